Background: an optimization exercise with open tools, aiming at a short achievable clock period and few clock cycles per item. Do not read the settings as production practice. The RTL was checked by simulation tests, not by an equivalence proof against the original design. The runs stand in the order in which they began. Some may have run side by side, so a run need not build on the results above it, and the first need not be the original design. Some runs may be left out. An edit can pass the tests and still lose a function that they never use. Power figures rest on the tool's default switching activity, not on a simulated workload.

===== design/flow/run.sh =====
#!/bin/bash
# synth_recipe.tcl (not shown) runs the flow's synth.tcl, then flattens the netlist and writes it again
# the make line also repeats each setting of config.mk as NAME=value (left out here)
make -C /OpenROAD-flow-scripts/flow DESIGN_CONFIG=/design/flow/config.mk WORK_HOME=/design/flow/orfs CLKGATE_MAP_FILE= SYNTH_SCRIPT=/design/flow/synth_recipe.tcl finish

===== design/flow/config.mk =====
export PLATFORM = sky130hd
export DESIGN_NAME = galley_decoder
export DESIGN_NICKNAME = galley_decoder
export VERILOG_FILES = /design/flow/design.v
export SDC_FILE = /design/flow/constraint.sdc
export NUM_CORES = 4
export LEC_CHECK = 0
export CAP_MARGIN = 20
export CORE_MARGIN = 2
export CORE_UTILIZATION = 40
export PLACE_DENSITY = 0.6
export SLEW_MARGIN = 20

===== design/flow/constraint.sdc =====
create_clock -name core_clock -period 8.0 [get_ports {clk}]
set_input_delay 1.6000 -clock core_clock [delete_from_list [all_inputs] [get_ports {clk}]]
set_output_delay 1.6000 -clock core_clock [all_outputs]
set_load 0.01 [all_outputs]

===== design/flow/design.v =====
module galley_decoder (
    input  wire        clk,
    input  wire        rst,
    input  wire        start,
    input  wire [1:0]  exp_ratio,
    input  wire [12:0] exp_len,
    output wire        busy,
    input  wire        in_valid,
    input  wire [31:0] in_data,
    output wire        in_ready,
    output wire        wr_en,
    output wire [11:0] wr_addr,
    output wire [7:0]  wr_data,
    output wire        rd_en,
    output wire [11:0] rd_addr,
    input  wire [7:0]  rd_data,
    output reg         done,
    output reg         ok,
    output reg  [2:0]  fail_check,
    output reg  [12:0] len_out
);
    localparam [3:0] S_IDLE  = 4'd0,
                     S_HDR   = 4'd1,
                     S_TOK   = 4'd2,
                     S_MB1   = 4'd3,
                     S_MB2   = 4'd4,
                     S_LIT   = 4'd5,
                     S_CRD   = 4'd6,
                     S_CWR   = 4'd7,
                     S_PAD   = 4'd8,
                     S_TRL   = 4'd9,
                     S_DRAIN = 4'd10;
    reg [3:0]  state;
    reg [1:0]  ratio;
    reg [12:0] elen;
    reg [12:0] len;
    reg [31:0] wbuf;
    reg        wbuf_v;
    reg [1:0]  widx;
    reg [11:0] pos;
    reg [55:0] hdr;
    reg [12:0] out_cnt;
    reg [8:0]  cnt;
    reg [3:0]  dhi;
    reg        islong;
    reg [12:0] mdist;
    reg [31:0] crc;
    reg [23:0] trl;
    reg [2:0]  fcode;
    reg [11:0] gsize;
    always @(*) begin
        case (ratio)
            2'd1:    gsize = 12'd2048;
            2'd2:    gsize = 12'd3072;
            default: gsize = 12'd3584;
        endcase
    end
    wire [11:0] lim  = gsize - 12'd4;
    wire [11:0] last = gsize - 12'd1;
    wire       b_valid = wbuf_v;
    wire [7:0] b       = wbuf[8*widx +: 8];
    reg take;
    always @(*) begin
        case (state)
            S_HDR, S_MB1, S_MB2, S_LIT, S_TRL, S_DRAIN:
                take = b_valid;
            S_TOK:
                take = b_valid && (out_cnt != len) && (pos < lim);
            S_PAD:
                take = b_valid && (pos != lim);
            default:
                take = 1'b0;
        endcase
    end
    assign busy     = (state != S_IDLE);
    assign in_ready = busy && (!wbuf_v || (take && widx == 2'd3));
    assign wr_en   = (state == S_LIT && b_valid) || (state == S_CWR);
    assign wr_addr = out_cnt[11:0];
    assign wr_data = (state == S_CWR) ? rd_data : b;
    assign rd_en   = (state == S_CRD);
    assign rd_addr = out_cnt[11:0] - mdist[11:0];
    function [31:0] crc32c_byte;
        input [31:0] c;
        input [7:0]  d;
        integer k;
        reg [31:0] x;
        begin
            x = c ^ {24'd0, d};
            for (k = 0; k < 8; k = k + 1)
                x = x[0] ? ((x >> 1) ^ 32'h82F63B78) : (x >> 1);
            crc32c_byte = x;
        end
    endfunction
    wire [7:0]  h0 = hdr[7:0];
    wire [7:0]  h1 = hdr[15:8];
    wire [7:0]  h2 = hdr[23:16];
    wire [7:0]  h3 = hdr[31:24];
    wire [7:0]  h4 = hdr[39:32];
    wire [7:0]  h5 = hdr[47:40];
    wire [7:0]  h6 = hdr[55:48];
    wire [15:0] hlen = {b, h6};
    wire chk1 = (h0 == 8'h59) && (h1 == 8'h47) && (h2 == 8'h01) && (h5 == 8'h00);
    wire chk2 = (h3 == {6'd0, ratio});
    wire chk3 = ((elen == 13'd0) || (hlen == {3'd0, elen})) &&
                (hlen >= 16'd1) && (hlen <= 16'd4096) &&
                (h4[0] == (hlen < 16'd4096)) && (h4[7:1] == 7'd0);
    wire [8:0]  lit_n    = {1'b0, b} + 9'd1;
    wire        b_long   = (b[7:4] == 4'hF);
    wire [12:0] tok_size = b[7] ? (b_long ? 13'd3 : 13'd2) : ({4'd0, lit_n} + 13'd1);
    wire [12:0] mb1_dist = {1'b0, dhi, b} + 13'd1;
    wire [8:0]  mb2_len  = {1'b0, b} + 9'd10;
    always @(posedge clk) begin
        done <= 1'b0;
        if (rst) begin
            state      <= S_IDLE;
            wbuf_v     <= 1'b0;
            widx       <= 2'd0;
            ok         <= 1'b0;
            fail_check <= 3'd0;
            len_out    <= 13'd0;
        end else begin
            if (in_valid && in_ready) begin
                wbuf   <= in_data;
                wbuf_v <= 1'b1;
                widx   <= 2'd0;
            end else if (take) begin
                widx <= widx + 2'd1;
                if (widx == 2'd3)
                    wbuf_v <= 1'b0;
            end
            if (take)
                pos <= pos + 12'd1;
            if (wr_en)
                crc <= crc32c_byte(crc, wr_data);
            case (state)
                S_IDLE: begin
                    if (start) begin
                        ratio   <= exp_ratio;
                        elen    <= exp_len;
                        pos     <= 12'd0;
                        out_cnt <= 13'd0;
                        crc     <= 32'hFFFFFFFF;
                        fcode   <= 3'd0;
                        wbuf_v  <= 1'b0;
                        state   <= S_HDR;
                    end
                end
                S_HDR: begin
                    if (take) begin
                        if (pos[2:0] == 3'd7) begin
                            if (!chk1) begin
                                fcode <= 3'd1;
                                state <= S_DRAIN;
                            end else if (!chk2) begin
                                fcode <= 3'd2;
                                state <= S_DRAIN;
                            end else if (!chk3) begin
                                fcode <= 3'd3;
                                state <= S_DRAIN;
                            end else begin
                                len   <= hlen[12:0];
                                state <= S_TOK;
                            end
                        end else begin
                            hdr[8*pos[2:0] +: 8] <= b;
                        end
                    end
                end
                S_TOK: begin
                    if (out_cnt == len) begin
                        state <= S_PAD;
                    end else if (pos >= lim) begin
                        fcode <= 3'd4;
                        state <= S_DRAIN;
                    end else if (take) begin
                        if ({1'b0, pos} + tok_size > {1'b0, lim}) begin
                            fcode <= 3'd4;
                            state <= S_DRAIN;
                        end else if (!b[7]) begin
                            if (out_cnt + {4'd0, lit_n} > len) begin
                                fcode <= 3'd4;
                                state <= S_DRAIN;
                            end else begin
                                cnt   <= lit_n;
                                state <= S_LIT;
                            end
                        end else begin
                            dhi    <= b[3:0];
                            islong <= b_long;
                            cnt    <= {6'd0, b[6:4]} + 9'd3;
                            state  <= S_MB1;
                        end
                    end
                end
                S_MB1: begin
                    if (take) begin
                        mdist <= mb1_dist;
                        if (islong) begin
                            state <= S_MB2;
                        end else if (mb1_dist > out_cnt || out_cnt + {4'd0, cnt} > len) begin
                            fcode <= 3'd4;
                            state <= S_DRAIN;
                        end else begin
                            state <= S_CRD;
                        end
                    end
                end
                S_MB2: begin
                    if (take) begin
                        cnt <= mb2_len;
                        if (mdist > out_cnt || out_cnt + {4'd0, mb2_len} > len) begin
                            fcode <= 3'd4;
                            state <= S_DRAIN;
                        end else begin
                            state <= S_CRD;
                        end
                    end
                end
                S_LIT: begin
                    if (take) begin
                        out_cnt <= out_cnt + 13'd1;
                        cnt     <= cnt - 9'd1;
                        if (cnt == 9'd1)
                            state <= S_TOK;
                    end
                end
                S_CRD: begin
                    state <= S_CWR;
                end
                S_CWR: begin
                    out_cnt <= out_cnt + 13'd1;
                    cnt     <= cnt - 9'd1;
                    if (cnt == 9'd1)
                        state <= S_TOK;
                    else
                        state <= S_CRD;
                end
                S_PAD: begin
                    if (pos == lim) begin
                        state <= S_TRL;
                    end else if (take && b != 8'h00) begin
                        fcode <= 3'd5;
                        state <= S_DRAIN;
                    end
                end
                S_TRL: begin
                    if (take) begin
                        trl <= {b, trl[23:8]};
                        if (pos == last) begin
                            done       <= 1'b1;
                            ok         <= ({b, trl} == ~crc);
                            fail_check <= ({b, trl} == ~crc) ? 3'd0 : 3'd6;
                            len_out    <= ({b, trl} == ~crc) ? len : 13'd0;
                            state      <= S_IDLE;
                        end
                    end
                end
                S_DRAIN: begin
                    if (take && pos == last) begin
                        done       <= 1'b1;
                        ok         <= 1'b0;
                        fail_check <= fcode;
                        len_out    <= 13'd0;
                        state      <= S_IDLE;
                    end
                end
                default: state <= S_IDLE;
            endcase
        end
    end
endmodule

==> results of run 1 <==
[routing by layer]
layer / vias up / track usage, % / part of all wire, % / wire length (um)
met5: - / 0 / 0 / 0
met4: 0 / 5.21 / 2.1 / 1000
met3: 66 / 2.14 / 4.8 / 2280
met2: 314 / 34.9 / 47 / 22000
met1: 6237 / 30.5 / 46 / 21900
li1: 5986 / - / - / -
[Yosys cell counts, drive strengths merged (4+ instances only)]
master,count
a211o,5
a211oi,8
a21boi,7
a21o,18
a21oi,80
a221o,5
a22o,57
a22oi,15
a31oi,4
and2,7
and3,13
buf,22
clkbuf,36
dfxtp,25
edfxtp,227
fa,5
ha,139
inv,101
mux2,6
mux2i,8
mux4,8
nand2,92
nand2b,12
nand3,39
nand4,27
nor2,130
nor2b,23
nor3,37
nor4,27
nor4b,5
o2111ai,8
o211ai,16
o21a,7
o21ai,63
o21bai,9
o31ai,4
or2,4
or3,9
xnor2,159
xor2,67
[flip-flops by register name, summed over array words and instances (netlist names), 2 cells and up]
| signal | cells |
|---|---|
| hdr | 56 |
| crc | 32 |
| wbuf | 32 |
| trl | 24 |
| elen | 13 |
| len | 13 |
| len_out | 13 |
| mdist | 13 |
| out_cnt | 13 |
| pos | 12 |
| cnt | 9 |
| dhi | 4 |
| state | 4 |
| fail_check | 3 |
| fcode | 3 |
| ratio | 2 |
| widx | 2 |
[cell type report]
type | count | share of cell area (%)
Sequential cell | 252 | 37.7
Tap cell | 532 | 3.43
Inverter | 102 | 1.97
Timing Repair Buffer | 135 | 6.66
Clock inverter | 23 | 1.30
Multi-Input combinational cell | 1164 | 45.2
Clock buffer | 31 | 3.77
[worst min-delay path, delay by kind of cell, from the launching register on]
kind             cells  cell delay, ns
flip-flops           1            0.31
AND/OR/NAND/NOR      1            0.05
AO/OA/AOI/OAI        1            0.06
[worst max-delay path by stage]
stage | from | to | slack, ns | cells past startpoint
after global placement | widx[0] | cnt[4] | 0.87 | 25
after floorplan | rst | hdr[0] | 0.63 | 4
final | widx[0] | cnt[8] | 0.65 | 25
after global routing | widx[0] | cnt[6] | 0.06 | 25
after CTS | widx[0] | cnt[6] | 0.61 | 25
after detailed placement | widx[0] | cnt[7] | 0.69 | 25
[per-stage QoR]
stage | setup WS (ns) | total power, W | area [um2] | util, %
floorplan | 0.628 | 0.00345 | 16700 | -
global placement | 0.873 | 0.00410 | 18400 | 45.0
detailed placement | 0.685 | 0.00412 | 18400 | 45.0
CTS | 0.614 | 0.00552 | 19400 | 47.4
global route | 0.0555 | 0.00584 | 19400 | 47.4
finish | 0.646 | 0.00549 | 19400 | 47.4
[power groups by stage]
stage	clock network, W	logic, W	registers, W
floorplan	0	0.00176	0.00168
global placement	0	0.00233	0.00177
detailed placement	0	0.00235	0.00177
CTS	0.00140	0.00237	0.00175
global route	0.00146	0.00261	0.00176
finish	0.00138	0.00237	0.00175
[cells by family (layout without fill, tap and decap cells)]
| kind of cell | after synthesis | count (layout) | synth area share, % |
|---|---|---|---|
| AND/OR/NAND/NOR | 440 | 440 | 12.9 |
| AO/OA/AOI/OAI | 331 | 331 | 13.4 |
| flip-flops | 252 | 252 | 43.7 |
| XOR/XNOR | 226 | 226 | 12.9 |
| buffers and inverters | 160 | 291 | 3.98 |
| adder cells (fa/ha/maj) | 144 | 144 | 11.0 |
| multiplexers | 22 | 22 | 2.03 |
| other | 1 | 1 | 0.0224 |
==> summary.txt, run 1 <==
Outcome:
- The flow ran to the end and the layout has no timing, DRC or antenna violations.

Yosys:
- The share of synthesized area in the top cell type comes to 40.7%.
- The cell taking the most area after synthesis is edfxtp_1.
- The synthesized netlist occupies a cell area of 16700 um2.
- The fraction of the yosys area taken by sequential cells is 43.7%.
- The leading register cell type out of synthesis is edfxtp_1.
- A synthesized cell averages 10.6 um2.
- The count of state elements after synthesis is 252.
- The count of warnings emitted by yosys is 1.
- Yosys mapped a number of flops with a built-in enable equal to 227.
- The number of nets produced by synthesis is 1779.
- Yosys mapped the design onto 73 distinct sky130hd cell types.
- For this run, asynchronously set or reset flops after synthesis account for 0%.
- Synthesis produced a netlist whose cell count is 1576.
- By area the synthesized netlist is led by edfxtp_1 (41%), ha_1 (10%), xnor2_1 (7.8%), xor2_1 (3.1%), dfxtp_1 (3.0%).

Critical path:
- The number of cell instances on the worst register-to-register path is 25.
- The worst setup path is of the flop to flop kind.
- The beginning of the worst register-to-register path is widx[0].
- The worst register-to-register path has a setup slack of 0.65 ns.
- The cell type of the slowest stage on the worst timing path is nor4b_2.
- In this run the worst path has a maximum fanout of 11.
- The type of element launching the critical path is a flop.
- The critical path contains buffers and inverters numbering 0 combined.
- At the worst endpoint, the arrival time is 7.55 ns.
- The worst register-to-register path ends at cnt[8].
- The kind of end point of the critical path is a flop.
- In this design, the largest share of critical-path delay is due to simple AND/OR/NAND/NOR gates.
- Data on the critical path is required at its endpoint by 8.20 ns.
- The peak per-stage delay on the critical path is 0.84 ns.

Power and ir drop:
- Of the total power, combinational logic draws 43.1%.
- In this run switching power makes up 38.0% of total power.
- The peak supply drop is 196 uV.
- The clock network power share is 25.1%.
- The static leakage is 7.35 nW.
- The power density over the cells is 283 nW/um2.
- In this run the power spent charging and discharging nets is 0.00209 W.
- The internal power of the cells is 0.00341 W.
- The share of power burned in registers is 31.8%.

CTS:
- The number of hold buffers added after CTS was 0.
- The CTS tree is built.
- The post-CTS repair timing setup buffer count is 0.
- For the worst-skew pair, the clock arrives at the later sink with an insertion delay of 0.59 ns.
- In this run the deepest clock path goes through 3 buffers.
- The total of cells resized after clock tree synthesis is 0.
- The deepest level of the CTS H-tree is 1.
- The clock drives 252 sinks.
- The clock transition at the registers of the reported paths is 0.06 ns.
- Buffers inserted during clock tree synthesis total 29.
- The cell sitting at the root of the clock tree is a clkbuf_16.

GRT:
- The first global-routing pass estimated 72.7 mm of wire.
- The total overflow left after global routing is 0.
- The initial antenna violation count was 0.
- The largest net degree at the start of global routing is 57.
- The number of global-route vias before repair was 12300.
- The total routing resource utilization after global routing is 21.4%.

STA:
- The worst-case headroom to the max-slew limit is 31.8%.
- The part of the cycle the worst path needs is 91.9%.
- Setup violations remaining at the end of the flow were counted as 0.
- The fmax is 136 MHz.
- The count of final max-slew check failures was 0.
- Setup repair after global routing left no endpoint under its margin.
- The hold violation count in the final report is 0.
- The shortest period the worst path allows is 7.35 ns.
- The clock tree skew after final layout is 0.0243 ns.
- The total negative slack is 0 ns.
- The actual transition at the worst max-transition pin is 1.02 ns.
- Final hold analysis gives a worst-case slack of 0.474 ns.

Drt:
- The count of TritonRoute iterations in the first routing pass is 5.
- The wire length per cell after detailed routing is 21.1 um.
- The routed layout has 12600 vias.
- Wires add up to 47.2 mm.
- The number of nets with antenna violations after routing is 0.
- The per-cell via count in the routed design is 5.63.
- In the routed design, unresolved DRC markers number 0.
- The first-iteration detailed-routing DRC count is 1255.

Layout:
- The antenna diode count is 0.
- Relative to the synthesized area, the layout overhead comes to 16.1%.
- After the last flow step, the layout net total stands at 1887.
- Once layout is complete, the cells apart from fillers number 2239.
- In the layout the commonest cells are edfxtp_1 (227), xnor2_1 (149), ha_1 (139).
- The leading cell type in the layout, fill and taps excluded is edfxtp_1.
- The sequential cells in the finished layout cover a total of 7320 um2.
- The multi-input combinational cells in the finished layout cover a total of 8780 um2.
- The filler cells instantiated in the layout total 3718.
- Cells with a size suffix above 1 make up 6.97% of the layout.

Hold path:
- The worst min-delay path endpoint is len_out[11].
- The path type of the worst min-delay path is flop to flop.
- Along the worst hold path, the cell count comes to 2.
- In this run the most critical hold path is launched from len_out[11].

Floorplanning:
- The standard cell core area is 41000 um2.
- Measured along the x axis, the die boundary spans 209 um.
- Pin placement for this block handled 113 I/O pins.
- The effective utilization at floorplan is 40.8%.
- After floorplanning, the core was divided into 74 placement rows.
- The full die area is 43500 um2.
- The height of the die is 209 um.

Run:
- Max-cap violations in this run came to 0.

Place:
- The number of cells after detailed placement is 2185.
- The placer's final routability congestion estimate is 0.920.
- The HPWL after detailed placement is 35.4 mm.
- Port buffering added 112 buffers.
Testbench counts, summed over its fixed seeds: cycles 660,316, galleys 72.
==> run 2, diff against run 1 <==
==> design/flow/design.v (replaced) <==
module galley_decoder (
    input  wire        clk,
    input  wire        rst,
    input  wire        start,
    input  wire [1:0]  exp_ratio,
    input  wire [12:0] exp_len,
    output wire        busy,
    input  wire        in_valid,
    input  wire [31:0] in_data,
    output wire        in_ready,
    output wire        wr_en,
    output wire [11:0] wr_addr,
    output wire [7:0]  wr_data,
    output wire        rd_en,
    output wire [11:0] rd_addr,
    input  wire [7:0]  rd_data,
    output reg         done,
    output reg         ok,
    output reg  [2:0]  fail_check,
    output reg  [12:0] len_out
);
    localparam LF = 6;                
    localparam F  = 1 << LF;
    localparam [3:0] P_IDLE  = 4'd0,
                     P_HDR0  = 4'd1,
                     P_HDR1  = 4'd2,
                     P_CHK   = 4'd3,
                     P_TOK   = 4'd4,
                     P_LIT   = 4'd5,
                     P_PAD   = 4'd6,
                     P_DRAIN = 4'd7,
                     P_FIN   = 4'd8;
    reg        busy_r;
    reg [3:0]  pstate;
    reg [1:0]  ratio;
    reg [12:0] elen;
    reg [9:0]  nw_m1;             
    assign busy = busy_r;
    wire accept = start && !busy_r;
    reg [9:0] nw_m1_in;
    always @(*) begin
        case (exp_ratio)
            2'd1:    nw_m1_in = 10'd511;
            2'd2:    nw_m1_in = 10'd767;
            default: nw_m1_in = 10'd895;
        endcase
    end
    reg        in_ready_r;
    reg        more;              
    reg [9:0]  wcnt;
    reg        ir_v;
    reg        ir_trl;
    reg [31:0] ir_w;
    assign in_ready = in_ready_r;
    wire take_in = in_valid && in_ready_r;
    reg [43:0]  fmem [0:F-1];
    reg [LF-1:0] fwp, frp;
    reg [LF:0]   fcnt;
    reg [9:0]    zacc;
    wire ir_zero = (ir_w == 32'd0);
    wire fpush   = ir_v && (!ir_zero || ir_trl);
    reg        h_v;
    reg        h_trl;
    reg        h_zcnz;
    reg [9:0]  h_zc;
    reg [31:0] h_w;
    wire        h_wavail = h_v && (h_zcnz || !h_trl);
    wire [31:0] h_word   = h_zcnz ? 32'd0 : h_w;
    reg [7:0] q [0:7];
    reg [3:0] qcnt;
    reg [11:0] rem;               
    reg [12:0] rlen;              
    reg [11:0] pout;              
    reg [6:0]  litcnt;
    reg [31:0] hw0, hw1;
    reg [2:0]  fcode;
    reg        pad_bad;
    reg [31:0] trl;
    reg [12:0] len;
    reg [23:0] cmem [0:3];
    reg [1:0]  cwp, crp;
    reg [2:0]  ccnt;
    wire       c_full  = ccnt[2];
    wire       c_avail = (ccnt != 3'd0);
    wire [23:0] ch     = cmem[crp];
    reg        s_act;
    reg [11:0] s_src;
    reg [8:0]  s_left;
    reg        s_d1, s_d2;
    reg [11:0] s_out;
    reg        r_v, r_lit, r_d1, r_d2;
    reg [7:0]  r_byte;
    reg [11:0] r_wa;
    reg        rd_en_r;
    reg [11:0] rd_addr_r;
    reg        m_v, m_lit, m_d1, m_d2;
    reg [7:0]  m_byte;
    reg [11:0] m_wa;
    reg        w_v;
    reg [11:0] w_wa;
    reg [7:0]  w_d;
    reg [7:0]  hist1;
    reg [31:0] crc;
    assign wr_en   = w_v;
    assign wr_addr = w_wa;
    assign wr_data = w_d;
    assign rd_en   = rd_en_r;
    assign rd_addr = rd_addr_r;
    wire eng_idle = !c_avail && !s_act && !r_v && !m_v && !w_v;
    function [31:0] crc32c_byte;
        input [31:0] c;
        input [7:0]  d;
        integer k;
        reg [31:0] x;
        begin
            x = c ^ {24'd0, d};
            for (k = 0; k < 8; k = k + 1)
                x = x[0] ? ((x >> 1) ^ 32'h82F63B78) : (x >> 1);
            crc32c_byte = x;
        end
    endfunction
    wire [7:0]  h0 = hw0[7:0];
    wire [7:0]  h1 = hw0[15:8];
    wire [7:0]  h2 = hw0[23:16];
    wire [7:0]  h3 = hw0[31:24];
    wire [7:0]  h4 = hw1[7:0];
    wire [7:0]  h5 = hw1[15:8];
    wire [15:0] hlen = hw1[31:16];
    wire chk1 = (h0 == 8'h59) && (h1 == 8'h47) && (h2 == 8'h01) && (h5 == 8'h00);
    wire chk2 = (h3 == {6'd0, ratio});
    wire chk3 = ((elen == 13'd0) || (hlen == {3'd0, elen})) &&
                (hlen >= 16'd1) && (hlen <= 16'd4096) &&
                (h4[0] == (hlen < 16'd4096)) && (h4[7:1] == 7'd0);
    reg [11:0] rem0;
    always @(*) begin
        case (ratio)
            2'd1:    rem0 = 12'd2036;
            2'd2:    rem0 = 12'd3060;
            default: rem0 = 12'd3572;
        endcase
    end
    wire [7:0]  q0 = q[0];
    wire [7:0]  q1 = q[1];
    wire [7:0]  q2 = q[2];
    wire        t_lit  = !q0[7];
    wire        t_long = (q0[7:4] == 4'hF);
    wire [7:0]  lit_n  = {1'b0, q0[6:0]} + 8'd1;
    wire [11:0] dm1    = {q0[3:0], q1};
    wire [8:0]  m_n    = t_long ? ({1'b0, q2} + 9'd10) : ({6'd0, q0[6:4]} + 9'd3);
    wire [3:0]  t_need = t_long ? 4'd3 : 4'd2;
    wire        fp_lit = ({1'b0, rem} < {6'd0, q0[6:0]} + 13'd2);
    wire        fp_m   = (rem < {10'd0, t_need[1:0]});
    wire        rlen_z = (rlen == 13'd0);
    wire        rem_z  = (rem == 12'd0);
    wire        q_has_need = (qcnt >= t_need);
    wire        q_has_one  = (qcnt != 4'd0);
    wire tok_go = (pstate == P_TOK) && !rlen_z && !rem_z && q_has_need && !c_full;
    wire lit_go = (pstate == P_LIT) && q_has_one && !c_full;
    wire lit_fail = (fp_lit || ({5'd0, lit_n} > rlen));
    wire m_fail   = (fp_m || (dm1 >= pout) || ({4'd0, m_n} > rlen));
    wire [1:0] qc = tok_go ? t_need[1:0] : lit_go ? 2'd1 : 2'd0;
    wire qload_st = (pstate == P_CHK) || (pstate == P_TOK) || (pstate == P_LIT);
    wire qload    = qload_st && (qcnt <= 4'd4) && h_wavail;
    wire [3:0] qp = qcnt - {2'd0, qc};
    reg        cpush;
    reg [23:0] cdata;
    always @(*) begin
        cpush = 1'b0;
        cdata = 24'd0;
        if (tok_go) begin
            if (t_lit) begin
                cpush = !lit_fail;
                cdata = {3'b000, 9'd0, 4'd0, q1};
            end else begin
                cpush = !m_fail;
                cdata = {1'b1, (dm1 == 12'd0), (dm1 == 12'd1), m_n, pout - dm1 - 12'd1};
            end
        end else if (lit_go) begin
            cpush = 1'b1;
            cdata = {3'b000, 9'd0, 4'd0, q0};
        end
    end
    wire hdr_take = ((pstate == P_HDR0) || (pstate == P_HDR1)) && h_wavail;
    wire w_take   = qload || hdr_take;
    wire skip_st  = (pstate == P_PAD) || (pstate == P_DRAIN);
    wire h_pop    = (w_take && !h_zcnz) || (skip_st && h_v);
    wire fpop     = (fcnt != 0) && (!h_v || h_pop);
    wire c_pop = !s_act && c_avail;
    wire s_emit = s_act || c_avail;
    reg qbad;
    integer j;
    always @(*) begin
        qbad = 1'b0;
        for (j = 0; j < 8; j = j + 1)
            if (j < qcnt && q[j] != 8'd0)
                qbad = 1'b1;
    end
    wire [LF:0] fcnt_next = fcnt + {{LF{1'b0}}, fpush} - {{LF{1'b0}}, fpop};
    integer k;
    always @(posedge clk) begin
        done <= 1'b0;
        if (rst) begin
            busy_r     <= 1'b0;
            pstate     <= P_IDLE;
            in_ready_r <= 1'b0;
            more       <= 1'b0;
            ir_v       <= 1'b0;
            fcnt       <= 0;
            fwp        <= 0;
            frp        <= 0;
            zacc       <= 10'd0;
            h_v        <= 1'b0;
            qcnt       <= 4'd0;
            ccnt       <= 3'd0;
            cwp        <= 2'd0;
            crp        <= 2'd0;
            s_act      <= 1'b0;
            r_v        <= 1'b0;
            rd_en_r    <= 1'b0;
            m_v        <= 1'b0;
            w_v        <= 1'b0;
            ok         <= 1'b0;
            fail_check <= 3'd0;
            len_out    <= 13'd0;
        end else begin
            ir_v <= take_in;
            if (take_in) begin
                ir_w   <= in_data;
                ir_trl <= (wcnt == nw_m1);
                wcnt   <= wcnt + 10'd1;
                if (wcnt == nw_m1)
                    more <= 1'b0;
            end
            in_ready_r <= (accept || (busy_r && more && !(take_in && wcnt == nw_m1))) &&
                          ({1'b0, fcnt_next} + {{LF{1'b0}}, take_in} + 1 <= F);
            if (ir_v) begin
                if (fpush) begin
                    fmem[fwp] <= {ir_trl, (zacc != 10'd0), zacc, ir_w};
                    fwp       <= fwp + 1'b1;
                    zacc      <= 10'd0;
                end else begin
                    zacc <= zacc + 10'd1;
                end
            end
            fcnt <= fcnt_next;
            if (fpop) begin
                {h_trl, h_zcnz, h_zc, h_w} <= fmem[frp];
                frp <= frp + 1'b1;
                h_v <= 1'b1;
            end else if (h_pop) begin
                h_v <= 1'b0;
            end else if (w_take && h_zcnz) begin
                h_zc   <= h_zc - 10'd1;
                h_zcnz <= (h_zc != 10'd1);
            end
            for (k = 0; k < 8; k = k + 1) begin
                if (qload && k >= qp && k < qp + 4)
                    q[k] <= h_word[8*(k-qp) +: 8];
                else if (k + qc < 8)
                    q[k] <= q[k + qc];
            end
            qcnt <= qp + (qload ? 4'd4 : 4'd0);
            if (cpush) begin
                cmem[cwp] <= cdata;
                cwp <= cwp + 2'd1;
            end
            if (c_pop)
                crp <= crp + 2'd1;
            ccnt <= ccnt + {2'd0, cpush} - {2'd0, c_pop};
            case (pstate)
                P_IDLE: begin
                    if (start) begin
                        busy_r     <= 1'b1;
                        ratio      <= exp_ratio;
                        elen       <= exp_len;
                        nw_m1      <= nw_m1_in;
                        wcnt       <= 10'd0;
                        more       <= 1'b1;
                        qcnt       <= 4'd0;
                        fcode      <= 3'd0;
                        pad_bad    <= 1'b0;
                        s_out      <= 12'd0;
                        crc        <= 32'hFFFFFFFF;
                        pstate     <= P_HDR0;
                    end
                end
                P_HDR0: if (h_wavail) begin
                    hw0    <= h_word;
                    pstate <= P_HDR1;
                end
                P_HDR1: if (h_wavail) begin
                    hw1    <= h_word;
                    pstate <= P_CHK;
                end
                P_CHK: begin
                    rem  <= rem0;
                    rlen <= hlen[12:0];
                    len  <= hlen[12:0];
                    pout <= 12'd0;
                    if (!chk1) begin
                        fcode  <= 3'd1;
                        pstate <= P_DRAIN;
                    end else if (!chk2) begin
                        fcode  <= 3'd2;
                        pstate <= P_DRAIN;
                    end else if (!chk3) begin
                        fcode  <= 3'd3;
                        pstate <= P_DRAIN;
                    end else begin
                        pstate <= P_TOK;
                    end
                end
                P_TOK: begin
                    if (rlen_z) begin
                        pstate <= P_PAD;
                    end else if (rem_z || (q_has_one && (t_lit ? fp_lit : fp_m))) begin
                        fcode  <= 3'd4;
                        pstate <= P_DRAIN;
                    end else if (tok_go) begin
                        if (t_lit) begin
                            if (lit_fail) begin
                                fcode  <= 3'd4;
                                pstate <= P_DRAIN;
                            end else begin
                                rem    <= rem - {5'd0, q0[6:0]} - 12'd2;
                                rlen   <= rlen - {5'd0, lit_n};
                                pout   <= pout + {4'd0, lit_n};
                                litcnt <= q0[6:0];
                                if (q0[6:0] != 7'd0)
                                    pstate <= P_LIT;
                            end
                        end else begin
                            if (m_fail) begin
                                fcode  <= 3'd4;
                                pstate <= P_DRAIN;
                            end else begin
                                rem  <= rem - {10'd0, t_need[1:0]};
                                rlen <= rlen - {4'd0, m_n};
                                pout <= pout + {3'd0, m_n};
                            end
                        end
                    end
                end
                P_LIT: begin
                    if (lit_go) begin
                        litcnt <= litcnt - 7'd1;
                        if (litcnt == 7'd1)
                            pstate <= P_TOK;
                    end
                end
                P_PAD: begin
                    qcnt <= 4'd0;
                    if (qbad)
                        pad_bad <= 1'b1;
                    if (h_v) begin
                        if (h_trl) begin
                            trl    <= h_w;
                            pstate <= P_FIN;
                        end else begin
                            pad_bad <= 1'b1;
                        end
                    end
                end
                P_DRAIN: begin
                    qcnt <= 4'd0;
                    if (h_v && h_trl)
                        pstate <= P_FIN;
                end
                P_FIN: begin
                    if (eng_idle) begin
                        done   <= 1'b1;
                        busy_r <= 1'b0;
                        pstate <= P_IDLE;
                        if (fcode != 3'd0) begin
                            ok         <= 1'b0;
                            fail_check <= fcode;
                            len_out    <= 13'd0;
                        end else if (pad_bad) begin
                            ok         <= 1'b0;
                            fail_check <= 3'd5;
                            len_out    <= 13'd0;
                        end else if (trl != ~crc) begin
                            ok         <= 1'b0;
                            fail_check <= 3'd6;
                            len_out    <= 13'd0;
                        end else begin
                            ok         <= 1'b1;
                            fail_check <= 3'd0;
                            len_out    <= len;
                        end
                    end
                end
                default: pstate <= P_IDLE;
            endcase
            r_v <= s_emit;
            rd_en_r <= 1'b0;
            if (s_act) begin
                r_lit     <= 1'b0;
                r_d1      <= s_d1;
                r_d2      <= s_d2;
                rd_en_r   <= 1'b1;
                rd_addr_r <= s_src;
                r_wa      <= s_out;
                s_src     <= s_src + 12'd1;
                s_left    <= s_left - 9'd1;
                s_act     <= (s_left != 9'd1);
                s_out     <= s_out + 12'd1;
            end else if (c_avail) begin
                r_lit     <= !ch[23];
                r_d1      <= ch[22];
                r_d2      <= ch[21];
                r_byte    <= ch[7:0];
                rd_en_r   <= ch[23];
                rd_addr_r <= ch[11:0];
                r_wa      <= s_out;
                s_src     <= ch[11:0] + 12'd1;
                s_left    <= ch[20:12] - 9'd1;
                s_d1      <= ch[22];
                s_d2      <= ch[21];
                s_act     <= ch[23];
                s_out     <= s_out + 12'd1;
            end
            m_v    <= r_v;
            m_lit  <= r_lit;
            m_d1   <= r_d1;
            m_d2   <= r_d2;
            m_byte <= r_byte;
            m_wa   <= r_wa;
            w_v    <= m_v;
            if (m_v) begin
                w_wa  <= m_wa;
                hist1 <= w_d;
                w_d   <= m_lit ? m_byte : m_d1 ? w_d : m_d2 ? hist1 : rd_data;
            end
            if (w_v)
                crc <= crc32c_byte(crc, w_d);
        end
    end
endmodule
==> run 2 against run 1 <==
Against the previous run: via count rose to 5.5 times the previous value; clock power rose to 12 times the previous value; cell count rose to 5.4 times the previous value; global-route usage fell by 0.55 points; worst setup slack improved by 1.2 ns; still clean on timing, DRC and antenna; synthesized cell count rose to 4.3 times the previous value; core utilization fell by 1.5 points; critical path depth fell by 4; synthesized area rose to 8.3 times the previous value; largest power group is now sequential cells; flip-flop and latch count rose by 3219.
==> summary.txt, run 2 <==
Critical path:
- The critical path data arrival time is 6.74 ns (-0.81 ns).
- The worst setup path is captured at a flop.
- On the critical path the largest part of the delay comes from simple AND/OR/NAND/NOR gates.
- The peak per-stage delay on the critical path came to 0.68 ns (-0.16 ns).
- The number of cell instances on the worst register-to-register path is 21 (-16%).
- The cell type of the slowest stage on the worst timing path is a21boi_1.
- The total stage count of the critical path is 21 (-16%).
- The data required time of the critical path is 8.54 ns (+0.34 ns).
- The type of element launching the critical path is a flop.
- The highest fanout seen on the critical path is 46 (+35).
- The worst setup path category is flop to flop.
- Walking the worst path, the cells encountered are nand2b_1, or3_1, buf_4, inv_2, and2_1, and2_1, inv_2, nor2_1, nor2_2, inv_1, ha_1, inv_1, fa_1, buf_4, inv_1, ha_1, ha_1, a21oi_1, a21boi_1, nor2_1, nor2_1.
- The number of buffers and inverters on the critical path is 7 (+7).

Yosys:
- The largest total area in the synthesized netlist belongs to edfxtp_1.
- The fraction of synthesis flops using an asynchronous set or reset pin came to 0% (unchanged).
- The cell count after synthesis is 6843 (+330%).
- Sorting the synthesized cells by area gives the leading types as edfxtp_1 (73%), mux4_2 (15%), ha_1 (1.2%), dfxtp_1 (1.1%), xnor2_1 (1.0%).
- The number of nets produced by synthesis is 7043 (+300%).
- The number of synthesized flops with an enable pin came to 3391 (+1400%).
- The count of state elements after synthesis is 3471 (+1300%).
- The count of warnings emitted by yosys is 2 (+1).
- The portion of synthesized cell area occupied by the leading cell type is 73.0% (+32 points).
- The synthesized area per cell was 20.4 um2 (+92%).
- The fraction of the yosys area taken by sequential cells is 74.2% (+30 points).
- The post-synthesis cell area is 139000 um2 (+730%).
- After synthesis, the most frequently instantiated cells are edfxtp_1 (3391), mux4_2 (935), nor2_1 (294).
- Among all flip-flop cells after synthesis, the most frequent one is edfxtp_1.
- The count of unique library cells instantiated by Yosys is 73 (unchanged).
- The most frequent cell after synthesis is edfxtp_1.

Hold path:
- The count of cells along the worst hold path is 0 (-2).
- The path type of the worst min-delay path is flop to flop.

CTS:
- TritonCTS built the clock tree.
- The root buffer selected by CTS is clkbuf_16.
- The worst-skew pair later-pin latency is 0.97 ns (+0.38 ns).
- The TritonCTS sink count is 3471 (+1300%).
- The clock transition at the registers of the reported paths is 0.06 ns (about the same).
- The post-CTS repair timing setup buffer count was 0 (unchanged).
- The buffer depth of the longest clock path is 4 (+1).
- The number of hold buffers added after cts was 0 (unchanged).
- The TritonCTS buffer count is 356 (+1100%).
- The total of cells resized after clock tree synthesis came to 0 (unchanged).
- The deepest level of the CTS H-tree is 5 (+4).

Place:
- The placer's final routability congestion estimate was 0.928 (+0.87%).
- The half-perimeter wire length after detailed placement is 222 mm (+530%).
- The worst setup slack before clock tree synthesis is 1.94 ns (+1.25 ns).
- The count of buffers from port buffering is 112 (unchanged).

STA:
- The shortest period the worst path allows came to 6.20 ns (-1.15 ns).
- The hold violation count in the final report was 0 (unchanged).
- Setup repair after global routing left no endpoint under its margin.
- The total negative slack was 0 ns (unchanged).
- The count of final max-slew check failures was 0 (unchanged).
- The worst-case headroom to the max-slew limit was 16.6% (-15 points).
- The clock tree skew after final layout is 0.0865 ns (+0.0623 ns).
- The fmax was 161 MHz (+19%).
- The final worst-path setup slack is 1.80 ns (+1.15 ns).
- The part of the cycle the worst path needs is 77.5% (-14 points).
- The actual transition at the worst max-transition pin is 1.24 ns (+0.216 ns).
- The setup-violating endpoint count in the final report is 0 (unchanged).

Floorplanning:
- The standard cell core area is 347000 um2 (+750%).
- The number of placement rows was 216 (+190%).
- The full die area came to 353000 um2 (+710%).
- The height of the die is 595 um (+190%).
- The effective utilization at floorplan was 40.2% (-0.57 points).
- The die extent in x came to 595 um (+190%).
- The number of primary I/O pins is 113 (unchanged).

Power and ir drop:
- The peak supply drop is 226 uV (+16%).
- The power density over the cells is 291 nW/um2 (+2.8%).
- The static leakage was 49.0 nW (+570%).

Drt:
- The per-cell via count in the routed design is 5.78 (+2.7%).
- The number of vias in the routed layout is 69900 (+450%).
- The final routed DRC violation total is 0 (unchanged).
- The total wire length is 372 mm (+690%).
- The first-iteration detailed-routing DRC count is 8584 (+580%).
- The wire length per cell after detailed routing is 30.8 um (+46%).
- The number of nets with antenna violations after routing is 0 (unchanged).
- The count of TritonRoute iterations in the first routing pass was 7 (+2).

Layout:
- The number of flip-flops under the largest register name is 2816 (+4900%).
- The total number of nets in the final design is 7407 (+290%).
- The library cells used most frequently in the layout, excluding fill and tap cells, are edfxtp_1 (3391), mux4_2 (935), clkbuf_16 (366).
- The number of filler cells placed in the layout is 28900 (+680%).
- From synthesis to final layout, the design area changed by 14.1%.
- The leading cell type in the layout, fill and taps excluded is edfxtp_1.
- The fraction of final layout cells sized beyond drive strength 1 is 24.4% (+17 points).

GRT:
- The remaining global-route overflow is 0 (unchanged).
- The initial antenna violation count is 20 (+20).
- The largest net degree at the start of global routing is 106 (+86%).
- The total routing resource utilization after global routing was 20.8% (-0.55 points).
- The number of global-route vias before repair is 70500 (+470%).
- The first-pass GRT wire length was 530 mm (+630%).

Outcome:
- The run finished with no timing, DRC or antenna violations.

Run:
- The max-cap check violation count is 0 (unchanged).
## run 2: report_power, final
part	leakage [nW]	switching, W	internal [W]
clock	5.60	0.00708	0.00933
combinational	12.2	0.00469	0.00417
sequential	31.2	0.000464	0.0205
## run 2: area by class of cell
type | count | area (um2) | area share [%]
Sequential cell | 3471 | 103000 | 65.0
Multi-Input combinational cell | 2900 | 34700 | 21.8
Clock buffer | 453 | 9560 | 6.00
Tap cell | 4578 | 5730 | 3.60
Timing Repair Buffer | 342 | 3160 | 1.99
Clock inverter | 202 | 1990 | 1.25
Inverter | 136 | 510 | 0.321
Antenna cell | 6 | 15.0 | 0.00943
## run 2: logic make-up (layout without fill, tap and decap cells)
logic type	after synthesis	in the layout	synth area share, %
flops	3471	3471	74.2
mux	1065	1065	16.1
simple gates	923	923	3.10
compound gates	489	489	2.22
buf+inv	472	1133	1.36
xor+xnor	282	282	1.79
fa+ha+maj	141	141	1.31
other cells	0	6	0
## run 2: routing by layer
| layer | GRT usage, % | part of all wire (%) | vias to the layer above |
|---|---|---|---|
| met1 | 28.8 | 41 | 37600 |
| met5 | 0 | 0.0091 | - |
| met3 | 2.89 | 6.7 | 581 |
| met2 | 34.3 | 49 | 2789 |
| li1 | - | - | 28900 |
| met4 | 6.65 | 3.3 | 4 |
## run 2: worst paths after layout
kind | to | slack (ns) | startpoint
setup / recovery | q[2][2] | 1.80 | pstate[1]
hold / removal | m_byte[7] | 0.41 | r_byte[7]
setup reg to reg | q[2][2] | 1.80 | pstate[1]
hold reg to reg | m_byte[7] | 0.41 | r_byte[7]
## run 2: stage by stage
stage | cell area [um2] | hold WS (ns) | instances | util, % | total power, W
after floorplan | 139000 | 0.400 | 6843 | - | 0.0275
after global placement | 147000 | 0.401 | 11400 | 42.5 | 0.0303
after detailed placement | 148000 | 0.405 | 11400 | 42.6 | 0.0304
after CTS | 159000 | 0.415 | 12100 | 45.9 | 0.0467
after global routing | 159000 | 0.421 | 12100 | 45.9 | 0.0479
final | 159000 | 0.414 | 12100 | 45.9 | 0.0463
## run 2: worst register-to-register path, stage by stage (launching register included)
cell	delay (ns)
dfxtp_1	0.59
nand2b_1	0.24
or3_1	0.13
buf_4	0.41
inv_2	0.29
and2_1	0.23
and2_1	0.16
inv_2	0.06
nor2_1	0.06
nor2_2	0.33
inv_1	0.09
ha_1	0.19
inv_1	0.11
fa_1	0.43
buf_4	0.22
inv_1	0.44
ha_1	0.29
ha_1	0.20
a21oi_1	0.05
a21boi_1	0.68
nor2_1	0.09
nor2_1	0.52
Testbench counts for the RTL of run 2, summed over its fixed seeds: cycles 276,335, galleys 72.
==> run 3, diff against run 2 <==
==> design/flow/design.v (replaced) <==
module galley_decoder (
    input  wire        clk,
    input  wire        rst,
    input  wire        start,
    input  wire [1:0]  exp_ratio,
    input  wire [12:0] exp_len,
    output wire        busy,
    input  wire        in_valid,
    input  wire [31:0] in_data,
    output wire        in_ready,
    output wire        wr_en,
    output wire [11:0] wr_addr,
    output wire [7:0]  wr_data,
    output wire        rd_en,
    output wire [11:0] rd_addr,
    input  wire [7:0]  rd_data,
    output reg         done,
    output reg         ok,
    output reg  [2:0]  fail_check,
    output reg  [12:0] len_out
);
    localparam LF = 6;                
    localparam F  = 1 << LF;
    localparam [2:0] P_IDLE  = 3'd0,
                     P_HDR0  = 3'd1,
                     P_HDR1  = 3'd2,
                     P_CHK   = 3'd3,
                     P_RUN   = 3'd4,
                     P_PAD   = 3'd5,
                     P_DRAIN = 3'd6,
                     P_FIN   = 3'd7;
    localparam [1:0] K_LITHEAD = 2'd0,    
                     K_LITBYTE = 2'd1,    
                     K_MATCH   = 2'd2,    
                     K_BAD     = 2'd3;    
    reg        busy_r;
    reg [2:0]  pstate;
    reg [1:0]  ratio;
    reg [12:0] elen;
    reg [9:0]  nw_m1;             
    assign busy = busy_r;
    wire accept = start && !busy_r;
    reg [9:0] nw_m1_in;
    always @(*) begin
        case (exp_ratio)
            2'd1:    nw_m1_in = 10'd511;
            2'd2:    nw_m1_in = 10'd767;
            default: nw_m1_in = 10'd895;
        endcase
    end
    wire st_hdr0  = (pstate == P_HDR0);
    wire st_hdr1  = (pstate == P_HDR1);
    wire st_chk   = (pstate == P_CHK);
    wire st_run   = (pstate == P_RUN);
    wire st_pad   = (pstate == P_PAD);
    wire st_drain = (pstate == P_DRAIN);
    reg        in_ready_r;
    reg        more;              
    reg [9:0]  wcnt;
    reg        ir_v;
    reg        ir_trl;
    reg        ir_zero;
    reg [31:0] ir_w;
    assign in_ready = in_ready_r;
    wire take_in = in_valid && in_ready_r;
    wire wlast   = (wcnt == nw_m1);
    reg [43:0]  fmem [0:F-1];
    reg [F-1:0] fwp, frp;         
    reg [LF:0]  fcnt;
    reg         f_ne;             
    reg [9:0]   zacc;
    wire fpush = ir_v && (!ir_zero || ir_trl);
    reg [43:0] fhead;
    integer fi;
    always @(*) begin
        fhead = 44'd0;
        for (fi = 0; fi < F; fi = fi + 1)
            fhead = fhead | (frp[fi] ? fmem[fi] : 44'd0);
    end
    reg        h_v;
    reg        h_trl;
    reg        h_zcnz;
    reg [9:0]  h_zc;
    reg [31:0] h_w;
    wire        h_wavail = h_v && (h_zcnz || !h_trl);
    wire [31:0] h_word   = h_zcnz ? 32'd0 : h_w;
    reg [7:0] q [0:7];
    reg [7:0] qv;
    reg [31:0] hw0, hw1;
    reg [12:0] len;
    reg        a_lit;             
    reg [6:0]  a_litcnt;          
    reg        a_stop;
    reg        b_v;
    reg [1:0]  b_kind;
    reg [7:0]  b_byte;
    reg [6:0]  b_l;
    reg [7:0]  b_size;            
    reg [8:0]  b_n;
    reg [11:0] b_dm1;
    reg        b_d1, b_d2;
    reg [23:0] b_raw;
    reg [2:0]  b_rawv;
    reg [11:0] b_rem;             
    reg [11:0] pout;              
    reg [12:0] rlen;              
    reg [6:0]  b_left;            
    reg [2:0]  fcode;
    reg        halt;              
    reg        pad_bad;
    reg [31:0] trl;
    reg [23:0] cmem [0:3];
    reg [1:0]  cwp, crp;
    reg [2:0]  ccnt;
    wire       c_full  = ccnt[2];
    wire       c_avail = (ccnt != 3'd0);
    wire [23:0] ch     = cmem[crp];
    reg        s_act;
    reg [11:0] s_src;
    reg [8:0]  s_left;
    reg        s_d1, s_d2;
    reg [11:0] s_out;
    reg        r_v, r_lit, r_d1, r_d2;
    reg [7:0]  r_byte;
    reg [11:0] r_wa;
    reg        rd_en_r;
    reg [11:0] rd_addr_r;
    reg        m_v, m_lit, m_d1, m_d2;
    reg [7:0]  m_byte;
    reg [11:0] m_wa;
    reg        w_v;
    reg [11:0] w_wa;
    reg [7:0]  w_d;
    reg [7:0]  lastb;             
    reg [7:0]  hist1;             
    reg [31:0] crc;
    assign wr_en   = w_v;
    assign wr_addr = w_wa;
    assign wr_data = w_d;
    assign rd_en   = rd_en_r;
    assign rd_addr = rd_addr_r;
    wire eng_idle = !c_avail && !s_act && !r_v && !m_v && !w_v;
    function [31:0] crc32c_byte;
        input [31:0] c;
        input [7:0]  d;
        integer k;
        reg [31:0] x;
        begin
            x = c ^ {24'd0, d};
            for (k = 0; k < 8; k = k + 1)
                x = x[0] ? ((x >> 1) ^ 32'h82F63B78) : (x >> 1);
            crc32c_byte = x;
        end
    endfunction
    wire [7:0]  h0 = hw0[7:0];
    wire [7:0]  h1 = hw0[15:8];
    wire [7:0]  h2 = hw0[23:16];
    wire [7:0]  h3 = hw0[31:24];
    wire [7:0]  h4 = hw1[7:0];
    wire [7:0]  h5 = hw1[15:8];
    wire [15:0] hlen = hw1[31:16];
    wire chk1 = (h0 == 8'h59) && (h1 == 8'h47) && (h2 == 8'h01) && (h5 == 8'h00);
    wire chk2 = (h3 == {6'd0, ratio});
    wire chk3 = ((elen == 13'd0) || (hlen == {3'd0, elen})) &&
                (hlen >= 16'd1) && (hlen <= 16'd4096) &&
                (h4[0] == (hlen < 16'd4096)) && (h4[7:1] == 7'd0);
    reg [11:0] rem0;
    always @(*) begin
        case (ratio)
            2'd1:    rem0 = 12'd2036;
            2'd2:    rem0 = 12'd3060;
            default: rem0 = 12'd3572;
        endcase
    end
    wire rlen_z  = (rlen == 13'd0);
    wire b_end   = rlen_z && (b_left == 7'd0);    
    wire b_stall = b_v && c_full;
    wire [7:0]  q0 = q[0];
    wire [7:0]  q1 = q[1];
    wire [7:0]  q2 = q[2];
    wire        t_lit  = !q0[7];
    wire        t_long = (q0[7:4] == 4'hF);
    wire [11:0] dm1    = {q0[3:0], q1};
    wire [8:0]  m_n    = t_long ? ({1'b0, q2} + 9'd10) : ({6'd0, q0[6:4]} + 9'd3);
    wire a_en    = st_run && !a_stop && !b_stall && !b_end;
    wire a_tok   = a_en && !a_lit;
    wire a_lb    = a_en && a_lit && qv[0];
    wire no_more = h_v && h_trl && !h_zcnz;
    wire a_have  = qv[0] && (t_long ? qv[2] : qv[1]);
    wire a_bad   = a_tok && no_more && !a_have;
    wire a_tokgo = a_tok && a_have;
    wire a_item  = a_tokgo || a_lb || a_bad;
    wire qc3 = a_tokgo && t_long;
    wire qc2 = a_tokgo && !t_long;
    wire qc1 = a_lb;
    wire qload = (st_chk || st_run) && !qv[4] && h_wavail;
    reg [7:0]  vq [0:11];
    reg [11:0] vv;
    integer a, b;
    always @(*) begin
        for (a = 0; a < 12; a = a + 1) begin
            vq[a] = (a < 8) ? q[a % 8] : 8'd0;
            if (a < 8)
                vv[a] = qv[a] || (qload && (a < 4 || qv[(a + 4) % 8]));
            else
                vv[a] = qload && qv[(a + 4) % 8];
            for (b = 0; b < 5; b = b + 1) begin
                if (a >= b && a < b + 4 && (b == 0 ? !qv[0] : (qv[(b + 7) % 8] && (b == 8 || !qv[b % 8]))))
                    vq[a] = h_word[8*((a - b) % 4) +: 8];
            end
        end
    end
    wire b_go  = b_v && !b_end && !c_full;
    wire b_pad = b_v && b_end;
    wire b_lit_fail = (b_rem < {4'd0, b_size}) || ({4'd0, b_n} > rlen);
    wire b_m_fail   = (b_dm1 >= pout) || ({4'd0, b_n} > rlen);
    wire b_fail = b_go && ((b_kind == K_LITHEAD) ? b_lit_fail :
                           (b_kind == K_MATCH)   ? b_m_fail :
                           (b_kind == K_BAD));
    wire b_adv  = b_go && ((b_kind == K_LITHEAD) || (b_kind == K_MATCH));
    wire b_rawbad = (b_rawv[0] && b_raw[7:0]   != 8'd0) ||
                    (b_rawv[1] && b_raw[15:8]  != 8'd0) ||
                    (b_rawv[2] && b_raw[23:16] != 8'd0);
    wire        cpush = b_go && (b_kind != K_BAD);
    wire [23:0] cdata = (b_kind == K_MATCH) ? {1'b1, b_d1, b_d2, b_n, pout + ~b_dm1} :
                                              {3'b000, 9'd0, 4'd0, b_byte};
    wire hdr_take = (st_hdr0 || st_hdr1) && h_wavail;
    wire w_take   = qload || hdr_take;
    wire skip_st  = st_pad || st_drain;
    wire h_pop    = (w_take && !h_zcnz) || (skip_st && h_v);
    wire fpop     = f_ne && (!h_v || h_pop);
    wire c_pop  = !s_act && c_avail && !halt;
    wire s_emit = (s_act || c_avail) && !halt;
    reg qbad;
    integer j;
    always @(*) begin
        qbad = 1'b0;
        for (j = 0; j < 8; j = j + 1)
            if (qv[j] && q[j] != 8'd0)
                qbad = 1'b1;
    end
    wire       fin_now = (pstate == P_FIN) && eng_idle;
    wire [2:0] res_fc  = (fcode != 3'd0) ? fcode :
                         pad_bad         ? 3'd5 :
                         (trl != ~crc)   ? 3'd6 : 3'd0;
    wire [7:0] w_sel = m_lit ? m_byte : m_d1 ? lastb : m_d2 ? hist1 : rd_data;
    always @(posedge clk) begin
        busy_r     <= !rst && (accept || (busy_r && !fin_now));
        in_ready_r <= !rst && (accept || (busy_r && more && !(take_in && wlast))) &&
                      (fcnt <= F - 3);
        done       <= !rst && fin_now;
        ok         <= (res_fc == 3'd0);
        fail_check <= res_fc;
        len_out    <= (res_fc == 3'd0) ? len : 13'd0;
        w_v        <= !rst && m_v;
        w_wa       <= m_wa;
        w_d        <= w_sel;
        rd_en_r    <= !rst && !halt && (s_act || (c_avail && ch[23]));
        rd_addr_r  <= s_act ? s_src : ch[11:0];
    end
    integer k;
    always @(posedge clk) begin
        if (rst) begin
            pstate     <= P_IDLE;
            more       <= 1'b0;
            ir_v       <= 1'b0;
            fcnt       <= 0;
            f_ne       <= 1'b0;
            fwp        <= {{(F-1){1'b0}}, 1'b1};
            frp        <= {{(F-1){1'b0}}, 1'b1};
            zacc       <= 10'd0;
            h_v        <= 1'b0;
            qv         <= 8'd0;
            b_v        <= 1'b0;
            ccnt       <= 3'd0;
            cwp        <= 2'd0;
            crp        <= 2'd0;
            halt       <= 1'b0;
            s_act      <= 1'b0;
            r_v        <= 1'b0;
            m_v        <= 1'b0;
        end else begin
            ir_v <= take_in;
            if (take_in) begin
                ir_w    <= in_data;
                ir_zero <= (in_data == 32'd0);
                ir_trl  <= wlast;
                wcnt    <= wcnt + 10'd1;
                if (wlast)
                    more <= 1'b0;
            end
            if (ir_v) begin
                if (fpush) begin
                    zacc <= 10'd0;
                    fwp  <= {fwp[F-2:0], fwp[F-1]};
                end else begin
                    zacc <= zacc + 10'd1;
                end
            end
            for (fi = 0; fi < F; fi = fi + 1)
                if (fpush && fwp[fi])
                    fmem[fi] <= {ir_trl, (zacc != 10'd0), zacc, ir_w};
            if (fpush && !fpop) begin
                fcnt <= fcnt + 1'b1;
                f_ne <= 1'b1;
            end else if (!fpush && fpop) begin
                fcnt <= fcnt - 1'b1;
                f_ne <= (fcnt != 1);
            end
            if (fpop) begin
                {h_trl, h_zcnz, h_zc, h_w} <= fhead;
                frp <= {frp[F-2:0], frp[F-1]};
                h_v <= 1'b1;
            end else if (h_pop) begin
                h_v <= 1'b0;
            end else if (w_take && h_zcnz) begin
                h_zc   <= h_zc - 10'd1;
                h_zcnz <= (h_zc != 10'd1);
            end
            for (k = 0; k < 8; k = k + 1) begin
                q[k]  <= qc3 ? vq[k + 3] : qc2 ? vq[k + 2] : qc1 ? vq[k + 1] : vq[k];
                qv[k] <= qc3 ? vv[k + 3] : qc2 ? vv[k + 2] : qc1 ? vv[k + 1] : vv[k];
            end
            if (a_tokgo && t_lit) begin
                a_lit    <= (q0[6:0] != 7'd0);
                a_litcnt <= q0[6:0];
            end
            if (a_lb) begin
                a_litcnt <= a_litcnt - 7'd1;
                if (a_litcnt == 7'd1)
                    a_lit <= 1'b0;
            end
            if (a_bad)
                a_stop <= 1'b1;
            if (!b_stall) begin
                b_v    <= a_item;
                b_kind <= a_lb ? K_LITBYTE : a_bad ? K_BAD : t_lit ? K_LITHEAD : K_MATCH;
                b_byte <= a_lb ? q0 : q1;
                b_l    <= q0[6:0];
                b_size <= t_lit ? ({1'b0, q0[6:0]} + 8'd2) : t_long ? 8'd3 : 8'd2;
                b_n    <= t_lit ? ({2'd0, q0[6:0]} + 9'd1) : m_n;
                b_dm1  <= dm1;
                b_d1   <= (dm1 == 12'd0);
                b_d2   <= (dm1 == 12'd1);
                b_raw  <= {q2, q1, q0};
                b_rawv <= {qc3, qc3 | qc2, qc3 | qc2 | qc1};
            end
            if (b_adv) begin
                b_rem <= b_rem - {4'd0, b_size};
                pout <= pout + {3'd0, b_n};
                rlen <= rlen - {4'd0, b_n};
            end
            if (b_go && b_kind == K_LITHEAD)
                b_left <= b_l;
            if (b_go && b_kind == K_LITBYTE)
                b_left <= b_left - 7'd1;
            if (cpush) begin
                cmem[cwp] <= cdata;
                cwp <= cwp + 2'd1;
            end
            if (c_pop)
                crp <= crp + 2'd1;
            if (cpush && !c_pop)
                ccnt <= ccnt + 3'd1;
            else if (!cpush && c_pop)
                ccnt <= ccnt - 3'd1;
            case (pstate)
                P_IDLE: begin
                    if (start) begin
                        ratio      <= exp_ratio;
                        elen       <= exp_len;
                        nw_m1      <= nw_m1_in;
                        wcnt       <= 10'd0;
                        more       <= 1'b1;
                        qv         <= 8'd0;
                        fcode      <= 3'd0;
                        halt       <= 1'b0;
                        pad_bad    <= 1'b0;
                        s_out      <= 12'd0;
                        crc        <= 32'hFFFFFFFF;
                        pstate     <= P_HDR0;
                    end
                end
                P_HDR0: if (h_wavail) begin
                    hw0    <= h_word;
                    pstate <= P_HDR1;
                end
                P_HDR1: if (h_wavail) begin
                    hw1    <= h_word;
                    pstate <= P_CHK;
                end
                P_CHK: begin
                    b_rem  <= rem0;
                    a_lit  <= 1'b0;
                    a_stop <= 1'b0;
                    b_v    <= 1'b0;
                    b_left <= 7'd0;
                    rlen   <= hlen[12:0];
                    len    <= hlen[12:0];
                    pout   <= 12'd0;
                    if (!chk1) begin
                        fcode  <= 3'd1;
                        pstate <= P_DRAIN;
                    end else if (!chk2) begin
                        fcode  <= 3'd2;
                        pstate <= P_DRAIN;
                    end else if (!chk3) begin
                        fcode  <= 3'd3;
                        pstate <= P_DRAIN;
                    end else begin
                        pstate <= P_RUN;
                    end
                end
                P_RUN: begin
                    if (b_end) begin
                        if (b_pad && b_rawbad)
                            pad_bad <= 1'b1;
                        pstate <= P_PAD;
                    end else if (b_fail) begin
                        fcode  <= 3'd4;
                        halt   <= 1'b1;
                        pstate <= P_DRAIN;
                    end
                end
                P_PAD: begin
                    qv   <= 8'd0;
                    b_v  <= 1'b0;
                    if (qbad)
                        pad_bad <= 1'b1;
                    if (h_v) begin
                        if (h_trl) begin
                            trl    <= h_w;
                            pstate <= P_FIN;
                        end else begin
                            pad_bad <= 1'b1;
                        end
                    end
                end
                P_DRAIN: begin
                    qv   <= 8'd0;
                    b_v  <= 1'b0;
                    ccnt <= 3'd0;
                    crp  <= cwp;
                    if (h_v && h_trl)
                        pstate <= P_FIN;
                end
                P_FIN: begin
                    if (eng_idle)
                        pstate <= P_IDLE;
                end
                default: pstate <= P_IDLE;
            endcase
            r_v <= s_emit;
            if (halt) begin
                s_act <= 1'b0;
            end else if (s_act) begin
                r_lit     <= 1'b0;
                r_d1      <= s_d1;
                r_d2      <= s_d2;
                r_wa      <= s_out;
                s_src     <= s_src + 12'd1;
                s_left    <= s_left - 9'd1;
                s_act     <= (s_left != 9'd1);
                s_out     <= s_out + 12'd1;
            end else if (c_avail) begin
                r_lit     <= !ch[23];
                r_d1      <= ch[22];
                r_d2      <= ch[21];
                r_byte    <= ch[7:0];
                r_wa      <= s_out;
                s_src     <= ch[11:0] + 12'd1;
                s_left    <= ch[20:12] - 9'd1;
                s_d1      <= ch[22];
                s_d2      <= ch[21];
                s_act     <= ch[23];
                s_out     <= s_out + 12'd1;
            end
            m_v    <= r_v;
            m_lit  <= r_lit;
            m_d1   <= r_d1;
            m_d2   <= r_d2;
            m_byte <= r_byte;
            m_wa   <= r_wa;
            if (m_v) begin
                hist1 <= lastb;
                lastb <= w_sel;
            end
            if (w_v)
                crc <= crc32c_byte(crc, w_d);
        end
    end
endmodule
--- a/design/flow/config.mk
+++ b/design/flow/config.mk
@@ -11,2 +11,4 @@
 export PLACE_DENSITY = 0.6
+export SETUP_SLACK_MARGIN = 5
 export SLEW_MARGIN = 20
+export TNS_END_PERCENT = 100
==> run 3 against run 2 <==
Against the previous run: core utilization grew 1.1 points; sequential power grew 3%; hold slack lost 0.073 ns; synthesized cell count grew 18%; via count grew 34%; critical path type unchanged; flip-flop and latch count grew 190; largest cell class unchanged; power shrank 8.2%.
==> summary.txt, run 3 <==
Drt:
- The total wire length is 586 mm (+57%).
- The first-iteration detailed-routing DRC count is 19800 (+130%).
- The wire length per cell after detailed routing is 43.6 um (+42%).
- The final routed DRC violation total was 0 (unchanged).
- The number of nets with antenna violations after routing is 0 (unchanged).
- The per-cell via count in the routed design is 7.00 (+21%).
- The count of TritonRoute iterations in the first routing pass is 8 (+1).
- The number of vias in the routed layout is 93900 (+34%).

Yosys:
- The number of nets produced by synthesis came to 8240 (+17%).
- The synthesized design spends more area on one cell type than any other, namely edfxtp_1.
- For this run, the leading register cell type out of synthesis is edfxtp_1.
- After synthesis, the most frequently instantiated cells are edfxtp_1 (3433), a221oi_1 (637), a22o_1 (636).
- The portion of synthesized cell area occupied by the leading cell type is 74.9% (+1.9 points).
- The count of state elements after synthesis is 3661 (+5.5%).
- The count of unique library cells instantiated by Yosys is 81 (+11%).
- The number of synthesized flops with an enable pin is 3433 (+1.2%).
- The synthesized area per cell is 17.0 um2 (-17%).
- Yosys attributes the largest share of cell area to edfxtp_1 (75%), a221oi_1 (4.1%), a22o_1 (4.0%), dfxtp_1 (3.3%), nand2_1 (1.2%).
- The post-synthesis cell area came to 138000 um2 (-1.4%).
- The fraction of the yosys area taken by sequential cells is 78.3% (+4.1 points).
- The count of warnings emitted by yosys was 13 (+11).
- The fraction of synthesis flops using an asynchronous set or reset pin came to 0% (unchanged).
- edfxtp_1 is the most common cell in the netlist.
- The cell count after synthesis is 8094 (+18%).

CTS:
- The clock transition at the registers of the reported paths is 0.06 ns (about the same).
- The deepest level of the CTS H-tree is 5 (unchanged).
- The TritonCTS buffer count is 364 (+2.2%).
- The TritonCTS sink count came to 3661 (+5.5%).
- The number of hold buffers added after cts came to 0 (unchanged).
- The root buffer selected by CTS is clkbuf_16.
- TritonCTS built the clock tree.
- The buffer depth of the longest clock path was 4 (unchanged).
- The worst-skew pair later-pin latency is 0.97 ns (about the same).

Floorplanning:
- The number of primary I/O pins is 113 (unchanged).
- The standard cell core area is 343000 um2 (-1.2%).
- The full die area was 349000 um2 (-1.4%).
- The number of placement rows is 215 (-0.46%).
- The die extent in x is 590 um (-0.68%).
- The effective utilization at floorplan came to 40.1% (-0.086 points).
- The height of the die is 590 um (-0.68%).

Critical path:
- The number of cell instances on the worst register-to-register path came to 4 (-81%).
- The worst setup path is launched from a flop.
- The peak per-stage delay on the critical path was 1.04 ns (+0.36 ns).
- The slowest stage of the critical path belongs to the cell a221oi_1.
- The critical path data arrival time was 3.84 ns (-2.90 ns).
- The setup slack of the most critical reg-to-reg path is 4.76 ns (+2.96 ns).
- The endpoint of the worst register-to-register path is h_w[25].
- The worst setup path category is flop to flop.
- Walking the worst path, the cells encountered are buf_4, a221oi_1, nand4_1, or4_1.
- The startpoint identified for the worst register-to-register timing path is frp[27].
- The worst setup path is captured at a flop.
- The highest fanout seen on the critical path is 15 (-67%).
- The data required time of the critical path is 8.60 ns (+0.06 ns).

GRT:
- The number of global-route vias before repair was 84600 (+20%).
- The largest net degree at the start of global routing came to 79 (-25%).
- The first-pass GRT wire length is 762 mm (+44%).
- The total routing resource utilization after global routing is 32.4% (+12 points).
- The initial antenna violation count is 56 (+180%).
- The remaining global-route overflow came to 0 (unchanged).

Power and ir drop:
- The internal power of the cells was 0.0326 W (-4.2%).
- The power share of the combinational group is 7.4% (-12 points).
- The static leakage is 53.1 nW (+8.5%).
- The clock network power share is 41.5% (+6.0 points).
- The peak supply drop is 241 uV (+6.6%).
- The net load switching power is 0.00987 W (-19%).
- The share of power burned in registers is 51.1% (+5.7 points).
- The power density over the cells came to 264 nW/um2 (-9.3%).
- The switching power as a share of total power was 23.2% (-3.2 points).

Run:
- The max-cap check violation count is 0 (unchanged).

STA:
- The fmax is 309 MHz (+91%).
- The worst slack on hold paths is 0.341 ns (-0.0735 ns).
- The setup-violating endpoint count in the final report is 0 (unchanged).
- The total negative slack is 0 ns (unchanged).
- The worst-case headroom to the max-slew limit came to 12.0% (-4.6 points).
- The clock tree skew after final layout is 0.121 ns (+0.0347 ns).
- Setup repair after global routing could not meet its margin everywhere.
- The count of final max-slew check failures is 0 (unchanged).
- The shortest period the worst path allows was 3.24 ns (-2.96 ns).
- The hold violation count in the final report came to 0 (unchanged).
- The actual transition at the worst max-transition pin was 1.32 ns (+0.0828 ns).
- The part of the cycle the worst path needs came to 40.5% (-37 points).

Layout:
- In the layout the commonest cells are edfxtp_1 (3433), a22o_1 (636), a221oi_1 (585).
- Leaving out fill and tap cells, the most frequent cell in the layout is edfxtp_1.
- The signed area change from the synthesized netlist to the final layout is 17.0%.
- The fraction of final layout cells sized beyond drive strength 1 came to 16.1% (-8.4 points).
- The total number of nets in the final design is 8665 (+17%).
- The area of the multi-input gates is 29000 um2 (-16%).
- The number of filler cells placed in the layout is 28800 (-0.62%).
- The area used by sequential logic in the layout is 108000 um2 (+4.4%).
- The number of flip-flops under the largest register name was 2816 (unchanged).

Outcome:
- The flow ran to the end and the layout has no timing, DRC or antenna violations.

Place:
- The half-perimeter wire length after detailed placement is 314 mm (+42%).
- The placer's final routability congestion estimate came to 0.927 (-0.14%).
- The count of buffers from port buffering is 112 (unchanged).

Hold path:
- The startpoint of the worst hold path is m_wa[2].
- The count of cells along the worst hold path is 0 (unchanged).
- In this run the worst hold path is classified as flop to flop.
- The worst min-delay path endpoint is w_wa[2].
[run 3: final cells by class]
cell class | count | share of cell area [%]
clock buffers | 447 | 6.12
diodes | 46 | 0.0715
flip-flops and latches | 3661 | 67.1
repair buffers | 526 | 3.45
repair inverters | 3 | 0.0163
clock inverters | 218 | 1.38
multi-input cells | 3841 | 18.0
inverters | 122 | 0.322
well taps | 4557 | 3.54
[run 3: kinds of logic (layout without fill, tap and decap cells)]
kind of cell	after synthesis	after routing	share of synthesized area, %
flip-flops	3661	3661	78.3
AO/OA/AOI/OAI	2063	2063	11.9
AND/OR/NAND/NOR	1321	1356	4.81
other	0	46	0
XOR/XNOR	233	233	1.51
buffers and inverters	627	1316	1.73
multiplexers	102	102	0.973
adder cells (fa/ha/maj)	87	87	0.819
[run 3: worst max-delay path by stage]
stage,to,depth (start not counted),start,slack (ns)
2_1_floorplan,hw1[0],3,rst,4.53
3_3_place_gp,fmem[51][6],5,rst,2.93
3_5_place_dp,fmem[51][6],5,rst,2.88
4_1_cts,h_w[25],5,frp[59],4.96
5_1_grt,q[0][2],9,q[0][5],4.91
6_report,h_w[25],4,frp[27],4.76
[run 3: metal layers]
layer / share of wire [%] / global-route usage (%)
met1: 32 / 39.8
met2: 41 / 46.6
met3: 18 / 14.2
met4: 8.4 / 20.9
met5: 0.058 / 0
[run 3: power by group through the flow]
stage	Clock, W	Combinational, W	Sequential (W)
3_3_place_gp	0	0.00296	0.0221
6_report	0.0176	0.00316	0.0217
4_1_cts	0.0176	0.00308	0.0217
5_1_grt	0.0183	0.00337	0.0217
3_5_place_dp	0	0.00299	0.0221
2_1_floorplan	0	0.00198	0.0220
[run 3: stage by stage]
| step | util, % | instance area (um2) | instances | power [W] | setup WS, ns |
|---|---|---|---|---|---|
| after floorplan | - | 138000 | 8094 | 0.0239 | 4.53 |
| after global placement | 42.3 | 145000 | 12500 | 0.0251 | 2.93 |
| after detailed placement | 42.4 | 145000 | 12500 | 0.0251 | 2.88 |
| after CTS | 46.7 | 160000 | 13300 | 0.0423 | 4.96 |
| after global routing | 46.9 | 161000 | 13400 | 0.0434 | 4.91 |
| final | 47.0 | 161000 | 13400 | 0.0425 | 4.76 |
[run 3: timing repair]
item / 4_1_cts / 5_1_grt
endpoints found under the setup margin: 3249 / 367
resized for setup: 533 / 81
cloned: 41 / 6
pin swaps: 64 / 27
setup buffers: 92 / 50
[run 3: critical path: cells and delay by family, from the launching register on]
| family | cells | cell delay, ns |
|---|---|---|
| buf+inv | 1 | 0.35 |
| simple gates | 2 | 1.00 |
| flops | 1 | 0.45 |
| compound gates | 1 | 1.04 |
Testbench counts for the RTL of run 3, summed over its fixed seeds: cycles 276,470, galleys 72.
==> run 4, diff against run 3 <==
--- a/design/flow/design.v
+++ b/design/flow/design.v
@@ -23,10 +23,10 @@
     localparam F  = 1 << LF;
-    localparam [2:0] P_IDLE  = 3'd0,
-                     P_HDR0  = 3'd1,
-                     P_HDR1  = 3'd2,
-                     P_CHK   = 3'd3,
-                     P_RUN   = 3'd4,
-                     P_PAD   = 3'd5,
-                     P_DRAIN = 3'd6,
-                     P_FIN   = 3'd7;
+    localparam [7:0] P_IDLE  = 8'b00000001,
+                     P_HDR0  = 8'b00000010,
+                     P_HDR1  = 8'b00000100,
+                     P_CHK   = 8'b00001000,
+                     P_RUN   = 8'b00010000,
+                     P_PAD   = 8'b00100000,
+                     P_DRAIN = 8'b01000000,
+                     P_FIN   = 8'b10000000;
     localparam [1:0] K_LITHEAD = 2'd0,    
@@ -36,3 +36,3 @@
     reg        busy_r;
-    reg [2:0]  pstate;
+    reg [7:0]  pstate;
     reg [1:0]  ratio;
@@ -41,3 +41,3 @@
     assign busy = busy_r;
-    wire accept = start && !busy_r;
+    wire accept = start && pstate[0];     
     reg [9:0] nw_m1_in;
@@ -50,8 +50,10 @@
     end
-    wire st_hdr0  = (pstate == P_HDR0);
-    wire st_hdr1  = (pstate == P_HDR1);
-    wire st_chk   = (pstate == P_CHK);
-    wire st_run   = (pstate == P_RUN);
-    wire st_pad   = (pstate == P_PAD);
-    wire st_drain = (pstate == P_DRAIN);
+    wire st_idle  = pstate[0];
+    wire st_hdr0  = pstate[1];
+    wire st_hdr1  = pstate[2];
+    wire st_chk   = pstate[3];
+    wire st_run   = pstate[4];
+    wire st_pad   = pstate[5];
+    wire st_drain = pstate[6];
+    wire st_fin   = pstate[7];
     reg        in_ready_r;
@@ -64,17 +66,16 @@
     assign in_ready = in_ready_r;
-    wire take_in = in_valid && in_ready_r;
+    reg        rdy;               
+    wire take_in = in_valid && rdy;
     wire wlast   = (wcnt == nw_m1);
-    reg [43:0]  fmem [0:F-1];
-    reg [F-1:0] fwp, frp;         
-    reg [LF:0]  fcnt;
-    reg         f_ne;             
-    reg [9:0]   zacc;
+    reg [33:0]  fmem [0:F-1];
+    reg [F-1:0] ft;               
+    wire        f_ne = ft[0];
+    reg [9:0]   zacc;             
+    reg [9:0]   zmem [0:3];
+    reg [1:0]   zwp, zrp;
+    reg [2:0]   zcnt;
     wire fpush = ir_v && (!ir_zero || ir_trl);
-    reg [43:0] fhead;
+    wire [33:0] fhead = fmem[0];
     integer fi;
-    always @(*) begin
-        fhead = 44'd0;
-        for (fi = 0; fi < F; fi = fi + 1)
-            fhead = fhead | (frp[fi] ? fmem[fi] : 44'd0);
-    end
+    wire zpush = fpush && (zacc != 10'd0);
     reg        h_v;
@@ -141,3 +142,3 @@
     assign rd_addr = rd_addr_r;
-    wire eng_idle = !c_avail && !s_act && !r_v && !m_v && !w_v;
+    wire eng_idle = !c_avail && !s_act && !r_v && !m_v;
     function [31:0] crc32c_byte;
@@ -241,3 +242,3 @@
     end
-    wire       fin_now = (pstate == P_FIN) && eng_idle;
+    wire       fin_now = st_fin && eng_idle;
     wire [2:0] res_fc  = (fcode != 3'd0) ? fcode :
@@ -249,3 +250,5 @@
         in_ready_r <= !rst && (accept || (busy_r && more && !(take_in && wlast))) &&
-                      (fcnt <= F - 3);
+                      !ft[F-3] && (zcnt <= 3'd1);
+        rdy        <= !rst && (accept || (!pstate[0] && more && !(take_in && wlast))) &&
+                      !ft[F-3] && (zcnt <= 3'd1);
         done       <= !rst && fin_now;
@@ -266,7 +269,7 @@
             ir_v       <= 1'b0;
-            fcnt       <= 0;
-            f_ne       <= 1'b0;
-            fwp        <= {{(F-1){1'b0}}, 1'b1};
-            frp        <= {{(F-1){1'b0}}, 1'b1};
+            ft         <= {F{1'b0}};
             zacc       <= 10'd0;
+            zcnt       <= 3'd0;
+            zwp        <= 2'd0;
+            zrp        <= 2'd0;
             h_v        <= 1'b0;
@@ -282,7 +285,7 @@
         end else begin
-            ir_v <= take_in;
+            ir_v    <= take_in;
+            ir_w    <= in_data;
+            ir_zero <= (in_data == 32'd0);
+            ir_trl  <= wlast;
             if (take_in) begin
-                ir_w    <= in_data;
-                ir_zero <= (in_data == 32'd0);
-                ir_trl  <= wlast;
                 wcnt    <= wcnt + 10'd1;
@@ -294,3 +297,2 @@
                     zacc <= 10'd0;
-                    fwp  <= {fwp[F-2:0], fwp[F-1]};
                 end else begin
@@ -299,15 +301,29 @@
             end
-            for (fi = 0; fi < F; fi = fi + 1)
-                if (fpush && fwp[fi])
-                    fmem[fi] <= {ir_trl, (zacc != 10'd0), zacc, ir_w};
-            if (fpush && !fpop) begin
-                fcnt <= fcnt + 1'b1;
-                f_ne <= 1'b1;
-            end else if (!fpush && fpop) begin
-                fcnt <= fcnt - 1'b1;
-                f_ne <= (fcnt != 1);
+            for (fi = 0; fi < F; fi = fi + 1) begin
+                if (fpop) begin
+                    if (fpush && ft[fi] && (fi == F - 1 || !ft[(fi + 1) % F]))
+                        fmem[fi] <= {ir_trl, (zacc != 10'd0), ir_w};
+                    else if (fi < F - 1)
+                        fmem[fi] <= fmem[(fi + 1) % F];
+                end else if (fpush && !ft[fi] && (fi == 0 || ft[(fi + F - 1) % F])) begin
+                    fmem[fi] <= {ir_trl, (zacc != 10'd0), ir_w};
+                end
             end
+            if (zpush) begin
+                zmem[zwp] <= zacc;
+                zwp <= zwp + 2'd1;
+            end
+            if (zpush && !(fpop && fhead[32]))
+                zcnt <= zcnt + 3'd1;
+            else if (!zpush && fpop && fhead[32])
+                zcnt <= zcnt - 3'd1;
+            if (fpush && !fpop)
+                ft <= {ft[F-2:0], 1'b1};
+            else if (!fpush && fpop)
+                ft <= {1'b0, ft[F-1:1]};
             if (fpop) begin
-                {h_trl, h_zcnz, h_zc, h_w} <= fhead;
-                frp <= {frp[F-2:0], frp[F-1]};
+                {h_trl, h_zcnz, h_w} <= fhead;
+                h_zc <= zmem[zrp];
+                if (fhead[32])
+                    zrp <= zrp + 2'd1;
                 h_v <= 1'b1;
@@ -366,4 +382,3 @@
                 ccnt <= ccnt - 3'd1;
-            case (pstate)
-                P_IDLE: begin
+                if (st_idle) begin
                     if (start) begin
@@ -383,3 +398,3 @@
                 end
-                P_HDR0: if (h_wavail) begin
+                if (st_hdr0) if (h_wavail) begin
                     hw0    <= h_word;
@@ -387,3 +402,3 @@
                 end
-                P_HDR1: if (h_wavail) begin
+                if (st_hdr1) if (h_wavail) begin
                     hw1    <= h_word;
@@ -391,3 +406,3 @@
                 end
-                P_CHK: begin
+                if (st_chk) begin
                     b_rem  <= rem0;
@@ -413,3 +428,3 @@
                 end
-                P_RUN: begin
+                if (st_run) begin
                     if (b_end) begin
@@ -424,3 +439,3 @@
                 end
-                P_PAD: begin
+                if (st_pad) begin
                     qv   <= 8'd0;
@@ -438,3 +453,3 @@
                 end
-                P_DRAIN: begin
+                if (st_drain) begin
                     qv   <= 8'd0;
@@ -446,3 +461,3 @@
                 end
-                P_FIN: begin
+                if (st_fin) begin
                     if (eng_idle)
@@ -450,4 +465,2 @@
                 end
-                default: pstate <= P_IDLE;
-            endcase
             r_v <= s_emit;
@@ -487,4 +500,4 @@
             end
-            if (w_v)
-                crc <= crc32c_byte(crc, w_d);
+            if (m_v)
+                crc <= crc32c_byte(crc, w_sel);
         end
==> run 4 against run 3 <==
Against the previous run: worst setup slack improved by 0.22 ns; synthesized cell count increased by 3.1%; register-to-register slack improved by 0.22 ns; still clean; sequential share of layout area decreased by 9.6 points.
==> summary.txt, run 4 <==
CTS:
- The TritonCTS buffer count is 320 (-12%).
- CTS placed an instance of clkbuf_16 at the clock tree root.
- TritonCTS built the clock tree.
- The TritonCTS sink count came to 3004 (-18%).
- The buffer depth of the longest clock path is 4 (unchanged).
- The worst-skew pair later-pin latency is 0.88 ns (-0.09 ns).
- The deepest level of the CTS H-tree is 5 (unchanged).
- The clock transition at the registers of the reported paths is 0.07 ns (about the same).

GRT:
- The number of global-route vias before repair was 73900 (-13%).
- The first-pass GRT wire length was 492 mm (-35%).
- The largest net degree at the start of global routing is 89 (+13%).
- The remaining global-route overflow came to 0 (unchanged).
- The total routing resource utilization after global routing is 19.5% (-13 points).
- The initial antenna violation count is 10 (-82%).

Critical path:
- Traced cell by cell, the critical path runs through buf_12, o21ba_1, o311ai_2, o211ai_1, and2_4, buf_12, buf_16, buf_16, buf_16, buf_12, nand2_4, mux2_2.
- The highest fanout seen on the critical path is 15 (unchanged).
- The data required time of the critical path was 8.64 ns (+0.04 ns).
- The setup slack of the most critical reg-to-reg path is 4.98 ns (+0.22 ns).
- The timing startpoint of the critical path is pstate[3].
- The startpoint identified for the worst register-to-register timing path is pstate[3].
- The worst setup path is of the flop to flop kind.
- In this design, the largest share of critical-path delay is due to buffers and inverters.
- The number of buffers and inverters on the critical path is 6 (+5).
- The endpoint of the worst register-to-register path is fmem[31][10].
- The number of cell instances on the worst register-to-register path came to 12 (+8).
- The peak per-stage delay on the critical path is 0.35 ns (-0.69 ns).
- The total stage count of the critical path was 12 (+8).
- The cell type of the slowest stage on the worst timing path is dfxtp_4.
- The kind of end point of the critical path is a flop.
- The critical path data arrival time is 3.66 ns (-0.18 ns).
- STA classifies the critical path startpoint as a flop.

Floorplanning:
- The die extent in x was 577 um (-2.3%).
- The standard cell core area is 327000 um2 (-4.6%).
- The number of placement rows is 210 (-2.3%).
- The effective utilization at floorplan is 40.1% (about the same).
- The full die area is 333000 um2 (-4.6%).
- The height of the die was 577 um (-2.3%).
- The number of primary I/O pins is 113 (unchanged).

Layout:
- The leading cell type in the layout, fill and taps excluded is edfxtp_1.
- The area growth from synthesis to layout is 17.4%.
- The library cells used most frequently in the layout, excluding fill and tap cells, are edfxtp_1 (2833), mux2_2 (2006), nor2_1 (497).
- The number of flip-flops under the largest register name was 2176 (-23%).
- The count of placed standard cells in the final layout, fillers left out is 13300 (-1.0%).
- The final non-filler cell area is 154000 um2 (-4.4%).
- The fraction of final layout cells sized beyond drive strength 1 came to 37.1% (+21 points).
- The total number of nets in the final design is 8839 (+2.0%).
- The number of filler cells placed in the layout is 27600 (-3.9%).

Outcome:
- The flow ran to the end and the layout has no timing, DRC or antenna violations.

Yosys:
- The fraction of synthesis flops using an asynchronous set or reset pin is 0% (unchanged).
- The count of unique library cells instantiated by Yosys is 98 (+21%).
- The number of nets produced by synthesis was 8490 (+3.0%).
- Sorting the synthesized cells by how often they occur yields edfxtp_1 (2833), mux2_2 (2007), nor2_1 (511).
- The count of state elements after synthesis is 3004 (-18%).
- Yosys attributes the largest share of cell area to edfxtp_1 (65%), mux2_2 (17%), dfxtp_1 (2.6%), nor2_1 (1.5%), a21oi_1 (1.4%).
- edfxtp_1 takes more of the synthesized area than any other cell.
- The leading register cell type out of synthesis is edfxtp_1.
- The portion of synthesized cell area occupied by the leading cell type is 64.8% (-10 points).
- The fraction of the yosys area taken by sequential cells is 67.5% (-11 points).
- The post-synthesis cell area is 131000 um2 (-4.6%).
- The cell count after synthesis was 8342 (+3.1%).
- The number of synthesized flops with an enable pin came to 2833 (-17%).
- The count of warnings emitted by yosys is 13 (unchanged).
- The synthesized area per cell is 15.7 um2 (-7.5%).
- The most frequent cell after synthesis is edfxtp_1.

Power and ir drop:
- The peak supply drop is 180 uV (-25%).
- The power density over the cells is 281 nW/um2 (+6.6%).
- The static leakage is 51.1 nW (-3.8%).

Place:
- The placer's final routability congestion estimate is 0.868 (-6.4%).
- The half-perimeter wire length after detailed placement is 195 mm (-38%).
- The placed standard-cell area came to 138000 um2 (-5.1%).
- The worst setup slack before clock tree synthesis is 3.27 ns (+0.392 ns).
- The number of cells after detailed placement is 12400 (-1.3%).
- The count of buffers from port buffering was 112 (unchanged).

Drt:
- The wire length on met3 is 18.6 mm (-82%).
- The top routing layer in use is met4.
- The detailed-route wire length on metal 1 is 142 mm (-25%).
- The final routed DRC violation total was 0 (unchanged).
- The wire length per cell after detailed routing was 25.6 um (-41%).
- The count of TritonRoute iterations in the first routing pass is 5 (-3).
- The number of nets with antenna violations after routing is 0 (unchanged).
- The met2 layer wire length in the routed design is 167 mm (-31%).
- The number of vias in the routed layout came to 73000 (-22%).
- The per-cell via count in the routed design is 5.50 (-21%).
- The first-iteration detailed-routing DRC count is 6724 (-66%).
- The total wire length is 340 mm (-42%).

Hold path:
- The count of cells along the worst hold path is 0 (unchanged).
- The worst min-delay path endpoint is w_wa[9].
- The path type of the worst min-delay path is flop to flop.
- The worst hold path begins at m_wa[9].

STA:
- The total negative slack is 0 ns (unchanged).
- The fmax is 331 MHz (+7.3%).
- The shortest period the worst path allows is 3.02 ns (-0.220 ns).
- Setup repair after global routing could not meet its margin everywhere.
- The clock tree skew after final layout was 0.0498 ns (-0.0715 ns).
- The count of final max-slew check failures is 0 (unchanged).
- The final worst-path setup slack was 4.98 ns (+0.220 ns).
- The setup-violating endpoint count in the final report was 0 (unchanged).
- The actual transition at the worst max-transition pin is 1.05 ns (-0.272 ns).
- The hold violation count in the final report is 0 (unchanged).
- The worst-case headroom to the max-slew limit was 30.2% (+18 points).
- The part of the cycle the worst path needs is 37.8% (-2.8 points).

Run:
- The max-cap check violation count is 0 (unchanged).
run 4: cell types whose count changed after synthesis, moves of 119 or more:
| cell | previous run | this run |
|---|---|---|
| edfxtp_1 | 3433 | 2833 |
| buf_4 | 2 | 122 |
| a21oi_1 | 183 | 368 |
| a221oi_1 | 637 | 2 |
| mux2_2 | 14 | 2007 |
| a22o_1 | 636 | 0 |
| nor2_1 | 244 | 511 |
| a22oi_1 | 154 | 4 |
| nand4_1 | 225 | 27 |
| nand2_1 | 422 | 303 |
run 4: cell families after synthesis:
kind of cell	count (synthesis)	share of synthesized area, %
AOI/OAI and AO/OA	733	3.20
and+or+nand+nor	1297	4.71
xor gates and xnor gates	229	1.71
DFF	3004	67.5
buffers and inverters	757	2.67
muxes	2233	19.4
adders and majority gates	89	0.877
run 4: per-stage QoR:
step / hold slack, ns / util [%] / total power [W]
finish: 0.334 / 47.1 / 0.0433
global route: 0.350 / 47.1 / 0.0448
CTS: 0.335 / 46.5 / 0.0431
detailed placement: 0.331 / 42.2 / 0.0279
global placement: 0.331 / 41.8 / 0.0276
floorplan: 0.323 / - / 0.0258
run 4: per-layer routing:
layer | vias up | GRT usage (%)
met5 | - | 0
met4 | 0 | 7.03
met3 | 592 | 2.41
met2 | 2387 | 33.0
met1 | 37800 | 25.8
li1 | 32300 | -
run 4: layout make-up:
type | instances | area (um2) | share of cell area (%)
Sequential cell | 3004 | 88500 | 57.5
Timing Repair Buffer | 565 | 7050 | 4.57
Antenna cell | 4 | 10.0 | 0.00650
Clock buffer | 413 | 8650 | 5.61
Inverter | 131 | 513 | 0.333
Clock inverter | 151 | 1330 | 0.861
Multi-Input combinational cell | 4669 | 42500 | 27.6
Tap cell | 4346 | 5440 | 3.53
run 4: timing repair:
item,CTS,global route
setup buffers,183,63
pin swaps,138,98
endpoints found under the setup margin,4773,2646
cloned,68,47
resized for setup,471,114
hold buffers,0,0
run 4: where the power goes:
group	total [W]	internal, W	switching [W]	leakage (nW)
combinational	0.00909	0.00425	0.00484	19.0
clock	0.0144	0.00823	0.00619	4.87
sequential	0.0198	0.0193	0.000494	27.2
total	0.0433	0.0318	0.0115	51.1
run 4: how the worst max path moves through the flow:
stage              endpoint
3_5_place_dp   fmem[17][32]
6_report       fmem[31][10]
4_1_cts        fmem[18][15]
2_1_floorplan       crc[20]
3_3_place_gp   fmem[17][32]
5_1_grt               ft[3]
Testbench counts for the RTL of run 4, summed over its fixed seeds: cycles 276,405, galleys 72.
==> run 5, diff against run 4 <==
--- a/design/flow/design.v
+++ b/design/flow/design.v
@@ -21,3 +21,3 @@
 );
-    localparam LF = 6;                
+    localparam LF = 5;                
     localparam F  = 1 << LF;
==> run 5 against run 4 <==
Against the previous run: still clean on timing, DRC and antenna; highest routed layer unchanged; combinational power decreased by 37%; synthesized area fell by 37%; wire length down 40%; largest power group unchanged; global-route usage fell by 0.51 points.
==> summary.txt, run 5 <==
Outcome:
- The flow ran to the end and the layout has no timing, DRC or antenna violations.

Place:
- The count of buffers from port buffering is 112 (unchanged).
- The half-perimeter wire length after detailed placement is 123 mm (-37%).
- The placed standard-cell area came to 87600 um2 (-36%).
- The placer's final routability congestion estimate came to 0.876 (+0.92%).

CTS:
- The worst-skew pair later-pin latency is 0.84 ns (-0.04 ns).
- The buffer depth of the longest clock path is 3 (-1).
- The TritonCTS buffer count was 196 (-39%).
- The clock transition at the registers of the reported paths was 0.06 ns (about the same).
- The TritonCTS sink count is 1884 (-37%).
- The tree is rooted in a clkbuf_16.
- The deepest level of the CTS H-tree was 4 (-1).
- The CTS tree is built.
- The number of hold buffers added after cts came to 0 (unchanged).

Drt:
- The count of TritonRoute iterations in the first routing pass was 6 (+1).
- The number of nets with antenna violations after routing is 0 (unchanged).
- The wire length per cell after detailed routing is 23.5 um (-8.2%).
- The final routed DRC violation total is 0 (unchanged).
- The total wire length is 205 mm (-40%).
- The per-cell via count in the routed design was 5.42 (-1.4%).
- The first-iteration detailed-routing DRC count is 4743 (-29%).
- The number of vias in the routed layout came to 47300 (-35%).

Yosys:
- The count of unique library cells instantiated by Yosys is 91 (-7.1%).
- The synthesized area per cell was 14.9 um2 (-5.0%).
- The fraction of the yosys area taken by sequential cells is 66.3% (-1.1 points).
- The cell taking the most area after synthesis is edfxtp_1.
- The portion of synthesized cell area occupied by the leading cell type came to 63.0% (-1.9 points).
- Yosys instantiated no cell more often than edfxtp_1.
- The count of warnings emitted by yosys is 13 (unchanged).
- The post-synthesis cell area came to 83200 um2 (-37%).
- In the synthesized netlist, the cells that appear most often are edfxtp_1 (1745), mux2_2 (1007), nor2_1 (348).
- The leading register cell type out of synthesis is edfxtp_1.
- The fraction of synthesis flops using an asynchronous set or reset pin is 0% (unchanged).
- The number of synthesized flops with an enable pin is 1745 (-38%).
- After synthesis, the cell types taking the most area are edfxtp_1 (63%), mux2_2 (14%), dfxtp_1 (3.3%), nor2_1 (1.6%), xnor2_1 (1.5%).
- The cell count after synthesis is 5572 (-33%).
- The count of state elements after synthesis came to 1884 (-37%).
- The number of nets produced by synthesis is 5720 (-33%).

GRT:
- The remaining global-route overflow came to 0 (unchanged).
- The initial antenna violation count is 12 (+2).
- The number of global-route vias before repair is 47900 (-35%).
- The largest net degree at the start of global routing is 148 (+66%).
- The total routing resource utilization after global routing is 19.0% (-0.51 points).
- The first-pass GRT wire length is 306 mm (-38%).

Layout:
- Leaving out fill and tap cells, the most frequent cells in the layout are edfxtp_1 (1745), mux2_2 (1006), nor2_1 (338).
- The number of flip-flops under the largest register name is 1088 (-50%).
- The total number of nets in the final design was 5993 (-32%).
- The number of filler cells placed in the layout is 17700 (-36%).
- The library cell used most frequently in the layout, excluding fill and tap cells, is edfxtp_1.
- The area of the multi-input gates came to 27700 um2 (-35%).
- The signed area change from the synthesized netlist to the final layout is 17.5%.
- The area used by sequential logic in the layout came to 55200 um2 (-38%).
- The fraction of final layout cells sized beyond drive strength 1 is 32.2% (-4.9 points).
- The final non-filler cell area is 97800 um2 (-36%).

Floorplanning:
- The effective utilization at floorplan came to 40.2% (+0.094 points).
- The number of placement rows is 167 (-20%).
- The number of primary I/O pins is 113 (unchanged).
- The standard cell core area came to 207000 um2 (-37%).
- The full die area is 212000 um2 (-36%).
- The height of the die is 460 um (-20%).
- The die extent in x came to 460 um (-20%).

Critical path:
- The worst setup path category is flop to flop.
- The critical path data arrival time is 3.68 ns (+0.02 ns).
- The type of element launching the critical path is a flop.
- The family of cells with the greatest summed delay on the critical path is simple AND/OR/NAND/NOR gates.
- The number of buffers and inverters on the critical path is 2 (-4).
- The kind of end point of the critical path is a flop.
- The cell type of the slowest stage on the worst timing path is nor2b_1.
- The peak per-stage delay on the critical path was 0.79 ns (+0.44 ns).
- The setup slack of the most critical reg-to-reg path is 4.98 ns (about the same).
- The data required time of the critical path is 8.66 ns (+0.02 ns).
- The highest fanout seen on the critical path is 10 (-5).
- Walking the worst path, the cells encountered are buf_12, buf_12, nor2b_1, mux2i_1, a211o_1, a31oi_1, and2_1, a211oi_1, a31oi_1.

Power and ir drop:
- The static leakage is 33.1 nW (-35%).
- The peak supply drop was 260 uV (+45%).
- The power density over the cells was 282 nW/um2 (+0.22%).

STA:
- The fmax is 332 MHz (+0.18%).
- Setup repair after global routing could not meet its margin everywhere.
- The shortest period the worst path allows was 3.02 ns (-0.00533 ns).
- The hold violation count in the final report came to 0 (unchanged).
- The clock tree skew after final layout came to 0.0439 ns (-0.00585 ns).
- The setup-violating endpoint count in the final report is 0 (unchanged).
- The total negative slack is 0 ns (unchanged).
- The count of final max-slew check failures is 0 (unchanged).
- The part of the cycle the worst path needs is 37.7% (-0.067 points).
- The worst-case headroom to the max-slew limit is 23.0% (-7.1 points).
- The actual transition at the worst max-transition pin is 1.15 ns (+0.107 ns).

Run:
- The max-cap check violation count is 0 (unchanged).

Hold path:
- The tightest min-delay check is of the flop to flop type.
[run 5: changes by cell type in the layout (fill, tap and decap cells not counted), sizes merged, moves of 37 or more]
cell    before   now
nand2      402   347
clkbuf     430   259
a21oi      393   203
edfxtp    2833  1745
buf        485   357
nor2       513   349
o21ai      177   140
mux2      2095  1069
[run 5: report_power, final]
| part | switching, W | internal [W] |
|---|---|---|
| registers | 0.000396 | 0.0121 |
| logic | 0.00300 | 0.00274 |
| clock network | 0.00397 | 0.00533 |
| total | 0.00737 | 0.0202 |
[run 5: repair_timing]
item,in CTS,in global routing
cloned,34,10
gates resized for setup,371,72
setup buffers,139,63
pin swaps,96,31
setup endpoints to repair,2387,1115
[run 5: area by class of cell]
| class | count | share of cell area [%] |
|---|---|---|
| repair inverters | 1 | 0.0166 |
| clock buffers | 250 | 5.45 |
| clock inverters | 118 | 1.25 |
| inverters | 111 | 0.492 |
| well taps | 2704 | 3.46 |
| multi-input cells | 3223 | 28.4 |
| repair buffers | 428 | 4.54 |
| diodes | 1 | 0.00256 |
| flip-flops and latches | 1884 | 56.4 |
[run 5: per-layer routing]
layer	share of wire, %	global-route usage (%)	wire length [um]	vias up
met4	2.4	5.03	4870	0
met5	0	0	0	-
met2	49	32.4	101000	1291
met3	4.9	2.80	10000	321
met1	43	25.3	88700	24100
li1	-	-	-	21500
[run 5: metrics by stage]
step / hold slack [ns] / utilization, % / cells / setup slack (ns) / total power (W)
after floorplan: 0.323 / - / 5572 / 4.54 / 0.0164
after global placement: 0.327 / 42.3 / 8099 / 3.55 / 0.0177
after detailed placement: 0.327 / 42.3 / 8104 / 3.46 / 0.0177
after CTS: 0.341 / 46.8 / 8645 / 4.91 / 0.0276
after global routing: 0.346 / 47.3 / 8719 / 4.90 / 0.0286
final: 0.341 / 47.3 / 8720 / 4.98 / 0.0275
[run 5: worst paths after layout]
path                start      end  cells after the start
setup / recovery   h_zcnz  q[1][1]                      9
hold / removal    m_wa[4]  w_wa[4]                      0
setup reg to reg   h_zcnz  q[1][1]                      9
hold reg to reg   m_wa[4]  w_wa[4]                      0
[run 5: logic make-up after synthesis]
group	Yosys count	synth area share, %
compound gates	566	4.22
mux	1212	16.7
xor+xnor	218	2.45
flops	1884	66.3
fa+ha+maj	89	1.38
simple gates	1106	6.44
buf+inv	497	2.49
[run 5: worst register-to-register path: cells and delay by family (launching register included)]
family	cells	cell delay, ns
and+or+nand+nor	2	0.98
AOI/OAI and AO/OA	4	0.95
muxes	1	0.18
DFF	1	0.43
buffers and inverters	2	0.30
Testbench counts for the RTL of run 5, summed over its fixed seeds: cycles 280,737, galleys 72.
==> run 6, diff against run 5 <==
--- a/design/flow/design.v
+++ b/design/flow/design.v
@@ -21,3 +21,3 @@
 );
-    localparam LF = 5;                
+    localparam LF = 6;                
     localparam F  = 1 << LF;
@@ -78,2 +78,4 @@
     wire [33:0] fhead = fmem[0];
+    reg [33:0] pf0, pf1;
+    reg [1:0]  pf_cnt;
     integer fi;
@@ -108,2 +110,4 @@
     reg [6:0]  b_left;            
+    reg        rz;                
+    reg        bl0;               
     reg [2:0]  fcode;
@@ -175,4 +179,3 @@
     end
-    wire rlen_z  = (rlen == 13'd0);
-    wire b_end   = rlen_z && (b_left == 7'd0);    
+    wire b_end   = rz && bl0;     
     wire b_stall = b_v && c_full;
@@ -231,3 +234,4 @@
     wire h_pop    = (w_take && !h_zcnz) || (skip_st && h_v);
-    wire fpop     = f_ne && (!h_v || h_pop);
+    wire fpop     = f_ne && (pf_cnt != 2'd2);
+    wire h_load   = (pf_cnt != 2'd0) && (!h_v || h_pop);
     wire c_pop  = !s_act && c_avail && !halt;
@@ -274,2 +278,3 @@
             zrp        <= 2'd0;
+            pf_cnt     <= 2'd0;
             h_v        <= 1'b0;
@@ -315,6 +320,23 @@
             end
-            if (zpush && !(fpop && fhead[32]))
+            if (zpush && !(h_load && pf0[32]))
                 zcnt <= zcnt + 3'd1;
-            else if (!zpush && fpop && fhead[32])
+            else if (!zpush && h_load && pf0[32])
                 zcnt <= zcnt - 3'd1;
+            if (fpop && !h_load) begin
+                if (pf_cnt == 2'd0)
+                    pf0 <= fhead;
+                else
+                    pf1 <= fhead;
+                pf_cnt <= pf_cnt + 2'd1;
+            end else if (!fpop && h_load) begin
+                pf0 <= pf1;
+                pf_cnt <= pf_cnt - 2'd1;
+            end else if (fpop && h_load) begin
+                if (pf_cnt == 2'd1) begin
+                    pf0 <= fhead;
+                end else begin
+                    pf0 <= pf1;
+                    pf1 <= fhead;
+                end
+            end
             if (fpush && !fpop)
@@ -323,6 +345,6 @@
                 ft <= {1'b0, ft[F-1:1]};
-            if (fpop) begin
-                {h_trl, h_zcnz, h_w} <= fhead;
+            if (h_load) begin
+                {h_trl, h_zcnz, h_w} <= pf0;
                 h_zc <= zmem[zrp];
-                if (fhead[32])
+                if (pf0[32])
                     zrp <= zrp + 2'd1;
@@ -364,2 +386,3 @@
             if (b_adv) begin
+                rz    <= (rlen == {4'd0, b_n});
                 b_rem <= b_rem - {4'd0, b_size};
@@ -368,6 +391,10 @@
             end
-            if (b_go && b_kind == K_LITHEAD)
+            if (b_go && b_kind == K_LITHEAD) begin
                 b_left <= b_l;
-            if (b_go && b_kind == K_LITBYTE)
+                bl0    <= (b_l == 7'd0);
+            end
+            if (b_go && b_kind == K_LITBYTE) begin
                 b_left <= b_left - 7'd1;
+                bl0    <= (b_left == 7'd1);
+            end
             if (cpush) begin
@@ -412,2 +439,4 @@
                     b_left <= 7'd0;
+                    bl0    <= 1'b1;
+                    rz     <= 1'b0;
                     rlen   <= hlen[12:0];
==> run 6 against run 5 <==
Against the previous run: still clean on timing, DRC and antenna; worst setup slack got worse by 0.044 ns; register-to-register slack improved by 0.096 ns; combinational power down 23%; sequential power rose by about 50%; critical path type is now input pin to flop.
==> summary.txt, run 6 <==
Outcome:
- The run finished with no timing, DRC or antenna violations.

Layout:
- The signed area change from the synthesized netlist to the final layout is 14.0%.
- The fraction of final layout cells sized beyond drive strength 1 came to 37.0% (+4.7 points).
- The number of filler cells placed in the layout came to 28500 (+61%).
- The utilization after layout was 45.8% (-1.5 points).
- The total number of nets in the final design was 8668 (+45%).
- The final non-filler cell area was 153000 um2 (+56%).
- The count of placed standard cells in the final layout, fillers left out is 13200 (+51%).
- The library cell used most frequently in the layout, excluding fill and tap cells, is edfxtp_1.
- The number of flip-flops under the largest register name is 2176 (+100%).
- Leaving out fill and tap cells, the most frequent cells in the layout are edfxtp_1 (2903), mux2_2 (2186), nor2_1 (414).

Yosys:
- The fraction of the yosys area taken by sequential cells is 67.6% (+1.3 points).
- The fraction of synthesis flops using an asynchronous set or reset pin came to 0% (unchanged).
- The most frequent cell after synthesis is edfxtp_1.
- The portion of synthesized cell area occupied by the leading cell type came to 65.0% (+2.0 points).
- Of all cell types, the one taking the most synthesized area is edfxtp_1.
- In the synthesized netlist, the cells that appear most often are edfxtp_1 (2903), mux2_2 (2187), clkbuf_1 (451).
- The count of warnings emitted by yosys is 13 (unchanged).
- The number of synthesized flops with an enable pin is 2903 (+66%).
- The synthesized area per cell came to 15.9 um2 (+6.2%).
- The count of unique library cells instantiated by Yosys is 85 (-6.6%).
- The post-synthesis cell area is 134000 um2 (+61%).
- The cell count after synthesis was 8457 (+52%).
- The number of nets produced by synthesis came to 8611 (+51%).
- The count of state elements after synthesis is 3076 (+63%).
- The leading register cell type out of synthesis is edfxtp_1.
- By area the synthesized netlist is led by edfxtp_1 (65%), mux2_2 (18%), dfxtp_1 (2.6%), clkbuf_1 (1.3%), mux2i_1 (1.3%).

Place:
- The half-perimeter wire length after detailed placement was 189 mm (+54%).
- The number of cells after detailed placement came to 12400 (+54%).
- The placer's final routability congestion estimate was 0.832 (-5.0%).
- The worst setup slack before clock tree synthesis is 3.46 ns (-0.000450 ns).
- The count of buffers from port buffering was 112 (unchanged).
- The placed standard-cell area came to 141000 um2 (+61%).

Critical path:
- The cell type of the slowest stage on the worst timing path is or4_4.
- The critical path is of the input pin to flop type.
- The data required time of the critical path is 8.62 ns (-0.04 ns).
- The critical path data arrival time came to 3.68 ns (about the same).
- The highest fanout seen on the critical path is 4 (-6).
- The kind of end point of the critical path is a flop.
- The critical path goes through buf_6, mux2_4, or4_4, o311ai_4, buf_4, buf_12, xor3_1, or2_4, mux2_4.
- The cell seen most often among critical-path stages is mux2_4.
- The worst setup path is launched from an input pin.
- The peak per-stage delay on the critical path was 0.49 ns (-0.30 ns).

GRT:
- met2 is the most crowded layer.
- The total routing resource utilization after global routing was 18.4% (-0.65 points).
- The initial antenna violation count is 19 (+7).
- The remaining global-route overflow is 0 (unchanged).
- The number of global-route vias before repair is 74000 (+55%).
- The first-pass GRT wire length is 477 mm (+56%).
- The met3 global-route usage is 1.91% (-0.89 points).
- The global-route track usage on met2 came to 32.9% (+0.56 points).
- The largest net degree at the start of global routing is 96 (-35%).
- The met1 routing resource usage after global routing is 23.3% (-2.0 points).

STA:
- The count of final max-slew check failures came to 0 (unchanged).
- The shortest period the worst path allows is 3.06 ns (+0.0442 ns).
- The total negative slack is 0 ns (unchanged).
- The actual transition at the worst max-transition pin is 1.12 ns (-0.0378 ns).
- Setup repair after global routing could not meet its margin everywhere.
- The hold violation count in the final report is 0 (unchanged).
- The final worst-path setup slack is 4.94 ns (-0.0442 ns).
- The worst-case headroom to the max-slew limit was 25.4% (+2.4 points).
- The setup-violating endpoint count in the final report is 0 (unchanged).
- The clock tree skew after final layout is 0.0528 ns (+0.00889 ns).
- The part of the cycle the worst path needs is 38.2% (+0.55 points).
- The fmax is 327 MHz (-1.4%).

CTS:
- The number of hold buffers added after cts was 0 (unchanged).
- In this run the clock root is driven by a clkbuf_16.
- The TritonCTS buffer count was 326 (+66%).
- The deepest level of the CTS H-tree came to 5 (+1).
- The CTS tree is built.
- The TritonCTS sink count is 3076 (+63%).
- The buffer depth of the longest clock path was 4 (+1).
- The clock transition at the registers of the reported paths is 0.06 ns (about the same).
- The worst-skew pair later-pin latency is 0.88 ns (+0.04 ns).

Run:
- The max-cap check violation count came to 0 (unchanged).

Drt:
- The count of TritonRoute iterations in the first routing pass was 6 (unchanged).
- The total wire length was 319 mm (+55%).
- The number of nets with antenna violations after routing is 0 (unchanged).
- The final routed DRC violation total is 0 (unchanged).
- The wire length per cell after detailed routing was 24.2 um (+3.1%).
- The first-iteration detailed-routing DRC count came to 6155 (+30%).
- The per-cell via count in the routed design is 5.39 (-0.56%).
- The number of vias in the routed layout is 70900 (+50%).

Power and ir drop:
- The static leakage is 49.2 nW (+49%).
- The power density over the cells is 247 nW/um2 (-12%).
- The peak supply drop was 194 uV (-26%).

Floorplanning:
- The effective utilization at floorplan is 40.2% (about the same).
- The standard cell core area came to 334000 um2 (+61%).
- The number of placement rows was 212 (+27%).
- The number of primary I/O pins is 113 (unchanged).
- The die extent in x came to 583 um (+27%).
- The height of the die was 583 um (+27%).
- The full die area is 340000 um2 (+61%).

Hold path:
- The path type of the worst min-delay path is flop to flop.
-- run 6: cell types whose count changed in the layout (fill, tap and decap cells not counted), moves of 48 or more --
cell and delta:
mux2_1 -60, clkbuf_16 +124, and2_1 +60, clkbuf_1 +48, mux2_2 +1180, a21oi_1 +51
mux2i_1 +55, nor2_1 +76, edfxtp_1 +1158
-- run 6: metrics by stage --
stage	hold slack [ns]	power (W)
after detailed placement	0.327	0.0231
after floorplan	0.323	0.0218
after global placement	0.331	0.0230
final	0.342	0.0378
after global routing	0.354	0.0391
after CTS	0.343	0.0380
-- run 6: worst paths after layout --
path	slack, ns	depth (start not counted)	start	end
max	4.94	9	rd_data[0]	crc[16]
min	0.34	0	m_wa[11]	w_wa[11]
max reg2reg	5.08	11	b_raw[8]	cmem[2][10]
min reg2reg	0.34	0	m_wa[11]	w_wa[11]
-- run 6: what timing repair did --
item                                    4_1_cts  5_1_grt
endpoints found under the setup margin     4556     1464
pin swaps                                    49       17
gates resized for setup                     337       53
cloned                                       18        1
setup buffers                                75       24
endpoints found under the hold margin         0        0
-- run 6: per-layer routing --
| metal | share of wire [%] | wire, um | vias up |
|---|---|---|---|
| met5 | 0 | 0 | - |
| met1 | 42 | 133000 | 36400 |
| met4 | 2.9 | 9100 | 0 |
| li1 | - | - | 32200 |
| met2 | 51 | 164000 | 1762 |
| met3 | 4.0 | 12600 | 543 |
-- run 6: area by class of cell --
| cell class | instances | area (um2) | share of cell area [%] |
|---|---|---|---|
| Multi-Input combinational cell | 4553 | 41700 | 27.3 |
| Sequential cell | 3076 | 90600 | 59.3 |
| Antenna cell | 4 | 10.0 | 0.00655 |
| Tap cell | 4387 | 5490 | 3.59 |
| Inverter | 129 | 543 | 0.355 |
| Clock inverter | 145 | 1450 | 0.945 |
| Timing Repair inverter | 1 | 5.00 | 0.00327 |
| Timing Repair Buffer | 427 | 4230 | 2.77 |
| Clock buffer | 429 | 8760 | 5.73 |
-- run 6: where the power goes --
part	switching [W]	internal (W)	total (W)
logic	0.00237	0.00205	0.00442
registers	0.000355	0.0183	0.0187
clock network	0.00626	0.00847	0.0147
total	0.00899	0.0288	0.0378
-- run 6: kinds of logic after synthesis --
logic type | count (synthesis) | synth area share, %
AO/OA/AOI/OAI | 625 | 2.77
XOR/XNOR | 216 | 1.54
adder cells (fa/ha/maj) | 95 | 0.914
buffers and inverters | 843 | 2.56
flip-flops | 3076 | 67.6
multiplexers | 2391 | 20.2
AND/OR/NAND/NOR | 1211 | 4.43
-- run 6: critical path, delay by kind of cell --
| family | cells | cell delay, ns |
|---|---|---|
| mux | 2 | 0.54 |
| compound gates | 1 | 0.15 |
| simple gates | 2 | 0.77 |
| xor+xnor | 1 | 0.23 |
| buf+inv | 3 | 0.38 |
Testbench counts for the RTL of run 6, summed over its fixed seeds: cycles 276,398, galleys 72.
==> run 7, diff against run 6 <==
--- a/design/flow/design.v
+++ b/design/flow/design.v
@@ -146,3 +146,4 @@
     assign rd_addr = rd_addr_r;
-    wire eng_idle = !c_avail && !s_act && !r_v && !m_v;
+    reg lv;                       
+    wire eng_idle = !c_avail && !s_act && !r_v && !m_v && !lv;
     function [31:0] crc32c_byte;
@@ -289,2 +290,3 @@
             m_v        <= 1'b0;
+            lv         <= 1'b0;
         end else begin
@@ -410,16 +412,15 @@
                 if (st_idle) begin
-                    if (start) begin
-                        ratio      <= exp_ratio;
-                        elen       <= exp_len;
-                        nw_m1      <= nw_m1_in;
-                        wcnt       <= 10'd0;
-                        more       <= 1'b1;
-                        qv         <= 8'd0;
-                        fcode      <= 3'd0;
-                        halt       <= 1'b0;
-                        pad_bad    <= 1'b0;
-                        s_out      <= 12'd0;
-                        crc        <= 32'hFFFFFFFF;
-                        pstate     <= P_HDR0;
-                    end
+                    ratio      <= exp_ratio;
+                    elen       <= exp_len;
+                    nw_m1      <= nw_m1_in;
+                    wcnt       <= 10'd0;
+                    more       <= 1'b1;
+                    qv         <= 8'd0;
+                    fcode      <= 3'd0;
+                    halt       <= 1'b0;
+                    pad_bad    <= 1'b0;
+                    s_out      <= 12'd0;
+                    crc        <= 32'hFFFFFFFF;
+                    if (start)
+                        pstate <= P_HDR0;
                 end
@@ -529,4 +530,5 @@
             end
-            if (m_v)
-                crc <= crc32c_byte(crc, w_sel);
+            lv <= m_v;
+            if (lv)
+                crc <= crc32c_byte(crc, lastb);
         end
==> run 7 against run 6 <==
Against the previous run: synthesized area down 0.36%; non-clock buffer count down 65; die area is 0.36% lower; count of clock-buffer cells in the layout is 3 higher; critical endpoint is now fmem[36][15].
==> summary.txt, run 7 <==
Outcome:
- The run finished with no timing, DRC or antenna violations.

Place:
- The placed standard-cell area is 140000 um2 (-0.30%).
- The half-perimeter wire length after detailed placement came to 193 mm (+2.3%).
- The count of buffers from port buffering came to 112 (unchanged).
- The placer's final routability congestion estimate is 0.830 (-0.18%).
- The number of cells after detailed placement is 12400 (-0.46%).
- The worst setup slack before clock tree synthesis is 3.68 ns (+0.218 ns).

GRT:
- The remaining global-route overflow was 0 (unchanged).
- The first-pass GRT wire length was 480 mm (+0.59%).
- The number of global-route vias before repair is 74400 (+0.48%).
- The initial antenna violation count is 24 (+5).
- The largest net degree at the start of global routing is 140 (+46%).
- The total routing resource utilization after global routing was 18.5% (+0.15 points).

Yosys:
- The number of nets produced by synthesis is 8538 (-0.85%).
- The count of warnings emitted by yosys is 13 (unchanged).
- The count of unique library cells instantiated by Yosys is 80 (-5.9%).
- The count of state elements after synthesis came to 3077 (+0.033%).
- The fraction of synthesis flops using an asynchronous set or reset pin is 0% (unchanged).
- The synthesized area per cell came to 15.9 um2 (+0.51%).
- Sorting the synthesized cells by how often they occur yields edfxtp_1 (2903), mux2_2 (2192), nor2_1 (436).
- By instance count, the leading cell after synthesis is edfxtp_1.
- After synthesis, the cell types taking the most area are edfxtp_1 (65%), mux2_2 (18%), dfxtp_1 (2.6%), nor2_1 (1.2%), a21oi_1 (1.1%).
- Summed over all instances, the cell type with the most area after synthesis is edfxtp_1.
- The number of synthesized flops with an enable pin is 2903 (unchanged).
- The leading register cell type out of synthesis is edfxtp_1.
- The fraction of the yosys area taken by sequential cells was 67.8% (+0.26 points).
- The cell count after synthesis is 8384 (-0.86%).
- The portion of synthesized cell area occupied by the leading cell type was 65.2% (+0.24 points).
- The post-synthesis cell area came to 134000 um2 (-0.36%).

Power and ir drop:
- The switching power as a share of total power came to 23.6% (-0.18 points).
- The net load switching power was 0.00872 W (-3.1%).
- The power share of the combinational group is 9.3% (-2.4 points).
- The total power is 0.0370 W (-2.3%).
- The share of power burned in registers is 50.5% (+1.1 points).
- The power density over the cells is 243 nW/um2 (-1.9%).
- The static leakage came to 48.8 nW (-0.96%).
- The peak supply drop was 184 uV (-4.8%).
- The clock network power share was 40.1% (+1.2 points).
- The internal power of the cells is 0.0282 W (-2.1%).

STA:
- The final worst-path setup slack is 5.00 ns (+0.0643 ns).
- The total negative slack is 0 ns (unchanged).
- The setup-violating endpoint count in the final report was 0 (unchanged).
- The clock tree skew after final layout is 0.0534 ns (+0.000633 ns).
- Setup repair after global routing could not meet its margin everywhere.
- The part of the cycle the worst path needs is 37.4% (-0.80 points).
- The hold violation count in the final report is 0 (unchanged).
- The fmax came to 334 MHz (+2.1%).
- The worst-case headroom to the max-slew limit was 22.4% (-3.0 points).
- The count of final max-slew check failures is 0 (unchanged).
- The actual transition at the worst max-transition pin was 1.16 ns (+0.0448 ns).
- The shortest period the worst path allows is 3.00 ns (-0.0643 ns).

Critical path:
- The number of cell instances on the worst register-to-register path is 8 (-3).
- The data required time of the critical path is 8.66 ns (+0.04 ns).
- The endpoint of the worst register-to-register path is fmem[36][15].
- In this run the critical register-to-register path is launched from ir_trl.
- The worst setup path is launched from a flop.
- The kind of end point of the critical path is a flop.
- The critical path data arrival time is 3.65 ns (-0.03 ns).
- The setup slack of the most critical reg-to-reg path is 5.00 ns (-0.08 ns).
- The highest fanout seen on the critical path is 34 (+30).
- The critical path in this run is classified as flop to flop.

Layout:
- Relative to the synthesized area, the layout overhead comes to 13.8%.
- The number of flip-flops under the largest register name was 2176 (unchanged).
- The leading cell type in the layout, fill and taps excluded is edfxtp_1.
- The count of placed standard cells in the final layout, fillers left out is 13100 (-0.56%).
- The final non-filler cell area is 152000 um2 (-0.47%).
- In the layout the commonest cells are edfxtp_1 (2903), mux2_2 (2192), nor2_1 (425).
- The total number of nets in the final design is 8568 (-1.2%).
- The fraction of final layout cells sized beyond drive strength 1 came to 36.6% (-0.39 points).

Drt:
- The number of nets with antenna violations after routing is 0 (unchanged).
- The detailed-route wire length on metal 1 is 132 mm (-0.75%).
- The total wire length is 323 mm (+1.3%).
- The top routing layer in use is met5.
- The met2 layer wire length in the routed design is 167 mm (+1.5%).
- The number of vias in the routed layout is 70600 (-0.47%).
- The per-cell via count in the routed design was 5.40 (about the same).
- The first-iteration detailed-routing DRC count came to 5572 (-9.5%).
- The final routed DRC violation total is 0 (unchanged).
- The wire length on met3 is 14.6 mm (+15%).
- The wire length per cell after detailed routing is 24.7 um (+1.9%).
- The count of TritonRoute iterations in the first routing pass is 6 (unchanged).

CTS:
- The deepest level of the CTS H-tree was 5 (unchanged).
- TritonCTS built the clock tree.
- The worst-skew pair later-pin latency is 0.94 ns (+0.06 ns).
- The root buffer selected by CTS is clkbuf_16.
- The TritonCTS buffer count came to 328 (+0.61%).
- The number of hold buffers added after cts is 0 (unchanged).
- The TritonCTS sink count is 3077 (+0.033%).
- The buffer depth of the longest clock path is 4 (unchanged).
- The clock transition at the registers of the reported paths was 0.06 ns (about the same).

Hold path:
- The startpoint of the worst hold path is m_wa[9].
- The count of cells along the worst hold path was 0 (unchanged).
- The path type of the worst min-delay path is flop to flop.
- The worst min-delay path endpoint is w_wa[9].

Run:
- The max-cap check violation count is 0 (unchanged).

Floorplanning:
- The effective utilization at floorplan is 40.1% (-0.049 points).
- The number of placement rows is 212 (unchanged).
- The standard cell core area is 333000 um2 (-0.24%).
- The full die area came to 339000 um2 (-0.36%).
- The die extent in x was 582 um (-0.18%).
- The number of primary I/O pins is 113 (unchanged).
- The height of the die is 582 um (-0.18%).
## run 7: cell types whose count changed after synthesis, moves of 19 or more
cell,change
buf_2,+82
mux2i_1,-44
xnor2_1,+32
clkbuf_1,-91
a21oi_1,+38
o21ai_0,+19
## run 7: stage by stage
stage	hold WS [ns]	util (%)
after detailed placement	0.327	42.2
after global routing	0.347	45.7
after CTS	0.341	45.5
after floorplan	0.323	-
after global placement	0.328	41.9
final	0.340	45.7
## run 7: final cells by class
class / count / area [um2]
multi-input cells: 4513 / 40900
flip-flops and latches: 3077 / 90700
inverters: 132 / 517
fillers: 28200 / 181000
clock buffers: 432 / 8820
clock inverters: 171 / 1550
well taps: 4387 / 5490
diodes: 4 / 10.0
repair buffers: 362 / 4160
## run 7: logic make-up (layout without fill, tap and decap cells)
| kind of cell | count (synthesis) | count (layout) | share of synthesized area, % |
|---|---|---|---|
| AO/OA/AOI/OAI | 650 | 673 | 2.84 |
| AND/OR/NAND/NOR | 1160 | 1160 | 4.20 |
| buffers and inverters | 817 | 1097 | 2.56 |
| other | 0 | 4 | 0 |
| XOR/XNOR | 235 | 235 | 1.69 |
| multiplexers | 2350 | 2350 | 20.0 |
| flip-flops | 3077 | 3077 | 67.8 |
| adder cells (fa/ha/maj) | 95 | 95 | 0.917 |
## run 7: worst max path at each step
stage	cells past startpoint	end	slack, ns	start
2_1_floorplan	3	pf1[0]	4.48	rst
3_3_place_gp	10	ft[22]	3.73	ir_trl
3_5_place_dp	10	ft[20]	3.68	ir_trl
4_1_cts	1	busy	4.96	busy_r
5_1_grt	8	fmem[34][18]	4.89	ir_trl
6_report	8	fmem[36][15]	5.00	ir_trl
## run 7: timing repair
action	in CTS	in global routing
setup buffers	34	11
endpoints found under the setup margin	4555	869
pin swaps	27	10
endpoints found under the hold margin	0	0
gates cloned	23	8
gates resized for setup	306	46
## run 7: power by group through the flow
stage | sequential [W] | combinational [W] | clock, W
finish | 0.0187 | 0.00344 | 0.0148
global route | 0.0187 | 0.00373 | 0.0157
CTS | 0.0187 | 0.00345 | 0.0151
detailed placement | 0.0190 | 0.00341 | 0
global placement | 0.0190 | 0.00334 | 0
floorplan | 0.0188 | 0.00233 | 0
## run 7: critical path: stages (launching register included)
cell and delay (ns):
edfxtp_1 0.39, buf_12 0.29, o21ai_2 0.16, inv_6 0.28, buf_8 0.30, nand3b_1 0.38
and2_1 0.30, buf_4 0.25, mux2_2 0.33
## run 7: layer usage
metal  vias to the layer above  GRT usage (%)
met2                      1958           33.2
met3                       613           2.29
met1                     36100           23.2
met4                         4           5.78
met5                         -              0
li1                      31900              -
Testbench counts for the RTL of run 7, summed over its fixed seeds: cycles 276,464, galleys 72.
==> run 8, diff against run 7 <==
--- a/design/flow/design.v
+++ b/design/flow/design.v
@@ -270,2 +270,94 @@
     always @(posedge clk) begin
+        ir_w    <= in_data;
+        ir_zero <= (in_data == 32'd0);
+        ir_trl  <= wlast;
+        for (fi = 0; fi < F; fi = fi + 1) begin
+            if (fpop) begin
+                if (fpush && ft[fi] && (fi == F - 1 || !ft[(fi + 1) % F]))
+                    fmem[fi] <= {ir_trl, (zacc != 10'd0), ir_w};
+                else if (fi < F - 1)
+                    fmem[fi] <= fmem[(fi + 1) % F];
+            end else if (fpush && !ft[fi] && (fi == 0 || ft[(fi + F - 1) % F])) begin
+                fmem[fi] <= {ir_trl, (zacc != 10'd0), ir_w};
+            end
+        end
+        if (zpush)
+            zmem[zwp] <= zacc;
+        if (fpop && !h_load) begin
+            if (pf_cnt == 2'd0)
+                pf0 <= fhead;
+            else
+                pf1 <= fhead;
+        end else if (!fpop && h_load) begin
+            pf0 <= pf1;
+        end else if (fpop && h_load) begin
+            if (pf_cnt == 2'd1) begin
+                pf0 <= fhead;
+            end else begin
+                pf0 <= pf1;
+                pf1 <= fhead;
+            end
+        end
+        if (h_load) begin
+            {h_trl, h_zcnz, h_w} <= pf0;
+            h_zc <= zmem[zrp];
+        end else if (!h_pop && w_take && h_zcnz) begin
+            h_zc   <= h_zc - 10'd1;
+            h_zcnz <= (h_zc != 10'd1);
+        end
+        for (k = 0; k < 8; k = k + 1)
+            q[k] <= qc3 ? vq[k + 3] : qc2 ? vq[k + 2] : qc1 ? vq[k + 1] : vq[k];
+        if (a_tokgo && t_lit)
+            a_litcnt <= q0[6:0];
+        if (a_lb)
+            a_litcnt <= a_litcnt - 7'd1;
+        if (!b_stall) begin
+            b_kind <= a_lb ? K_LITBYTE : a_bad ? K_BAD : t_lit ? K_LITHEAD : K_MATCH;
+            b_byte <= a_lb ? q0 : q1;
+            b_l    <= q0[6:0];
+            b_size <= t_lit ? ({1'b0, q0[6:0]} + 8'd2) : t_long ? 8'd3 : 8'd2;
+            b_n    <= t_lit ? ({2'd0, q0[6:0]} + 9'd1) : m_n;
+            b_dm1  <= dm1;
+            b_d1   <= (dm1 == 12'd0);
+            b_d2   <= (dm1 == 12'd1);
+            b_raw  <= {q2, q1, q0};
+            b_rawv <= {qc3, qc3 | qc2, qc3 | qc2 | qc1};
+        end
+        if (cpush)
+            cmem[cwp] <= cdata;
+        if (st_hdr0)
+            hw0 <= h_word;
+        if (st_hdr1)
+            hw1 <= h_word;
+        if (st_pad)
+            trl <= h_w;
+        if (s_act) begin
+            r_lit     <= 1'b0;
+            r_d1      <= s_d1;
+            r_d2      <= s_d2;
+            r_wa      <= s_out;
+            s_src     <= s_src + 12'd1;
+            s_left    <= s_left - 9'd1;
+        end else begin
+            r_lit     <= !ch[23];
+            r_d1      <= ch[22];
+            r_d2      <= ch[21];
+            r_byte    <= ch[7:0];
+            r_wa      <= s_out;
+            s_src     <= ch[11:0] + 12'd1;
+            s_left    <= ch[20:12] - 9'd1;
+            s_d1      <= ch[22];
+            s_d2      <= ch[21];
+        end
+        m_lit  <= r_lit;
+        m_d1   <= r_d1;
+        m_d2   <= r_d2;
+        m_byte <= r_byte;
+        m_wa   <= r_wa;
+        if (m_v) begin
+            hist1 <= lastb;
+            lastb <= w_sel;
+        end
+    end
+    always @(posedge clk) begin
         if (rst) begin
@@ -293,5 +385,2 @@
             ir_v    <= take_in;
-            ir_w    <= in_data;
-            ir_zero <= (in_data == 32'd0);
-            ir_trl  <= wlast;
             if (take_in) begin
@@ -308,16 +397,4 @@
             end
-            for (fi = 0; fi < F; fi = fi + 1) begin
-                if (fpop) begin
-                    if (fpush && ft[fi] && (fi == F - 1 || !ft[(fi + 1) % F]))
-                        fmem[fi] <= {ir_trl, (zacc != 10'd0), ir_w};
-                    else if (fi < F - 1)
-                        fmem[fi] <= fmem[(fi + 1) % F];
-                end else if (fpush && !ft[fi] && (fi == 0 || ft[(fi + F - 1) % F])) begin
-                    fmem[fi] <= {ir_trl, (zacc != 10'd0), ir_w};
-                end
-            end
-            if (zpush) begin
-                zmem[zwp] <= zacc;
+            if (zpush)
                 zwp <= zwp + 2'd1;
-            end
             if (zpush && !(h_load && pf0[32]))
@@ -326,19 +403,6 @@
                 zcnt <= zcnt - 3'd1;
-            if (fpop && !h_load) begin
-                if (pf_cnt == 2'd0)
-                    pf0 <= fhead;
-                else
-                    pf1 <= fhead;
+            if (fpop && !h_load)
                 pf_cnt <= pf_cnt + 2'd1;
-            end else if (!fpop && h_load) begin
-                pf0 <= pf1;
+            else if (!fpop && h_load)
                 pf_cnt <= pf_cnt - 2'd1;
-            end else if (fpop && h_load) begin
-                if (pf_cnt == 2'd1) begin
-                    pf0 <= fhead;
-                end else begin
-                    pf0 <= pf1;
-                    pf1 <= fhead;
-                end
-            end
             if (fpush && !fpop)
@@ -348,4 +412,2 @@
             if (h_load) begin
-                {h_trl, h_zcnz, h_w} <= pf0;
-                h_zc <= zmem[zrp];
                 if (pf0[32])
@@ -355,34 +417,14 @@
                 h_v <= 1'b0;
-            end else if (w_take && h_zcnz) begin
-                h_zc   <= h_zc - 10'd1;
-                h_zcnz <= (h_zc != 10'd1);
             end
             for (k = 0; k < 8; k = k + 1) begin
-                q[k]  <= qc3 ? vq[k + 3] : qc2 ? vq[k + 2] : qc1 ? vq[k + 1] : vq[k];
                 qv[k] <= qc3 ? vv[k + 3] : qc2 ? vv[k + 2] : qc1 ? vv[k + 1] : vv[k];
             end
-            if (a_tokgo && t_lit) begin
-                a_lit    <= (q0[6:0] != 7'd0);
-                a_litcnt <= q0[6:0];
-            end
-            if (a_lb) begin
-                a_litcnt <= a_litcnt - 7'd1;
-                if (a_litcnt == 7'd1)
-                    a_lit <= 1'b0;
-            end
+            if (a_tokgo && t_lit)
+                a_lit <= (q0[6:0] != 7'd0);
+            if (a_lb && a_litcnt == 7'd1)
+                a_lit <= 1'b0;
             if (a_bad)
                 a_stop <= 1'b1;
-            if (!b_stall) begin
+            if (!b_stall)
                 b_v    <= a_item;
-                b_kind <= a_lb ? K_LITBYTE : a_bad ? K_BAD : t_lit ? K_LITHEAD : K_MATCH;
-                b_byte <= a_lb ? q0 : q1;
-                b_l    <= q0[6:0];
-                b_size <= t_lit ? ({1'b0, q0[6:0]} + 8'd2) : t_long ? 8'd3 : 8'd2;
-                b_n    <= t_lit ? ({2'd0, q0[6:0]} + 9'd1) : m_n;
-                b_dm1  <= dm1;
-                b_d1   <= (dm1 == 12'd0);
-                b_d2   <= (dm1 == 12'd1);
-                b_raw  <= {q2, q1, q0};
-                b_rawv <= {qc3, qc3 | qc2, qc3 | qc2 | qc1};
-            end
             if (b_adv) begin
@@ -401,6 +443,4 @@
             end
-            if (cpush) begin
-                cmem[cwp] <= cdata;
+            if (cpush)
                 cwp <= cwp + 2'd1;
-            end
             if (c_pop)
@@ -426,10 +466,6 @@
                 end
-                if (st_hdr0) if (h_wavail) begin
-                    hw0    <= h_word;
+                if (st_hdr0 && h_wavail)
                     pstate <= P_HDR1;
-                end
-                if (st_hdr1) if (h_wavail) begin
-                    hw1    <= h_word;
+                if (st_hdr1 && h_wavail)
                     pstate <= P_CHK;
-                end
                 if (st_chk) begin
@@ -476,3 +512,2 @@
                         if (h_trl) begin
-                            trl    <= h_w;
                             pstate <= P_FIN;
@@ -499,8 +534,2 @@
             end else if (s_act) begin
-                r_lit     <= 1'b0;
-                r_d1      <= s_d1;
-                r_d2      <= s_d2;
-                r_wa      <= s_out;
-                s_src     <= s_src + 12'd1;
-                s_left    <= s_left - 9'd1;
                 s_act     <= (s_left != 9'd1);
@@ -508,11 +537,2 @@
             end else if (c_avail) begin
-                r_lit     <= !ch[23];
-                r_d1      <= ch[22];
-                r_d2      <= ch[21];
-                r_byte    <= ch[7:0];
-                r_wa      <= s_out;
-                s_src     <= ch[11:0] + 12'd1;
-                s_left    <= ch[20:12] - 9'd1;
-                s_d1      <= ch[22];
-                s_d2      <= ch[21];
                 s_act     <= ch[23];
@@ -521,12 +541,3 @@
             m_v    <= r_v;
-            m_lit  <= r_lit;
-            m_d1   <= r_d1;
-            m_d2   <= r_d2;
-            m_byte <= r_byte;
-            m_wa   <= r_wa;
-            if (m_v) begin
-                hist1 <= lastb;
-                lastb <= w_sel;
-            end
-            lv <= m_v;
+            lv     <= m_v;
             if (lv)
==> run 8 against run 7 <==
Against the previous run: non-clock buffer count shrank 51; count of clock-buffer cells in the layout grew 2; design area fell by 2.7%; register-to-register slack gained 0.08 ns; synthesized cell count did not move; cell count shrank 0.73%; first-iteration DRC count increased by 1.1%; via count down 2.2%; flip-flop and latch count shrank 2; worst setup slack better by 0.040 ns; core utilization is 0.58 points lower; largest power group unchanged.
==> summary.txt, run 8 <==
Yosys:
- The post-synthesis cell area is 132000 um2 (-1.2%).
- The number of synthesized flops with an enable pin came to 2754 (-5.1%).
- The share of synthesized area spent on multiplexers was 19.9% (-0.062 points).
- The count of state elements after synthesis is 3075 (-0.065%).
- The most common cell in the synthesized netlist is edfxtp_1.
- The cell count after synthesis is 8384 (unchanged).
- The number of nets produced by synthesis is 8537 (-0.012%).
- The synthesized design spends more area on one cell type than any other, namely edfxtp_1.
- Ranked by total cell area, the synthesized netlist is headed by edfxtp_1 (63%), mux2_2 (18%), dfxtp_1 (4.9%), nor2_1 (1.1%), nand2_1 (1.0%).
- The fraction of synthesis flops using an asynchronous set or reset pin is 0% (unchanged).
- The count of warnings emitted by yosys is 13 (unchanged).
- The synthesized area per cell is 15.7 um2 (-1.2%).
- The fraction of the yosys area taken by sequential cells came to 67.5% (-0.31 points).
- The portion of synthesized cell area occupied by the leading cell type was 62.7% (-2.6 points).
- By area, the combinational part of the netlist is dominated by multiplexers.
- The area share of fa/ha/maj cells after synthesis came to 0.919% (+0.0020 points).
- After synthesis, the most frequently instantiated cells are edfxtp_1 (2754), mux2_2 (2064), nor2_1 (400).
- The synthesized-area fraction occupied by and/or/nand/nor cells is 4.32% (+0.13 points).
- The post-synthesis share of cell area spent on xor and xnor gates is 1.78% (+0.090 points).
- The compound-cell area share of the yosys netlist came to 2.84% (+0.0033 points).
- The most used flip-flop cell after synthesis is edfxtp_1.
- The count of unique library cells instantiated by Yosys came to 79 (-1.3%).

Critical path:
- STA classifies the critical path startpoint as a flop.
- The peak per-stage delay on the critical path came to 0.33 ns (-0.06 ns).
- The data required time of the critical path was 6.40 ns (-2.26 ns).
- The family of cells with the greatest summed delay on the critical path is flip-flops.
- The highest fanout seen on the critical path was 2 (-94%).
- The worst setup path category is flop to primary output.
- The worst setup path is captured at a primary output.
- Traced cell by cell, the critical path runs through buf_6.
- The number of cell instances on the worst register-to-register path was 7 (-1).
- The number of buffers and inverters on the critical path is 1 (-3).
- The largest individual stage delay along the critical path comes from the cell dfxtp_2.
- The worst register-to-register path begins at bl0.
- The critical path data arrival time is 1.36 ns (-2.29 ns).
- The endpoint identified for the worst register-to-register timing path is q[0][4].
- The setup slack of the most critical reg-to-reg path is 5.08 ns (+0.08 ns).

GRT:
- The total routing resource utilization after global routing was 17.5% (-0.99 points).
- The remaining global-route overflow is 0 (unchanged).
- The initial antenna violation count is 25 (+4.2%).
- The largest net degree at the start of global routing is 80 (-43%).
- The number of global-route vias before repair is 72400 (-2.7%).
- The first-pass GRT wire length is 454 mm (-5.5%).

Drt:
- The final routed DRC violation total is 0 (unchanged).
- The per-cell via count in the routed design is 5.32 (-1.5%).
- The first-iteration detailed-routing DRC count came to 5635 (+1.1%).
- The count of TritonRoute iterations in the first routing pass is 6 (unchanged).
- The number of nets with antenna violations after routing is 0 (unchanged).
- The total wire length was 298 mm (-7.7%).
- The wire length per cell after detailed routing is 23.0 um (-7.0%).
- The number of vias in the routed layout is 69000 (-2.2%).

Layout:
- In the layout the commonest cells are edfxtp_1 (2754), mux2_2 (2064), nor2_1 (393).
- The count of placed standard cells in the final layout, fillers left out is 13000 (-0.73%).
- The signed area change from the synthesized netlist to the final layout is 12.1%.
- Leaving out fill and tap cells, the most frequent cell in the layout is edfxtp_1.
- The number of flip-flops under the largest register name was 2176 (unchanged).
- The total number of nets in the final design is 8508 (-0.70%).
- The number of filler cells placed in the layout is 28300 (+0.21%).
- The fraction of final layout cells sized beyond drive strength 1 was 33.9% (-2.6 points).

Run:
- The max-cap check violation count was 0 (unchanged).

Place:
- The number of cells after detailed placement is 12300 (-0.40%).
- The half-perimeter wire length after detailed placement is 176 mm (-9.0%).
- The count of buffers from port buffering is 112 (unchanged).
- The placer's final routability congestion estimate is 0.861 (+3.7%).

Floorplanning:
- The height of the die came to 578 um (-0.62%).
- The die extent in x is 578 um (-0.62%).
- The number of primary I/O pins is 113 (unchanged).
- The full die area is 335000 um2 (-1.2%).
- The effective utilization at floorplan came to 40.3% (+0.11 points).
- The number of placement rows is 210 (-0.94%).
- The standard cell core area is 328000 um2 (-1.5%).

Power and ir drop:
- The net load switching power is 0.00932 W (+6.9%).
- The share of power burned in registers is 50.8% (+0.3 points).
- The power share of the combinational group is 10.0% (+0.7 points).
- The peak supply drop is 185 uV (about the same).
- The switching power as a share of total power is 24.6% (+0.98 points).
- The power density over the cells is 256 nW/um2 (+5.6%).
- The clock network power share was 39.2% (-0.9 points).
- The static leakage is 48.4 nW (-0.67%).
- The internal power of the cells is 0.0286 W (+1.4%).

CTS:
- The worst-skew pair later-pin latency is 0.93 ns (about the same).
- The CTS tree is built.
- In this run the clock root is driven by a clkbuf_16.
- The deepest level of the CTS H-tree is 5 (unchanged).
- The buffer depth of the longest clock path is 4 (unchanged).
- The clock transition at the registers of the reported paths came to 0.06 ns (about the same).
- The TritonCTS buffer count is 330 (+0.61%).
- The TritonCTS sink count is 3075 (-0.065%).

STA:
- The actual transition at the worst max-transition pin was 1.12 ns (-0.0463 ns).
- The worst-case headroom to the max-slew limit is 25.7% (+3.2 points).
- The clock tree skew after final layout is 0.0957 ns (+0.0422 ns).
- The total negative slack is 0 ns (unchanged).
- The fmax was 338 MHz (+1.4%).
- The part of the cycle the worst path needs is 36.9% (-0.50 points).
- The hold violation count in the final report was 0 (unchanged).
- The setup-violating endpoint count in the final report is 0 (unchanged).
- The shortest period the worst path allows was 2.96 ns (-0.0400 ns).
- The count of final max-slew check failures came to 0 (unchanged).
- Setup repair after global routing could not meet its margin everywhere.

Hold path:
- The startpoint of the worst hold path is r_wa[10].
- In this run the worst hold path is classified as flop to flop.
- The worst hold path terminates at m_wa[10].
- The count of cells along the worst hold path is 0 (unchanged).

Outcome:
- The flow ran to the end and the layout has no timing, DRC or antenna violations.
==> run 8: logic make-up (layout without fill, tap and decap cells) <==
| logic type | after synthesis | in the layout |
|---|---|---|
| AOI/OAI and AO/OA | 646 | 648 |
| other | 0 | 4 |
| and+or+nand+nor | 1207 | 1208 |
| DFF | 3075 | 3075 |
| adders and majority gates | 94 | 94 |
| buffers and inverters | 808 | 1053 |
| muxes | 2307 | 2307 |
| xor gates and xnor gates | 247 | 247 |
==> run 8: per-stage QoR <==
stage	util [%]	hold WS [ns]	power, W	area (um2)	worst slack, ns
2_1_floorplan	-	0.310	0.0219	132000	5.00
3_3_place_gp	41.8	0.311	0.0232	137000	3.72
3_5_place_dp	41.8	0.312	0.0233	137000	3.57
4_1_cts	45.0	0.326	0.0383	148000	4.97
5_1_grt	45.1	0.328	0.0393	148000	4.99
6_report	45.1	0.326	0.0379	148000	5.04
==> run 8: power by group through the flow <==
stage | clock network, W | logic, W | registers, W
global route | 0.0158 | 0.00417 | 0.0193
CTS | 0.0152 | 0.00377 | 0.0193
floorplan | 0 | 0.00284 | 0.0191
global placement | 0 | 0.00362 | 0.0196
detailed placement | 0 | 0.00370 | 0.0196
finish | 0.0149 | 0.00378 | 0.0193
==> run 8: what timing repair did <==
action,in CTS,in global routing
endpoints found under the setup margin,3356,552
hold buffers,0,0
pin swaps,6,3
resized for setup,269,33
cloned,5,0
setup buffers,13,11
==> run 8: final cells by class <==
type	instances	area [um2]	share of cell area, %
multi-input cells	4504	39600	26.7
repair buffers	311	2650	1.79
inverters	131	513	0.347
well taps	4346	5440	3.68
clock inverters	175	1680	1.13
diodes	4	10.0	0.00677
clock buffers	434	8820	5.96
flip-flops and latches	3075	89300	60.3
repair inverters	2	10.0	0.00677
==> run 8: how the worst max path moves through the flow <==
stage,startpoint,end,slack [ns],depth (start not counted)
final,busy_r,busy,5.04,1
after detailed placement,pstate[5],pf0[27],3.57,8
after CTS,rd_addr_r[1],rd_addr[1],4.97,1
after global placement,pstate[5],pf0[1],3.72,8
after global routing,pf_cnt[0],fmem[8][9],4.99,7
after floorplan,pstate[1],pf1[0],5.00,6
==> run 8: per-layer routing <==
metal / GRT usage [%] / share of wire, % / up-vias
li1: - / - / 31600
met1: 23.3 / 44 / 35200
met2: 29.7 / 48 / 1700
met3: 2.16 / 4.5 / 544
met4: 5.97 / 3.4 / 0
met5: 0 / 0 / -
Testbench counts for the RTL of run 8, summed over its fixed seeds: cycles 276,464, galleys 72.
==> run 9, diff against run 8 <==
--- a/design/flow/design.v
+++ b/design/flow/design.v
@@ -88,3 +88,3 @@
     wire        h_wavail = h_v && (h_zcnz || !h_trl);
-    wire [31:0] h_word   = h_zcnz ? 32'd0 : h_w;
+    reg  [31:0] h_word;           
     reg [7:0] q [0:7];
@@ -302,2 +302,3 @@
             {h_trl, h_zcnz, h_w} <= pf0;
+            h_word <= pf0[32] ? 32'd0 : pf0[31:0];
             h_zc <= zmem[zrp];
@@ -306,2 +307,4 @@
             h_zcnz <= (h_zc != 10'd1);
+            if (h_zc == 10'd1)
+                h_word <= h_w;
         end
==> run 9 against run 8 <==
Against the previous run: synthesized cell count grew 0.73%; wire length grew 4.7%; design area grew 1.3%; synthesized area grew 0.95%; sequential share of layout area shrank 0.11 points.
==> summary.txt, run 9 <==
STA:
- The actual transition at the worst max-transition pin is 1.16 ns (+0.0469 ns).
- The fmax is 338 MHz (about the same).
- The total negative slack is 0 ns (unchanged).
- The setup-violating endpoint count in the final report is 0 (unchanged).
- The count of final max-slew check failures is 0 (unchanged).
- The clock tree skew after final layout is 0.0662 ns (-0.0295 ns).
- Setup repair after global routing could not meet its margin everywhere.
- The worst-case headroom to the max-slew limit is 22.5% (-3.1 points).
- The part of the cycle the worst path needs is 37.0% (about the same).
- The shortest period the worst path allows is 2.96 ns (+0.00110 ns).
- The hold violation count in the final report is 0 (unchanged).

Layout:
- The library cell used most frequently in the layout, excluding fill and tap cells, is edfxtp_1.
- From synthesis to final layout, the design area changed by 12.4%.
- The total number of nets in the final design is 8574 (+0.78%).
- The number of flip-flops under the largest register name is 2176 (unchanged).
- The final non-filler cell area is 150000 um2 (+1.3%).
- In the layout the commonest cells are edfxtp_1 (2786), mux2_2 (2192), nand2_1 (459).
- The fraction of final layout cells sized beyond drive strength 1 is 35.8% (+1.8 points).
- The utilization after layout is 45.3% (+0.14 points).

Outcome:
- The run finished with no timing, DRC or antenna violations.

Critical path:
- The highest fanout seen on the critical path is 1 (-1).
- The cell type of the slowest stage on the worst timing path is dfxtp_2.
- The family of cells with the greatest summed delay on the critical path is flip-flops.
- The data required time of the critical path is 6.40 ns (about the same).
- Traced cell by cell, the critical path runs through buf_6.
- The number of buffers and inverters on the critical path is 1 (unchanged).
- STA classifies the critical path startpoint as a flop.
- The critical path data arrival time came to 1.36 ns (about the same).
- The peak per-stage delay on the critical path was 0.35 ns (+0.02 ns).
- The worst setup path category is flop to primary output.
- The kind of end point of the critical path is a primary output.

Run:
- The max-cap check violation count was 0 (unchanged).

CTS:
- The TritonCTS buffer count was 327 (-0.91%).
- The buffer depth of the longest clock path was 4 (unchanged).
- The tree is rooted in a clkbuf_16.
- The worst-skew pair later-pin latency is 0.94 ns (about the same).
- The TritonCTS sink count is 3107 (+1.0%).
- The number of hold buffers added after cts was 0 (unchanged).
- The deepest level of the CTS H-tree is 5 (unchanged).
- The clock transition at the registers of the reported paths was 0.06 ns (about the same).
- TritonCTS built the clock tree.

GRT:
- The first-pass GRT wire length is 468 mm (+3.2%).
- The largest net degree at the start of global routing was 92 (+15%).
- The total routing resource utilization after global routing came to 18.0% (+0.50 points).
- The remaining global-route overflow is 0 (unchanged).
- The initial antenna violation count was 21 (-16%).
- The number of global-route vias before repair is 72100 (-0.37%).

Floorplanning:
- The standard cell core area came to 331000 um2 (+0.96%).
- The effective utilization at floorplan is 40.3% (about the same).
- The die extent in x is 581 um (+0.47%).
- The full die area was 338000 um2 (+0.94%).
- The height of the die was 581 um (+0.47%).
- The number of primary I/O pins is 113 (unchanged).
- The number of placement rows is 211 (+0.48%).

Power and ir drop:
- The share of power burned in registers is 50.6% (-0.2 points).
- The power share of the combinational group was 8.9% (-1.1 points).
- The switching power as a share of total power is 23.6% (-0.94 points).
- The peak supply drop came to 183 uV (-0.68%).
- The net load switching power came to 0.00903 W (-3.2%).
- The total power is 0.0382 W (+0.67%).
- The internal power of the cells came to 0.0292 W (+1.9%).
- The static leakage was 49.0 nW (+1.2%).
- The power density over the cells is 255 nW/um2 (-0.60%).
- The clock network power share came to 40.5% (+1.3 points).

Hold path:
- The worst hold path belongs to the class flop to flop.

Drt:
- The number of nets with antenna violations after routing is 0 (unchanged).
- The final routed DRC violation total came to 0 (unchanged).
- The wire length per cell after detailed routing came to 23.9 um (+4.1%).
- The count of TritonRoute iterations in the first routing pass was 5 (-1).
- The per-cell via count in the routed design is 5.36 (+0.78%).
- The total wire length is 312 mm (+4.7%).
- The number of vias in the routed layout is 70000 (+1.4%).
- The first-iteration detailed-routing DRC count is 6005 (+6.6%).

Yosys:
- The synthesized area per cell is 15.8 um2 (+0.22%).
- The cell taking the most area after synthesis is edfxtp_1.
- The fraction of synthesis flops using an asynchronous set or reset pin was 0% (unchanged).
- The portion of synthesized cell area occupied by the leading cell type is 62.8% (+0.13 points).
- The count of warnings emitted by yosys is 13 (unchanged).
- The leading register cell type out of synthesis is edfxtp_1.
- The number of synthesized flops with an enable pin is 2786 (+1.2%).
- The count of state elements after synthesis is 3107 (+1.0%).
- The fraction of the yosys area taken by sequential cells is 67.6% (+0.085 points).
- The most frequent cell after synthesis is edfxtp_1.
- The count of unique library cells instantiated by Yosys is 74 (-6.3%).
- After synthesis, the cell types taking the most area are edfxtp_1 (63%), mux2_2 (19%), dfxtp_1 (4.8%), nand2_1 (1.3%), mux2i_1 (1.1%).
- The post-synthesis cell area was 133000 um2 (+0.95%).
- The cell count after synthesis is 8445 (+0.73%).
- The number of nets produced by synthesis came to 8598 (+0.71%).
- By count the netlist is led by edfxtp_1 (2786), mux2_2 (2192), nand2_1 (463).

Place:
- The count of buffers from port buffering is 112 (unchanged).
- The placed standard-cell area came to 138000 um2 (+0.99%).
- The placer's final routability congestion estimate is 0.836 (-3.0%).
- The half-perimeter wire length after detailed placement was 181 mm (+3.1%).
-- run 9: repair_timing --
action | 4_1_cts | 5_1_grt
pin swaps | 4 | 6
setup buffers | 10 | 8
gates cloned | 3 | 5
gates resized for setup | 324 | 31
setup endpoints to repair | 2605 | 1916
-- run 9: path summary, 6_finish.rpt --
| check | slack [ns] | from | cells after the start | end |
|---|---|---|---|---|
| max | 5.04 | w_wa[9] | 1 | wr_addr[9] |
| min | 0.32 | m_wa[3] | 0 | w_wa[3] |
| max reg2reg | 5.05 | b_size[0] | 9 | fcode[1] |
| min reg2reg | 0.32 | m_wa[3] | 0 | w_wa[3] |
-- run 9: through the flow --
stage	hold WS, ns	setup slack (ns)	std cells
floorplan	0.310	4.64	8445
global placement	0.314	3.74	12400
detailed placement	0.312	3.70	12400
CTS	0.326	4.94	13000
global route	0.327	4.98	13100
finish	0.325	5.04	13100
-- run 9: logic make-up (layout without fill, tap and decap cells) --
group	count (synthesis)	in the layout	synth area share, %
AOI/OAI and AO/OA	582	584	2.63
xor gates and xnor gates	239	239	1.67
adders and majority gates	94	94	0.911
buffers and inverters	788	1025	2.61
DFF	3107	3107	67.6
muxes	2368	2368	20.2
other	0	4	0
and+or+nand+nor	1267	1270	4.40
-- run 9: area by class of cell --
class / instances / area [um2]
clock inverters: 167 / 1850
clock buffers: 428 / 9020
multi-input cells: 4555 / 40000
repair inverters: 1 / 5.00
well taps: 4366 / 5460
fillers: 28400 / 181000
inverters: 115 / 438
diodes: 4 / 10.0
repair buffers: 314 / 2810
flip-flops and latches: 3107 / 90300
-- run 9: layer usage --
layer  global-route usage [%]  wire length, um
met1                     23.1           131000
met3                     2.14            13900
met4                     6.06            10300
met5                        0                0
met2                     31.5           157000
-- run 9: power by group through the flow --
stage / Clock (W) / Sequential (W) / Combinational [W]
finish: 0.0155 / 0.0193 / 0.00338
detailed placement: 0 / 0.0197 / 0.00334
floorplan: 0 / 0.0192 / 0.00248
global placement: 0 / 0.0197 / 0.00330
global route: 0.0164 / 0.0194 / 0.00371
CTS: 0.0158 / 0.0194 / 0.00339
Testbench counts for the RTL of run 9, summed over its fixed seeds: cycles 276,464, galleys 72.
==> run 10, diff against run 9 <==
--- a/design/flow/design.v
+++ b/design/flow/design.v
@@ -63,3 +63,3 @@
     reg        ir_trl;
-    reg        ir_zero;
+    reg        ir_push;           
     reg [31:0] ir_w;
@@ -73,2 +73,3 @@
     reg [9:0]   zacc;             
+    reg         zacc_nz;          
     reg [9:0]   zmem [0:3];
@@ -76,3 +77,3 @@
     reg [2:0]   zcnt;
-    wire fpush = ir_v && (!ir_zero || ir_trl);
+    wire fpush = ir_push;         
     wire [33:0] fhead = fmem[0];
@@ -81,3 +82,3 @@
     integer fi;
-    wire zpush = fpush && (zacc != 10'd0);
+    wire zpush = fpush && zacc_nz;
     reg        h_v;
@@ -271,3 +272,2 @@
         ir_w    <= in_data;
-        ir_zero <= (in_data == 32'd0);
         ir_trl  <= wlast;
@@ -276,3 +276,3 @@
                 if (fpush && ft[fi] && (fi == F - 1 || !ft[(fi + 1) % F]))
-                    fmem[fi] <= {ir_trl, (zacc != 10'd0), ir_w};
+                    fmem[fi] <= {ir_trl, zacc_nz, ir_w};
                 else if (fi < F - 1)
@@ -280,3 +280,3 @@
             end else if (fpush && !ft[fi] && (fi == 0 || ft[(fi + F - 1) % F])) begin
-                fmem[fi] <= {ir_trl, (zacc != 10'd0), ir_w};
+                fmem[fi] <= {ir_trl, zacc_nz, ir_w};
             end
@@ -371,2 +371,4 @@
             zacc       <= 10'd0;
+            zacc_nz    <= 1'b0;
+            ir_push    <= 1'b0;
             zcnt       <= 3'd0;
@@ -388,2 +390,3 @@
             ir_v    <= take_in;
+            ir_push <= take_in && ((in_data != 32'd0) || wlast);
             if (take_in) begin
@@ -394,2 +397,3 @@
             if (ir_v) begin
+                zacc_nz <= !fpush;
                 if (fpush) begin
==> run 10 against run 9 <==
Against the previous run: highest routed layer is now met5; synthesized cell count down 0.54%; non-clock buffer count down 1; still clean on timing, DRC and antenna; core utilization down 0.079 points; wire length down 1.7%; power up 0.16%.
==> summary.txt, run 10 <==
Yosys:
- The fraction of synthesis flops using an asynchronous set or reset pin is 0% (unchanged).
- Yosys instantiated no cell more often than edfxtp_1.
- The count of state elements after synthesis is 3108 (+0.032%).
- The fraction of the yosys area taken by sequential cells came to 68.1% (+0.45 points).
- The number of synthesized flops with an enable pin was 2786 (unchanged).
- By area the synthesized netlist is led by edfxtp_1 (63%), mux2_2 (19%), dfxtp_1 (4.9%), clkbuf_1 (1.5%), nand2_1 (1.4%).
- The cell count after synthesis is 8399 (-0.54%).
- The count of warnings emitted by yosys is 13 (unchanged).
- The synthesized area per cell is 15.8 um2 (about the same).
- Ranked by instance count, the synthesized netlist is headed by edfxtp_1 (2786), mux2_2 (2185), clkbuf_1 (538).
- The portion of synthesized cell area occupied by the leading cell type came to 63.2% (+0.40 points).
- The count of unique library cells instantiated by Yosys is 70 (-5.4%).
- The post-synthesis cell area is 132000 um2 (-0.63%).
- For this run, the leading register cell type out of synthesis is edfxtp_1.
- The cell taking the most area after synthesis is edfxtp_1.
- The number of nets produced by synthesis came to 8551 (-0.55%).

CTS:
- The TritonCTS sink count is 3108 (+0.032%).
- The deepest level of the CTS H-tree is 5 (unchanged).
- The CTS tree is built.
- The clock transition at the registers of the reported paths is 0.06 ns (about the same).
- The buffer depth of the longest clock path is 4 (unchanged).
- The root buffer selected by CTS is clkbuf_16.
- The worst-skew pair later-pin latency is 0.88 ns (-0.06 ns).
- The TritonCTS buffer count was 326 (-0.31%).

STA:
- The shortest period the worst path allows is 2.94 ns (-0.0174 ns).
- The total negative slack was 0 ns (unchanged).
- Setup repair after global routing could not meet its margin everywhere.
- The actual transition at the worst max-transition pin is 1.15 ns (-0.0132 ns).
- The setup-violating endpoint count in the final report is 0 (unchanged).
- The worst slack on hold paths is 0.325 ns (-0.000109 ns).
- The part of the cycle the worst path needs was 36.7% (-0.22 points).
- The count of final max-slew check failures was 0 (unchanged).
- The fmax is 340 MHz (+0.59%).
- The hold violation count in the final report is 0 (unchanged).
- The worst-case headroom to the max-slew limit came to 23.4% (+0.88 points).
- The clock tree skew after final layout is 0.0514 ns (-0.0148 ns).

Drt:
- The count of TritonRoute iterations in the first routing pass was 7 (+2).
- The first-iteration detailed-routing DRC count is 5925 (-1.3%).
- The number of nets with antenna violations after routing is 0 (unchanged).
- The final routed DRC violation total was 0 (unchanged).
- The number of vias in the routed layout was 70000 (+0.029%).
- The per-cell via count in the routed design is 5.36 (about the same).
- The total wire length is 307 mm (-1.7%).
- The wire length per cell after detailed routing is 23.5 um (-1.7%).

Critical path:
- The kind of end point of the critical path is a primary output.
- The critical path data arrival time came to 1.34 ns (-0.02 ns).
- The number of buffers and inverters on the critical path is 1 (unchanged).
- Traced cell by cell, the critical path runs through buf_6.
- STA classifies the critical path startpoint as a flop.
- The setup slack of the most critical reg-to-reg path was 5.11 ns (+0.06 ns).
- The peak per-stage delay on the critical path is 0.37 ns (+0.02 ns).
- The family of cells with the greatest summed delay on the critical path is flip-flops.
- For this design, the slowest cell found on the critical path is dfxtp_2.
- The data required time of the critical path is 6.40 ns (about the same).
- The worst setup path is of the flop to primary output kind.
- The highest fanout seen on the critical path was 1 (unchanged).

Layout:
- The number of flip-flops under the largest register name is 2176 (unchanged).
- The area used by sequential logic in the layout is 90300 um2 (about the same).
- The total number of nets in the final design came to 8583 (+0.10%).
- The number of filler cells placed in the layout came to 28400 (+0.095%).
- In the layout the commonest cells are edfxtp_1 (2786), mux2_2 (2155), nand2_1 (480).
- The signed area change from the synthesized netlist to the final layout is 12.6%.
- The area of the multi-input gates was 40100 um2 (+0.26%).
- The leading cell type in the layout, fill and taps excluded is edfxtp_1.
- The fraction of final layout cells sized beyond drive strength 1 is 35.2% (-0.59 points).
- The utilization after layout is 45.2% (-0.079 points).

GRT:
- The total routing resource utilization after global routing was 17.9% (-0.091 points).
- The remaining global-route overflow is 0 (unchanged).
- The first-pass GRT wire length is 460 mm (-1.7%).
- The initial antenna violation count is 24 (+14%).
- The largest net degree at the start of global routing is 93 (+1.1%).
- The number of global-route vias before repair came to 72100 (+0.024%).

Power and ir drop:
- The total power is 0.0383 W (+0.16%).
- The power density over the cells came to 257 nW/um2 (+0.66%).
- The share of power burned in registers is 51.1% (+0.5 points).
- The peak supply drop is 182 uV (-0.82%).
- The switching power as a share of total power is 24.3% (+0.66 points).
- The net load switching power is 0.00929 W (+3.0%).
- The clock network power share is 38.5% (-2.0 points).
- The power share of the combinational group is 10.4% (+1.5 points).
- The static leakage is 50.1 nW (+2.2%).
- The internal power of the cells is 0.0290 W (-0.70%).

Floorplanning:
- The full die area is 336000 um2 (-0.63%).
- The number of placement rows is 211 (unchanged).
- The number of primary I/O pins is 113 (unchanged).
- The die extent in x is 579 um (-0.32%).
- The standard cell core area is 330000 um2 (-0.32%).
- The height of the die is 579 um (-0.32%).
- The effective utilization at floorplan came to 40.1% (-0.13 points).

Place:
- The placer's final routability congestion estimate is 0.835 (about the same).
- The half-perimeter wire length after detailed placement is 181 mm (-0.36%).
- The count of buffers from port buffering is 112 (unchanged).

Hold path:
- The path type of the worst min-delay path is flop to flop.

Outcome:
- The flow ran to the end and the layout has no timing, DRC or antenna violations.

Run:
- The max-cap check violation count is 0 (unchanged).
## run 10: per-stage QoR
step	std cells	setup slack, ns	instance area (um2)
floorplan	8399	4.66	133000
global placement	12400	3.26	138000
detailed placement	12400	3.90	139000
CTS	13000	5.00	149000
global route	13100	4.97	149000
finish	13100	5.06	149000
## run 10: worst paths after layout
kind,startpoint,endpoint,depth (start not counted)
hold / removal,m_wa[7],w_wa[7],0
setup / recovery,rd_addr_r[10],rd_addr[10],1
setup reg to reg,pstate[2],h_word[2],7
hold reg to reg,m_wa[7],w_wa[7],0
## run 10: repair_timing
item | in CTS | in global routing
pin swaps | 5 | 3
gates resized for setup | 267 | 32
cloned | 4 | 1
setup buffers | 14 | 13
hold buffers | 0 | 0
setup endpoints to repair | 2426 | 308
## run 10: kinds of logic (layout without fill, tap and decap cells)
kind of cell	after synthesis	after routing	share of synthesized area, %
AOI/OAI and AO/OA	617	618	2.74
xor gates and xnor gates	238	238	1.68
adders and majority gates	95	95	0.922
buffers and inverters	732	1019	2.09
DFF	3108	3108	68.1
muxes	2361	2361	20.2
other	0	6	0
and+or+nand+nor	1248	1249	4.28
## run 10: cell type report
type | count | area share (%)
well taps | 4366 | 3.66
repair buffers | 313 | 1.72
multi-input cells | 4561 | 26.9
clock buffers | 426 | 5.94
diodes | 6 | 0.0101
repair inverters | 2 | 0.00839
flip-flops and latches | 3108 | 60.5
inverters | 119 | 0.310
clock inverters | 159 | 0.916
## run 10: metal layers
layer  up-vias  track usage (%)  part of all wire, %
met2      1816             31.2                   50
met5         -                0               0.0042
met3       557             2.30                  4.8
li1      31600                -                    -
met1     36000             23.1                   42
met4         2             6.04                  3.2
## run 10: power groups by stage
stage | clock (W) | sequential [W] | combinational [W]
finish | 0.0147 | 0.0196 | 0.00396
global route | 0.0156 | 0.0196 | 0.00435
CTS | 0.0150 | 0.0196 | 0.00393
detailed placement | 0 | 0.0199 | 0.00386
global placement | 0 | 0.0199 | 0.00375
floorplan | 0 | 0.0194 | 0.00297
Testbench counts for the RTL of run 10, summed over its fixed seeds: cycles 276,464, galleys 72.
==> run 11, diff against run 10 <==
--- a/design/flow/design.v
+++ b/design/flow/design.v
@@ -204,6 +204,10 @@
     reg [11:0] vv;
+    reg [4:0]  qn;                
     integer a, b;
     always @(*) begin
+        qn[0] = !qv[0];
+        for (b = 1; b < 5; b = b + 1)
+            qn[b] = qv[b - 1] && !qv[b];
         for (a = 0; a < 12; a = a + 1) begin
-            vq[a] = (a < 8) ? q[a % 8] : 8'd0;
+            vq[a] = (a < 8) ? (q[a % 8] & {8{qv[a % 8]}}) : 8'd0;
             if (a < 8)
@@ -212,8 +216,8 @@
                 vv[a] = qload && qv[(a + 4) % 8];
-            for (b = 0; b < 5; b = b + 1) begin
-                if (a >= b && a < b + 4 && (b == 0 ? !qv[0] : (qv[(b + 7) % 8] && (b == 8 || !qv[b % 8]))))
-                    vq[a] = h_word[8*((a - b) % 4) +: 8];
-            end
+            for (b = 0; b < 5; b = b + 1)
+                if (a >= b && a < b + 4)
+                    vq[a] = vq[a] | (h_word[8*((a - b) % 4) +: 8] & {8{qn[b]}});
         end
     end
+    wire qc0 = !(qc1 || qc2 || qc3);
     wire b_go  = b_v && !b_end && !c_full;
@@ -311,3 +315,4 @@
         for (k = 0; k < 8; k = k + 1)
-            q[k] <= qc3 ? vq[k + 3] : qc2 ? vq[k + 2] : qc1 ? vq[k + 1] : vq[k];
+            q[k] <= (vq[k + 3] & {8{qc3}}) | (vq[k + 2] & {8{qc2}}) |
+                    (vq[k + 1] & {8{qc1}}) | (vq[k] & {8{qc0}});
         if (a_tokgo && t_lit)
@@ -426,8 +431,7 @@
             for (k = 0; k < 8; k = k + 1) begin
-                qv[k] <= qc3 ? vv[k + 3] : qc2 ? vv[k + 2] : qc1 ? vv[k + 1] : vv[k];
+                qv[k] <= (vv[k + 3] && qc3) || (vv[k + 2] && qc2) ||
+                         (vv[k + 1] && qc1) || (vv[k] && qc0);
             end
-            if (a_tokgo && t_lit)
-                a_lit <= (q0[6:0] != 7'd0);
-            if (a_lb && a_litcnt == 7'd1)
-                a_lit <= 1'b0;
+            a_lit <= (a_lit && !(a_lb && a_litcnt == 7'd1)) ||
+                     (!a_lit && a_tokgo && t_lit && (q0[6:0] != 7'd0));
             if (a_bad)
==> run 11 against run 10 <==
Against the previous run: count of clock-buffer cells in the layout down 17; fmax up 0.44%; flip-flop and latch count stayed put; non-clock buffer count down 14; sequential power hardly changed; sequential share of layout area is 0.19 points higher; hold slack hardly changed; wire length fell by 2.0%; cell count fell by 1.5%; design area fell by 0.41%; clock skew grew 0.014 ns; critical path depth up 4.
==> summary.txt, run 11 <==
GRT:
- The initial antenna violation count is 21 (-13%).
- The first-pass GRT wire length is 458 mm (-0.42%).
- The remaining global-route overflow is 0 (unchanged).
- The largest net degree at the start of global routing is 85 (-8.6%).
- The total routing resource utilization after global routing came to 17.8% (-0.17 points).
- The number of global-route vias before repair is 72000 (-0.24%).

Power and ir drop:
- The peak supply drop is 206 uV (+13%).
- The static leakage is 49.7 nW (-0.77%).
- The power density over the cells is 258 nW/um2 (+0.68%).

Yosys:
- The commonest cells after synthesis are edfxtp_1 (2778), mux2_2 (2189), clkbuf_1 (493).
- The cell count after synthesis was 8208 (-2.3%).
- The fraction of the yosys area taken by sequential cells was 68.3% (+0.25 points).
- The portion of synthesized cell area occupied by the leading cell type is 63.3% (+0.11 points).
- Sorting the synthesized cells by area gives the leading types as edfxtp_1 (63%), mux2_2 (19%), dfxtp_1 (5.0%), clkbuf_1 (1.4%), nand2_1 (1.2%).
- The count of state elements after synthesis is 3108 (unchanged).
- The number of nets produced by synthesis was 8361 (-2.2%).
- The synthesized area per cell is 16.1 um2 (+1.9%).
- The largest total area in the synthesized netlist belongs to edfxtp_1.
- The post-synthesis cell area was 132000 um2 (-0.46%).
- The fraction of synthesis flops using an asynchronous set or reset pin was 0% (unchanged).
- The number of synthesized flops with an enable pin was 2778 (-0.29%).
- The leading register cell type out of synthesis is edfxtp_1.
- The most common cell in the synthesized netlist is edfxtp_1.
- The count of unique library cells instantiated by Yosys is 92 (+31%).
- The count of warnings emitted by yosys is 4 (-9).

Layout:
- The number of flip-flops under the largest register name is 2176 (unchanged).
- The area of the multi-input gates came to 39400 um2 (-1.8%).
- In the layout the commonest cells are edfxtp_1 (2778), mux2_2 (2189), nand2_1 (402).
- The utilization after layout is 45.3% (+0.14 points).
- The fraction of final layout cells sized beyond drive strength 1 is 36.3% (+1.1 points).
- The leading cell type in the layout, fill and taps excluded is edfxtp_1.
- The number of filler cells placed in the layout is 28100 (-1.1%).
- The total number of nets in the final design was 8394 (-2.2%).
- The area used by sequential logic in the layout is 90200 um2 (about the same).
- The signed area change from the synthesized netlist to the final layout came to 12.7% (about the same).

Critical path:
- The worst setup path category is input pin to flop.
- In this run the worst setup path begins at in_data[21].
- The worst register-to-register path begins at bl0.
- The highest fanout seen on the critical path is 2 (+1).
- The critical path data arrival time is 3.70 ns (+2.36 ns).
- The peak per-stage delay on the critical path is 0.68 ns (+0.31 ns).
- Traced cell by cell, the critical path runs through clkdlybuf4s50_1, nor4_4, nand4_1, nor2_1, a21boi_1.
- The number of buffers and inverters on the critical path is 1 (unchanged).
- The data required time of the critical path came to 8.77 ns (+2.37 ns).
- The capturing instance or port of the critical path is ir_push.
- The setup slack of the most critical reg-to-reg path is 5.08 ns (-0.03 ns).
- The type of element launching the critical path is an input pin.
- The worst setup path is captured at a flop.
- The total stage count of the critical path is 5 (+4).
- The endpoint of the worst register-to-register path is q[3][5].
- The number of cell instances on the worst register-to-register path is 9 (+2).
- In this design, the largest share of critical-path delay is due to simple AND/OR/NAND/NOR gates.
- The cell type of the slowest stage on the worst timing path is nor4_4.

Drt:
- The per-cell via count in the routed design was 5.36 (about the same).
- The first-iteration detailed-routing DRC count is 5905 (-0.34%).
- The total wire length is 301 mm (-2.0%).
- The number of vias in the routed layout is 68900 (-1.5%).
- The count of TritonRoute iterations in the first routing pass is 9 (+2).
- The number of nets with antenna violations after routing is 0 (unchanged).
- The wire length per cell after detailed routing came to 23.4 um (-0.46%).
- The final routed DRC violation total is 0 (unchanged).

Outcome:
- The run finished with no timing, DRC or antenna violations.

STA:
- The actual transition at the worst max-transition pin is 1.16 ns (+0.0159 ns).
- The part of the cycle the worst path needs came to 36.6% (-0.16 points).
- The clock tree skew after final layout came to 0.0650 ns (+0.0136 ns).
- The fmax is 342 MHz (+0.44%).
- The shortest period the worst path allows was 2.93 ns (-0.0128 ns).
- Setup repair after global routing could not meet its margin everywhere.
- The total negative slack came to 0 ns (unchanged).
- The hold violation count in the final report is 0 (unchanged).
- The setup-violating endpoint count in the final report is 0 (unchanged).
- The count of final max-slew check failures was 0 (unchanged).
- The worst-case headroom to the max-slew limit is 22.3% (-1.1 points).

Floorplanning:
- The standard cell core area is 328000 um2 (-0.71%).
- The number of primary I/O pins is 113 (unchanged).
- The number of placement rows came to 210 (-0.47%).
- The effective utilization at floorplan is 40.2% (+0.10 points).
- The height of the die was 578 um (-0.23%).
- The full die area is 334000 um2 (-0.46%).
- The die extent in x is 578 um (-0.23%).

CTS:
- The TritonCTS buffer count came to 330 (+1.2%).
- The number of hold buffers added after cts is 0 (unchanged).
- The worst-skew pair later-pin latency is 0.92 ns (+0.04 ns).
- The clock transition at the registers of the reported paths is 0.06 ns (about the same).
- The TritonCTS sink count was 3108 (unchanged).
- The CTS tree is built.
- The deepest level of the CTS H-tree came to 5 (unchanged).
- The buffer depth of the longest clock path is 4 (unchanged).
- The root buffer selected by CTS is clkbuf_16.

Place:
- The half-perimeter wire length after detailed placement is 179 mm (-1.1%).
- The placer's final routability congestion estimate is 0.848 (+1.6%).
- The count of buffers from port buffering came to 112 (unchanged).

Run:
- The max-cap check violation count is 0 (unchanged).

Hold path:
- The path type of the worst min-delay path is flop to flop.
run 11: stage by stage:
step	instances	setup slack, ns	hold WS [ns]	power (W)	area, um2
after floorplan	8208	4.99	0.310	0.0222	132000
after global placement	12200	3.42	0.310	0.0235	138000
after detailed placement	12200	3.80	0.312	0.0236	138000
after CTS	12900	4.99	0.326	0.0387	148000
after global routing	12900	4.97	0.327	0.0398	148000
final	12900	5.07	0.325	0.0384	148000
run 11: cells by family (layout without fill, tap and decap cells):
group	Yosys count	after routing	share of synthesized area [%]
mux	2310	2310	20.0
fa+ha+maj	96	96	0.936
flops	3108	3108	68.3
simple gates	1162	1162	4.14
compound gates	604	604	3.00
other cells	0	2	0
buf+inv	707	1010	2.09
xor+xnor	221	221	1.58
run 11: repair_timing:
action | in CTS | in global routing
gates resized for setup | 262 | 21
endpoints found under the setup margin | 1367 | 1591
pin swaps | 5 | 2
setup buffers | 8 | 2
run 11: final cells by class:
type	count	area share [%]
Sequential cell	3108	60.7
Multi-Input combinational cell	4393	26.5
Clock buffer	409	5.94
Tap cell	4346	3.66
Timing Repair Buffer	299	1.61
Clock inverter	193	1.23
Inverter	109	0.297
Antenna cell	2	0.00337
run 11: per-layer routing:
layer	GRT usage (%)	up-vias	wire [um]	part of all wire [%]
met3	2.36	471	15300	5.1
li1	-	31200	-	-
met2	29.6	1807	145000	48
met1	24.2	35500	133000	44
met5	0	-	0	0
met4	5.28	0	8070	2.7
run 11: where the power goes:
part | leakage, nW | internal, W | switching [W]
Sequential | 27.9 | 0.0187 | 0.000763
Clock | 5.20 | 0.00871 | 0.00641
Combinational | 16.6 | 0.00166 | 0.00215
run 11: worst min-delay path by stage:
stage	startpoint	end	slack [ns]	cells after the start
global placement	r_lit	m_lit	0.31	0
detailed placement	m_wa[11]	w_wa[11]	0.31	0
global route	m_wa[4]	w_wa[4]	0.33	0
floorplan	r_lit	m_lit	0.31	0
finish	m_wa[6]	w_wa[6]	0.32	0
CTS	r_lit	m_lit	0.33	0
Testbench counts for the RTL of run 11, summed over its fixed seeds: cycles 276,464, galleys 72.
==> run 12, diff against run 11 <==
--- a/design/flow/design.v
+++ b/design/flow/design.v
@@ -21,4 +21,3 @@
 );
-    localparam LF = 6;                
-    localparam F  = 1 << LF;
+    localparam F  = 80;                
     localparam [7:0] P_IDLE  = 8'b00000001,
==> run 12 against run 11 <==
Against the previous run: sequential power grew 16%; largest cell class unchanged; fmax shrank 3.4%; worst setup slack lost 0.10 ns; critical path type is now flop to primary output; synthesized area grew 18%; highest routed layer is now met5.
==> summary.txt, run 12 <==
Outcome:
- The run finished with no timing, DRC or antenna violations.

Drt:
- The wire length per cell after detailed routing is 24.2 um (+3.3%).
- The count of TritonRoute iterations in the first routing pass is 9 (unchanged).
- The number of nets with antenna violations after routing was 0 (unchanged).
- The first-iteration detailed-routing DRC count is 7438 (+26%).
- The per-cell via count in the routed design is 5.36 (about the same).
- The total wire length is 364 mm (+21%).
- The final routed DRC violation total is 0 (unchanged).
- The number of vias in the routed layout is 80700 (+17%).

GRT:
- The largest net degree at the start of global routing is 70 (-18%).
- The total routing resource utilization after global routing is 18.0% (+0.25 points).
- The remaining global-route overflow is 0 (unchanged).
- The initial antenna violation count is 19 (-9.5%).
- The number of global-route vias before repair is 84800 (+18%).
- The first-pass GRT wire length is 545 mm (+19%).

Layout:
- The area used by sequential logic in the layout is 107000 um2 (+18%).
- The area of the multi-input gates is 46000 um2 (+17%).
- The utilization after layout is 45.4% (about the same).
- The top cell types in the final layout, fill and taps aside, are edfxtp_1 (3322), mux2_2 (2728), nand2_1 (427).
- The leading cell type in the layout, fill and taps excluded is edfxtp_1.
- The number of flip-flops under the largest register name was 2720 (+25%).
- The signed area change from the synthesized netlist to the final layout is 12.7% (about the same).
- The total number of nets in the final design is 9711 (+16%).
- The fraction of final layout cells sized beyond drive strength 1 came to 37.9% (+1.6 points).
- The number of filler cells placed in the layout was 33200 (+18%).

STA:
- The actual transition at the worst max-transition pin is 1.14 ns (-0.0276 ns).
- The hold violation count in the final report was 0 (unchanged).
- The fmax is 330 MHz (-3.4%).
- The total negative slack is 0 ns (unchanged).
- Setup repair after global routing could not meet its margin everywhere.
- The clock tree skew after final layout was 0.0917 ns (+0.0267 ns).
- The part of the cycle the worst path needs is 37.9% (+1.3 points).
- The count of final max-slew check failures is 0 (unchanged).
- The setup-violating endpoint count in the final report came to 0 (unchanged).
- The worst-case headroom to the max-slew limit came to 24.2% (+1.8 points).
- The shortest period the worst path allows is 3.03 ns (+0.103 ns).

Critical path:
- The beginning of the worst register-to-register path is qv[4].
- The critical path is of the flop to primary output type.
- The peak per-stage delay on the critical path is 0.37 ns (-0.31 ns).
- The highest fanout seen on the critical path came to 1 (-1).
- The critical path data arrival time is 1.43 ns (-2.27 ns).
- The signal on the critical path passes through buf_6.
- The family of cells with the greatest summed delay on the critical path is flip-flops.
- The number of buffers and inverters on the critical path is 1 (unchanged).
- The setup slack of the most critical reg-to-reg path came to 5.07 ns (about the same).
- The cell type of the slowest stage on the worst timing path is dfxtp_2.
- The worst register-to-register path ends at pf0[28].
- The worst setup path is captured at a primary output.
- The data required time of the critical path is 6.40 ns (-2.37 ns).
- The type of element launching the critical path is a flop.
- The number of cell instances on the worst register-to-register path was 12 (+3).

Yosys:
- The count of state elements after synthesis is 3668 (+18%).
- The synthesized area per cell is 16.4 um2 (+2.0%).
- The fraction of the yosys area taken by sequential cells was 68.6% (+0.28 points).
- The count of warnings emitted by yosys is 4 (unchanged).
- The count of unique library cells instantiated by Yosys is 80 (-13%).
- The commonest cells after synthesis are edfxtp_1 (3322), mux2_2 (2728), clkbuf_1 (548).
- The leading register cell type out of synthesis is edfxtp_1.
- The post-synthesis cell area is 156000 um2 (+18%).
- By area the synthesized netlist is led by edfxtp_1 (64%), mux2_2 (20%), dfxtp_1 (4.5%), clkbuf_1 (1.3%), nand2_1 (1.0%).
- The fraction of synthesis flops using an asynchronous set or reset pin was 0% (unchanged).
- The number of nets produced by synthesis was 9652 (+15%).
- edfxtp_1 takes more of the synthesized area than any other cell.
- The number of synthesized flops with an enable pin was 3322 (+20%).
- The cell count after synthesis came to 9500 (+16%).
- Yosys instantiated no cell more often than edfxtp_1.
- The portion of synthesized cell area occupied by the leading cell type is 64.1% (+0.84 points).

Floorplanning:
- The die extent in x is 628 um (+8.6%).
- The standard cell core area is 386000 um2 (+18%).
- The full die area came to 394000 um2 (+18%).
- The number of placement rows is 228 (+8.6%).
- The height of the die is 628 um (+8.6%).
- The effective utilization at floorplan is 40.3% (+0.043 points).
- The number of primary I/O pins was 113 (unchanged).

Place:
- The placer's final routability congestion estimate is 0.847 (-0.17%).
- The count of buffers from port buffering is 112 (unchanged).
- The half-perimeter wire length after detailed placement is 215 mm (+20%).

Power and ir drop:
- The static leakage is 58.5 nW (+18%).
- The power density over the cells is 252 nW/um2 (-2.4%).
- The peak supply drop came to 235 uV (+14%).

Hold path:
- The count of cells along the worst hold path was 0 (unchanged).
- The worst min-delay path endpoint is w_wa[3].
- The path type of the worst min-delay path is flop to flop.
- The startpoint of the worst hold path is m_wa[3].

CTS:
- The TritonCTS sink count is 3668 (+18%).
- The root buffer cell chosen for the clock tree is clkbuf_16.
- The buffer depth of the longest clock path came to 4 (unchanged).
- The clock transition at the registers of the reported paths is 0.06 ns (about the same).
- The worst-skew pair later-pin latency is 0.98 ns (+0.06 ns).
- The CTS tree is built.
- The number of hold buffers added after cts came to 0 (unchanged).
- The TritonCTS buffer count is 383 (+16%).
- The deepest level of the CTS H-tree is 5 (unchanged).

Run:
- The max-cap check violation count came to 0 (unchanged).
## run 12: cell types whose count changed after synthesis, moves of 37 or more
cell	change
edfxtp_1	+544
mux2_2	+539
buf_2	+96
clkbuf_1	+55
buf_1	-49
nand2b_1	+37
## run 12: area by class of cell
class,count,share of cell area [%]
Sequential cell,3668,61.0
Timing Repair Buffer,368,1.86
Inverter,106,0.239
Multi-Input combinational cell,5032,26.2
Clock buffer,514,6.02
Tap cell,5175,3.70
Clock inverter,189,0.973
Antenna cell,1,0.00143
## run 12: how the worst max path moves through the flow
| stage | to | cells after the start | start | slack (ns) |
|---|---|---|---|---|
| global route | fail_check[0] | 1 | fail_check[0] | 4.92 |
| finish | fail_check[0] | 1 | fail_check[0] | 4.97 |
| CTS | fail_check[0] | 1 | fail_check[0] | 4.89 |
| detailed placement | pf0[8] | 9 | pstate[5] | 3.91 |
| global placement | pf0[22] | 11 | qv[4] | 3.86 |
| floorplan | pf1[0] | 8 | pstate[2] | 4.99 |
## run 12: stage by stage
step                      std cells  setup slack (ns)  total power [W]  instance area, um2  hold WS, ns
final                         15100              4.97           0.0442              175000        0.321
after global placement        14300              3.86           0.0268              162000        0.313
after floorplan                9500              4.99           0.0255              156000        0.310
after detailed placement      14300              3.91           0.0269              162000        0.312
after global routing          15100              4.92           0.0457              175000        0.329
after CTS                     15000              4.89           0.0445              175000        0.324
## run 12: logic make-up (layout without fill, tap and decap cells)
kind of cell,count (synthesis),count (layout),share of synthesized area (%)
DFF,3668,3668,68.6
muxes,2870,2870,20.9
and+or+nand+nor,1213,1214,3.68
buffers and inverters,803,1177,2.06
AOI/OAI and AO/OA,628,630,2.61
xor gates and xnor gates,225,225,1.35
adders and majority gates,93,93,0.772
other,0,1,0
## run 12: what timing repair did
| action | in CTS | in global routing |
|---|---|---|
| endpoints found under the setup margin | 2286 | 475 |
| cloned | 4 | 3 |
| setup buffers | 9 | 10 |
| pin swaps | 5 | 2 |
| gates resized for setup | 284 | 54 |
## run 12: where the power goes
group          switching [W]  internal (W)  total [W]
clock network        0.00743        0.0101     0.0175
logic                0.00225       0.00188    0.00413
registers           0.000710        0.0219     0.0226
## run 12: per-layer routing
metal / track usage (%) / up-vias / wire, um
met3: 2.33 / 656 / 17500
met5: 0 / - / 23
li1: - / 36300 / -
met4: 5.59 / 4 / 10900
met1: 22.6 / 41500 / 149000
met2: 32.2 / 2260 / 187000
Testbench counts for the RTL of run 12, summed over its fixed seeds: cycles 275,987, galleys 72.

-- port drivers added, routing unchanged --
The flow's constraints put no driver on any port. The routed layouts listed below were extracted and timed again, unchanged, in two steps.
Step 1: set_driving_cell puts a clkbuf_16 on clk and a buf_2 on each other input, an assumption about the parent block.
Step 2 moves the port delays by t, midway between the first and last clock arrival at a register: inputs arrive t later, outputs are due t later. That takes back most of the time a late clock gives input paths.
a / b / c = ideal / step 1 / step 2; a / b = the first two.
| run | t, ns | setup WS [ns] | worst hold slack (ns) | worst setup path at the end |
|---|---|---|---|---|
| run 1 | 0.633 | 0.646 / 0.646 / 0.646 | 0.474 / 0.474 / 0.474 | register to register |
| run 2 | 1.011 | 1.798 / 1.798 / 1.798 | 0.414 / 0.414 / 0.414 | register to register |
| run 3 | 1.022 | 4.759 / 4.759 / 4.029 | 0.341 / 0.341 / 0.341 | input to register |
| run 4 | 0.974 | 4.979 / 4.935 / 4.127 | 0.334 / 0.334 / 0.334 | input to register |
| run 5 | 0.913 | 4.984 / 4.982 / 4.188 | 0.341 / 0.341 / 0.341 | input to register |
| run 6 | 0.952 | 4.940 / 4.969 / 4.054 | 0.342 / 0.342 / 0.342 | input to register |
| run 7 | 1.010 | 5.004 / 4.946 / 4.056 | 0.340 / 0.340 / 0.340 | input to register |
| run 8 | 0.978 | 5.044 / 4.946 / 4.287 | 0.326 / 0.326 / 0.326 | input to register |
| run 9 | 1.006 | 5.043 / 4.937 / 4.200 | 0.325 / 0.325 / 0.325 | input to register |
| run 10 | 0.956 | 5.061 / 4.960 / 4.210 | 0.325 / 0.325 / 0.325 | input to register |
| run 11 | 0.983 | 5.073 / 4.977 / 4.169 | 0.325 / 0.325 / 0.325 | input to register |
| run 12 | 1.032 | 4.970 / 4.869 / 4.428 | 0.321 / 0.321 / 0.321 | input to register |
After both steps every run listed still meets setup and hold. For run 7, which loses most, drivers alone change the setup slack by -0.058 ns; drivers and shift together by -0.948 ns.
